This design comes from an exercise in tuning for small area, a short achievable clock period and few clock cycles per item on the open sky130 flow, not from production work.
Only simulation tests tie the RTL to the original design; equivalence was not proved.
Runs are listed by start time; runs that overlapped did not see each other's results, and the first one shown may already differ from the original design.
The series may have gaps, and a smaller design here may also do less where the tests do not look.

[flow/constraint.sdc]
create_clock -name core_clock -period 8.0 [get_ports {clk}]
set_input_delay 1.6000 -clock core_clock [delete_from_list [all_inputs] [get_ports {clk}]]
set_output_delay 1.6000 -clock core_clock [all_outputs]
set_load 0.01 [all_outputs]
[flow/config.mk]
export PLATFORM = sky130hd
export DESIGN_NAME = crc_unit
export DESIGN_NICKNAME = crc_unit
export VERILOG_FILES = /design/flow/design.v
export SDC_FILE = /design/flow/constraint.sdc
export NUM_CORES = 4
export LEC_CHECK = 0
export CAP_MARGIN = 20
export CORE_MARGIN = 2
export CORE_UTILIZATION = 40
export SLEW_MARGIN = 20
[flow/design.v]
module crc_unit (
    input  wire        clk,
    input  wire        rst,
    input  wire        wr_valid,
    output wire        wr_ready,
    input  wire [3:0]  wr_addr,
    input  wire [31:0] wr_data,
    output wire        idle,
    output reg  [31:0] crc_state,
    output wire [31:0] crc_result,
    output reg  [31:0] count,
    output reg         match,
    output reg         mismatch,
    output reg         feed_err,
    output reg  [2:0]  err_code,
    output reg  [15:0] cnt_mismatch
);
    localparam [3:0] A_CTL = 4'd0, A_CTX_LO = 4'd1, A_CTX_HI = 4'd2, A_POLY = 4'd3,
                     A_STATE = 4'd4, A_EXPECT = 4'd5, A_FEED_B = 4'd6, A_FEED_H = 4'd7,
                     A_FEED_W = 4'd8, A_FLAGS = 4'd9;
    localparam [31:0] POLY_C  = 32'h82F6_3B78;   
    localparam [31:0] POLY_IE = 32'hEDB8_8320;   
    reg [31:0] ctx_lo, ctx_hi, poly_reg, expect_r;
    reg [31:0] poly;         
    reg [63:0] sh;           
    reg [3:0]  nleft;        
    reg        cnt_bytes;    
    reg        cmp_pend;     
    task do_compare(input [31:0] c);
        begin
            if (~c == expect_r) begin
                match    <= 1'b1;
                mismatch <= 1'b0;
            end else begin
                match    <= 1'b0;
                mismatch <= 1'b1;
                if (cnt_mismatch != 16'hFFFF) cnt_mismatch <= cnt_mismatch + 16'd1;
            end
        end
    endtask
    assign wr_ready   = (nleft == 4'd0);
    assign idle       = (nleft == 4'd0);
    assign crc_result = ~crc_state;
    function [31:0] absorb8(input [31:0] c_in, input [7:0] b, input [31:0] p);
        integer i;
        reg [31:0] c;
        begin
            c = c_in ^ {24'd0, b};
            for (i = 0; i < 8; i = i + 1)
                c = c[0] ? ((c >> 1) ^ p) : (c >> 1);
            absorb8 = c;
        end
    endfunction
    wire [31:0] crc_step = absorb8(crc_state, sh[7:0], poly);
    reg [2:0] ferr;
    always @(*) begin
        ferr = 3'd0;
        case (wr_addr)
            A_CTL:    if (wr_data[4] && wr_data[1:0] == 2'd3) ferr = 3'd3;
            A_FEED_B: if (wr_data[31:8] != 24'd0) ferr = 3'd1;
            A_FEED_H: if (wr_data[31:16] != 16'd0) ferr = 3'd1;
            default:  ferr = 3'd0;
        endcase
    end
    wire [31:0] sel_poly = (wr_data[1:0] == 2'd0) ? POLY_C :
                           (wr_data[1:0] == 2'd1) ? POLY_IE : poly_reg;
    always @(posedge clk) begin
        if (rst) begin
            ctx_lo       <= 32'd0;
            ctx_hi       <= 32'd0;
            poly_reg     <= POLY_C;
            expect_r     <= 32'd0;
            poly         <= POLY_C;
            sh           <= 64'd0;
            nleft        <= 4'd0;
            cnt_bytes    <= 1'b0;
            cmp_pend     <= 1'b0;
            crc_state    <= 32'hFFFF_FFFF;
            count        <= 32'd0;
            match        <= 1'b0;
            mismatch     <= 1'b0;
            feed_err     <= 1'b0;
            err_code     <= 3'd0;
            cnt_mismatch <= 16'd0;
        end else if (nleft != 4'd0) begin
            crc_state <= crc_step;
            sh        <= {8'd0, sh[63:8]};
            nleft     <= nleft - 4'd1;
            if (cnt_bytes) count <= count + 32'd1;
            if (nleft == 4'd1 && cmp_pend) begin
                cmp_pend <= 1'b0;
                do_compare(crc_step);
            end
        end else if (wr_valid) begin
            if (ferr != 3'd0 && !feed_err) begin
                feed_err <= 1'b1;
                err_code <= ferr;
            end
            case (wr_addr)
                A_CTL: begin
                    if (wr_data[4] && ferr == 3'd0) begin
                        poly      <= sel_poly;
                        crc_state <= 32'hFFFF_FFFF;
                        count     <= 32'd0;
                        match     <= 1'b0;
                        mismatch  <= 1'b0;
                        if (wr_data[3]) begin
                            sh        <= {ctx_hi, ctx_lo};
                            nleft     <= 4'd8;
                            cnt_bytes <= 1'b0;
                            cmp_pend  <= wr_data[5];
                        end else if (wr_data[5]) begin
                            do_compare(32'hFFFF_FFFF);
                        end
                    end else if (wr_data[5]) begin
                        do_compare(crc_state);
                    end
                end
                A_CTX_LO: ctx_lo   <= wr_data;
                A_CTX_HI: ctx_hi   <= wr_data;
                A_POLY:   poly_reg <= wr_data;
                A_STATE:  crc_state <= wr_data;
                A_EXPECT: expect_r <= wr_data;
                A_FEED_B: if (ferr == 3'd0) begin
                    sh <= {56'd0, wr_data[7:0]};  nleft <= 4'd1; cnt_bytes <= 1'b1;
                end
                A_FEED_H: if (ferr == 3'd0) begin
                    sh <= {48'd0, wr_data[15:0]}; nleft <= 4'd2; cnt_bytes <= 1'b1;
                end
                A_FEED_W: begin
                    sh <= {32'd0, wr_data};       nleft <= 4'd4; cnt_bytes <= 1'b1;
                end
                A_FLAGS: if (wr_data[3]) begin
                    feed_err <= 1'b0;
                    err_code <= 3'd0;
                end
                default: ;
            endcase
        end
    end
endmodule
[flow/run.sh]
#!/bin/bash
# synth_recipe.tcl (not shown) runs the flow's synth.tcl, then flattens the netlist and writes it again
# the make line also repeats each setting of config.mk as NAME=value (left out here)
make -C /OpenROAD-flow-scripts/flow DESIGN_CONFIG=/design/flow/config.mk WORK_HOME=/design/flow/orfs CLKGATE_MAP_FILE= SYNTH_SCRIPT=/design/flow/synth_recipe.tcl finish
==> flow_summary_export.csv, run 1 <==
group,metric,value,unit
drt,vias,21940,
yosys,synth_top_cell_area_share,30.15,%
status,status,"finished clean",
yosys,synthMostInstantiatedCell,"nand2_1",
placed_design,place_hpwl,62.98,mm
yosys,async_flop_share,0,%
clock_network,cts_setup_buffers,0,
sta,fmax,0.1382,GHz
critical_path,critPathRequiredTime,8.43,ns
clock_network,cts_sinks,316,
grt,grt_pass1_wl,134.0,mm
yosys,syn_area_per_cell,7.328,µm²
sta,slew_violations,0,
sta,tns,0,ns
drt,route.detailed.drc,0,
placed_design,gp_congestion,0.9786,
clock_network,holdBufCountCts,0,
critical_path,cp.arrival,7.67,ns
final_layout,nFillCells,5173,
final_layout,n_antenna_cell,0,
die,coreArea,0.05161,mm²
critical_path,worstSetupPathType,"flip-flop to flip-flop",
clock_network,cts_made_buffers,35,
job,max-cap-violations,0,
final_layout,synthToLayoutAreaGrowth,15.14,%
sta,worst_pin_slew,1.057,ns
sta,grt_setup_unrepaired,"false",
yosys,synthTopCellsByArea,"dfxtp_1 (30%), nand2_1 (9.7%), xnor2_1 (7.6%), a21oi_1 (6.0%), o21ai_0 (4.3%)",
clock_network,root_buffer,"clkbuf_16",
clock_network,clkLatencyLatePin,0.54,ns
die,boundaryPins,159,
placed_design,port-buffer-count,158,
yosys,yosysSeqAreaShare,30.15,%
critical_path,cpPeakStageDelay,0.75,ns
critical_path,critPathLaunchType,"flip-flop",
sta,min_period,7.236,ns
die,die-area,0.05430,mm²
critical_path,cp_slowest_cell,"o211ai_4",
critical_path,end_kind,"flip-flop",
clock_network,cts_tree,"built",
drt,drtPass1Iterations,7,
grt,antenna_found_initial,6,
final_layout,drive_above_1_share,6.830,%
critical_path,crit_fanout,28,
yosys,ys_types,105,
sta,timing.final.crit_share,90.45,%
critical_path,path_cells,"xor2_2 > a21oi_4 > o211ai_4 > o21ai_1 > a211oi_1 > xnor3_2 > and3_1 > nor2_2 > buf_4 > mux2i_1 > o211ai_1 > xnor2_1 > a32o_1 > a2111oi_0 > nand4_1 > nor4_4 > buf_4 > nor4_1 > a211oi_1",
die,die_h,233.0,µm
die,start_util,40.65,%
final_layout,layout.nets,2916,
yosys,synth_area,0.02098,mm²
sta,finalHoldViolations,0,
grt,grt_usage,32.57,%
clock_network,cts.reportedPaths.clkPinSlew,0.06,ns
grt,grt-ovfl-total,0,
final_layout,final_core_util,46.80,%
yosys,yosys-top-cells-count,"nand2_1 (540), dfxtp_1 (316), a21oi_1 (250)",
drt,viasPerCell,6.131,
yosys,synth_top_area_cell,"dfxtp_1",
sta,relSlewSlack,29.54,%
drt,avgRoutedWirePerCell,25.18,µm
clock_network,ctsLongestPathBuffers,3,
yosys,synth_warnings,1,
yosys,synth-seq-cells,316,
drt,drtIter0Drc,2407,
yosys,synth_ff_type,"dfxtp_1",
drt,wl,90.12,mm
clock_network,htreeDepth,2,
clock_network,cts.repair.resized,0,
drt,ant_nets,0,
die,die_w,233.0,µm
yosys,syn_nets,2906,
sta,setup_viol,0,
die,rows,83,
yosys,synthCells,2863,
hold_path,hp-class,"flip-flop to flip-flop",
yosys,synth_edf_count,0,
sta,clock_skew,0.01882,ns
grt,grt_max_degree,176,
grt,grt_pass1_vias,20380,
[final cells by class]
class	instances	area, µm²	area share (%)
flip-flops and latches	316	6330	26.20
multi-input cells	2215	13360	55.32
repair buffers	239	2206	9.132
clock buffers	56	1055	4.367
clock inverters	7	103.9	0.4299
well taps	680	850.8	3.522
inverters	66	247.7	1.026
[layer usage]
layer,share of wire (%),up-vias,track usage [%],wire (µm)
li1,-,10090,-,-
met1,42,10540,43.52,37430
met2,45,1096,50.91,40130
met3,8.6,217,5.515,7792
met4,5.3,4,15.45,4732
met5,0.032,-,0,29
[placed cells by master, fill, tap and decap left out, drive strengths merged, types with 12 or more instances in the layout]
master         Yosys  final
xnor2            185    185
nor2             229    229
and2              23     23
xnor3             16     16
nand2            543    543
a211oi            74     74
xor2              55     55
a211o             26     26
nand3             97     97
clkdlybuf4s50      0    157
a221oi            23     23
a32oi             43     43
and3              16     16
o21ai            196    196
mux2i             17     17
nor3              43     43
nor3b             13     13
clkbuf           210     57
or3               31     31
nand4             28     28
buf               56     81
a22o              14     14
nand3b            22     22
or4               12     12
o211ai            39     39
a21oi            253    253
dfxtp            316    316
inv               63     65
nor4              34     34
o22ai             14     14
[path summary, 6_finish.rpt]
path	to	cells after the start	start	slack (ns)
worst min-delay path	err_code[2]	2	err_code[2]	0.43
worst min register to register	err_code[2]	2	err_code[2]	0.43
worst max-delay path	cnt_mismatch[12]	19	crc_state[0]	0.76
worst max register to register	cnt_mismatch[12]	19	crc_state[0]	0.76
[through the flow]
step	instance area, µm²	setup WS (ns)	hold WS [ns]	instances
2_1_floorplan	20980	2.741	0.4287	2863
3_3_place_gp	22990	1.085	0.4188	3516
3_5_place_dp	22990	0.9653	0.4238	3516
4_1_cts	24150	0.9103	0.4330	3579
5_1_grt	24160	0.5311	0.4689	3579
6_report	24160	0.7644	0.4331	3579
[logic make-up after synthesis]
family | after synthesis | share of synthesized area (%)
AOI/OAI and AO/OA | 794 | 24.61
xor gates and xnor gates | 262 | 12.72
adders and majority gates | 4 | 0.2386
buffers and inverters | 332 | 6.340
DFF | 316 | 30.15
muxes | 28 | 1.402
and+or+nand+nor | 1127 | 24.54
[critical path: cells and delay by family (launching register included)]
| family | cells | cell delay (ns) |
|---|---|---|
| AO/OA/AOI/OAI | 8 | 2.79 |
| XOR/XNOR | 3 | 1.40 |
| buffers and inverters | 2 | 0.61 |
| flip-flops | 1 | 0.49 |
| multiplexers | 1 | 0.11 |
| AND/OR/NAND/NOR | 5 | 1.68 |
Testbench counts, summed over its fixed seeds: cycles 98,797, bytes 64,883.
Power of run 1 is not shown: the default activity estimate is doubtful for this run.
==> run 2, diff against run 1 <==
==> flow/design.v (replaced) <==
module crc_unit (
    input  wire        clk,
    input  wire        rst,
    input  wire        wr_valid,
    output wire        wr_ready,
    input  wire [3:0]  wr_addr,
    input  wire [31:0] wr_data,
    output wire        idle,
    output reg  [31:0] crc_state,
    output wire [31:0] crc_result,
    output reg  [31:0] count,
    output reg         match,
    output reg         mismatch,
    output reg         feed_err,
    output reg  [2:0]  err_code,
    output reg  [15:0] cnt_mismatch
);
    localparam [3:0] A_CTL = 4'd0, A_CTX_LO = 4'd1, A_CTX_HI = 4'd2, A_POLY = 4'd3,
                     A_STATE = 4'd4, A_EXPECT = 4'd5, A_FEED_B = 4'd6, A_FEED_H = 4'd7,
                     A_FEED_W = 4'd8, A_FLAGS = 4'd9;
    localparam [31:0] POLY_C  = 32'h82F6_3B78;   
    localparam [31:0] POLY_IE = 32'hEDB8_8320;   
    localparam [31:0] INV_C   = 32'hDEA7_13F1;   
    localparam [31:0] INV_IE  = 32'hF701_1641;
    localparam [2:0] S_IDLE = 3'd0, S_INV1 = 3'd1, S_INV2 = 3'd2, S_CTX = 3'd3,
                     S_CTXH = 3'd4, S_CMP = 3'd5;
    reg [31:0] ctx_lo, ctx_hi, poly_reg, expect_r;
    reg [31:0] poly;         
    reg [31:1] rinv;         
    reg [2:0]  seq;
    reg        ctx_go;       
    reg        cmp_go;       
    reg        e_v;          
    reg [31:0] e_d;          
    reg [1:0]  e_n;          
    reg        e_cnt;        
    assign wr_ready   = (seq == S_IDLE);
    assign idle       = (seq == S_IDLE) && !e_v;
    assign crc_result = ~crc_state;
    wire inv_mode = (seq == S_INV1) || (seq == S_INV2);
    reg [31:0] c_al, c_post;
    always @(*) begin
        case (e_n)
            2'd1:    begin c_al = {crc_state[7:0], 24'd0};  c_post = {8'd0, crc_state[31:8]};   end
            2'd2:    begin c_al = {crc_state[15:0], 16'd0}; c_post = {16'd0, crc_state[31:16]}; end
            2'd3:    begin c_al = crc_state;                c_post = 32'd0;                     end
            default: begin c_al = 32'd0;                    c_post = 32'd0;                     end
        endcase
    end
    wire [31:0] u = c_al ^ e_d;
    wire [31:0] coef;
    genvar g;
    generate
        for (g = 0; g < 16; g = g + 1) begin : g_coef
            if (g == 0) begin : g0
                assign coef[0] = 1'b1;
            end else begin : gn
                assign coef[2*g] = inv_mode ? rinv[g] : rinv[2*g];
            end
            assign coef[2*g+1] = inv_mode ? 1'b0 : rinv[2*g+1];
        end
    endgenerate
    wire [31:0] q;
    generate
        for (g = 0; g < 32; g = g + 1) begin : g_q
            wire [31:0] t;
            genvar h;
            for (h = 0; h < 32; h = h + 1) begin : g_t
                if (h < g) begin : ga
                    assign t[h] = coef[g-h] & u[h];
                end else if (h == g) begin : gb
                    assign t[h] = u[h];
                end else begin : gc
                    assign t[h] = 1'b0;
                end
            end
            assign q[g] = ^t;
        end
    endgenerate
    wire [31:0] red;
    generate
        for (g = 0; g < 32; g = g + 1) begin : g_red
            wire [31:0] t;
            genvar h;
            for (h = 0; h < 32; h = h + 1) begin : g_t
                if (h >= g) begin : ga
                    assign t[h] = q[h] & poly[g+31-h];
                end else begin : gb
                    assign t[h] = 1'b0;
                end
            end
            assign red[g] = ^t;
        end
    endgenerate
    wire [31:0] crc_step = red ^ c_post;
    wire [2:0]  e_bytes  = (e_n == 2'd3) ? 3'd4 : (e_n == 2'd2) ? 3'd2 : 3'd1;
    function [7:0] inv8(input [31:0] p);
        integer i, j;
        reg [7:0] r;
        begin
            r = 8'd1;
            for (i = 1; i < 8; i = i + 1)
                for (j = 0; j < i; j = j + 1)
                    r[i] = r[i] ^ (r[j] & p[i-1-j]);
            inv8 = r;
        end
    endfunction
    wire acc = wr_valid && (seq == S_IDLE);
    reg [2:0] ferr;
    always @(*) begin
        ferr = 3'd0;
        case (wr_addr)
            A_CTL:    if (wr_data[4] && wr_data[1:0] == 2'd3) ferr = 3'd3;
            A_FEED_B: if (wr_data[31:8] != 24'd0) ferr = 3'd1;
            A_FEED_H: if (wr_data[31:16] != 16'd0) ferr = 3'd1;
            default:  ferr = 3'd0;
        endcase
    end
    wire start_ok = (wr_addr == A_CTL) && wr_data[4] && (wr_data[1:0] != 2'd3);
    task do_compare(input [31:0] c);
        begin
            if (~c == expect_r) begin
                match    <= 1'b1;
                mismatch <= 1'b0;
            end else begin
                match    <= 1'b0;
                mismatch <= 1'b1;
                if (cnt_mismatch != 16'hFFFF) cnt_mismatch <= cnt_mismatch + 16'd1;
            end
        end
    endtask
    always @(posedge clk) begin
        if (rst) begin
            ctx_lo       <= 32'd0;
            ctx_hi       <= 32'd0;
            poly_reg     <= POLY_C;
            expect_r     <= 32'd0;
            poly         <= POLY_C;
            rinv         <= INV_C[31:1];
            seq          <= S_IDLE;
            ctx_go       <= 1'b0;
            cmp_go       <= 1'b0;
            e_v          <= 1'b0;
            e_d          <= 32'd0;
            e_n          <= 2'd0;
            e_cnt        <= 1'b0;
            crc_state    <= 32'hFFFF_FFFF;
            count        <= 32'd0;
            match        <= 1'b0;
            mismatch     <= 1'b0;
            feed_err     <= 1'b0;
            err_code     <= 3'd0;
            cnt_mismatch <= 16'd0;
        end else begin
            if (e_v && !inv_mode) begin
                crc_state <= crc_step;
                if (e_cnt) count <= count + {29'd0, e_bytes};
            end
            e_v <= 1'b0;
            case (seq)
                S_INV1: begin
                    rinv <= q[31:1];
                    seq  <= S_INV2;
                end
                S_INV2: begin
                    rinv <= q[31:1];
                    if (ctx_go) begin
                        e_v <= 1'b1; e_d <= ctx_lo; e_n <= 2'd3; e_cnt <= 1'b0;
                        seq <= S_CTX;
                    end else begin
                        seq <= S_IDLE;
                    end
                end
                S_CTX: begin
                    e_v <= 1'b1; e_d <= ctx_hi; e_n <= 2'd3; e_cnt <= 1'b0;
                    seq <= cmp_go ? S_CTXH : S_IDLE;
                end
                S_CTXH: begin
                    seq <= S_CMP;
                end
                S_CMP: begin
                    do_compare(crc_state);
                    seq <= S_IDLE;
                end
                default: if (acc) begin
                    if (ferr != 3'd0 && !feed_err) begin
                        feed_err <= 1'b1;
                        err_code <= ferr;
                    end
                    case (wr_addr)
                        A_CTL: begin
                            if (start_ok) begin
                                crc_state <= 32'hFFFF_FFFF;
                                count     <= 32'd0;
                                match     <= 1'b0;
                                mismatch  <= 1'b0;
                                ctx_go    <= wr_data[3];
                                cmp_go    <= wr_data[5];
                                case (wr_data[1:0])
                                    2'd0:    begin poly <= POLY_C;   rinv <= INV_C[31:1];  end
                                    2'd1:    begin poly <= POLY_IE;  rinv <= INV_IE[31:1]; end
                                    default: begin poly <= poly_reg; rinv <= {24'd0, inv8(poly_reg)} >> 1; end
                                endcase
                                if (wr_data[1:0] == 2'd2) begin
                                    e_d <= {poly_reg[30:0], 1'b1};
                                    e_n <= 2'd0;
                                    seq <= S_INV1;
                                end else if (wr_data[3]) begin
                                    e_v <= 1'b1; e_d <= ctx_lo; e_n <= 2'd3; e_cnt <= 1'b0;
                                    seq <= S_CTX;
                                end
                                if (wr_data[5] && !wr_data[3])
                                    do_compare(32'hFFFF_FFFF);
                            end else if (wr_data[5]) begin
                                if (e_v) seq <= S_CMP;
                                else     do_compare(crc_state);
                            end
                        end
                        A_CTX_LO: ctx_lo   <= wr_data;
                        A_CTX_HI: ctx_hi   <= wr_data;
                        A_POLY:   poly_reg <= wr_data;
                        A_STATE:  crc_state <= wr_data;
                        A_EXPECT: expect_r <= wr_data;
                        A_FEED_B: if (ferr == 3'd0) begin
                            e_v <= 1'b1; e_d <= {wr_data[7:0], 24'd0};  e_n <= 2'd1; e_cnt <= 1'b1;
                        end
                        A_FEED_H: if (ferr == 3'd0) begin
                            e_v <= 1'b1; e_d <= {wr_data[15:0], 16'd0}; e_n <= 2'd2; e_cnt <= 1'b1;
                        end
                        A_FEED_W: begin
                            e_v <= 1'b1; e_d <= wr_data;                e_n <= 2'd3; e_cnt <= 1'b1;
                        end
                        A_FLAGS: if (wr_data[3]) begin
                            feed_err <= 1'b0;
                            err_code <= 3'd0;
                        end
                        default: ;
                    endcase
                end
            endcase
        end
    end
endmodule
==> run 2 against run 1 <==
Against the previous run: cell area increased by 43%; critical path type unchanged; critical path depth decreased by 4; maximum frequency increased by 18%.
==> flow_summary_export.csv, run 2 <==
group,metric,value,unit
final_layout,synthToLayoutAreaGrowth,11.85,%
yosys,synth_top_area_cell,"dfxtp_1",
clock_network,cts.repair.resized,0,
critical_path,path_cells,"ha_2 > a21o_1 > nand2_1 > a21oi_1 > xor2_1 > xnor3_1 > xnor3_1 > xnor2_4 > nand2_1 > xnor2_1 > xnor2_1 > xnor2_1 > xnor2_1 > a211oi_1 > a211o_1",
yosys,synthMuxAreaShare,1.634,%
yosys,synth_area,0.03093,mm²
final_layout,nFillCells,7763,
drt,vias,31870,
critical_path,startpoint,"e_n[1]",
yosys,syn_nets,4365,
status,status,"finished clean",
final_layout,layout.nets,4296,
critical_path,cpPeakStageDelay,0.87,ns
sta,clock_skew,0.03034,ns
yosys,syn_area_per_cell,7.175,µm²
critical_path,critPathRequiredTime,8.46,ns
final_layout,drive_above_1_share,5.808,%
final_layout,final_core_util,45.40,%
grt,antenna_found_initial,5,
sta,worst_pin_slew,1.187,ns
grt,grt_pass1_vias,29140,
sta,fmax,0.1629,GHz
critical_path,cp.arrival,6.60,ns
sta,relSlewSlack,20.57,%
yosys,yosysSeqAreaShare,20.58,%
yosys,synthTopCellsByArea,"dfxtp_1 (21%), xnor2_1 (20%), nand2_1 (12%), xor2_1 (6.8%), a21oi_1 (6.6%)",
grt,grt-ovfl-total,0,
clock_network,clkLatencyLatePin,0.58,ns
sta,min_period,6.141,ns
yosys,async_flop_share,0,%
yosys,synth-seq-cells,318,
clock_network,cts_tree,"built",
hold_path,hp-class,"flip-flop to flip-flop",
critical_path,r2r_cells,15,
grt,grt_max_degree,82,
die,start_util,40.59,%
critical_path,cp_slowest_cell,"xnor2_4",
clock_network,cts_made_buffers,37,
die,rows,101,
clock_network,ctsLongestPathBuffers,3,
clock_network,holdBufCountCts,0,
clock_network,cts.reportedPaths.clkPinSlew,0.07,ns
grt,grt_pass1_wl,203.8,mm
critical_path,reg2reg_from,"e_n[1]",
die,die_h,282.1,µm
final_layout,final_common_cell,"nand2_1",
grt,grt_usage,34.38,%
critical_path,crit_fanout,50,
clock_network,root_buffer,"clkbuf_16",
critical_path,r2r_end,"crc_state[21]",
yosys,synth_ff_type,"dfxtp_1",
drt,ant_nets,0,
yosys,synthCells,4311,
yosys,synth_edf_count,0,
yosys,synth_comb_area_leader,"XOR/XNOR gates",
sta,setup_viol,0,
sta,timing.final.crit_share,76.76,%
final_layout,largest_reg_flops,64,
drt,viasPerCell,6.007,
die,coreArea,0.07620,mm²
yosys,synthAdderAreaFrac,0.6311,%
critical_path,critical_path.endpoint,"crc_state[21]",
yosys,synth_warnings,1,
sta,finalHoldViolations,0,
drt,drtPass1Iterations,6,
sta,grt_setup_unrepaired,"false",
yosys,synth_simple_gate_area_share,21.91,%
yosys,synth-compound-area-share,16.78,%
drt,drtIter0Drc,4482,
clock_network,htreeDepth,2,
sta,tns,0,ns
clock_network,cts_sinks,318,
critical_path,critPathLaunchType,"flip-flop",
yosys,ys_types,68,
critical_path,critPathBufInv,0,
die,die_w,282.1,µm
die,boundaryPins,159,
yosys,synthXorXnorAreaFrac,32.63,%
critical_path,cp_common_cell,"xnor2_1",
drt,wl,140.3,mm
yosys,synthMostInstantiatedCell,"nand2_1",
placed_design,gp_congestion,1.039,
placed_design,port-buffer-count,158,
sta,slew_violations,0,
final_layout,final_cell_mix,"nand2_1 (960), xnor2_1 (698), a21oi_1 (410)",
placed_design,place_hpwl,93.94,mm
clock_network,cts_setup_buffers,0,
yosys,yosys-top-cells-count,"nand2_1 (960), xnor2_1 (700), a21oi_1 (410)",
die,die-area,0.07956,mm²
critical_path,rrSetupSlack,1.86,ns
critical_path,worstSetupPathType,"flip-flop to flip-flop",
drt,route.detailed.drc,0,
critical_path,cp_num_cells,15,
critical_path,end_kind,"flip-flop",
critical_path,crit_family,"XOR/XNOR gates",
job,max-cap-violations,0,
drt,avgRoutedWirePerCell,26.44,µm
yosys,synth_top_cell_area_share,20.58,%
run 2: logic make-up after synthesis:
group                      Yosys count
and+or+nand+nor                   1616
xor gates and xnor gates          1024
AOI/OAI and AO/OA                  849
buffers and inverters              439
DFF                                318
muxes                               50
adders and majority gates           15
run 2: layout make-up:
cell class	instances	area (µm²)	share of cell area, %
clock inverter	20	274.0	0.7921
clock buffer	47	1065	3.078
multi-input combinational	3554	22870	66.10
antenna	6	15.01	0.04340
sequential	318	6369	18.41
inverter	48	180.2	0.5208
timing repair buffer	283	2536	7.331
tap	1030	1289	3.725
run 2: metrics by stage:
stage | hold slack, ns | area [µm²] | instances | setup slack [ns]
after floorplan | 0.4287 | 30930 | 4311 | 3.597
after global placement | 0.4418 | 33210 | 5232 | 1.839
after detailed placement | 0.4477 | 33240 | 5233 | 2.075
after CTS | 0.4563 | 34580 | 5300 | 2.042
after global routing | 0.4687 | 34580 | 5300 | 1.579
final | 0.4564 | 34590 | 5306 | 1.859
run 2: worst min path at each step:
| stage | startpoint | endpoint | slack (ns) | depth (start not counted) |
|---|---|---|---|---|
| after detailed placement | ctx_hi[14] | ctx_hi[14] | 0.45 | 2 |
| final | ctx_hi[5] | ctx_hi[5] | 0.46 | 2 |
| after global placement | ctx_hi[29] | ctx_hi[29] | 0.44 | 2 |
| after global routing | ctx_hi[19] | ctx_hi[19] | 0.47 | 2 |
| after floorplan | rinv[31] | rinv[31] | 0.43 | 1 |
| after CTS | ctx_hi[14] | ctx_hi[14] | 0.46 | 2 |
run 2: layer usage:
layer / wire length, µm / vias up / global-route usage, % / share of wire (%)
li1: - / 14150 / - / -
met1: 54260 / 14950 / 45.10 / 39
met2: 57720 / 2216 / 49.68 / 41
met3: 18010 / 545 / 9.135 / 13
met4: 10270 / 8 / 21.90 / 7.3
met5: 52 / - / 0 / 0.037
run 2: worst register-to-register path, delay by kind of cell (launching register included):
| kind | cells | cell delay (ns) |
|---|---|---|
| AOI/OAI and AO/OA | 4 | 1.36 |
| xor gates and xnor gates | 8 | 2.63 |
| adders and majority gates | 1 | 0.81 |
| DFF | 1 | 0.40 |
| and+or+nand+nor | 2 | 0.81 |
Testbench counts for the RTL of run 2, summed over its fixed seeds: cycles 29,665, bytes 64,883.
Power of run 2 is not shown: the default activity estimate is doubtful for this run.
==> run 3, diff against run 2 <==
--- a/flow/config.mk
+++ b/flow/config.mk
@@ -8,4 +8,5 @@
 export CAP_MARGIN = 20
 export CORE_MARGIN = 2
 export CORE_UTILIZATION = 40
+export SETUP_SLACK_MARGIN = 3
 export SLEW_MARGIN = 20
==> run 3 against run 2 <==
Against the previous run: cell count increased by 0.60%; flip-flop and latch count unchanged; critical path depth increased by 2; synthesized cell count unchanged; wire length increased by 2.7%; cell area increased by 2.4%; non-clock buffer count increased by 28; synthesized area unchanged; still clean on timing, DRC and antenna.
==> flow_summary_export.csv, run 3 <==
group,metric,value,unit
die,start_util,40.59,%
sta,slew_violations,0,
die,die_w,282.1,µm
clock_network,cts_tree,"built",
sta,tns,0,ns
sta,holdWs,0.4547,ns
die,rows,101,
yosys,synth_top_area_cell,"dfxtp_1",
job,max-cap-violations,0,
hold_path,hp-class,"flip-flop to flip-flop",
sta,setup_viol,0,
hold_path,min_from,"ctx_hi[5]",
drt,avgRoutedWirePerCell,27.00,µm
grt,grt_max_degree,82,
yosys,async_flop_share,0,%
final_layout,largest_reg_flops,64,
sta,timing.final.crit_share,62.24,%
sta,grt_setup_unrepaired,"false",
drt,drtPass1Iterations,7,
hold_path,whs_path_depth,2,
critical_path,reg2reg_from,"e_n[0]",
sta,fmax,0.2008,GHz
sta,finalHoldViolations,0,
sta,clock_skew,0.03242,ns
yosys,synth_ff_type,"dfxtp_1",
yosys,synth-seq-cells,318,
sta,min_period,4.979,ns
yosys,syn_nets,4365,
yosys,synth_comb_area_leader,"XOR/XNOR gates",
clock_network,cts.reportedPaths.clkPinSlew,0.07,ns
sta,relSlewSlack,22.78,%
clock_network,cts_made_buffers,37,
yosys,synthMostInstantiatedCell,"nand2_1",
yosys,synth_top_cell_area_share,20.58,%
critical_path,critPathLaunchType,"flip-flop",
sta,worst_pin_slew,1.156,ns
critical_path,worstSetupPathType,"flip-flop to flip-flop",
drt,ant_nets,0,
final_layout,final_cell_mix,"nand2_1 (954), xnor2_1 (693), a21oi_1 (410)",
yosys,synthCells,4311,
die,coreArea,0.07620,mm²
die,die-area,0.07956,mm²
final_layout,register_area,0.006387,mm²
critical_path,critPathRequiredTime,8.46,ns
yosys,yosys-top-cells-count,"nand2_1 (960), xnor2_1 (700), a21oi_1 (410)",
placed_design,place_hpwl,93.94,mm
clock_network,cts_sinks,318,
clock_network,root_buffer,"clkbuf_16",
final_layout,final_common_cell,"nand2_1",
placed_design,gp_congestion,1.039,
yosys,synthXorXnorAreaFrac,32.63,%
yosys,synth_area,0.03093,mm²
yosys,synthMuxAreaShare,1.634,%
grt,grt_pass1_vias,29360,
yosys,synth_warnings,1,
drt,wl,144.1,mm
drt,viasPerCell,6.063,
clock_network,htreeDepth,2,
grt,grt_usage,34.77,%
grt,grt-ovfl-total,0,
critical_path,end_kind,"flip-flop",
final_layout,stdcell_area,0.03543,mm²
final_layout,layout.nets,4328,
final_layout,multi_input_area,0.02329,mm²
final_layout,synthToLayoutAreaGrowth,14.54,%
final_layout,drive_above_1_share,7.996,%
status,status,"finished clean",
clock_network,clkLatencyLatePin,0.59,ns
drt,vias,32370,
yosys,synth-compound-area-share,16.78,%
drt,drtIter0Drc,4411,
die,boundaryPins,159,
placed_design,dpl_cell_area,0.03324,mm²
yosys,synth_simple_gate_area_share,21.91,%
grt,grt_pass1_wl,205.9,mm
final_layout,nFillCells,7692,
critical_path,cp.arrival,5.44,ns
critical_path,r2r_cells,17,
hold_path,min_to,"ctx_hi[5]",
yosys,syn_area_per_cell,7.175,µm²
drt,route.detailed.drc,0,
yosys,synth_edf_count,0,
clock_network,ctsLongestPathBuffers,3,
yosys,ys_types,68,
yosys,synthAdderAreaFrac,0.6311,%
grt,antenna_found_initial,6,
sta,finalWorstSetupSlack,3.021,ns
placed_design,place_worst_setup_slack,2.075,ns
placed_design,port-buffer-count,158,
critical_path,rrSetupSlack,3.02,ns
yosys,yosysSeqAreaShare,20.58,%
critical_path,crit_fanout,25,
yosys,synthTopCellsByArea,"dfxtp_1 (21%), xnor2_1 (20%), nand2_1 (12%), xor2_1 (6.8%), a21oi_1 (6.6%)",
critical_path,r2r_end,"crc_state[21]",
die,die_h,282.1,µm
[run 3: cell types whose count changed in the layout (fill, tap and decap cells not counted), sizes merged, moves of 2 or more]
cell | before | now
buf | 127 | 152
clkbuf | 47 | 49
clkdlybuf4s50 | 156 | 154
dlymetal6s2s | 0 | 2
xnor2 | 703 | 705
[run 3: worst max-delay path, stage by stage, from the launching register on]
cell      delay (ns)
dfxtp_2         0.42
ha_4            0.29
buf_8           0.24
a21o_1          0.43
nand2_2         0.37
a21oi_1         0.26
xor2_1          0.20
xnor2_1         0.13
xnor2_2         0.61
xnor3_4         0.63
buf_12          0.20
nand2_1         0.09
xnor2_1         0.14
xnor2_1         0.15
xnor2_1         0.17
xnor2_1         0.14
a211oi_1        0.08
a211o_1         0.28
[run 3: logic make-up (layout without fill, tap and decap cells)]
family | Yosys count | after routing
multiplexers | 50 | 50
adder cells (fa/ha/maj) | 15 | 15
AO/OA/AOI/OAI | 849 | 850
flip-flops | 318 | 318
XOR/XNOR | 1024 | 1027
other | 0 | 6
buffers and inverters | 439 | 426
AND/OR/NAND/NOR | 1616 | 1616
[run 3: layout make-up]
cell class	instances	area share, %
antenna	6	0.04238
clock buffer	47	3.005
clock inverter	20	0.7734
inverter	48	0.5086
multi-input combinational	3558	65.75
sequential	318	18.03
tap	1030	3.638
timing repair buffer	311	8.257
[run 3: how the worst max path moves through the flow]
stage	startpoint	end	slack (ns)
after detailed placement	e_n[1]	crc_state[21]	2.08
final	e_n[0]	crc_state[21]	3.02
after CTS	crc_state[7]	crc_state[21]	2.95
after floorplan	wr_data[4]	cnt_mismatch[7]	3.60
after global routing	e_n[0]	crc_state[13]	2.91
after global placement	wr_addr[0]	e_d[6]	1.84
[run 3: per-stage QoR]
step / std cells / utilization, %
final: 5338 / 46.49
after global routing: 5333 / 46.48
after CTS: 5313 / 45.84
after detailed placement: 5233 / 43.62
after global placement: 5232 / 43.59
after floorplan: 4311 / -
[run 3: per-layer routing]
layer / vias up / global-route usage, % / wire [µm]
met5: - / 0 / 46
met4: 6 / 23.05 / 11120
met3: 576 / 9.433 / 18340
met2: 2313 / 49.60 / 58690
met1: 15240 / 45.70 / 55940
li1: 14230 / - / -
[run 3: timing repair]
item | CTS | global route
endpoints found under the setup margin | 64 | 50
hold buffers | 0 | 0
gates resized for setup | 44 | 59
gates cloned | 4 | 3
endpoints found under the hold margin | 0 | 0
setup buffers | 9 | 15
pin swaps | 7 | 8
Power of run 3 is left out: the tool's default activity adds up to more than one toggle a clock period on the data nets, which glitch-free logic cannot reach.
==> run 4, diff against run 3 <==
--- a/flow/config.mk
+++ b/flow/config.mk
@@ -5,6 +5,7 @@
 export SDC_FILE = /design/flow/constraint.sdc
 export NUM_CORES = 4
 export LEC_CHECK = 0
+export ABC_CLOCK_PERIOD_IN_PS = 3000
 export CAP_MARGIN = 20
 export CORE_MARGIN = 2
 export CORE_UTILIZATION = 40
==> run 4 against run 3 <==
Against the previous run: clock skew stayed put; flip-flop and latch count is the same; global-route usage unchanged; non-clock buffer count stayed put; setup slack unchanged; register-to-register slack hardly changed; critical path type unchanged; largest cell class unchanged; highest routed layer unchanged.
==> flow_summary_export.csv, run 4 <==
group,metric,value,unit
yosys,synthCells,4311,
grt,grt-ovfl-total,0,
die,die-area,0.07956,mm²
clock_network,ctsLongestPathBuffers,3,
yosys,synth_top_cell_area_share,20.58,%
final_layout,final_cell_mix,"nand2_1 (954), xnor2_1 (693), a21oi_1 (410)",
yosys,yosys-top-cells-count,"nand2_1 (960), xnor2_1 (700), a21oi_1 (410)",
sta,timing.final.crit_share,62.24,%
yosys,ys_types,68,
sta,clock_skew,0.03242,ns
critical_path,r2r_cells,17,
sta,setup_viol,0,
job,max-cap-violations,0,
critical_path,crit_fanout,25,
die,boundaryPins,159,
final_layout,largest_reg_flops,64,
sta,min_period,4.979,ns
clock_network,cts.reportedPaths.clkPinSlew,0.07,ns
critical_path,worstSetupPathType,"flip-flop to flip-flop",
sta,worst_pin_slew,1.156,ns
clock_network,root_buffer,"clkbuf_16",
die,coreArea,0.07620,mm²
clock_network,cts_tree,"built",
die,start_util,40.59,%
drt,viasPerCell,6.063,
grt,grt_max_degree,82,
sta,finalHoldViolations,0,
critical_path,critPathLaunchType,"flip-flop",
die,die_w,282.1,µm
critical_path,end_kind,"flip-flop",
hold_path,whs_path_depth,2,
yosys,yosysSeqAreaShare,20.58,%
yosys,syn_area_per_cell,7.175,µm²
yosys,synth_ff_type,"dfxtp_1",
hold_path,hp-class,"flip-flop to flip-flop",
drt,drtPass1Iterations,7,
clock_network,cts_sinks,318,
final_layout,drive_above_1_share,7.996,%
drt,route.detailed.drc,0,
yosys,synth_area,0.03093,mm²
clock_network,clkLatencyLatePin,0.59,ns
yosys,synthMostInstantiatedCell,"nand2_1",
critical_path,critPathRequiredTime,8.46,ns
clock_network,holdBufCountCts,0,
critical_path,reg2reg_from,"e_n[0]",
final_layout,synthToLayoutAreaGrowth,14.54,%
sta,grt_setup_unrepaired,"false",
die,rows,101,
placed_design,gp_congestion,1.039,
yosys,synthTopCellsByArea,"dfxtp_1 (21%), xnor2_1 (20%), nand2_1 (12%), xor2_1 (6.8%), a21oi_1 (6.6%)",
yosys,synth_top_area_cell,"dfxtp_1",
yosys,synth-seq-cells,318,
sta,relSlewSlack,22.78,%
hold_path,min_from,"ctx_hi[5]",
placed_design,place_hpwl,93.94,mm
grt,antenna_found_initial,6,
grt,grt_pass1_wl,205.9,mm
drt,ant_nets,0,
critical_path,cp.arrival,5.44,ns
sta,holdWs,0.4547,ns
sta,fmax,0.2008,GHz
final_layout,layout.nets,4328,
sta,slew_violations,0,
grt,grt_pass1_vias,29360,
drt,vias,32370,
placed_design,port-buffer-count,158,
final_layout,nFillCells,7692,
critical_path,r2r_end,"crc_state[21]",
hold_path,min_to,"ctx_hi[5]",
yosys,synth_edf_count,0,
die,die_h,282.1,µm
drt,wl,144.1,mm
critical_path,rrSetupSlack,3.02,ns
status,status,"finished clean",
final_layout,final_common_cell,"nand2_1",
drt,avgRoutedWirePerCell,27.00,µm
sta,tns,0,ns
yosys,syn_nets,4365,
yosys,async_flop_share,0,%
yosys,synth_warnings,1,
grt,grt_usage,34.77,%
clock_network,htreeDepth,2,
drt,drtIter0Drc,4411,
clock_network,cts_made_buffers,37,
run 4: cell type report:
type | count | area [µm²] | area share, %
Antenna cell | 6 | 15.01 | 0.04238
Clock buffer | 47 | 1065 | 3.005
Clock inverter | 20 | 274.0 | 0.7734
Inverter | 48 | 180.2 | 0.5086
Multi-Input combinational cell | 3558 | 23290 | 65.75
Sequential cell | 318 | 6387 | 18.03
Tap cell | 1030 | 1289 | 3.638
Timing Repair Buffer | 311 | 2925 | 8.257
run 4: timing repair:
| item | in CTS | in global routing |
|---|---|---|
| setup buffers | 9 | 15 |
| resized for setup | 44 | 59 |
| endpoints found under the setup margin | 64 | 50 |
| pin swaps | 7 | 8 |
| cloned | 4 | 3 |
run 4: cells by family (layout without fill, tap and decap cells):
kind of cell             Yosys count  after routing  share of synthesized area [%]
AO/OA/AOI/OAI                    849            850                          16.78
XOR/XNOR                        1024           1027                          32.63
adder cells (fa/ha/maj)           15             15                         0.6311
buffers and inverters            439            426                          5.841
flip-flops                       318            318                          20.58
multiplexers                      50             50                          1.634
other                              0              6                              0
AND/OR/NAND/NOR                 1616           1616                          21.91
run 4: per-stage QoR:
stage	instance area, µm²	instances	setup slack (ns)	util (%)
finish	35430	5338	3.021	46.49
global route	35420	5333	2.909	46.48
CTS	34930	5313	2.952	45.84
detailed placement	33240	5233	2.075	43.62
global placement	33210	5232	1.839	43.59
floorplan	30930	4311	3.597	-
run 4: per-layer routing:
layer	up-vias	track usage, %	routed length (µm)
li1	14230	-	-
met2	2313	49.60	58690
met4	6	23.05	11120
met1	15240	45.70	55940
met5	-	0	46
met3	576	9.433	18340
run 4: worst max path at each step:
stage                            start               to  slack (ns)  depth (start not counted)
after detailed placement        e_n[1]    crc_state[21]        2.08                         15
final                           e_n[0]    crc_state[21]        3.02                         17
after CTS                 crc_state[7]    crc_state[21]        2.95                         15
after global routing            e_n[0]    crc_state[13]        2.91                         18
after global placement      wr_addr[0]           e_d[6]        1.84                         11
after floorplan             wr_data[4]  cnt_mismatch[7]        3.60                         13
run 4: critical path, cell delays in order, from the launching register on:
cell and delay (ns):
dfxtp_2 0.42, ha_4 0.29, buf_8 0.24, a21o_1 0.43, nand2_2 0.37, a21oi_1 0.26, xor2_1 0.20, xnor2_1 0.13
xnor2_2 0.61, xnor3_4 0.63, buf_12 0.20, nand2_1 0.09, xnor2_1 0.14, xnor2_1 0.15, xnor2_1 0.17, xnor2_1 0.14
a211oi_1 0.08, a211o_1 0.28
Power of run 4 is left out for the same reason.
==> run 5, diff against run 4 <==
==> flow/design.v (replaced) <==
module crc_unit (
    input  wire        clk,
    input  wire        rst,
    input  wire        wr_valid,
    output wire        wr_ready,
    input  wire [3:0]  wr_addr,
    input  wire [31:0] wr_data,
    output wire        idle,
    output reg  [31:0] crc_state,
    output wire [31:0] crc_result,
    output reg  [31:0] count,
    output reg         match,
    output reg         mismatch,
    output reg         feed_err,
    output reg  [2:0]  err_code,
    output reg  [15:0] cnt_mismatch
);
    localparam [3:0] A_CTL = 4'd0, A_CTX_LO = 4'd1, A_CTX_HI = 4'd2, A_POLY = 4'd3,
                     A_STATE = 4'd4, A_EXPECT = 4'd5, A_FEED_B = 4'd6, A_FEED_H = 4'd7,
                     A_FEED_W = 4'd8, A_FLAGS = 4'd9;
    localparam [31:0] POLY_C  = 32'h82F6_3B78;   
    localparam [31:0] POLY_IE = 32'hEDB8_8320;   
    localparam [31:0] INV_C   = 32'hDEA7_13F1;   
    localparam [31:0] INV_IE  = 32'hF701_1641;
    reg [31:0] ctx_lo, ctx_hi, poly_reg, expect_r;
    reg [31:0] poly;         
    reg [31:1] rinv;         
    reg        s_inv1, s_inv2;   
    reg        s_ctx;            
    reg        s_ctxh;           
    reg        s_cmp;            
    reg        rdy;              
    reg        ctx_go;           
    reg        cmp_go;           
    reg        e_v;              
    reg [31:0] e_d;              
    reg        e_m1, e_m2, e_m4; 
    reg        e_cnt;            
    reg        inv_mode;         
    assign wr_ready   = rdy;
    assign idle       = rdy && !e_v;
    assign crc_result = ~crc_state;
    wire [31:0] c_al   = ({32{e_m4}} & crc_state) |
                         ({32{e_m2}} & {crc_state[15:0], 16'd0}) |
                         ({32{e_m1}} & {crc_state[7:0], 24'd0});
    wire [31:0] c_post = ({32{e_m2}} & {16'd0, crc_state[31:16]}) |
                         ({32{e_m1}} & {8'd0, crc_state[31:8]});
    wire [31:0] u = c_al ^ e_d;
    wire [31:0] coef;
    genvar g;
    generate
        for (g = 0; g < 16; g = g + 1) begin : g_coef
            if (g == 0) begin : g0
                assign coef[0] = 1'b1;
            end else begin : gn
                assign coef[2*g] = inv_mode ? rinv[g] : rinv[2*g];
            end
            assign coef[2*g+1] = ~inv_mode & rinv[2*g+1];
        end
    endgenerate
    wire [31:0] q;
    generate
        for (g = 0; g < 32; g = g + 1) begin : g_q
            wire [31:0] t;
            genvar h;
            for (h = 0; h < 32; h = h + 1) begin : g_t
                if (h < g) begin : ga
                    assign t[h] = coef[g-h] & u[h];
                end else if (h == g) begin : gb
                    assign t[h] = u[h];
                end else begin : gc
                    assign t[h] = 1'b0;
                end
            end
            assign q[g] = ^t;
        end
    endgenerate
    wire [31:0] red;
    generate
        for (g = 0; g < 32; g = g + 1) begin : g_red
            wire [31:0] t;
            genvar h;
            for (h = 0; h < 32; h = h + 1) begin : g_t
                if (h >= g) begin : ga
                    assign t[h] = q[h] & poly[g+31-h];
                end else begin : gb
                    assign t[h] = 1'b0;
                end
            end
            assign red[g] = ^t;
        end
    endgenerate
    wire [31:0] crc_step = red ^ c_post;
    function [7:0] inv8(input [31:0] p);
        integer i, j;
        reg [7:0] r;
        begin
            r = 8'd1;
            for (i = 1; i < 8; i = i + 1)
                for (j = 0; j < i; j = j + 1)
                    r[i] = r[i] ^ (r[j] & p[i-1-j]);
            inv8 = r;
        end
    endfunction
    wire [7:0] r8 = inv8(poly_reg);
    wire acc   = wr_valid && rdy;
    wire a_ctl = (wr_addr == A_CTL);
    wire a_fb  = (wr_addr == A_FEED_B);
    wire a_fh  = (wr_addr == A_FEED_H);
    wire a_fw  = (wr_addr == A_FEED_W);
    wire hi_b  = (wr_data[31:16] != 16'd0);
    wire mid_b = (wr_data[15:8] != 8'd0);
    wire err1  = (a_fb && (hi_b || mid_b)) || (a_fh && hi_b);
    wire err3  = a_ctl && wr_data[4] && (wr_data[1:0] == 2'd3);
    wire feed  = (a_fb || a_fh || a_fw) && !err1;
    wire start = a_ctl && wr_data[4] && (wr_data[1:0] != 2'd3);
    wire cmp   = a_ctl && wr_data[5];
    wire sel2  = wr_data[1];
    wire ctxb  = wr_data[3];
    wire [31:0] wd0 = wr_data & {32{~rst}};
    wire cmp_eq = (~crc_state == expect_r);
    wire cmp_ff = (expect_r == 32'd0);      
    task do_compare(input eq);
        begin
            match    <= eq;
            mismatch <= ~eq;
            if (!eq && cnt_mismatch != 16'hFFFF) cnt_mismatch <= cnt_mismatch + 16'd1;
        end
    endtask
    always @(posedge clk) begin
        if (rst || (acc && wr_addr == A_CTX_LO)) ctx_lo   <= wd0;
        if (rst || (acc && wr_addr == A_CTX_HI)) ctx_hi   <= wd0;
        if (rst || (acc && wr_addr == A_EXPECT)) expect_r <= wd0;
        if (rst || (acc && wr_addr == A_POLY))   poly_reg <= rst ? POLY_C : wr_data;
    end
    always @(posedge clk) begin
        if (rdy) begin
            if (acc && start && sel2)
                e_d <= {poly_reg[30:0], 1'b1};
            else if (acc && start)
                e_d <= ctx_lo;
            else
                e_d <= a_fb ? {wr_data[7:0], 24'd0} :
                       a_fh ? {wr_data[15:0], 16'd0} : wr_data;
        end else if (s_inv2) begin
            e_d <= ctx_lo;
        end else if (s_ctx) begin
            e_d <= ctx_hi;
        end
    end
    always @(posedge clk) begin
        if (rst) begin
            poly         <= POLY_C;
            rinv         <= INV_C[31:1];
            s_inv1       <= 1'b0;
            s_inv2       <= 1'b0;
            s_ctx        <= 1'b0;
            s_ctxh       <= 1'b0;
            s_cmp        <= 1'b0;
            rdy          <= 1'b1;
            ctx_go       <= 1'b0;
            cmp_go       <= 1'b0;
            e_v          <= 1'b0;
            e_m1         <= 1'b0;
            e_m2         <= 1'b0;
            e_m4         <= 1'b0;
            e_cnt        <= 1'b0;
            inv_mode     <= 1'b0;
            crc_state    <= 32'hFFFF_FFFF;
            count        <= 32'd0;
            match        <= 1'b0;
            mismatch     <= 1'b0;
            feed_err     <= 1'b0;
            err_code     <= 3'd0;
            cnt_mismatch <= 16'd0;
        end else begin
            if (e_v) begin
                crc_state <= crc_step;
                if (e_cnt) count <= count + {29'd0, e_m4, e_m2, e_m1};
            end
            e_v <= 1'b0;
            s_inv1 <= 1'b0;
            s_inv2 <= s_inv1;
            s_ctx  <= 1'b0;
            s_ctxh <= 1'b0;
            s_cmp  <= 1'b0;
            inv_mode <= 1'b0;
            if (s_inv1 || s_inv2)
                rinv <= q[31:1];
            if (s_inv1) begin
                inv_mode <= 1'b1;
            end
            if (s_inv2) begin
                if (ctx_go) begin
                    e_v <= 1'b1; e_m1 <= 1'b0; e_m2 <= 1'b0; e_m4 <= 1'b1; e_cnt <= 1'b0;
                    s_ctx <= 1'b1;
                end else begin
                    rdy <= 1'b1;
                end
            end
            if (s_ctx) begin
                e_v <= 1'b1;
                if (cmp_go) s_ctxh <= 1'b1;
                else        rdy <= 1'b1;
            end
            if (s_ctxh) s_cmp <= 1'b1;
            if (s_cmp) begin
                do_compare(cmp_eq);
                rdy <= 1'b1;
            end
            if (acc) begin
                if ((err1 || err3) && !feed_err) begin
                    feed_err <= 1'b1;
                    err_code <= err3 ? 3'd3 : 3'd1;
                end
                if (feed) begin
                    e_v   <= 1'b1;
                    e_m1  <= a_fb;
                    e_m2  <= a_fh;
                    e_m4  <= a_fw;
                    e_cnt <= 1'b1;
                end
                if (start) begin
                    crc_state <= 32'hFFFF_FFFF;
                    count     <= 32'd0;
                    match     <= 1'b0;
                    mismatch  <= 1'b0;
                    ctx_go    <= ctxb;
                    cmp_go    <= wr_data[5];
                    case (wr_data[1:0])
                        2'd0:    begin poly <= POLY_C;   rinv <= INV_C[31:1];  end
                        2'd1:    begin poly <= POLY_IE;  rinv <= INV_IE[31:1]; end
                        default: begin poly <= poly_reg; rinv <= {24'd0, r8[7:1]}; end
                    endcase
                    if (sel2) begin
                        e_m1 <= 1'b0; e_m2 <= 1'b0; e_m4 <= 1'b0;
                        s_inv1 <= 1'b1;
                        inv_mode <= 1'b1;
                        rdy <= 1'b0;
                    end else if (ctxb) begin
                        e_v <= 1'b1; e_m1 <= 1'b0; e_m2 <= 1'b0; e_m4 <= 1'b1; e_cnt <= 1'b0;
                        s_ctx <= 1'b1;
                        rdy <= 1'b0;
                    end
                    if (wr_data[5] && !ctxb)
                        do_compare(cmp_ff);
                end else if (cmp) begin
                    if (e_v) begin
                        s_cmp <= 1'b1;
                        rdy <= 1'b0;
                    end else begin
                        do_compare(cmp_eq);
                    end
                end
                if (wr_addr == A_STATE) crc_state <= wr_data;
                if (wr_addr == A_FLAGS && wr_data[3]) begin
                    feed_err <= 1'b0;
                    err_code <= 3'd0;
                end
            end
        end
    end
endmodule
==> flow/config.mk (replaced) <==
export PLATFORM = sky130hd
export DESIGN_NAME = crc_unit
export DESIGN_NICKNAME = crc_unit
export VERILOG_FILES = /design/flow/design.v
export SDC_FILE = /design/flow/constraint.sdc
export NUM_CORES = 4
export LEC_CHECK = 0
export CAP_MARGIN = 20
export CORE_MARGIN = 2
export CORE_UTILIZATION = 55
export SETUP_SLACK_MARGIN = 4
export SLEW_MARGIN = 20
==> run 5 against run 4 <==
Against the previous run: sequential share of layout area up 3.6 points; cell count down 13%; synthesized cell count shrank 14%; utilization is 23 points higher; global-route usage increased by 13 points; via count fell by 2.5%; critical path depth unchanged; worst hold slack lost 0.019 ns; cell area is 5.3% higher; clock-buffer cell count unchanged; setup slack improved by 0.54 ns; largest cell class unchanged.
==> flow_summary_export.csv, run 5 <==
group,metric,value,unit
clock_network,holdBufCountCts,0,
yosys,yosys-top-cells-count,"nand2_1 (828), xnor2_1 (710), o21ai_0 (386)",
sta,finalHoldViolations,0,
drt,viasPerCell,6.765,
die,die_h,237.4,µm
critical_path,critPathRequiredTime,8.44,ns
grt,grt_pass1_vias,28820,
hold_path,min_from,"poly[25]",
placed_design,gp_congestion,0.9221,
final_layout,drive_above_1_share,16.69,%
clock_network,root_buffer,"clkbuf_16",
sta,slew_violations,0,
drt,ant_nets,0,
yosys,synthTopCellsByArea,"xnor2_1 (21%), edfxtp_1 (16%), dfxtp_1 (11%), nand2_1 (10%), xor2_1 (7.7%)",
die,die_w,237.4,µm
critical_path,reg2reg_from,"e_m4",
yosys,synth_ff_type,"dfxtp_1",
grt,antenna_found_initial,8,
yosys,synth_warnings,1,
yosys,synth_area,0.02996,mm²
final_layout,final_cell_mix,"nand2_1 (799), xnor2_1 (625), o21ai_0 (382)",
critical_path,worstSetupPathType,"flip-flop to flip-flop",
yosys,synth_edf_count,160,
die,coreArea,0.05381,mm²
final_layout,final_core_util,69.32,%
die,boundaryPins,159,
hold_path,hp-class,"flip-flop to flip-flop",
sta,setup_viol,0,
sta,min_period,4.444,ns
yosys,yosysSeqAreaShare,26.80,%
drt,wl,142.4,mm
critical_path,end_kind,"flip-flop",
sta,fmax,0.2250,GHz
clock_network,cts.reportedPaths.clkPinSlew,0.07,ns
sta,relSlewSlack,21.26,%
clock_network,htreeDepth,2,
final_layout,final_common_cell,"nand2_1",
grt,grt-ovfl-total,0,
die,start_util,55.67,%
clock_network,clkLatencyLatePin,0.56,ns
sta,clock_skew,0.03882,ns
yosys,syn_area_per_cell,8.051,µm²
drt,drtPass1Iterations,13,
yosys,synth-seq-cells,321,
final_layout,synthToLayoutAreaGrowth,24.52,%
die,rows,85,
yosys,synth_top_area_cell,"xnor2_1",
die,die-area,0.05635,mm²
yosys,ys_types,63,
critical_path,startpoint,"e_m4",
sta,worst_pin_slew,1.179,ns
status,status,"finished clean",
critical_path,cp.arrival,4.88,ns
final_layout,largest_reg_flops,64,
drt,avgRoutedWirePerCell,30.53,µm
yosys,syn_nets,3768,
sta,tns,0,ns
critical_path,critPathLaunchType,"flip-flop",
sta,grt_setup_unrepaired,"true",
grt,grt_max_degree,76,
clock_network,cts_sinks,321,
placed_design,port-buffer-count,157,
critical_path,crit_fanout,13,
job,max-cap-violations,0,
drt,drtIter0Drc,5517,
grt,grt_usage,47.59,%
yosys,synthCells,3721,
drt,route.detailed.drc,0,
final_layout,layout.nets,3980,
yosys,synth_top_cell_area_share,20.76,%
yosys,synthMostInstantiatedCell,"nand2_1",
yosys,async_flop_share,0,%
clock_network,cts_made_buffers,36,
sta,timing.final.crit_share,55.55,%
grt,grt_pass1_wl,198.4,mm
clock_network,ctsLongestPathBuffers,3,
clock_network,cts_tree,"built",
placed_design,place_hpwl,79.97,mm
drt,vias,31550,
==> run 5: changes by cell type in the layout (fill, tap and decap cells not counted), moves of 68 or more <==
cell | previous run | this run
o21ai_0 | 86 | 382
nand3_1 | 153 | 61
dfxtp_1 | 305 | 137
nor2_1 | 285 | 108
a21oi_1 | 410 | 56
xnor2_1 | 693 | 625
edfxtp_1 | 0 | 160
nand2_1 | 954 | 799
xnor2_2 | 7 | 90
==> run 5: worst paths after layout <==
| kind | end | slack [ns] | cells past startpoint |
|---|---|---|---|
| min | poly[25] | 0.44 | 2 |
| max reg2reg | crc_state[14] | 3.56 | 17 |
| max | crc_state[14] | 3.56 | 17 |
| min reg2reg | poly[25] | 0.44 | 2 |
==> run 5: cell families (layout without fill, tap and decap cells) <==
family | count (synthesis) | in the layout | synth area share, %
AOI/OAI and AO/OA | 686 | 688 | 13.70
buffers and inverters | 364 | 589 | 5.083
muxes | 59 | 63 | 2.026
other | 1 | 9 | 0.01252
and+or+nand+nor | 1228 | 1233 | 17.69
DFF | 321 | 321 | 26.80
adders and majority gates | 8 | 8 | 0.3592
xor gates and xnor gates | 1054 | 1057 | 34.34
==> run 5: critical path, cell delays in order (launching register included) <==
cell and delay, ns:
dfxtp_4 0.43, buf_6 0.18, and3b_2 0.24, buf_4 0.18, clkbuf_16 0.21, o21ai_0 0.11
xor2_1 0.19, xnor2_1 0.29, xnor2_2 0.16, xnor2_2 0.45, xnor3_2 0.51, buf_12 0.18
buf_4 0.16, nand2_1 0.08, xnor2_1 0.08, xnor2_1 0.45, xnor2_2 0.23, o22a_1 0.19
==> run 5: layout make-up <==
cell class / count / area, µm²
flip-flops and latches: 321 / 8080
diodes: 8 / 20.02
multi-input cells: 3050 / 21860
clock buffers: 47 / 972.2
repair buffers: 477 / 5135
well taps: 696 / 870.8
clock inverters: 18 / 181.4
fillers: 4288 / 16510
inverters: 47 / 180.2
==> run 5: stage by stage <==
step / cells / setup slack, ns / hold WS, ns / cell area (µm²)
2_1_floorplan: 3721 / 4.012 / 0.4108 / 29970
3_3_place_gp: 4367 / 2.343 / 0.4232 / 31950
3_5_place_dp: 4368 / 2.507 / 0.4311 / 31980
4_1_cts: 4605 / 3.898 / 0.4384 / 36110
5_1_grt: 4659 / 3.563 / 0.4694 / 37290
6_report: 4664 / 3.556 / 0.4357 / 37300
==> run 5: per-layer routing <==
metal | vias to the layer above | GRT usage [%] | share of wire (%) | routed length [µm]
li1 | 12770 | - | - | -
met1 | 14820 | 61.53 | 35 | 50150
met2 | 3038 | 69.14 | 40 | 57400
met3 | 922 | 14.49 | 16 | 22180
met4 | 4 | 30.28 | 8.9 | 12610
met5 | - | 0.3463 | 0.022 | 32
==> run 5: timing repair <==
item / CTS / global route
setup buffers: 152 / 39
pin swaps: 125 / 103
hold endpoints to repair: 0 / 0
cloned: 20 / 12
endpoints found under the setup margin: 158 / 73
resized for setup: 290 / 130
Testbench counts for the RTL of run 5, summed over its fixed seeds: cycles 29,665, bytes 64,883.
Power of run 5 is left out for the same reason.
==> run 6, diff against run 5 <==
--- a/flow/config.mk
+++ b/flow/config.mk
@@ -5,8 +5,9 @@
 export SDC_FILE = /design/flow/constraint.sdc
 export NUM_CORES = 4
 export LEC_CHECK = 0
+export ABC_AREA = 1
 export CAP_MARGIN = 20
 export CORE_MARGIN = 2
-export CORE_UTILIZATION = 55
-export SETUP_SLACK_MARGIN = 4
+export CORE_UTILIZATION = 40
+export SETUP_SLACK_MARGIN = 3
 export SLEW_MARGIN = 20
==> run 6 against run 5 <==
Against the previous run: non-clock buffer count down 177; die area up 95%; critical path type unchanged; critical path depth up 11; critical endpoint is now crc_state[15]; clock-buffer cell count unchanged; maximum frequency down 9.7%; largest cell class unchanged.
==> flow_summary_export.csv, run 6 <==
group,metric,value,unit
hold_path,whs_path_depth,2,
yosys,yosys-top-cells-count,"nand2_1 (4079), nor2_1 (831), inv_1 (819)",
sta,setup_viol,0,
critical_path,crit_fanout,16,
final_layout,stdcell_count,9731,
drt,drtPass1Iterations,9,
die,die-area,0.1102,mm²
yosys,synthTopCellsByArea,"nand2_1 (36%), edfxtp_1 (11%), nand3_1 (8.4%), dfxtp_1 (7.5%), nor2_1 (7.3%)",
grt,grt_pass1_vias,48500,
grt,grt_usage,37.24,%
yosys,syn_nets,8306,
final_layout,synthToLayoutAreaGrowth,10.97,%
grt,grt_pass1_wl,310.2,mm
critical_path,critPathLaunchType,"flip-flop",
final_layout,register_area,0.008051,mm²
critical_path,critPathBufInv,4,
critical_path,cpPeakStageDelay,0.67,ns
placed_design,gp_congestion,1.016,
drt,wl,216.2,mm
die,start_util,40.23,%
yosys,synth_warnings,1,
grt,grt-ovfl-total,0,
yosys,syn_area_per_cell,5.208,µm²
die,die_h,331.9,µm
critical_path,reg2reg_from,"crc_state[3]",
clock_network,cts_made_buffers,37,
sta,clock_skew,0.01499,ns
die,boundaryPins,159,
drt,route.detailed.drc,0,
placed_design,place_inst,9627,
job,max-cap-violations,0,
final_layout,multi_input_area,0.03069,mm²
clock_network,cts.reportedPaths.clkPinSlew,0.07,ns
die,die_w,331.9,µm
status,status,"finished clean",
final_layout,nFillCells,11550,
sta,finalHoldViolations,0,
critical_path,cp_common_cell,"nand2_1",
drt,viasPerCell,5.670,
sta,relSlewSlack,19.18,%
final_layout,drive_above_1_share,5.921,%
grt,use_met1,46.61,%
critical_path,cp.arrival,5.28,ns
drt,vias,55180,
yosys,synth_top_area_cell,"nand2_1",
sta,tns,0,ns
die,rows,120,
yosys,yosysSeqAreaShare,18.66,%
sta,fmax,0.2031,GHz
clock_network,cts_sinks,321,
yosys,synth_top_cell_area_share,35.60,%
final_layout,layout.nets,8345,
grt,grt.busiest_layer,"met2",
critical_path,critPathRequiredTime,8.36,ns
hold_path,min_to,"s_cmp",
final_layout,largest_reg_flops,64,
yosys,async_flop_share,0,%
grt,gr-usage-met2,56.52,%
yosys,synth_ff_type,"dfxtp_1",
drt,ant_nets,0,
sta,grt_setup_unrepaired,"true",
critical_path,crit_family,"simple AND/OR/NAND/NOR gates",
yosys,synth_edf_count,160,
hold_path,min_from,"s_ctxh",
critical_path,r2r_end,"crc_state[15]",
final_layout,final_common_cell,"nand2_1",
grt,grt_max_degree,60,
placed_design,place_hpwl,156.2,mm
yosys,ys_types,59,
clock_network,clkLatencyLatePin,0.59,ns
clock_network,htreeDepth,2,
yosys,synth-seq-cells,321,
yosys,synth_area,0.04301,mm²
critical_path,end_kind,"flip-flop",
critical_path,rrSetupSlack,3.08,ns
clock_network,holdBufCountCts,0,
critical_path,worstSetupPathType,"flip-flop to flip-flop",
grt,met3_usage,7.730,%
critical_path,cp_slowest_cell,"dfxtp_1",
drt,avgRoutedWirePerCell,22.22,µm
drt,drtIter0Drc,7178,
sta,slew_violations,0,
final_layout,final_cell_mix,"nand2_1 (4053), nor2_1 (821), inv_1 (810)",
die,coreArea,0.1069,mm²
clock_network,ctsLongestPathBuffers,3,
yosys,synthMostInstantiatedCell,"nand2_1",
clock_network,root_buffer,"clkbuf_16",
yosys,synthCells,8259,
sta,timing.final.crit_share,61.55,%
sta,worst_pin_slew,1.205,ns
hold_path,hp-class,"flip-flop to flip-flop",
grt,antenna_found_initial,5,
critical_path,r2r_cells,28,
placed_design,port-buffer-count,157,
sta,min_period,4.924,ns
clock_network,cts_tree,"built",
==> run 6: cell count changes after synthesis, moves of 67 or more <==
| cell | previous run | this run |
|---|---|---|
| nor2_1 | 114 | 831 |
| xnor3_1 | 68 | 0 |
| nor2b_1 | 76 | 0 |
| xnor2_1 | 710 | 170 |
| nand3_1 | 61 | 724 |
| clkbuf_1 | 216 | 134 |
| a21oi_1 | 58 | 125 |
| xor2_1 | 262 | 167 |
| nand2_1 | 828 | 4079 |
| inv_1 | 47 | 819 |
| o21ai_0 | 386 | 145 |
==> run 6: how the worst max path moves through the flow <==
| stage | from | endpoint | slack (ns) | cells after the start |
|---|---|---|---|---|
| 6_report | crc_state[3] | crc_state[15] | 3.08 | 28 |
| 5_1_grt | crc_state[3] | crc_state[15] | 2.97 | 28 |
| 4_1_cts | e_m4 | crc_state[15] | 2.98 | 27 |
| 3_5_place_dp | crc_state[2] | crc_state[15] | 1.59 | 24 |
| 3_3_place_gp | crc_state[2] | crc_state[15] | 1.53 | 24 |
| 2_1_floorplan | wr_valid | ctx_hi[0] | 2.90 | 6 |
==> run 6: repair_timing <==
action | 4_1_cts | 5_1_grt
pin swaps | 3 | 6
setup buffers | 13 | 18
gates resized for setup | 61 | 55
setup endpoints to repair | 33 | 25
cloned | 1 | 3
==> run 6: per-layer routing <==
metal	up-vias	wire, µm
met2	3643	88790
met4	2	19510
met5	-	13
met3	873	27890
li1	25710	-
met1	24950	80000
==> run 6: area by class of cell <==
class	instances	area share, %
flip-flops and latches	321	16.87
clock buffers	47	2.061
multi-input cells	6763	64.30
well taps	1403	3.678
diodes	2	0.01049
repair buffers	300	5.621
clock inverters	20	0.4981
inverters	875	6.966
==> run 6: through the flow <==
stage                     util (%)  hold WS, ns  worst slack [ns]  cell area [µm²]
after global routing         44.64       0.4838             2.973            47720
after CTS                    44.22       0.4492             2.977            47270
final                        44.65       0.4599             3.076            47730
after detailed placement     42.71       0.4337             1.592            45660
after global placement       42.71       0.4333             1.533            45660
after floorplan                  -       0.4153             2.903            43010
==> run 6: logic make-up (layout without fill, tap and decap cells) <==
| family | count (synthesis) | after routing | share of synthesized area (%) |
|---|---|---|---|
| simple gates | 5961 | 5965 | 56.60 |
| compound gates | 446 | 446 | 6.068 |
| buf+inv | 1179 | 1242 | 11.32 |
| flops | 321 | 321 | 18.66 |
| other cells | 1 | 3 | 0.008719 |
| xor+xnor | 343 | 343 | 7.089 |
| fa+ha+maj | 8 | 8 | 0.2502 |
==> run 6: worst min-delay path: cells and delay by family, from the launching register on <==
kind	cells	cell delay [ns]
compound gates	1	0.06
flops	1	0.31
buf+inv	1	0.05
Power of run 6 is not shown: the default activity estimate is doubtful for this run.
==> run 7, diff against run 6 <==
--- a/flow/config.mk
+++ b/flow/config.mk
@@ -5,7 +5,6 @@
 export SDC_FILE = /design/flow/constraint.sdc
 export NUM_CORES = 4
 export LEC_CHECK = 0
-export ABC_AREA = 1
 export CAP_MARGIN = 20
 export CORE_MARGIN = 2
 export CORE_UTILIZATION = 40
==> run 7 against run 6 <==
Against the previous run: still clean; via count decreased by 49%; sequential share of layout area grew 6.8 points; worst hold slack worse by 0.031 ns; synthesized cell count decreased by 55%; critical path depth down 14; synthesized area fell by 30%; setup slack improved by 0.024 ns; first-iteration DRC count is 45% lower; cell count shrank 51%; non-clock buffer count fell by 1; register-to-register slack gained 0.02 ns; largest cell class unchanged.
==> flow_summary_export.csv, run 7 <==
group,metric,value,unit
sta,timing.final.crit_share,61.25,%
yosys,synth_top_cell_area_share,20.76,%
critical_path,cpPeakStageDelay,0.80,ns
final_layout,final_common_cell,"nand2_1",
placed_design,place_hpwl,81.72,mm
clock_network,cts_tree,"built",
critical_path,critPathLaunchType,"flip-flop",
clock_network,root_buffer,"clkbuf_16",
yosys,synthCells,3721,
yosys,async_flop_share,0,%
yosys,synthTopCellsByArea,"xnor2_1 (21%), edfxtp_1 (16%), dfxtp_1 (11%), nand2_1 (10%), xor2_1 (7.7%)",
sta,holdWs,0.4293,ns
drt,met2_length,54.16,mm
placed_design,dpl_cell_area,0.03248,mm²
die,die-area,0.07710,mm²
grt,grt_pass1_vias,26500,
critical_path,path_cells,"and3b_2 > o21ai_0 > xnor2_1 > xnor2_1 > xnor2_1 > xnor2_1 > xnor3_2 > buf_4 > nand2_1 > xor2_2 > xnor2_1 > xnor3_1 > xnor2_1 > o22a_1",
critical_path,cp.arrival,5.35,ns
die,start_util,40.31,%
sta,tns,0,ns
clock_network,cts.reportedPaths.clkPinSlew,0.06,ns
critical_path,critPathBufInv,1,
yosys,yosysSeqAreaShare,26.80,%
yosys,synth_edf_count,160,
job,max-cap-violations,0,
drt,avgRoutedWirePerCell,26.37,µm
drt,route.detailed.drc,0,
sta,relSlewSlack,27.16,%
yosys,yosys-top-cells-count,"nand2_1 (828), xnor2_1 (710), o21ai_0 (386)",
placed_design,gp_congestion,0.9562,
sta,fmax,0.2041,GHz
yosys,synth_ff_type,"dfxtp_1",
die,die_w,277.7,µm
yosys,synth_warnings,1,
drt,ant_nets,0,
critical_path,crit_family,"XOR/XNOR gates",
status,status,"finished clean",
final_layout,drive_above_1_share,8.013,%
drt,vias,28170,
grt,grt_pass1_wl,182.5,mm
clock_network,clkLatencyLatePin,0.58,ns
final_layout,largest_reg_flops,64,
critical_path,critPathRequiredTime,8.45,ns
yosys,synth-seq-cells,321,
final_layout,nFillCells,7351,
yosys,synth_area,0.02996,mm²
grt,grt_max_degree,110,
grt,grt-ovfl-total,0,
sta,worst_pin_slew,1.093,ns
yosys,synth_top_area_cell,"xnor2_1",
final_layout,final_core_util,45.62,%
final_layout,synthToLayoutAreaGrowth,13.17,%
critical_path,worstSetupPathType,"flip-flop to flip-flop",
clock_network,htreeDepth,2,
sta,setup_viol,0,
drt,wl,124.9,mm
grt,antenna_found_initial,1,
final_layout,final_cell_mix,"nand2_1 (826), xnor2_1 (706), o21ai_0 (386)",
drt,top_layer_used,"met5",
clock_network,holdBufCountCts,0,
drt,wl_met3,13.97,mm
critical_path,cp_common_cell,"xnor2_1",
drt,wl_met1,48.10,mm
hold_path,min_from,"s_ctxh",
critical_path,end_kind,"flip-flop",
hold_path,hp-class,"flip-flop to flip-flop",
yosys,synthMostInstantiatedCell,"nand2_1",
clock_network,cts_sinks,321,
die,boundaryPins,159,
final_layout,stdcell_area,0.03390,mm²
sta,clock_skew,0.02305,ns
critical_path,crit_fanout,21,
sta,grt_setup_unrepaired,"false",
die,coreArea,0.07432,mm²
drt,drtPass1Iterations,7,
yosys,ys_types,63,
grt,grt_usage,31.44,%
critical_path,startpoint,"crc_state[12]",
drt,drtIter0Drc,3922,
critical_path,reg2reg_from,"crc_state[12]",
die,rows,100,
clock_network,ctsLongestPathBuffers,3,
sta,finalHoldViolations,0,
die,die_h,277.7,µm
final_layout,layout.nets,3788,
yosys,syn_area_per_cell,8.051,µm²
critical_path,cp_slowest_cell,"dfxtp_1",
yosys,syn_nets,3768,
final_layout,n_antenna_cell,0,
placed_design,port-buffer-count,157,
sta,slew_violations,0,
drt,viasPerCell,5.945,
sta,min_period,4.900,ns
clock_network,cts_made_buffers,36,
-- run 7: cell count changes after synthesis, sizes merged, moves of 82 or more --
cell | before | now
clkbuf | 134 | 216
inv | 861 | 47
nand2 | 4153 | 828
nand3 | 761 | 61
nor2 | 876 | 114
o21ai | 179 | 399
xnor2 | 176 | 721
xor2 | 167 | 263
-- run 7: worst paths after layout --
kind / end / slack, ns / depth (start not counted)
setup / recovery: crc_state[17] / 3.10 / 14
hold / removal: s_cmp / 0.43 / 2
setup reg to reg: crc_state[17] / 3.10 / 14
hold reg to reg: s_cmp / 0.43 / 2
-- run 7: layer usage --
layer | track usage (%) | up-vias
li1 | - | 12340
met1 | 41.34 | 13320
met2 | 48.17 | 2045
met3 | 5.660 | 461
met4 | 18.75 | 2
met5 | 0 | -
-- run 7: metrics by stage --
stage          cells  worst slack [ns]
2_1_floorplan   3721             3.761
3_3_place_gp    4661             2.404
3_5_place_dp    4661             2.453
4_1_cts         4727             3.010
5_1_grt         4738             3.012
6_report        4738             3.100
-- run 7: worst reg2reg max path: stages (launching register included) --
cell and delay [ns]:
dfxtp_1 0.80, and3b_2 0.72, o21ai_0 0.21, xnor2_1 0.20, xnor2_1 0.15, xnor2_1 0.18
xnor2_1 0.15, xnor3_2 0.64, buf_4 0.40, nand2_1 0.19, xor2_2 0.20, xnor2_1 0.19
xnor3_1 0.44, xnor2_1 0.14, o22a_1 0.18
-- run 7: cells by family (layout without fill, tap and decap cells) --
group	after synthesis	count (layout)	synth area share, %
other cells	1	1	0.01252
flops	321	321	26.80
mux	59	59	2.026
simple gates	1228	1228	17.69
buf+inv	364	412	5.083
fa+ha+maj	8	8	0.3592
xor+xnor	1054	1054	34.34
compound gates	686	686	13.70
-- run 7: timing repair --
item,4_1_cts,5_1_grt
cloned,0,0
setup endpoints to repair,30,24
pin swaps,0,2
setup buffers,0,11
resized for setup,22,18
-- run 7: layout make-up --
cell class | count | area, µm² | share of cell area [%]
clock buffer | 54 | 1040 | 3.067
sequential | 321 | 8039 | 23.71
tap | 969 | 1212 | 3.576
inverter | 47 | 176.4 | 0.5204
clock inverter | 12 | 136.4 | 0.4023
multi-input combinational | 3036 | 20620 | 60.82
timing repair buffer | 299 | 2680 | 7.905
Power of run 7 is not shown: the default activity estimate is doubtful for this run.
--- run 8: outline of the changes from run 7 ---
flow/design.v: 263 -> 4475 lines; modules unchanged: 0
  crc_unit: edited, 263 -> 4449 lines, shown in part
  crc_nand2: new, 3 lines
  crc_xor2: new, 3 lines
  crc_xnor2: new, 3 lines
  crc_inv1: new, 3 lines
  crc_mux2: new, 3 lines
  crc_ao1: new, 3 lines
  crc_ao2: new, 4 lines
  crc_ao3: new, 4 lines
==> module crc_unit as of run 8, first 48 of 4449 lines <==
module crc_unit (
    input  wire        clk,
    input  wire        rst,
    input  wire        wr_valid,
    output wire        wr_ready,
    input  wire [3:0]  wr_addr,
    input  wire [31:0] wr_data,
    output wire        idle,
    output reg  [31:0] crc_state,
    output wire [31:0] crc_result,
    output reg  [31:0] count,
    output reg         match,
    output reg         mismatch,
    output reg         feed_err,
    output reg  [2:0]  err_code,
    output reg  [15:0] cnt_mismatch
);
    localparam [3:0] A_CTL = 4'd0, A_CTX_LO = 4'd1, A_CTX_HI = 4'd2, A_POLY = 4'd3,
                     A_STATE = 4'd4, A_EXPECT = 4'd5, A_FEED_B = 4'd6, A_FEED_H = 4'd7,
                     A_FEED_W = 4'd8, A_FLAGS = 4'd9;
    localparam [31:0] POLY_C  = 32'h82F6_3B78;   
    localparam [31:0] POLY_IE = 32'hEDB8_8320;   
    localparam [31:0] INV_C   = 32'hDEA7_13F1;   
    localparam [31:0] INV_IE  = 32'hF701_1641;
    reg [31:0] ctx_lo, ctx_hi, poly_reg, expect_r;
    reg [31:0] poly;         
    reg [31:1] coef;         
    reg        s_inv1, s_inv2;   
    reg        s_ctx;            
    reg        s_ctxh;           
    reg        s_cmp;            
    reg        rdy;              
    reg        ctx_go;           
    reg        cmp_go;           
    reg        e_v;              
    reg [31:0] u;                
    reg        e_m1, e_m2, e_m4; 
    reg        e_cnt;            
    assign wr_ready   = rdy;
    assign idle       = rdy && !e_v;
    assign crc_result = ~crc_state;
    wire acc   = wr_valid && rdy;
    wire a_ctl = (wr_addr == A_CTL);
    wire a_fb  = (wr_addr == A_FEED_B);
    wire a_fh  = (wr_addr == A_FEED_H);
    wire a_fw  = (wr_addr == A_FEED_W);
    wire a_st  = (wr_addr == A_STATE);
    wire hi_b  = (wr_data[31:16] != 16'd0);
==> module crc_nand2 as of run 8 <==
module crc_nand2 (input wire a, input wire b, output wire y);
    assign y = ~(a & b);
endmodule
==> module crc_xor2 as of run 8 <==
module crc_xor2 (input wire a, input wire b, output wire y);
    assign y = a ^ b;
endmodule
==> module crc_xnor2 as of run 8 <==
module crc_xnor2 (input wire a, input wire b, output wire y);
    assign y = ~(a ^ b);
endmodule
==> module crc_inv1 as of run 8 <==
module crc_inv1 (input wire a, output wire y);
    assign y = ~a;
endmodule
==> module crc_mux2 as of run 8 <==
module crc_mux2 (input wire s, input wire a, input wire b, output wire y);
    assign y = s ? b : a;
endmodule
==> module crc_ao1 as of run 8 <==
module crc_ao1 (input wire s4, input wire a4, input wire d, output wire y);
    assign y = (s4 & a4) | d;
endmodule
==> module crc_ao2 as of run 8 <==
module crc_ao2 (input wire s4, input wire a4, input wire s2, input wire a2, input wire d,
                output wire y);
    assign y = (s4 & a4) | (s2 & a2) | d;
endmodule
==> module crc_ao3 as of run 8 <==
module crc_ao3 (input wire s4, input wire a4, input wire s2, input wire a2, input wire s1,
                input wire a1, input wire d, output wire y);
    assign y = (s4 & a4) | (s2 & a2) | (s1 & a1) | d;
endmodule
--- a/flow/config.mk
+++ b/flow/config.mk
@@ -8,5 +8,7 @@
 export CAP_MARGIN = 20
 export CORE_MARGIN = 2
 export CORE_UTILIZATION = 40
-export SETUP_SLACK_MARGIN = 3
+export SETUP_SLACK_MARGIN = 4
 export SLEW_MARGIN = 20
+export SYNTH_HIERARCHICAL = 1
+export SYNTH_MINIMUM_KEEP_SIZE = 0
==> run 8 against run 7 <==
Against the previous run: cell area is 12% higher; flip-flop and latch count is 1 lower; critical path depth is 6 higher; worst hold slack better by 0.029 ns; die area is 4.4% lower; largest cell class unchanged; highest routed layer is now met4.
==> flow_summary_export.csv, run 8 <==
group,metric,value,unit
yosys,synth_warnings,7,
yosys,syn_area_per_cell,7.924,µm²
drt,ant_nets,0,
placed_design,place_worst_setup_slack,2.556,ns
yosys,synth_area,0.02861,mm²
clock_network,cts.reportedPaths.clkPinSlew,0.07,ns
final_layout,final_cell_mix,"nand2_1 (1069), xor2_1 (1028), buf_4 (187)",
sta,holdWs,0.4587,ns
yosys,syn_nets,3659,
grt,grt_pass1_wl,167.3,mm
clock_network,clkLatencyLatePin,0.56,ns
placed_design,dpl_cell_area,0.03202,mm²
drt,viasPerCell,5.567,
yosys,synth_top_area_cell,"xor2_1",
yosys,synth-seq-cells,320,
placed_design,gp_congestion,0.9334,
grt,grt_pass1_vias,25240,
die,boundaryPins,159,
die,coreArea,0.07112,mm²
sta,worst_pin_slew,1.205,ns
sta,setup_viol,0,
placed_design,place_hpwl,74.71,mm
grt,grt_max_degree,73,
hold_path,hp-class,"flip-flop to flip-flop",
sta,fmax,0.2423,GHz
sta,tns,0,ns
grt,grt_usage,29.68,%
placed_design,port-buffer-count,157,
yosys,synthCells,3611,
drt,vias,27980,
yosys,synthTopCellsByArea,"xor2_1 (35%), nand2_1 (15%), dfxtp_1 (13%), edfxtp_1 (13%), xnor2_1 (2.0%)",
yosys,async_flop_share,0,%
critical_path,critPathRequiredTime,8.42,ns
die,die-area,0.07369,mm²
clock_network,cts_tree,"built",
die,rows,98,
clock_network,root_buffer,"clkbuf_16",
yosys,synth_edf_count,128,
sta,timing.final.crit_share,51.59,%
sta,grt_setup_unrepaired,"true",
yosys,synthMostInstantiatedCell,"xor2_1",
clock_network,holdBufCountCts,0,
clock_network,cts_sinks,320,
grt,antenna_found_initial,1,
yosys,yosysSeqAreaShare,26.87,%
final_layout,largest_reg_flops,64,
drt,route.detailed.drc,0,
yosys,synth_ff_type,"dfxtp_1",
final_layout,drive_above_1_share,17.98,%
yosys,synth_top_cell_area_share,34.99,%
critical_path,cp.arrival,4.54,ns
critical_path,end_kind,"flip-flop",
sta,clock_skew,0.03154,ns
sta,relSlewSlack,18.95,%
final_layout,synthToLayoutAreaGrowth,32.69,%
yosys,ys_types,73,
sta,min_period,4.127,ns
critical_path,critPathLaunchType,"flip-flop",
drt,avgRoutedWirePerCell,23.71,µm
die,die_h,271.5,µm
clock_network,cts_made_buffers,35,
die,die_w,271.5,µm
final_layout,layout.nets,4097,
job,max-cap-violations,0,
critical_path,crit_fanout,7,
sta,finalHoldViolations,0,
status,status,"finished clean",
critical_path,worstSetupPathType,"flip-flop to flip-flop",
final_layout,final_common_cell,"nand2_1",
yosys,yosys-top-cells-count,"xor2_1 (1143), nand2_1 (1110), dfxtp_1 (192)",
die,start_util,40.23,%
drt,drtIter0Drc,3393,
clock_network,htreeDepth,2,
clock_network,ctsLongestPathBuffers,3,
final_layout,n_antenna_cell,0,
drt,drtPass1Iterations,10,
sta,finalWorstSetupSlack,3.873,ns
grt,grt-ovfl-total,0,
sta,slew_violations,0,
final_layout,stdcell_area,0.03797,mm²
drt,wl,119.2,mm
-- run 8: cell count changes after synthesis, moves of 23 or more --
| cell | previous run | this run |
|---|---|---|
| buf_1 | 29 | 6 |
| buf_2 | 56 | 12 |
| clkbuf_1 | 216 | 75 |
| dfxtp_1 | 161 | 192 |
| edfxtp_1 | 160 | 128 |
| mux2_4 | 0 | 32 |
| mux2i_1 | 46 | 18 |
| nand2_1 | 828 | 1110 |
| o21ai_0 | 386 | 59 |
| o22a_1 | 52 | 7 |
| or3_1 | 6 | 40 |
| xnor2_1 | 710 | 65 |
| xnor3_1 | 68 | 1 |
| xor2_1 | 262 | 1143 |
-- run 8: metal layers --
layer	routed length [µm]	global-route usage (%)
met2	52320	46.23
met3	12490	4.662
met1	46840	40.40
met5	0	0
met4	7543	13.46
-- run 8: path summary, 6_finish.rpt --
path                            slack [ns]  endpoint  cells past startpoint     from
worst max-delay path                  3.87     u[10]                     20     u[0]
worst min-delay path                  0.46   poly[0]                      2  poly[0]
worst max register to register        3.87     u[10]                     20     u[0]
worst min register to register        0.46   poly[0]                      2  poly[0]
-- run 8: critical path: stages, from the launching register on --
cell     delay, ns
dfxtp_4       0.43
buf_6         0.13
buf_16        0.14
nand2_4       0.04
xor2_1        0.17
xor2_1        0.21
xor2_1        0.27
xor2_2        0.18
buf_4         0.16
xnor2_4       0.13
buf_12        0.17
buf_12        0.15
nand2_4       0.05
xor2_1        0.20
xor2_1        0.21
xor2_1        0.28
xor2_2        0.28
xor2_4        0.19
buf_12        0.15
xor2_1        0.15
a21o_1        0.29
-- run 8: metrics by stage --
stage,util (%),std cells
finish,53.38,5026
global route,53.38,5026
CTS,50.02,4893
detailed placement,45.02,4723
global placement,45.01,4722
floorplan,-,3611
-- run 8: logic make-up (layout without fill, tap and decap cells) --
kind of cell,Yosys count,in the layout,synth area share (%)
compound gates,322,323,7.902
xor+xnor,1209,1212,37.05
fa+ha+maj,9,9,0.4198
buf+inv,148,608,2.046
flops,320,320,26.87
mux,72,72,3.175
other cells,1,1,0.01311
simple gates,1530,1531,22.52
-- run 8: final cells by class --
type / count / area (µm²)
clock buffers: 46 / 989.7
flip-flops and latches: 320 / 7833
multi-input cells: 3148 / 22080
fillers: 6503 / 33150
inverters: 52 / 196.4
clock inverters: 18 / 196.4
repair buffers: 492 / 5478
well taps: 950 / 1189
-- run 8: modules after synthesis (local to each module, per instance), a selection --
module	cells	flip-flops and latches	copies in the design
crc_mux2	1	0	32
crc_ao3	3	0	8
crc_nand2	1	0	1024
crc_unit	1427	320	1
crc_ao2	1	0	8
crc_xor2	1	0	1064
-- run 8: what timing repair did --
action,4_1_cts,5_1_grt
cloned,11,18
setup buffers,95,113
setup endpoints to repair,160,59
gates resized for setup,250,249
pin swaps,71,162
Testbench counts for the RTL of run 8, summed over its fixed seeds: cycles 29,665, bytes 64,883.
Power of run 8 is left out: the tool's default activity adds up to more than one toggle a clock period on the data nets, which glitch-free logic cannot reach.
==> run 9, diff against run 8 <==
==> flow/design.v: back to that of run 5 <==
--- a/flow/config.mk
+++ b/flow/config.mk
@@ -10,5 +10,3 @@
 export CORE_UTILIZATION = 40
 export SETUP_SLACK_MARGIN = 4
 export SLEW_MARGIN = 20
-export SYNTH_HIERARCHICAL = 1
-export SYNTH_MINIMUM_KEEP_SIZE = 0
==> run 9 against run 8 <==
Against the previous run: critical path type unchanged; synthesized cell count is 3.0% higher; still clean on timing, DRC and antenna; clock skew shrank 0.0013 ns; die area rose by 4.6%; first-iteration DRC count up 35%; wire length up 16%; utilization decreased by 3.8 points; cell count decreased by 2.5%; global-route usage grew 4.4 points.
==> flow_summary_export.csv, run 9 <==
group,metric,value,unit
status,status,"finished clean",
sta,min_period,4.334,ns
placed_design,port-buffer-count,157,
grt,grt-ovfl-total,0,
sta,clock_skew,0.03028,ns
clock_network,cts.reportedPaths.clkPinSlew,0.06,ns
yosys,synth_top_area_cell,"xnor2_1",
job,max-cap-violations,0,
grt,grt_max_degree,72,
critical_path,end_kind,"flip-flop",
final_layout,final_common_cell,"nand2_1",
final_layout,largest_reg_flops,64,
yosys,synth_top_cell_area_share,20.76,%
drt,met2_length,57.79,mm
die,rows,100,
sta,timing.final.crit_share,54.17,%
clock_network,ctsLongestPathBuffers,3,
critical_path,crit_family,"XOR/XNOR gates",
grt,grt_pass1_wl,195.5,mm
yosys,async_flop_share,0,%
drt,drtPass1Iterations,6,
drt,ant_nets,0,
drt,vias,29990,
yosys,synthMostInstantiatedCell,"nand2_1",
final_layout,drive_above_1_share,14.85,%
yosys,synth_edf_count,160,
yosys,yosysSeqAreaShare,26.80,%
critical_path,cp_common_cell,"xnor2_1",
drt,drtIter0Drc,4570,
drt,avgRoutedWirePerCell,28.13,µm
critical_path,rrSetupSlack,3.67,ns
final_layout,nFillCells,7114,
critical_path,critPathBufInv,4,
clock_network,cts_sinks,321,
yosys,yosys-top-cells-count,"nand2_1 (828), xnor2_1 (710), o21ai_0 (386)",
critical_path,critPathRequiredTime,8.46,ns
clock_network,cts_tree,"built",
die,start_util,40.31,%
placed_design,dpl_cell_area,0.03245,mm²
grt,antenna_found_initial,3,
sta,worst_pin_slew,1.121,ns
clock_network,holdBufCountCts,0,
yosys,syn_area_per_cell,8.051,µm²
yosys,synth_ff_type,"dfxtp_1",
sta,tns,0,ns
yosys,synthCells,3721,
sta,slew_violations,0,
final_layout,final_cell_mix,"nand2_1 (824), xnor2_1 (643), o21ai_0 (375)",
final_layout,layout.nets,3945,
yosys,synthTopCellsByArea,"xnor2_1 (21%), edfxtp_1 (16%), dfxtp_1 (11%), nand2_1 (10%), xor2_1 (7.7%)",
drt,wl_met3,18.80,mm
sta,finalHoldViolations,0,
clock_network,root_buffer,"clkbuf_16",
yosys,synth_warnings,1,
grt,grt_pass1_vias,27930,
critical_path,critPathLaunchType,"flip-flop",
die,die_h,277.7,µm
die,coreArea,0.07432,mm²
die,die_w,277.7,µm
critical_path,path_cells,"buf_6 > and3b_2 > buf_6 > o21ai_0 > xnor2_1 > xnor2_1 > xnor2_1 > xnor2_1 > xnor3_2 > buf_4 > buf_12 > nand2_1 > xnor2_1 > xnor3_1 > xnor2_1 > xnor2_1 > o22a_1",
critical_path,crit_fanout,16,
clock_network,cts_made_buffers,36,
placed_design,place_hpwl,81.38,mm
yosys,synth-seq-cells,321,
drt,wl,137.8,mm
sta,grt_setup_unrepaired,"true",
drt,viasPerCell,6.124,
yosys,syn_nets,3768,
die,boundaryPins,159,
grt,grt_usage,34.05,%
yosys,synth_area,0.02996,mm²
critical_path,worstSetupPathType,"flip-flop to flip-flop",
clock_network,clkLatencyLatePin,0.59,ns
drt,top_layer_used,"met5",
final_layout,synthToLayoutAreaGrowth,22.99,%
sta,setup_viol,0,
placed_design,gp_congestion,0.9386,
die,die-area,0.07710,mm²
critical_path,cpPeakStageDelay,0.50,ns
yosys,ys_types,63,
sta,fmax,0.2307,GHz
critical_path,cp_slowest_cell,"dfxtp_4",
clock_network,htreeDepth,2,
drt,route.detailed.drc,0,
sta,relSlewSlack,25.24,%
hold_path,hp-class,"flip-flop to flip-flop",
critical_path,cp.arrival,4.79,ns
drt,wl_met1,49.16,mm
final_layout,stdcell_area,0.03685,mm²
## run 9: cell types whose count changed in the layout (fill, tap and decap cells not counted), sizes merged, moves of 34 or more
cell	change
o22a	+45
or3	-34
xnor2	+655
xor2	-882
mux2	-40
nand2	-282
o21ai	+330
xnor3	+76
## run 9: what timing repair did
item | 4_1_cts | 5_1_grt
gates cloned | 15 | 6
setup buffers | 113 | 36
pin swaps | 71 | 70
gates resized for setup | 228 | 80
endpoints found under the hold margin | 0 | 0
endpoints found under the setup margin | 112 | 62
## run 9: kinds of logic (layout without fill, tap and decap cells)
family | count (synthesis) | count (layout) | synth area share (%)
fa+ha+maj | 8 | 8 | 0.3592
other cells | 1 | 4 | 0.01252
xor+xnor | 1054 | 1061 | 34.34
flops | 321 | 321 | 26.80
mux | 59 | 60 | 2.026
compound gates | 686 | 686 | 13.70
buf+inv | 364 | 558 | 5.083
simple gates | 1228 | 1231 | 17.69
## run 9: layout make-up
type / instances / area [µm²] / area share, %
Tap cell: 969 / 1212 / 3.291
Antenna cell: 3 / 7.507 / 0.02037
Timing Repair Buffer: 445 / 4539 / 12.32
Sequential cell: 321 / 8063 / 21.88
Inverter: 47 / 180.2 / 0.4890
Multi-Input combinational cell: 3047 / 21610 / 58.65
Clock buffer: 45 / 984.7 / 2.673
Clock inverter: 21 / 247.7 / 0.6724
## run 9: per-stage QoR
step	utilization (%)	hold WS [ns]	setup WS (ns)	cells
finish	49.58	0.4340	3.666	4898
global route	49.57	0.4529	3.675	4896
CTS	48.39	0.4340	3.855	4853
detailed placement	43.67	0.4262	2.338	4659
global placement	43.67	0.4159	2.400	4659
floorplan	-	0.4108	4.012	3721
## run 9: path summary, 6_finish.rpt
check	start	to	depth (start not counted)
worst max-delay path	e_m4	crc_state[11]	17
worst min-delay path	s_ctxh	s_cmp	2
worst max register to register	e_m4	crc_state[11]	17
worst min register to register	s_ctxh	s_cmp	2
## run 9: tightest hold or removal path: cells and delay by family, from the launching register on
family | cells | cell delay, ns
DFF | 1 | 0.29
AOI/OAI and AO/OA | 1 | 0.05
buffers and inverters | 1 | 0.04
## run 9: per-layer routing
layer / up-vias / track usage [%]
li1: 12680 / -
met1: 14120 / 42.66
met2: 2472 / 51.64
met3: 717 / 8.793
met4: 2 / 22.63
met5: - / 0
Testbench counts for the RTL of run 9, summed over its fixed seeds: cycles 29,665, bytes 64,883.
Power of run 9 is not shown: the default activity estimate is doubtful for this run.
--- run 10: outline of the changes from run 9 ---
flow/design.v: 263 -> 4518 lines; modules unchanged: 0
  crc_unit: edited, 263 -> 4503 lines, shown in part
  crc_nand2: new, 3 lines
  crc_xor2: new, 3 lines
  crc_xnor2: new, 3 lines
  crc_inv1: new, 3 lines
  crc_nand3: new, 3 lines
==> module crc_unit as of run 10, first 48 of 4503 lines <==
module crc_unit (
    input  wire        clk,
    input  wire        rst,
    input  wire        wr_valid,
    output wire        wr_ready,
    input  wire [3:0]  wr_addr,
    input  wire [31:0] wr_data,
    output wire        idle,
    output reg  [31:0] crc_state,
    output wire [31:0] crc_result,
    output reg  [31:0] count,
    output reg         match,
    output reg         mismatch,
    output reg         feed_err,
    output reg  [2:0]  err_code,
    output reg  [15:0] cnt_mismatch
);
    localparam [3:0] A_CTL = 4'd0, A_CTX_LO = 4'd1, A_CTX_HI = 4'd2, A_POLY = 4'd3,
                     A_STATE = 4'd4, A_EXPECT = 4'd5, A_FEED_B = 4'd6, A_FEED_H = 4'd7,
                     A_FEED_W = 4'd8, A_FLAGS = 4'd9;
    localparam [31:0] POLY_C  = 32'h82F6_3B78;   
    localparam [31:0] POLY_IE = 32'hEDB8_8320;   
    localparam [31:0] INV_C   = 32'hDEA7_13F1;   
    localparam [31:0] INV_IE  = 32'hF701_1641;
    reg [31:0] ctx_lo, ctx_hi, poly_reg, expect_r;
    reg [31:0] poly;         
    reg [31:1] coef;         
    reg        s_inv1, s_inv2;   
    reg        s_ctx;            
    reg        s_ctxh;           
    reg        s_cmp;            
    reg        rdy;              
    reg        ctx_go;           
    reg        cmp_go;           
    reg        e_v;              
    reg [31:0] u;                
    reg        e_m1, e_m2, e_m4; 
    reg        e_cnt;            
    assign wr_ready   = rdy;
    assign idle       = rdy && !e_v;
    assign crc_result = ~crc_state;
    wire acc   = wr_valid && rdy;
    wire a_ctl = (wr_addr == A_CTL);
    wire a_fb  = (wr_addr == A_FEED_B);
    wire a_fh  = (wr_addr == A_FEED_H);
    wire a_fw  = (wr_addr == A_FEED_W);
    wire a_st  = (wr_addr == A_STATE);
    wire hi_b  = (wr_data[31:16] != 16'd0);
==> module crc_nand2 as of run 10 <==
module crc_nand2 (input wire a, input wire b, output wire y);
    assign y = ~(a & b);
endmodule
==> module crc_xor2 as of run 10 <==
module crc_xor2 (input wire a, input wire b, output wire y);
    assign y = a ^ b;
endmodule
==> module crc_xnor2 as of run 10 <==
module crc_xnor2 (input wire a, input wire b, output wire y);
    assign y = ~(a ^ b);
endmodule
==> module crc_inv1 as of run 10 <==
module crc_inv1 (input wire a, output wire y);
    assign y = ~a;
endmodule
==> module crc_nand3 as of run 10 <==
module crc_nand3 (input wire a, input wire b, input wire c, output wire y);
    assign y = ~(a & b & c);
endmodule
--- a/flow/config.mk
+++ b/flow/config.mk
@@ -10,3 +10,5 @@
 export CORE_UTILIZATION = 40
 export SETUP_SLACK_MARGIN = 4
 export SLEW_MARGIN = 20
+export SYNTH_HIERARCHICAL = 1
+export SYNTH_MINIMUM_KEEP_SIZE = 0
==> run 10 against run 9 <==
Against the previous run: critical endpoint is now u[25]; sequential share of layout area shrank 0.14 points; critical path type is now primary input to flip-flop; non-clock buffer count shrank 38; synthesized cell count shrank 1.7%; highest routed layer is now met4; flip-flop and latch count shrank 1.
==> flow_summary_export.csv, run 10 <==
group,metric,value,unit
final_layout,layout.nets,4059,
critical_path,critPathRequiredTime,8.44,ns
clock_network,root_buffer,"clkbuf_16",
yosys,synth_edf_count,128,
hold_path,whs_path_depth,1,
critical_path,cpPeakStageDelay,0.64,ns
die,boundaryPins,159,
critical_path,cp_common_cell,"buf_4",
yosys,synth_area,0.02814,mm²
final_layout,final_cell_mix,"nand2_1 (1222), xor2_1 (941), buf_4 (162)",
placed_design,port-buffer-count,157,
critical_path,worstSetupPathType,"primary input to flip-flop",
critical_path,path_cells,"clkdlybuf4s50_1 > nor4_1 > nand4_1 > buf_4 > nor4_4 > buf_4 > nor2_4 > buf_4 > o311ai_1 > xnor2_1 > xor2_1",
clock_network,cts.reportedPaths.clkPinSlew,0.07,ns
hold_path,hp-class,"flip-flop to flip-flop",
clock_network,holdBufCountCts,0,
sta,finalHoldViolations,0,
drt,vias,27130,
sta,min_period,3.939,ns
sta,grt_setup_unrepaired,"true",
yosys,synth_top_cell_area_share,32.02,%
yosys,synth_warnings,7,
yosys,syn_area_per_cell,7.697,µm²
drt,drtPass1Iterations,7,
drt,wl,112.2,mm
drt,avgRoutedWirePerCell,22.54,µm
final_layout,nFillCells,6543,
critical_path,cp_slowest_cell,"clkdlybuf4s50_1",
yosys,synthTopCellsByArea,"xor2_1 (32%), nand2_1 (16%), dfxtp_1 (14%), edfxtp_1 (14%), xnor2_1 (4.4%)",
critical_path,r2r_cells,20,
final_layout,synthToLayoutAreaGrowth,27.53,%
critical_path,rrSetupSlack,4.08,ns
sta,slew_violations,0,
yosys,synthMostInstantiatedCell,"nand2_1",
drt,viasPerCell,5.451,
job,max-cap-violations,0,
yosys,synthCells,3656,
sta,fmax,0.2538,GHz
yosys,syn_nets,3704,
grt,grt-ovfl-total,0,
clock_network,cts_made_buffers,35,
die,die_h,269.2,µm
die,die-area,0.07249,mm²
clock_network,cts_tree,"built",
yosys,synth_ff_type,"dfxtp_1",
die,start_util,40.33,%
sta,worst_pin_slew,1.213,ns
hold_path,min_from,"poly_reg[31]",
critical_path,critPathLaunchType,"primary input",
grt,grt_pass1_vias,24770,
grt,grt_pass1_wl,162.0,mm
critical_path,crit_fanout,19,
clock_network,htreeDepth,2,
clock_network,ctsLongestPathBuffers,3,
sta,tns,0,ns
yosys,synth_top_area_cell,"xor2_1",
critical_path,cp.arrival,4.37,ns
critical_path,end_kind,"flip-flop",
final_layout,drive_above_1_share,12.76,%
placed_design,gp_congestion,0.9444,
status,status,"finished clean",
die,rows,97,
yosys,yosys-top-cells-count,"nand2_1 (1232), xor2_1 (1029), dfxtp_1 (192)",
clock_network,clkLatencyLatePin,0.55,ns
critical_path,reg2reg_from,"u[0]",
final_layout,final_common_cell,"nand2_1",
yosys,synth-seq-cells,320,
grt,grt_usage,28.83,%
final_layout,stdcell_count,4977,
drt,route.detailed.drc,0,
yosys,yosysSeqAreaShare,27.32,%
final_layout,largest_reg_flops,64,
yosys,ys_types,77,
critical_path,r2r_end,"u[26]",
placed_design,place_inst,4769,
sta,timing.final.crit_share,49.24,%
sta,setup_viol,0,
placed_design,place_hpwl,74.57,mm
sta,relSlewSlack,19.10,%
hold_path,min_to,"poly[31]",
drt,drtIter0Drc,3246,
grt,antenna_found_initial,2,
clock_network,cts_sinks,320,
die,coreArea,0.06979,mm²
drt,ant_nets,0,
yosys,async_flop_share,0,%
sta,clock_skew,0.02764,ns
grt,grt_max_degree,50,
final_layout,n_antenna_cell,0,
die,die_w,269.2,µm
==> run 10: critical path, delay by kind of cell <==
family          cells  cell delay [ns]
buf+inv             4             1.22
simple gates        4             0.68
compound gates      1             0.47
xor+xnor            2             0.39
==> run 10: layout make-up <==
class | count | area (µm²) | area share, %
Clock buffer | 45 | 999.7 | 2.786
Clock inverter | 18 | 331.6 | 0.9239
Inverter | 55 | 224.0 | 0.6241
Multi-Input combinational cell | 3190 | 20980 | 58.46
Sequential cell | 320 | 7802 | 21.74
Tap cell | 940 | 1176 | 3.277
Timing Repair Buffer | 407 | 4358 | 12.14
Timing Repair inverter | 2 | 16.27 | 0.04532
==> run 10: how the worst max path moves through the flow <==
stage / to / start
global route: u[25] / coef[10]
CTS: u[20] / wr_addr[0]
detailed placement: u[17] / wr_addr[0]
global placement: u[7] / wr_addr[0]
floorplan: u[17] / wr_addr[0]
finish: u[25] / wr_data[21]
==> run 10: cells by family after synthesis <==
group	count (synthesis)	synth area share (%)
flip-flops	320	27.32
multiplexers	33	1.200
AO/OA/AOI/OAI	356	8.407
XOR/XNOR	1172	36.52
buffers and inverters	146	2.156
adder cells (fa/ha/maj)	9	0.4268
AND/OR/NAND/NOR	1619	23.96
other	1	0.01333
==> run 10: Yosys stat by module (local to each module, per instance) <==
module / cells inside / cell area, µm²
crc_xor2: 1 / 8.758
crc_nand2: 1 / 3.754
crc_unit: 1452 / 14470
crc_xnor2: 1 / 8.758
crc_nand3: 1 / 5.005
==> run 10: through the flow <==
step	cell area, µm²	util [%]	setup slack, ns	hold WS (ns)
5_1_grt	35890	51.43	3.872	0.4774
6_report	35890	51.43	4.061	0.4494
3_5_place_dp	31410	45.01	2.311	0.4317
3_3_place_gp	31380	44.96	2.412	0.4144
4_1_cts	33990	48.70	3.948	0.4481
2_1_floorplan	28150	-	4.076	0.4108
==> run 10: repair_timing <==
action,CTS,global route
endpoints found under the setup margin,93,71
gates cloned,1,15
pin swaps,32,92
setup buffers,39,90
resized for setup,154,179
==> run 10: layer usage <==
layer | vias up | global-route usage [%] | share of wire, %
met5 | - | 0 | 0
met4 | 0 | 12.47 | 5.1
met3 | 271 | 3.642 | 9.6
met2 | 1417 | 45.08 | 44
met1 | 12900 | 39.88 | 41
li1 | 12540 | - | -
Testbench counts for the RTL of run 10, summed over its fixed seeds: cycles 29,665, bytes 64,883.
Power of run 10 is left out: the tool's default activity adds up to more than one toggle a clock period on the data nets, which glitch-free logic cannot reach.
==> run 11, diff against run 10 <==
--- a/flow/config.mk
+++ b/flow/config.mk
@@ -8,6 +8,7 @@
 export CAP_MARGIN = 20
 export CORE_MARGIN = 2
 export CORE_UTILIZATION = 40
+export CTS_BUF_LIST = sky130_fd_sc_hd__clkbuf_4
 export SETUP_SLACK_MARGIN = 4
 export SLEW_MARGIN = 20
 export SYNTH_HIERARCHICAL = 1
==> run 11 against run 10 <==
Against the previous run: still clean on timing, DRC and antenna; clock skew is 0.057 ns higher; clock-buffer cell count rose by 68; synthesized area unchanged; via count up 0.66%; cell count rose by 1.2%; synthesized cell count did not move; first-iteration DRC count is 3.9% higher; sequential share of layout area grew 0.52 points; flip-flop and latch count is the same; global-route usage increased by 0.18 points; non-clock buffer count decreased by 28; cell area down 2.5%; critical path type unchanged; largest cell class unchanged.
==> flow_summary_export.csv, run 11 <==
group,metric,value,unit
drt,wl,110.7,mm
drt,route.detailed.drc,0,
sta,relSlewSlack,20.13,%
final_layout,largest_reg_flops,64,
critical_path,reg2reg_from,"u[0]",
placed_design,place_worst_setup_slack,2.311,ns
critical_path,r2r_end,"u[26]",
sta,timing.final.crit_share,49.27,%
yosys,synth-seq-cells,320,
drt,drtPass1Iterations,10,
yosys,synth_edf_count,128,
die,coreArea,0.06979,mm²
critical_path,end_kind,"flip-flop",
clock_network,ctsLongestPathBuffers,3,
drt,avgRoutedWirePerCell,21.98,µm
critical_path,crit_fanout,19,
clock_network,holdBufCountCts,0,
critical_path,critPathLaunchType,"primary input",
yosys,synthCells,3656,
grt,grt_usage,29.01,%
placed_design,place_inst,4769,
clock_network,cts_sinks,320,
drt,vias,27310,
clock_network,htreeDepth,3,
final_layout,layout.nets,4078,
yosys,synth_ff_type,"dfxtp_1",
grt,grt_pass1_wl,162.7,mm
hold_path,min_to,"s_cmp",
critical_path,rrSetupSlack,4.07,ns
die,boundaryPins,159,
yosys,yosys-top-cells-count,"nand2_1 (1232), xor2_1 (1029), dfxtp_1 (192)",
yosys,ys_types,77,
grt,grt_max_degree,50,
clock_network,root_buffer,"clkbuf_4",
yosys,synth_top_area_cell,"xor2_1",
die,rows,97,
clock_network,cts_made_buffers,83,
yosys,syn_area_per_cell,7.697,µm²
yosys,synthMostInstantiatedCell,"nand2_1",
die,start_util,40.33,%
yosys,synth_warnings,7,
clock_network,cts.reportedPaths.clkPinSlew,0.07,ns
sta,tns,0,ns
drt,viasPerCell,5.422,
final_layout,stdcell_count,5036,
die,die_h,269.2,µm
hold_path,whs_path_depth,2,
yosys,synth_top_cell_area_share,32.02,%
final_layout,final_common_cell,"nand2_1",
job,max-cap-violations,0,
critical_path,path_cells,"clkdlybuf4s50_1 > nor4_1 > nand4_1 > nor4_4 > buf_4 > nor2_4 > buf_4 > o311ai_0 > xnor2_1 > xor2_1",
yosys,synthTopCellsByArea,"xor2_1 (32%), nand2_1 (16%), dfxtp_1 (14%), edfxtp_1 (14%), xnor2_1 (4.4%)",
critical_path,critPathRequiredTime,8.68,ns
critical_path,cpPeakStageDelay,0.65,ns
final_layout,final_cell_mix,"nand2_1 (1227), xor2_1 (949), dfxtp_1 (155)",
sta,finalHoldViolations,0,
sta,worst_pin_slew,1.198,ns
critical_path,crit_family,"buffers and inverters",
yosys,synth_area,0.02814,mm²
drt,drtIter0Drc,3373,
hold_path,hp-class,"flip-flop to flip-flop",
critical_path,cp_slowest_cell,"clkdlybuf4s50_1",
critical_path,r2r_cells,19,
sta,slew_violations,0,
status,status,"finished clean",
critical_path,cp.arrival,4.62,ns
yosys,async_flop_share,0,%
grt,grt_pass1_vias,25190,
sta,min_period,3.941,ns
hold_path,min_from,"s_ctxh",
final_layout,drive_above_1_share,12.99,%
placed_design,gp_congestion,0.9444,
sta,finalWorstSetupSlack,4.059,ns
drt,ant_nets,0,
yosys,yosysSeqAreaShare,27.32,%
placed_design,place_hpwl,74.57,mm
critical_path,critPathBufInv,3,
critical_path,cp_common_cell,"buf_4",
critical_path,worstSetupPathType,"primary input to flip-flop",
sta,setup_viol,0,
sta,grt_setup_unrepaired,"true",
yosys,syn_nets,3704,
final_layout,synthToLayoutAreaGrowth,24.39,%
clock_network,clkLatencyLatePin,0.84,ns
sta,fmax,0.2537,GHz
sta,clock_skew,0.08459,ns
clock_network,cts_tree,"built",
die,die_w,269.2,µm
grt,grt-ovfl-total,0,
final_layout,nFillCells,6717,
die,die-area,0.07249,mm²
grt,antenna_found_initial,3,
placed_design,port-buffer-count,157,
run 11: cell counts after synthesis:
Identical to the previous run, type by type.
run 11: worst max path at each step:
| stage | from | end | slack (ns) | depth (start not counted) |
|---|---|---|---|---|
| after detailed placement | wr_addr[0] | u[17] | 2.31 | 11 |
| final | wr_data[21] | u[24] | 4.06 | 10 |
| after CTS | u[3] | u[30] | 3.99 | 16 |
| after global routing | u[0] | u[25] | 3.91 | 19 |
| after global placement | wr_addr[0] | u[7] | 2.41 | 11 |
| after floorplan | wr_addr[0] | u[17] | 4.08 | 11 |
run 11: cell type report:
class                      instances  area [µm²]  share of cell area, %
clock inverter                    36       240.2                 0.6863
clock buffer                     113       848.3                  2.423
multi-input combinational       3190       20860                  59.60
timing repair inverter             1       5.005                0.01430
timing repair buffer             379        3855                  11.01
tap                              940        1176                  3.360
sequential                       320        7791                  22.26
inverter                          55       221.5                 0.6327
antenna                            2       5.005                0.01430
run 11: through the flow:
step | area, µm² | hold WS, ns | util (%)
global placement | 31380 | 0.4144 | 44.96
CTS | 33650 | 0.4564 | 48.22
finish | 35000 | 0.4480 | 50.16
global route | 35000 | 0.4831 | 50.16
detailed placement | 31410 | 0.4317 | 45.01
floorplan | 28150 | 0.4108 | -
run 11: timing repair:
item	4_1_cts	5_1_grt
endpoints found under the setup margin	64	77
resized for setup	134	127
pin swaps	30	51
setup buffers	37	71
endpoints found under the hold margin	0	0
cloned	1	7
run 11: cells by family (layout without fill, tap and decap cells):
| group | after synthesis | count (layout) | synth area share (%) |
|---|---|---|---|
| AOI/OAI and AO/OA | 356 | 356 | 8.407 |
| xor gates and xnor gates | 1172 | 1172 | 36.52 |
| adders and majority gates | 9 | 9 | 0.4268 |
| buffers and inverters | 146 | 584 | 2.156 |
| DFF | 320 | 320 | 27.32 |
| muxes | 33 | 33 | 1.200 |
| other | 1 | 3 | 0.01333 |
| and+or+nand+nor | 1619 | 1619 | 23.96 |
run 11: Yosys stat by module (local to each module, per instance):
module | copies in the design | flip-flops and latches
crc_nand3 | 8 | 0
crc_xnor2 | 74 | 0
crc_nand2 | 1120 | 0
crc_unit | 1 | 320
crc_xor2 | 1002 | 0
run 11: routing by layer:
layer / routed length (µm) / vias up / share of wire, % / global-route usage [%]
li1: - / 12640 / - / -
met1: 45820 / 12960 / 41 / 39.58
met2: 49300 / 1451 / 45 / 45.25
met3: 10500 / 256 / 9.5 / 4.577
met4: 5081 / 0 / 4.6 / 12.70
met5: 0 / - / 0 / 0
run 11: worst min-delay path, stage by stage (launching register included):
cell and delay, ns:
dfxtp_1 0.30, inv_1 0.04, a21oi_1 0.06
Power of run 11 is left out for the same reason.
==> run 12, diff against run 11 <==
--- a/flow/config.mk
+++ b/flow/config.mk
@@ -9,7 +9,7 @@
 export CORE_MARGIN = 2
 export CORE_UTILIZATION = 40
 export CTS_BUF_LIST = sky130_fd_sc_hd__clkbuf_4
-export SETUP_SLACK_MARGIN = 4
+export SETUP_SLACK_MARGIN = 4.5
 export SLEW_MARGIN = 20
 export SYNTH_HIERARCHICAL = 1
 export SYNTH_MINIMUM_KEEP_SIZE = 0
==> run 12 against run 11 <==
Against the previous run: critical path type is now flip-flop to flip-flop; still clean; critical endpoint is now u[26]; wire length rose by 16%; clock-buffer cell count rose by 5; sequential share of layout area fell by 1.8 points; highest routed layer unchanged.
==> flow_summary_export.csv, run 12 <==
group,metric,value,unit
status,status,"finished clean",
critical_path,startpoint,"u[10]",
drt,ant_nets,0,
final_layout,synthToLayoutAreaGrowth,38.49,%
hold_path,hp-class,"flip-flop to flip-flop",
critical_path,cp_common_cell,"xor2_1",
final_layout,largest_reg_flops,64,
sta,worst_pin_slew,1.012,ns
drt,drtPass1Iterations,8,
critical_path,cpPeakStageDelay,0.37,ns
die,die-area,0.07249,mm²
grt,grt_pass1_wl,177.2,mm
clock_network,root_buffer,"clkbuf_4",
sta,clock_skew,0.07554,ns
drt,drtIter0Drc,4183,
yosys,ys_types,77,
sta,slew_violations,0,
hold_path,whs_path_depth,2,
yosys,synth_edf_count,128,
critical_path,cp.arrival,4.75,ns
job,max-cap-violations,0,
clock_network,htreeDepth,3,
critical_path,cp_slowest_cell,"dfxtp_4",
placed_design,port-buffer-count,157,
grt,antenna_found_initial,4,
critical_path,critPathLaunchType,"flip-flop",
yosys,synth_top_cell_area_share,32.02,%
sta,grt_setup_unrepaired,"true",
yosys,synthTopCellsByArea,"xor2_1 (32%), nand2_1 (16%), dfxtp_1 (14%), edfxtp_1 (14%), xnor2_1 (4.4%)",
placed_design,place_hpwl,74.18,mm
final_layout,final_cell_mix,"nand2_1 (1157), xor2_1 (879), buf_4 (218)",
grt,grt_max_degree,53,
sta,min_period,3.977,ns
yosys,synth_area,0.02814,mm²
final_layout,drive_above_1_share,22.10,%
grt,grt_pass1_vias,26780,
die,coreArea,0.06979,mm²
critical_path,worstSetupPathType,"flip-flop to flip-flop",
final_layout,final_common_cell,"nand2_1",
yosys,yosys-top-cells-count,"nand2_1 (1232), xor2_1 (1029), dfxtp_1 (192)",
clock_network,cts_made_buffers,85,
critical_path,r2r_cells,20,
drt,viasPerCell,5.704,
hold_path,min_to,"s_cmp",
die,boundaryPins,159,
drt,vias,29790,
yosys,yosysSeqAreaShare,27.32,%
yosys,async_flop_share,0,%
critical_path,crit_fanout,7,
grt,grt_usage,32.13,%
clock_network,cts_tree,"built",
placed_design,gp_congestion,0.9823,
clock_network,cts.reportedPaths.clkPinSlew,0.07,ns
die,start_util,40.33,%
sta,timing.final.crit_share,49.72,%
yosys,synthMostInstantiatedCell,"nand2_1",
yosys,synthCells,3656,
sta,relSlewSlack,32.55,%
die,rows,97,
clock_network,ctsLongestPathBuffers,3,
yosys,synth_top_area_cell,"xor2_1",
die,die_h,269.2,µm
yosys,synth-seq-cells,320,
drt,route.detailed.drc,0,
grt,grt-ovfl-total,0,
yosys,syn_area_per_cell,7.697,µm²
critical_path,r2r_end,"u[26]",
sta,setup_viol,0,
sta,fmax,0.2514,GHz
sta,finalHoldViolations,0,
drt,avgRoutedWirePerCell,24.63,µm
drt,wl,128.6,mm
final_layout,layout.nets,4264,
critical_path,path_cells,"buf_12 > buf_12 > nand2_2 > xor2_1 > xor2_1 > xor2_1 > xor2_2 > buf_6 > xor2_4 > buf_12 > nand2_1 > xor2_1 > xor2_1 > xor2_1 > xor2_2 > xor2_2 > buf_6 > nand2_1 > nand3_1 > xor2_1",
die,die_w,269.2,µm
final_layout,nFillCells,6067,
yosys,syn_nets,3704,
critical_path,rrSetupSlack,4.02,ns
critical_path,critPathRequiredTime,8.77,ns
yosys,synth_warnings,7,
hold_path,min_from,"s_ctxh",
clock_network,clkLatencyLatePin,0.86,ns
yosys,synth_ff_type,"dfxtp_1",
critical_path,end_kind,"flip-flop",
sta,tns,0,ns
clock_network,cts_sinks,320,
critical_path,reg2reg_from,"u[10]",
==> run 12: cell count changes in the layout (fill, tap and decap cells not counted), moves of 15 or more <==
cell | previous run | this run
nand2_1 | 1227 | 1157
xor2_1 | 949 | 879
buf_4 | 154 | 218
xor2_2 | 65 | 125
dfxtp_1 | 155 | 100
buf_12 | 34 | 84
nand2_2 | 3 | 51
dfxtp_4 | 23 | 70
clkdlybuf4s50_1 | 154 | 109
dlygate4sd2_1 | 1 | 42
buf_6 | 24 | 64
nand2_4 | 2 | 23
xnor2_1 | 131 | 116
==> run 12: Yosys stat by module (local to each module, per instance) <==
module / flops+latches / times used
crc_unit: 320 / 1
crc_xnor2: 0 / 74
crc_nand2: 0 / 1120
crc_xor2: 0 / 1002
crc_nand3: 0 / 8
==> run 12: layout make-up <==
type	instances	area, µm²	share of cell area (%)
repair buffers	559	6341	16.27
well taps	940	1176	3.018
repair inverters	2	18.77	0.04816
flip-flops and latches	320	7978	20.47
clock inverters	34	177.7	0.4559
inverters	55	237.7	0.6100
clock buffers	118	885.9	2.273
multi-input cells	3193	22150	56.84
diodes	2	5.005	0.01284
==> run 12: timing repair <==
| action | 4_1_cts | 5_1_grt |
|---|---|---|
| hold buffers | 0 | 0 |
| gates resized for setup | 440 | 233 |
| endpoints found under the setup margin | 181 | 86 |
| pin swaps | 162 | 182 |
| cloned | 14 | 14 |
| setup buffers | 215 | 92 |
==> run 12: logic make-up after synthesis <==
group,Yosys count,synth area share (%)
adders and majority gates,9,0.4268
AOI/OAI and AO/OA,356,8.407
muxes,33,1.200
and+or+nand+nor,1619,23.96
xor gates and xnor gates,1172,36.52
other,1,0.01333
buffers and inverters,146,2.156
DFF,320,27.32
==> run 12: how the worst max path moves through the flow <==
stage | endpoint | slack [ns] | depth (start not counted)
after global routing | u[27] | 3.91 | 19
after floorplan | ctx_lo[0] | 4.44 | 5
after detailed placement | crc_state[25] | 2.39 | 10
final | u[26] | 4.02 | 20
after CTS | u[31] | 4.26 | 20
after global placement | crc_state[25] | 2.58 | 10
==> run 12: per-stage QoR <==
step	setup WS (ns)	cell area, µm²	hold slack (ns)	instances	util, %
2_1_floorplan	4.436	28310	0.4108	3656	-
3_3_place_gp	2.582	31260	0.4137	4734	44.79
3_5_place_dp	2.390	31270	0.4331	4734	44.80
4_1_cts	4.260	36750	0.4424	5115	52.66
5_1_grt	3.911	38970	0.4530	5222	55.84
6_report	4.023	38970	0.4405	5223	55.85
==> run 12: critical path: cells and delay by family, from the launching register on <==
kind	cells	cell delay, ns
xor+xnor	11	2.42
buf+inv	5	0.79
flops	1	0.37
simple gates	4	0.32
==> run 12: metal layers <==
metal	GRT usage, %	up-vias	wire [µm]
li1	-	12970	-
met1	42.35	14140	48960
met2	48.85	2086	54790
met3	6.439	598	15470
met4	18.52	0	9401
met5	0	-	0
Power of run 12 is left out for the same reason.
==> run 13, diff against run 12 <==
==> flow/flow/run.sh (new file) <==
#!/bin/bash
# Layout flow: the standard flow, with the port buffers made of the
# smallest buffer cell. Each tool's output goes to a log file here.
set -e
ls -la > listing.log 2>&1
cp standard.sh standard.sh.txt 2>/dev/null || true
echo "export BUFFER_PORTS_ARGS = -buffer_cell sky130_fd_sc_hd__buf_1" >> config.mk
bash standard.sh > standard.log 2>&1
==> flow/standard.sh (new file) <==
#!/bin/bash
# synth_recipe.tcl (not shown) runs the flow's synth.tcl, then flattens the netlist and writes it again
# the make line also repeats each setting of config.mk as NAME=value (left out here)
make -C /OpenROAD-flow-scripts/flow DESIGN_CONFIG=/design/flow/config.mk WORK_HOME=/design/flow/orfs CLKGATE_MAP_FILE= SYNTH_SCRIPT=/design/flow/synth_recipe.tcl "${@:-finish}"
--- a/flow/config.mk
+++ b/flow/config.mk
@@ -9,7 +9,8 @@
 export CORE_MARGIN = 2
 export CORE_UTILIZATION = 40
 export CTS_BUF_LIST = sky130_fd_sc_hd__clkbuf_4
-export SETUP_SLACK_MARGIN = 4.5
+export SETUP_SLACK_MARGIN = 4
 export SLEW_MARGIN = 20
 export SYNTH_HIERARCHICAL = 1
 export SYNTH_MINIMUM_KEEP_SIZE = 0
+export BUFFER_PORTS_ARGS = -buffer_cell sky130_fd_sc_hd__buf_1
removed: flow/run.sh
==> run 13 against run 12 <==
Against the previous run: wire length fell by 12%; first-iteration DRC count fell by 20%; critical endpoint is now u[18]; clock skew is 0.014 ns higher; via count shrank 6.0%.
==> flow_summary_export.csv, run 13 <==
group,metric,value,unit
status,status,"finished clean",
yosys,synthCells,3656,
grt,grt_pass1_vias,25160,
sta,setup_viol,0,
die,rows,97,
critical_path,critPathRequiredTime,8.71,ns
yosys,yosys-top-cells-count,"nand2_1 (1232), xor2_1 (1029), dfxtp_1 (192)",
placed_design,place_hpwl,73.75,mm
yosys,syn_nets,3704,
critical_path,cp.arrival,4.86,ns
grt,grt_pass1_wl,161.6,mm
final_layout,layout.nets,4144,
sta,worst_pin_slew,1.163,ns
clock_network,cts_tree,"built",
placed_design,port-buffer-count,157,
yosys,synth-seq-cells,320,
clock_network,cts.reportedPaths.clkPinSlew,0.08,ns
sta,holdWs,0.4347,ns
sta,clock_skew,0.08908,ns
placed_design,place_inst,4758,
final_layout,final_cell_mix,"nand2_1 (1175), xor2_1 (917), buf_4 (185)",
yosys,synth_ff_type,"dfxtp_1",
die,die_w,269.2,µm
sta,grt_setup_unrepaired,"true",
placed_design,place_worst_setup_slack,2.443,ns
yosys,synthTopCellsByArea,"xor2_1 (32%), nand2_1 (16%), dfxtp_1 (14%), edfxtp_1 (14%), xnor2_1 (4.4%)",
yosys,syn_area_per_cell,7.697,µm²
final_layout,synthToLayoutAreaGrowth,25.86,%
final_layout,largest_reg_flops,64,
grt,grt-ovfl-total,0,
clock_network,clkLatencyLatePin,0.86,ns
yosys,ys_types,77,
sta,min_period,4.148,ns
yosys,synth_top_area_cell,"xor2_1",
sta,timing.final.crit_share,51.85,%
yosys,async_flop_share,0,%
critical_path,path_cells,"buf_8 > nand2_2 > xor2_1 > xor2_1 > xor2_2 > xor2_2 > xor2_2 > buf_6 > buf_6 > nand2_2 > xor2_1 > xor2_1 > xor2_1 > xor2_2 > xor2_2 > buf_6 > nand2_2 > nand2_2 > xor2_1",
critical_path,critPathBufInv,4,
critical_path,cp_common_cell,"xor2_1",
clock_network,ctsLongestPathBuffers,3,
die,boundaryPins,159,
die,die_h,269.2,µm
yosys,synth_area,0.02814,mm²
clock_network,root_buffer,"clkbuf_4",
sta,relSlewSlack,22.38,%
sta,finalHoldViolations,0,
yosys,synth_warnings,7,
drt,drtIter0Drc,3357,
critical_path,cpPeakStageDelay,0.48,ns
drt,avgRoutedWirePerCell,22.22,µm
sta,finalWorstSetupSlack,3.852,ns
sta,fmax,0.2411,GHz
die,start_util,40.33,%
yosys,synth_top_cell_area_share,32.02,%
yosys,yosysSeqAreaShare,27.32,%
critical_path,critPathLaunchType,"flip-flop",
drt,route.detailed.drc,0,
drt,viasPerCell,5.487,
drt,ant_nets,0,
clock_network,cts_made_buffers,85,
grt,grt_usage,28.92,%
grt,grt_max_degree,80,
final_layout,final_common_cell,"nand2_1",
job,max-cap-violations,0,
placed_design,gp_congestion,0.9846,
critical_path,worstSetupPathType,"flip-flop to flip-flop",
sta,tns,0,ns
clock_network,cts_sinks,320,
critical_path,cp_slowest_cell,"dfxtp_4",
sta,slew_violations,0,
die,coreArea,0.06979,mm²
critical_path,end_kind,"flip-flop",
clock_network,htreeDepth,3,
yosys,synth_edf_count,128,
final_layout,drive_above_1_share,17.15,%
drt,drtPass1Iterations,10,
critical_path,crit_fanout,6,
final_layout,stdcell_count,5105,
critical_path,crit_family,"XOR/XNOR gates",
yosys,synthMostInstantiatedCell,"nand2_1",
grt,antenna_found_initial,2,
hold_path,hp-class,"flip-flop to flip-flop",
die,die-area,0.07249,mm²
drt,vias,28010,
drt,wl,113.4,mm
## run 13: cell counts after synthesis
Identical to the previous run, type by type.
## run 13: through the flow
step / utilization, % / instance area (µm²)
2_1_floorplan: - / 28150
3_3_place_gp: 43.47 / 30340
3_5_place_dp: 43.49 / 30350
4_1_cts: 47.35 / 33050
5_1_grt: 50.75 / 35420
6_report: 50.75 / 35420
## run 13: tightest hold or removal path, cell delays in order (launching register included)
cell and delay [ns]:
dfxtp_1 0.30, inv_1 0.05, a21oi_1 0.05
## run 13: kinds of logic after synthesis
group | after synthesis | share of synthesized area, %
buffers and inverters | 146 | 2.156
other | 1 | 0.01333
and+or+nand+nor | 1619 | 23.96
AOI/OAI and AO/OA | 356 | 8.407
DFF | 320 | 27.32
adders and majority gates | 9 | 0.4268
muxes | 33 | 1.200
xor gates and xnor gates | 1172 | 36.52
## run 13: cell type report
cell class / instances / area, µm²
fill: 6566 / 34370
multi-input combinational: 3192 / 21570
sequential: 320 / 7816
timing repair buffer: 442 / 3545
tap: 940 / 1176
clock buffer: 125 / 938.4
inverter: 55 / 211.5
clock inverter: 29 / 160.2
antenna: 2 / 5.005
## run 13: routing by layer
layer	vias to the layer above	wire, µm	global-route usage, %
met2	1684	49830	44.79
li1	12750	-	-
met4	2	6631	14.11
met3	375	12160	5.325
met1	13200	44800	38.70
met5	-	13	0
## run 13: timing repair
action,in CTS,in global routing
endpoints found under the setup margin,64,65
endpoints found under the hold margin,0,0
resized for setup,182,238
setup buffers,62,114
gates cloned,1,14
pin swaps,48,164
hold buffers,0,0
## run 13: modules after synthesis (local to each module, per instance)
module,cells inside,flip-flops and latches
crc_xor2,1,0
crc_unit,1452,320
crc_nand2,1,0
crc_xnor2,1,0
crc_nand3,1,0
## run 13: worst paths after layout
path          start  slack (ns)    end  cells past startpoint
min reg2reg  s_ctxh        0.43  s_cmp                      2
max reg2reg    u[9]        3.85  u[18]                     19
max            u[9]        3.85  u[18]                     19
min          s_ctxh        0.43  s_cmp                      2
Power of run 13 is left out for the same reason.
==> run 14, diff against run 13 <==
--- a/flow/design.v
+++ b/flow/design.v
@@ -61,30 +61,18 @@
     wire [31:0] pe     = c_post ^ 32'hAAAA_AAAA;
     wire        ovr   = rst || s_inv1 || s_inv2 || (acc && (start || a_st));
     wire [31:0] ovr_v = (acc && a_st && !rst) ? wr_data : 32'hFFFF_FFFF;
-    wire        ld_feed = acc && feed;
-    wire        al4 = !rst && ((ld_feed && a_fw) || s_ctx);
-    wire        al2 = !rst && ld_feed && a_fh;
-    wire        al1 = !rst && ld_feed && a_fb;
-    reg  [31:0] ud;
-    always @(*) begin
-        if (rst)
-            ud = 32'd0;
-        else if (ld_feed)
-            ud = a_fb ? {wr_data[7:0], 24'd0} :
-                 a_fh ? {wr_data[15:0], 16'd0} : wr_data;
-        else if ((acc && start && sel2) || s_inv1)
-            ud = {poly_reg[30:0], 1'b1};
-        else if ((acc && start && ctxb) || (s_inv2 && ctx_go))
-            ud = ~ctx_lo;                        
-        else if (s_ctx)
-            ud = ctx_hi;
-        else
-            ud = 32'd0;
-    end
-    wire [31:0] e4 = pe ^ ud;
-    wire [31:0] e2 = {pe[15:0], 16'd0} ^ ud;
-    wire [31:0] e1 = {pe[7:0], 24'd0} ^ ud;
-    wire [31:0] eu = al4 ? e4 : al2 ? e2 : al1 ? e1 : ud;
+    wire        alw = !rst && acc && a_fw;
+    wire        al4 = alw || (!rst && s_ctx);
+    wire        al2 = !rst && acc && a_fh && !hi_b;
+    wire        al1 = !rst && acc && a_fb && !hi_b && !mid_b;
+    wire        ld_pv = !rst && ((acc && start && sel2) || s_inv1);
+    wire        ld_cl = !rst && ((acc && start && ctxb && !sel2) || (s_inv2 && ctx_go));
+    wire [31:0] eu = ({32{alw}} & (pe ^ wr_data)) |
+                     ({32{!rst && s_ctx}} & (pe ^ ctx_hi)) |
+                     ({32{al2}} & {pe[15:0] ^ wr_data[15:0], 16'd0}) |
+                     ({32{al1}} & {pe[7:0] ^ wr_data[7:0], 24'd0}) |
+                     ({32{ld_pv}} & {poly_reg[30:0], 1'b1}) |
+                     ({32{ld_cl}} & ~ctx_lo);               
     wire        novr = ~ovr;
     wire [31:0] ec = ovr ? ovr_v : pe;
     wire [31:0] q;
==> flow/run.sh (new file) <==
#!/bin/bash
# synth_recipe.tcl (not shown) runs the flow's synth.tcl, then flattens the netlist and writes it again
# the make line also repeats each setting of config.mk as NAME=value (left out here)
make -C /OpenROAD-flow-scripts/flow DESIGN_CONFIG=/design/flow/config.mk WORK_HOME=/design/flow/orfs CLKGATE_MAP_FILE= SYNTH_SCRIPT=/design/flow/synth_recipe.tcl finish
--- a/flow/config.mk
+++ b/flow/config.mk
@@ -13,4 +13,3 @@
 export SLEW_MARGIN = 20
 export SYNTH_HIERARCHICAL = 1
 export SYNTH_MINIMUM_KEEP_SIZE = 0
-export BUFFER_PORTS_ARGS = -buffer_cell sky130_fd_sc_hd__buf_1
removed: flow/flow/run.sh
removed: flow/standard.sh
==> run 14 against run 13 <==
Against the previous run: die area is 1.9% lower; setup slack better by 0.11 ns; register-to-register slack better by 0.11 ns; via count is 4.4% lower; clock skew is 0.020 ns lower.
==> flow_summary_export.csv, run 14 <==
group,metric,value,unit
hold_path,hp-class,"flip-flop to flip-flop",
sta,grt_setup_unrepaired,"true",
yosys,yosysSeqAreaShare,27.86,%
yosys,synth_top_area_cell,"xor2_1",
final_layout,final_common_cell,"nand2_1",
drt,avgRoutedWirePerCell,22.39,µm
die,die-area,0.07109,mm²
grt,grt-ovfl-total,0,
critical_path,critPathLaunchType,"flip-flop",
job,max-cap-violations,0,
die,die_w,266.6,µm
die,coreArea,0.06847,mm²
critical_path,worstSetupPathType,"flip-flop to flip-flop",
critical_path,cp_common_cell,"xor2_2",
critical_path,end_kind,"flip-flop",
critical_path,r2r_cells,17,
yosys,synth_warnings,7,
sta,setup_viol,0,
yosys,synth_area,0.02759,mm²
grt,grt_pass1_vias,24100,
placed_design,place_inst,4574,
drt,route.detailed.drc,0,
critical_path,r2r_end,"u[27]",
yosys,synth_ff_type,"dfxtp_1",
critical_path,path_cells,"buf_12 > nand2_1 > xor2_1 > xor2_1 > xor2_1 > xor2_2 > xor2_2 > buf_6 > nand2_2 > xor2_2 > xor2_1 > xor2_2 > xor2_2 > xor2_2 > nand2_1 > nand3_1 > xor2_1",
final_layout,final_core_util,51.06,%
clock_network,clkLatencyLatePin,0.81,ns
sta,finalHoldViolations,0,
yosys,synthMostInstantiatedCell,"nand2_1",
grt,grt_usage,28.60,%
critical_path,cp_slowest_cell,"dfxtp_4",
grt,grt_max_degree,63,
final_layout,nFillCells,6520,
yosys,synth_edf_count,128,
yosys,yosys-top-cells-count,"nand2_1 (1220), xor2_1 (1033), dfxtp_1 (192)",
die,boundaryPins,159,
yosys,ys_types,64,
placed_design,port-buffer-count,157,
final_layout,synthToLayoutAreaGrowth,26.72,%
sta,worst_pin_slew,1.182,ns
grt,grt_pass1_wl,155.4,mm
clock_network,root_buffer,"clkbuf_4",
placed_design,gp_congestion,0.9432,
placed_design,place_hpwl,70.59,mm
critical_path,critPathBufInv,2,
clock_network,cts_made_buffers,82,
clock_network,holdBufCountCts,0,
sta,clock_skew,0.06912,ns
hold_path,whs_path_depth,2,
hold_path,min_from,"poly[21]",
critical_path,critPathRequiredTime,8.69,ns
yosys,synthTopCellsByArea,"xor2_1 (33%), nand2_1 (17%), dfxtp_1 (14%), edfxtp_1 (14%), xnor2_1 (4.2%)",
drt,vias,26790,
clock_network,cts_tree,"built",
yosys,syn_area_per_cell,7.809,µm²
final_layout,drive_above_1_share,14.36,%
grt,antenna_found_initial,1,
die,start_util,40.30,%
final_layout,largest_reg_flops,64,
clock_network,cts_sinks,320,
clock_network,cts.reportedPaths.clkPinSlew,0.07,ns
final_layout,final_cell_mix,"nand2_1 (1209), xor2_1 (949), buf_4 (163)",
critical_path,crit_fanout,8,
final_layout,stdcell_count,4887,
drt,viasPerCell,5.483,
drt,ant_nets,0,
clock_network,ctsLongestPathBuffers,3,
sta,relSlewSlack,21.07,%
drt,drtIter0Drc,3353,
drt,wl,109.4,mm
sta,min_period,4.040,ns
sta,slew_violations,0,
hold_path,min_to,"poly[21]",
critical_path,reg2reg_from,"u[5]",
yosys,syn_nets,3581,
critical_path,cpPeakStageDelay,0.44,ns
yosys,async_flop_share,0,%
critical_path,rrSetupSlack,3.96,ns
status,status,"finished clean",
die,die_h,266.6,µm
critical_path,cp.arrival,4.73,ns
sta,timing.final.crit_share,50.50,%
yosys,synth-seq-cells,320,
drt,drtPass1Iterations,7,
yosys,synth_top_cell_area_share,32.79,%
clock_network,htreeDepth,3,
critical_path,crit_family,"XOR/XNOR gates",
final_layout,layout.nets,3984,
yosys,synthCells,3533,
sta,fmax,0.2475,GHz
sta,tns,0,ns
die,rows,96,
run 14: through the flow:
step	setup WS, ns	hold WS [ns]	instance area (µm²)
floorplan	4.256	0.4161	27590
global placement	2.739	0.4282	30680
detailed placement	2.716	0.4378	30680
CTS	3.830	0.4484	32900
global route	3.830	0.4662	34960
finish	3.960	0.4503	34960
run 14: per-module statistics from Yosys, one instance, submodules excluded:
module     area (µm²)  flops+latches
crc_xnor2       8.758              0
crc_nand3       5.005              0
crc_unit        13920            320
crc_nand2       3.754              0
crc_xor2        8.758              0
run 14: cell type report:
class	count	area (µm²)	share of cell area (%)
clock inverter	32	165.2	0.4724
clock buffer	120	900.9	2.577
inverter	43	163.9	0.4688
antenna	1	2.502	0.007158
sequential	320	7823	22.37
tap	882	1104	3.157
timing repair buffer	404	4313	12.34
multi-input combinational	3085	20490	58.61
run 14: timing repair:
item | in CTS | in global routing
setup buffers | 42 | 100
cloned | 0 | 18
setup endpoints to repair | 91 | 76
endpoints found under the hold margin | 0 | 0
resized for setup | 140 | 162
pin swaps | 39 | 99
run 14: tightest hold or removal path: stages, from the launching register on:
cell	delay (ns)
dfxtp_1	0.31
nand2_1	0.06
nand2_1	0.04
run 14: how the worst max path moves through the flow:
stage,start,endpoint,slack [ns],depth (start not counted)
2_1_floorplan,u[0],u[24],4.26,15
3_5_place_dp,wr_addr[0],u[10],2.72,8
5_1_grt,u[6],u[24],3.83,17
4_1_cts,coef[6],u[10],3.83,14
6_report,u[5],u[27],3.96,17
3_3_place_gp,rst,u[10],2.74,9
run 14: cells by family (layout without fill, tap and decap cells):
kind of cell	after synthesis	after routing	synth area share, %
AND/OR/NAND/NOR	1554	1554	23.22
XOR/XNOR	1167	1168	37.10
AO/OA/AOI/OAI	336	336	8.848
flip-flops	320	320	27.86
buffers and inverters	129	599	1.900
multiplexers	17	17	0.6168
adder cells (fa/ha/maj)	9	9	0.4354
other	1	2	0.01359
run 14: layer usage:
layer  routed length [µm]  GRT usage, %  vias up  share of wire [%]
met5                    0             0        -                  0
met3                10790         3.755      255                9.9
met2                48750         46.13     1506                 45
met1                44480         38.91    12710                 41
met4                 5393         10.81        0                4.9
li1                     -             -    12320                  -
Testbench counts for the RTL of run 14, summed over its fixed seeds: cycles 29,665, bytes 64,883.
Power of run 14 is left out for the same reason.
==> run 15, diff against run 14 <==
--- a/flow/design.v
+++ b/flow/design.v
@@ -61,18 +61,30 @@
     wire [31:0] pe     = c_post ^ 32'hAAAA_AAAA;
     wire        ovr   = rst || s_inv1 || s_inv2 || (acc && (start || a_st));
     wire [31:0] ovr_v = (acc && a_st && !rst) ? wr_data : 32'hFFFF_FFFF;
-    wire        alw = !rst && acc && a_fw;
-    wire        al4 = alw || (!rst && s_ctx);
-    wire        al2 = !rst && acc && a_fh && !hi_b;
-    wire        al1 = !rst && acc && a_fb && !hi_b && !mid_b;
-    wire        ld_pv = !rst && ((acc && start && sel2) || s_inv1);
-    wire        ld_cl = !rst && ((acc && start && ctxb && !sel2) || (s_inv2 && ctx_go));
-    wire [31:0] eu = ({32{alw}} & (pe ^ wr_data)) |
-                     ({32{!rst && s_ctx}} & (pe ^ ctx_hi)) |
-                     ({32{al2}} & {pe[15:0] ^ wr_data[15:0], 16'd0}) |
-                     ({32{al1}} & {pe[7:0] ^ wr_data[7:0], 24'd0}) |
-                     ({32{ld_pv}} & {poly_reg[30:0], 1'b1}) |
-                     ({32{ld_cl}} & ~ctx_lo);               
+    wire        ld_feed = acc && feed;
+    wire        al4 = !rst && ((ld_feed && a_fw) || s_ctx);
+    wire        al2 = !rst && ld_feed && a_fh;
+    wire        al1 = !rst && ld_feed && a_fb;
+    reg  [31:0] ud;
+    always @(*) begin
+        if (rst)
+            ud = 32'd0;
+        else if (ld_feed)
+            ud = a_fb ? {wr_data[7:0], 24'd0} :
+                 a_fh ? {wr_data[15:0], 16'd0} : wr_data;
+        else if ((acc && start && sel2) || s_inv1)
+            ud = {poly_reg[30:0], 1'b1};
+        else if ((acc && start && ctxb) || (s_inv2 && ctx_go))
+            ud = ~ctx_lo;                        
+        else if (s_ctx)
+            ud = ctx_hi;
+        else
+            ud = 32'd0;
+    end
+    wire [31:0] e4 = pe ^ ud;
+    wire [31:0] e2 = {pe[15:0], 16'd0} ^ ud;
+    wire [31:0] e1 = {pe[7:0], 24'd0} ^ ud;
+    wire [31:0] eu = al4 ? e4 : al2 ? e2 : al1 ? e1 : ud;
     wire        novr = ~ovr;
     wire [31:0] ec = ovr ? ovr_v : pe;
     wire [31:0] q;
--- a/flow/config.mk
+++ b/flow/config.mk
@@ -9,7 +9,7 @@
 export CORE_MARGIN = 2
 export CORE_UTILIZATION = 40
 export CTS_BUF_LIST = sky130_fd_sc_hd__clkbuf_4
-export SETUP_SLACK_MARGIN = 4
+export SETUP_SLACK_MARGIN = 3.75
 export SLEW_MARGIN = 20
 export SYNTH_HIERARCHICAL = 1
 export SYNTH_MINIMUM_KEEP_SIZE = 0
==> run 15 against run 14 <==
Against the previous run: die area rose by 2.0%; utilization fell by 2.5 points; cell count rose by 1.7%; wire length rose by 0.94%; cell area fell by 3.0%; via count rose by 1.4%; critical path depth fell by 8; synthesized cell count rose by 3.5%; synthesized area rose by 2.0%; critical endpoint is now u[25]; highest routed layer unchanged.
==> flow_summary_export.csv, run 15 <==
group,metric,value,unit
drt,viasPerCell,5.468,
yosys,synth_top_area_cell,"xor2_1",
drt,vias,27170,
status,status,"finished clean",
yosys,yosys-top-cells-count,"nand2_1 (1232), xor2_1 (1029), dfxtp_1 (192)",
drt,ant_nets,0,
grt,grt-ovfl-total,0,
sta,finalHoldViolations,0,
yosys,synth_edf_count,128,
yosys,synth_top_cell_area_share,32.02,%
yosys,synthCells,3656,
sta,tns,0,ns
placed_design,place_hpwl,75.10,mm
sta,relSlewSlack,23.76,%
placed_design,dpl_cell_area,0.03133,mm²
clock_network,htreeDepth,3,
yosys,syn_nets,3704,
critical_path,crit_fanout,19,
clock_network,ctsLongestPathBuffers,3,
yosys,synthMostInstantiatedCell,"nand2_1",
sta,timing.final.crit_share,52.09,%
final_layout,stdcell_area,0.03392,mm²
drt,avgRoutedWirePerCell,22.22,µm
grt,antenna_found_initial,1,
placed_design,place_worst_setup_slack,2.249,ns
placed_design,port-buffer-count,157,
final_layout,final_core_util,48.61,%
sta,finalWorstSetupSlack,3.833,ns
die,coreArea,0.06979,mm²
sta,min_period,4.167,ns
final_layout,synthToLayoutAreaGrowth,20.54,%
critical_path,cpPeakStageDelay,0.68,ns
sta,slew_violations,0,
clock_network,cts_tree,"built",
sta,worst_pin_slew,1.144,ns
die,die_w,269.2,µm
critical_path,path_cells,"clkdlybuf4s50_1 > nor4_1 > nand4_1 > nor4_4 > nor2_2 > buf_4 > o311ai_0 > xnor2_1 > xor2_1",
critical_path,critPathRequiredTime,8.70,ns
yosys,synth_ff_type,"dfxtp_1",
die,boundaryPins,159,
die,die_h,269.2,µm
drt,drtPass1Iterations,9,
yosys,syn_area_per_cell,7.697,µm²
yosys,ys_types,77,
critical_path,critPathLaunchType,"primary input",
yosys,async_flop_share,0,%
final_layout,largest_reg_flops,64,
final_layout,final_common_cell,"nand2_1",
critical_path,startpoint,"wr_data[21]",
clock_network,root_buffer,"clkbuf_4",
yosys,synthTopCellsByArea,"xor2_1 (32%), nand2_1 (16%), dfxtp_1 (14%), edfxtp_1 (14%), xnor2_1 (4.4%)",
critical_path,end_kind,"flip-flop",
grt,grt_max_degree,69,
critical_path,cp.arrival,4.87,ns
clock_network,clkLatencyLatePin,0.84,ns
yosys,synth_warnings,7,
drt,drtIter0Drc,3182,
placed_design,gp_congestion,0.9591,
final_layout,drive_above_1_share,10.85,%
job,max-cap-violations,0,
critical_path,worstSetupPathType,"primary input to flip-flop",
die,rows,97,
clock_network,cts_sinks,320,
grt,grt_pass1_vias,25050,
yosys,yosysSeqAreaShare,27.32,%
sta,grt_setup_unrepaired,"true",
sta,setup_viol,0,
sta,clock_skew,0.07249,ns
die,start_util,40.33,%
drt,wl,110.4,mm
final_layout,layout.nets,4011,
die,die-area,0.07249,mm²
critical_path,cp_slowest_cell,"clkdlybuf4s50_1",
clock_network,cts_made_buffers,85,
hold_path,hp-class,"flip-flop to flip-flop",
grt,grt_pass1_wl,164.3,mm
grt,grt_usage,29.43,%
critical_path,reg2reg_from,"coef[12]",
clock_network,cts.reportedPaths.clkPinSlew,0.07,ns
yosys,synth_area,0.02814,mm²
drt,route.detailed.drc,0,
hold_path,min_from,"s_ctxh",
sta,fmax,0.2400,GHz
yosys,synth-seq-cells,320,
final_layout,final_cell_mix,"nand2_1 (1230), xor2_1 (964), dfxtp_1 (166)",
[run 15: cell count changes in the layout (fill, tap and decap cells not counted), moves of 21 or more]
cell,previous run,this run
dfxtp_4,33,12
xor2_2,73,49
a22o_1,34,6
buf_12,42,11
buf_4,163,121
nand3_1,26,74
nand2_1,1209,1230
a21oi_1,61,102
[run 15: cells by family (layout without fill, tap and decap cells)]
family	count (synthesis)	in the layout	synth area share, %
multiplexers	33	33	1.200
AND/OR/NAND/NOR	1619	1619	23.96
flip-flops	320	320	27.32
buffers and inverters	146	516	2.156
adder cells (fa/ha/maj)	9	9	0.4268
AO/OA/AOI/OAI	356	357	8.407
other	1	4	0.01333
XOR/XNOR	1172	1172	36.52
[run 15: per-layer routing]
| layer | track usage [%] | up-vias | share of wire, % |
|---|---|---|---|
| met5 | 0 | - | 0 |
| met4 | 14.51 | 0 | 5.6 |
| met3 | 4.640 | 290 | 9.6 |
| met2 | 45.67 | 1427 | 44 |
| met1 | 39.71 | 12940 | 41 |
| li1 | - | 12520 | - |
[run 15: area by class of cell]
class,instances,area [µm²]
fillers,6851,35860
well taps,940,1176
inverters,55,219.0
clock inverters,30,197.7
repair buffers,310,2954
diodes,3,7.507
flip-flops and latches,320,7750
multi-input cells,3191,20710
clock buffers,121,908.4
[run 15: stage by stage]
stage / instances / hold slack [ns]
floorplan: 3656 / 0.4108
global placement: 4760 / 0.4194
detailed placement: 4760 / 0.4218
CTS: 4933 / 0.4195
global route: 4968 / 0.4440
finish: 4970 / 0.4274
[run 15: final timing paths]
kind / to / slack [ns] / depth (start not counted)
setup / recovery: u[25] / 3.83 / 9
hold / removal: s_cmp / 0.43 / 2
setup reg to reg: u[31] / 3.86 / 15
hold reg to reg: s_cmp / 0.43 / 2
[run 15: worst max-delay path: cells and delay by family]
| family | cells | cell delay (ns) |
|---|---|---|
| buffers and inverters | 2 | 0.95 |
| and+or+nand+nor | 4 | 1.37 |
| AOI/OAI and AO/OA | 1 | 0.53 |
| xor gates and xnor gates | 2 | 0.41 |
[run 15: timing repair]
action | CTS | global route
gates resized for setup | 80 | 83
setup buffers | 21 | 34
setup endpoints to repair | 64 | 59
hold buffers | 0 | 0
pin swaps | 15 | 29
gates cloned | 1 | 0
[run 15: per-module statistics from Yosys (local to each module, per instance)]
module	area [µm²]	cells inside
crc_xnor2	8.758	1
crc_nand3	5.005	1
crc_unit	14470	1452
crc_nand2	3.754	1
crc_xor2	8.758	1
Testbench counts for the RTL of run 15, summed over its fixed seeds: cycles 29,665, bytes 64,883.
Power of run 15 is left out for the same reason.
==> run 16, diff against run 15 <==
--- a/flow/config.mk
+++ b/flow/config.mk
@@ -9,7 +9,7 @@
 export CORE_MARGIN = 2
 export CORE_UTILIZATION = 40
 export CTS_BUF_LIST = sky130_fd_sc_hd__clkbuf_4
-export SETUP_SLACK_MARGIN = 3.75
+export SETUP_SLACK_MARGIN = 4.25
 export SLEW_MARGIN = 20
 export SYNTH_HIERARCHICAL = 1
 export SYNTH_MINIMUM_KEEP_SIZE = 0
==> run 16 against run 15 <==
Against the previous run: maximum frequency up 5.5%; worst hold slack better by 0.0074 ns; die area unchanged; clock-buffer cell count down 3; synthesized cell count unchanged; global-route usage up 1.2 points; wire length up 8.2%; critical endpoint is now crc_state[6]; still clean on timing, DRC and antenna; utilization up 6.0 points; first-iteration DRC count up 3.1%; register-to-register slack better by 0.19 ns; cell count up 4.5%.
==> flow_summary_export.csv, run 16 <==
group,metric,value,unit
status,status,"finished clean",
sta,relSlewSlack,31.73,%
sta,setup_viol,0,
clock_network,cts_sinks,320,
yosys,synth-seq-cells,320,
placed_design,port-buffer-count,157,
drt,drtPass1Iterations,7,
job,max-cap-violations,0,
drt,route.detailed.drc,0,
sta,slew_violations,0,
drt,avgRoutedWirePerCell,23.00,µm
final_layout,synthToLayoutAreaGrowth,35.51,%
yosys,synth_ff_type,"dfxtp_1",
clock_network,cts.reportedPaths.clkPinSlew,0.06,ns
die,rows,97,
drt,drtIter0Drc,3282,
hold_path,min_from,"s_ctxh",
yosys,yosysSeqAreaShare,27.32,%
final_layout,largest_reg_flops,64,
sta,fmax,0.2531,GHz
yosys,synthCells,3656,
hold_path,hp-class,"flip-flop to flip-flop",
final_layout,final_cell_mix,"nand2_1 (1143), xor2_1 (892), buf_4 (201)",
critical_path,end_kind,"flip-flop",
drt,viasPerCell,5.541,
yosys,synth_top_area_cell,"xor2_1",
yosys,yosys-top-cells-count,"nand2_1 (1232), xor2_1 (1029), dfxtp_1 (192)",
yosys,synthMostInstantiatedCell,"nand2_1",
placed_design,place_hpwl,75.06,mm
die,start_util,40.33,%
critical_path,worstSetupPathType,"flip-flop to flip-flop",
placed_design,gp_congestion,0.9700,
sta,finalHoldViolations,0,
final_layout,stdcell_count,5195,
critical_path,r2r_end,"crc_state[6]",
yosys,async_flop_share,0,%
clock_network,clkLatencyLatePin,0.85,ns
drt,wl,119.5,mm
critical_path,cp.arrival,4.67,ns
clock_network,htreeDepth,3,
final_layout,drive_above_1_share,20.57,%
clock_network,cts_tree,"built",
grt,grt_pass1_vias,26160,
sta,worst_pin_slew,1.024,ns
grt,grt_usage,30.66,%
critical_path,critPathRequiredTime,8.72,ns
sta,clock_skew,0.09130,ns
die,die_w,269.2,µm
yosys,ys_types,77,
drt,vias,28790,
critical_path,reg2reg_from,"coef[15]",
critical_path,r2r_cells,19,
yosys,syn_area_per_cell,7.697,µm²
yosys,syn_nets,3704,
die,coreArea,0.06979,mm²
drt,ant_nets,0,
die,boundaryPins,159,
final_layout,final_common_cell,"nand2_1",
critical_path,rrSetupSlack,4.05,ns
yosys,synth_edf_count,128,
clock_network,ctsLongestPathBuffers,3,
die,die-area,0.07249,mm²
sta,timing.final.crit_share,49.39,%
final_layout,nFillCells,6163,
yosys,synthTopCellsByArea,"xor2_1 (32%), nand2_1 (16%), dfxtp_1 (14%), edfxtp_1 (14%), xnor2_1 (4.4%)",
grt,grt_max_degree,56,
yosys,synth_area,0.02814,mm²
yosys,synth_top_cell_area_share,32.02,%
hold_path,min_to,"s_cmp",
sta,grt_setup_unrepaired,"true",
critical_path,crit_fanout,11,
sta,min_period,3.951,ns
placed_design,place_inst,4765,
critical_path,critPathLaunchType,"flip-flop",
clock_network,cts_made_buffers,85,
final_layout,layout.nets,4238,
grt,antenna_found_initial,2,
sta,tns,0,ns
die,die_h,269.2,µm
grt,grt-ovfl-total,0,
grt,grt_pass1_wl,170.5,mm
hold_path,whs_path_depth,2,
clock_network,root_buffer,"clkbuf_4",
yosys,synth_warnings,7,
[run 16: worst max-delay path, stage by stage (launching register included)]
cell     delay (ns)
dfxtp_4        0.43
buf_8          0.18
nand2_1        0.08
xor2_1         0.19
xor2_1         0.20
xor2_1         0.28
xor2_1         0.23
buf_4          0.18
xnor2_4        0.14
buf_6          0.18
nand2_1        0.09
xor2_1         0.27
xor2_1         0.21
xor2_1         0.25
xor2_2         0.29
xor2_2         0.19
buf_6          0.16
buf_6          0.10
nand2_2        0.05
xnor2_1        0.12
[run 16: layout make-up]
type                            count  area, µm²  area share [%]
Tap cell                          940       1176           3.084
Inverter                           55      224.0          0.5873
Clock inverter                     33      200.2          0.5250
Multi-Input combinational cell   3191      21830           57.25
Clock buffer                      118      885.9           2.323
Sequential cell                   320       7835           20.55
Timing Repair inverter              1      7.507         0.01969
Antenna cell                        1      2.502        0.006562
Timing Repair Buffer              536       5973           15.66
[run 16: layer usage]
layer	vias to the layer above	wire [µm]	share of wire (%)	track usage, %
li1	12900	-	-	-
met1	13640	46200	39	40.53
met2	1825	52890	44	47.08
met3	424	13190	11	6.047
met4	0	7196	6.0	16.48
met5	-	0	0	0
[run 16: how the worst max path moves through the flow]
stage	slack, ns	endpoint	from
after detailed placement	2.33	crc_state[25]	wr_data[1]
final	4.05	crc_state[6]	coef[15]
after floorplan	4.26	u[25]	u[0]
after global routing	3.91	u[30]	u[1]
after global placement	2.43	crc_state[27]	wr_data[1]
after CTS	4.16	u[27]	wr_data[20]
[run 16: logic make-up after synthesis]
family | after synthesis | synth area share, %
adder cells (fa/ha/maj) | 9 | 0.4268
multiplexers | 33 | 1.200
buffers and inverters | 146 | 2.156
AO/OA/AOI/OAI | 356 | 8.407
other | 1 | 0.01333
flip-flops | 320 | 27.32
AND/OR/NAND/NOR | 1619 | 23.96
XOR/XNOR | 1172 | 36.52
[run 16: what timing repair did]
action | CTS | global route
pin swaps | 120 | 252
setup endpoints to repair | 112 | 72
setup buffers | 152 | 102
cloned | 18 | 6
hold buffers | 0 | 0
resized for setup | 331 | 270
[run 16: stage by stage]
stage / setup slack, ns / instance area, µm² / util [%] / hold WS [ns]
floorplan: 4.262 / 28150 / - / 0.4108
global placement: 2.428 / 31370 / 44.95 / 0.4146
detailed placement: 2.329 / 31380 / 44.97 / 0.4228
CTS: 4.164 / 35850 / 51.37 / 0.4319
global route: 3.909 / 38140 / 54.65 / 0.4731
finish: 4.049 / 38140 / 54.65 / 0.4348
[run 16: Yosys stat by module (local to each module, per instance)]
module / flops+latches / times used
crc_nand2: 0 / 1120
crc_nand3: 0 / 8
crc_unit: 320 / 1
crc_xor2: 0 / 1002
crc_xnor2: 0 / 74
Power of run 16 is left out for the same reason.

## port drivers added, routing unchanged
The flow's constraints put no driver on any port. The routed layouts listed below were extracted and timed again, unchanged, in two steps.
Step 1: set_driving_cell puts a clkbuf_16 on clk and a buf_2 on each other input, an assumption about the parent block.
Step 2 also shifts input and output timing later by t, the mid clock arrival at the registers, as if the neighbouring blocks saw the same clock.
Slacks: ideal / step 1 / step 2; pairs: ideal / step 1.
run | t (ns) | setup WS [ns] | hold WS [ns]
run 1 | 0.593 | 0.764 / 0.764 / 0.764 | 0.433 / 0.433 / 0.433
run 2 | 0.625 | 1.859 / 1.859 / 1.859 | 0.456 / 0.456 / 0.456
run 3 | 0.629 | 3.021 / 3.021 / 2.686 | 0.455 / 0.455 / 0.455
run 4 | 0.629 | 3.021 / 3.021 / 2.686 | 0.455 / 0.455 / 0.455
run 5 | 0.598 | 3.556 / 3.556 / 3.439 | 0.436 / 0.436 / 0.436
run 6 | 0.651 | 3.076 / 3.076 / 2.506 | 0.460 / 0.460 / 0.460
run 7 | 0.622 | 3.100 / 3.100 / 2.594 | 0.429 / 0.429 / 0.429
run 8 | 0.597 | 3.873 / 3.873 / 3.394 | 0.459 / 0.459 / 0.459
run 9 | 0.637 | 3.666 / 3.666 / 3.143 | 0.434 / 0.434 / 0.434
run 10 | 0.599 | 4.061 / 4.078 / 3.489 | 0.449 / 0.449 / 0.449
run 11 | 0.853 | 4.059 / 4.072 / 3.229 | 0.448 / 0.448 / 0.448
run 12 | 0.885 | 4.023 / 4.023 / 3.309 | 0.441 / 0.441 / 0.441
run 13 | 0.877 | 3.852 / 3.852 / 3.133 | 0.435 / 0.435 / 0.435
run 14 | 0.833 | 3.960 / 3.960 / 3.181 | 0.450 / 0.450 / 0.450
run 15 | 0.861 | 3.833 / 3.854 / 2.992 | 0.427 / 0.427 / 0.427
run 16 | 0.857 | 4.049 / 4.049 / 3.278 | 0.435 / 0.435 / 0.435
After both steps setup and hold are still met in every run listed. For run 15, which loses most, drivers alone change the setup slack by +0.021 ns; drivers and shift together by -0.841 ns.
